This is an optimization exercise on Yosys and OpenROAD, whose aim is small area, not a production implementation.
Where RTL was checked, it was by simulation tests only, not by an equivalence proof against the original.
The runs stand in the order in which they began. Some may have run side by side, so a run need not build on the results above it, and the first need not be the original design.
Not every run is shown, and edits may drop behaviour that the tests do not exercise.
Function not checked in run 4: the RTL went through the layout flow alone.
No driver is modelled on the clock port, so clocking that relies on it looks cheaper here than on a real chip.
No activity file was given, so power comes from the tool's default toggle rates.

## flow/design.v

```verilog
module noryr_rx (
    input  wire        clk,
    input  wire        rst,             
    input  wire        in_valid,
    input  wire [9:0]  in_cg,           
    output reg         os_valid,
    output reg  [7:0]  os_type,
    output reg  [7:0]  os_arg0,
    output reg  [7:0]  os_arg1,
    output reg         fr_word_valid,
    output reg  [31:0] fr_word,
    output reg  [6:0]  fr_word_num,
    output reg         fr_done,
    output reg  [1:0]  fr_status,       
    output reg  [15:0] cnt_code,
    output reg  [15:0] cnt_ok,
    output reg  [15:0] cnt_bad,
    output reg  [15:0] cnt_drop
);
    localparam [1:0] ST_IDLE = 2'd0, ST_OS = 2'd1, ST_FRAME = 2'd2;
    localparam [1:0] FS_OK = 2'd0, FS_BAD = 2'd1, FS_DROP = 2'd2, FS_ABORT = 2'd3;
    localparam [7:0] K28_5 = 8'hBC, K27_7 = 8'hFB, K29_7 = 8'hFD, K30_7 = 8'hFE;
    localparam [31:0] CRC_RESIDUE = 32'hDEBB20E3;
    localparam [8:0] MAX_BYTES = 9'd272;    
    function [9:0] dec8b10b;
        input        rd;
        input [9:0]  cg;
        begin
            case ({rd, cg})
            11'b0_0001010111: dec8b10b = 10'b1_1_11110111;
            11'b0_0001011011: dec8b10b = 10'b1_1_11111011;
            11'b0_0001011101: dec8b10b = 10'b1_1_11111101;
            11'b0_0001011110: dec8b10b = 10'b1_1_11111110;
            11'b0_0001111100: dec8b10b = 10'b1_1_11111100;
            11'b0_0010010111: dec8b10b = 10'b1_0_00010111;
            11'b0_0010011011: dec8b10b = 10'b1_0_00011011;
            11'b0_0010011101: dec8b10b = 10'b1_0_00011101;
            11'b0_0010011110: dec8b10b = 10'b1_0_00011110;
            11'b0_0010100111: dec8b10b = 10'b1_0_00001000;
            11'b0_0010101011: dec8b10b = 10'b1_0_00000100;
            11'b0_0010101101: dec8b10b = 10'b1_0_00000010;
            11'b0_0010101110: dec8b10b = 10'b1_0_00000001;
            11'b0_0010110011: dec8b10b = 10'b1_0_00011000;
            11'b0_0010110101: dec8b10b = 10'b1_0_00011111;
            11'b0_0010110110: dec8b10b = 10'b1_0_00010000;
            11'b0_0010111001: dec8b10b = 10'b1_0_00000000;
            11'b0_0010111010: dec8b10b = 10'b1_0_00001111;
            11'b0_0010111100: dec8b10b = 10'b1_1_00011100;
            11'b0_0011000111: dec8b10b = 10'b1_0_01100111;
            11'b0_0011001011: dec8b10b = 10'b1_0_01101011;
            11'b0_0011001101: dec8b10b = 10'b1_0_01101101;
            11'b0_0011001110: dec8b10b = 10'b1_0_01101110;
            11'b0_0011010011: dec8b10b = 10'b1_0_01110011;
            11'b0_0011010101: dec8b10b = 10'b1_0_01110101;
            11'b0_0011010110: dec8b10b = 10'b1_0_01110110;
            11'b0_0011011001: dec8b10b = 10'b1_0_01111001;
            11'b0_0011011010: dec8b10b = 10'b1_0_01111010;
            11'b0_0011011100: dec8b10b = 10'b1_0_01111100;
            11'b0_0011100011: dec8b10b = 10'b1_0_01100011;
            11'b0_0011100101: dec8b10b = 10'b1_0_01100101;
            11'b0_0011100110: dec8b10b = 10'b1_0_01100110;
            11'b0_0011101001: dec8b10b = 10'b1_0_01101001;
            11'b0_0011101010: dec8b10b = 10'b1_0_01101010;
            11'b0_0011101100: dec8b10b = 10'b1_0_01101100;
            11'b0_0011110001: dec8b10b = 10'b1_0_01110001;
            11'b0_0011110010: dec8b10b = 10'b1_0_01110010;
            11'b0_0011110100: dec8b10b = 10'b1_0_01110100;
            11'b0_0100010111: dec8b10b = 10'b1_0_10010111;
            11'b0_0100011011: dec8b10b = 10'b1_0_10011011;
            11'b0_0100011101: dec8b10b = 10'b1_0_10011101;
            11'b0_0100011110: dec8b10b = 10'b1_0_10011110;
            11'b0_0100100111: dec8b10b = 10'b1_0_10001000;
            11'b0_0100101011: dec8b10b = 10'b1_0_10000100;
            11'b0_0100101101: dec8b10b = 10'b1_0_10000010;
            11'b0_0100101110: dec8b10b = 10'b1_0_10000001;
            11'b0_0100110011: dec8b10b = 10'b1_0_10011000;
            11'b0_0100110101: dec8b10b = 10'b1_0_10011111;
            11'b0_0100110110: dec8b10b = 10'b1_0_10010000;
            11'b0_0100111001: dec8b10b = 10'b1_0_10000000;
            11'b0_0100111010: dec8b10b = 10'b1_0_10001111;
            11'b0_0100111100: dec8b10b = 10'b1_1_10011100;
            11'b0_0101000111: dec8b10b = 10'b1_0_10100111;
            11'b0_0101001011: dec8b10b = 10'b1_0_10101011;
            11'b0_0101001101: dec8b10b = 10'b1_0_10101101;
            11'b0_0101001110: dec8b10b = 10'b1_0_10101110;
            11'b0_0101010011: dec8b10b = 10'b1_0_10110011;
            11'b0_0101010101: dec8b10b = 10'b1_0_10110101;
            11'b0_0101010110: dec8b10b = 10'b1_0_10110110;
            11'b0_0101010111: dec8b10b = 10'b1_0_10110111;
            11'b0_0101011001: dec8b10b = 10'b1_0_10111001;
            11'b0_0101011010: dec8b10b = 10'b1_0_10111010;
            11'b0_0101011011: dec8b10b = 10'b1_0_10111011;
            11'b0_0101011100: dec8b10b = 10'b1_0_10111100;
            11'b0_0101011101: dec8b10b = 10'b1_0_10111101;
            11'b0_0101011110: dec8b10b = 10'b1_0_10111110;
            11'b0_0101100011: dec8b10b = 10'b1_0_10100011;
            11'b0_0101100101: dec8b10b = 10'b1_0_10100101;
            11'b0_0101100110: dec8b10b = 10'b1_0_10100110;
            11'b0_0101100111: dec8b10b = 10'b1_0_10101000;
            11'b0_0101101001: dec8b10b = 10'b1_0_10101001;
            11'b0_0101101010: dec8b10b = 10'b1_0_10101010;
            11'b0_0101101011: dec8b10b = 10'b1_0_10100100;
            11'b0_0101101100: dec8b10b = 10'b1_0_10101100;
            11'b0_0101101101: dec8b10b = 10'b1_0_10100010;
            11'b0_0101101110: dec8b10b = 10'b1_0_10100001;
            11'b0_0101110001: dec8b10b = 10'b1_0_10110001;
            11'b0_0101110010: dec8b10b = 10'b1_0_10110010;
            11'b0_0101110011: dec8b10b = 10'b1_0_10111000;
            11'b0_0101110100: dec8b10b = 10'b1_0_10110100;
            11'b0_0101110101: dec8b10b = 10'b1_0_10111111;
            11'b0_0101110110: dec8b10b = 10'b1_0_10110000;
            11'b0_0101111001: dec8b10b = 10'b1_0_10100000;
            11'b0_0101111010: dec8b10b = 10'b1_0_10101111;
            11'b0_0101111100: dec8b10b = 10'b1_1_10111100;
            11'b0_0110000111: dec8b10b = 10'b1_0_11000111;
            11'b0_0110001011: dec8b10b = 10'b1_0_11001011;
            11'b0_0110001101: dec8b10b = 10'b1_0_11001101;
            11'b0_0110001110: dec8b10b = 10'b1_0_11001110;
            11'b0_0110010011: dec8b10b = 10'b1_0_11010011;
            11'b0_0110010101: dec8b10b = 10'b1_0_11010101;
            11'b0_0110010110: dec8b10b = 10'b1_0_11010110;
            11'b0_0110010111: dec8b10b = 10'b1_0_11010111;
            11'b0_0110011001: dec8b10b = 10'b1_0_11011001;
            11'b0_0110011010: dec8b10b = 10'b1_0_11011010;
            11'b0_0110011011: dec8b10b = 10'b1_0_11011011;
            11'b0_0110011100: dec8b10b = 10'b1_0_11011100;
            11'b0_0110011101: dec8b10b = 10'b1_0_11011101;
            11'b0_0110011110: dec8b10b = 10'b1_0_11011110;
            11'b0_0110100011: dec8b10b = 10'b1_0_11000011;
            11'b0_0110100101: dec8b10b = 10'b1_0_11000101;
            11'b0_0110100110: dec8b10b = 10'b1_0_11000110;
            11'b0_0110100111: dec8b10b = 10'b1_0_11001000;
            11'b0_0110101001: dec8b10b = 10'b1_0_11001001;
            11'b0_0110101010: dec8b10b = 10'b1_0_11001010;
            11'b0_0110101011: dec8b10b = 10'b1_0_11000100;
            11'b0_0110101100: dec8b10b = 10'b1_0_11001100;
            11'b0_0110101101: dec8b10b = 10'b1_0_11000010;
            11'b0_0110101110: dec8b10b = 10'b1_0_11000001;
            11'b0_0110110001: dec8b10b = 10'b1_0_11010001;
            11'b0_0110110010: dec8b10b = 10'b1_0_11010010;
            11'b0_0110110011: dec8b10b = 10'b1_0_11011000;
            11'b0_0110110100: dec8b10b = 10'b1_0_11010100;
            11'b0_0110110101: dec8b10b = 10'b1_0_11011111;
            11'b0_0110110110: dec8b10b = 10'b1_0_11010000;
            11'b0_0110111001: dec8b10b = 10'b1_0_11000000;
            11'b0_0110111010: dec8b10b = 10'b1_0_11001111;
            11'b0_0110111100: dec8b10b = 10'b1_1_11011100;
            11'b0_0111000111: dec8b10b = 10'b1_0_11100111;
            11'b0_0111001011: dec8b10b = 10'b1_0_11101011;
            11'b0_0111001101: dec8b10b = 10'b1_0_11101101;
            11'b0_0111001110: dec8b10b = 10'b1_0_11101110;
            11'b0_0111010011: dec8b10b = 10'b1_0_11110011;
            11'b0_0111010101: dec8b10b = 10'b1_0_11110101;
            11'b0_0111010110: dec8b10b = 10'b1_0_11110110;
            11'b0_0111011001: dec8b10b = 10'b1_0_11111001;
            11'b0_0111011010: dec8b10b = 10'b1_0_11111010;
            11'b0_0111011100: dec8b10b = 10'b1_0_11111100;
            11'b0_0111100011: dec8b10b = 10'b1_0_11100011;
            11'b0_0111100101: dec8b10b = 10'b1_0_11100101;
            11'b0_0111100110: dec8b10b = 10'b1_0_11100110;
            11'b0_0111101001: dec8b10b = 10'b1_0_11101001;
            11'b0_0111101010: dec8b10b = 10'b1_0_11101010;
            11'b0_0111101100: dec8b10b = 10'b1_0_11101100;
            11'b0_1000010111: dec8b10b = 10'b1_0_11110111;
            11'b0_1000011011: dec8b10b = 10'b1_0_11111011;
            11'b0_1000011101: dec8b10b = 10'b1_0_11111101;
            11'b0_1000011110: dec8b10b = 10'b1_0_11111110;
            11'b0_1000100111: dec8b10b = 10'b1_0_11101000;
            11'b0_1000101011: dec8b10b = 10'b1_0_11100100;
            11'b0_1000101101: dec8b10b = 10'b1_0_11100010;
            11'b0_1000101110: dec8b10b = 10'b1_0_11100001;
            11'b0_1000110011: dec8b10b = 10'b1_0_11111000;
            11'b0_1000110101: dec8b10b = 10'b1_0_11111111;
            11'b0_1000110110: dec8b10b = 10'b1_0_11110000;
            11'b0_1000111001: dec8b10b = 10'b1_0_11100000;
            11'b0_1000111010: dec8b10b = 10'b1_0_11101111;
            11'b0_1001000111: dec8b10b = 10'b1_0_00100111;
            11'b0_1001001011: dec8b10b = 10'b1_0_00101011;
            11'b0_1001001101: dec8b10b = 10'b1_0_00101101;
            11'b0_1001001110: dec8b10b = 10'b1_0_00101110;
            11'b0_1001010011: dec8b10b = 10'b1_0_00110011;
            11'b0_1001010101: dec8b10b = 10'b1_0_00110101;
            11'b0_1001010110: dec8b10b = 10'b1_0_00110110;
            11'b0_1001010111: dec8b10b = 10'b1_0_00110111;
            11'b0_1001011001: dec8b10b = 10'b1_0_00111001;
            11'b0_1001011010: dec8b10b = 10'b1_0_00111010;
            11'b0_1001011011: dec8b10b = 10'b1_0_00111011;
            11'b0_1001011100: dec8b10b = 10'b1_0_00111100;
            11'b0_1001011101: dec8b10b = 10'b1_0_00111101;
            11'b0_1001011110: dec8b10b = 10'b1_0_00111110;
            11'b0_1001100011: dec8b10b = 10'b1_0_00100011;
            11'b0_1001100101: dec8b10b = 10'b1_0_00100101;
            11'b0_1001100110: dec8b10b = 10'b1_0_00100110;
            11'b0_1001100111: dec8b10b = 10'b1_0_00101000;
            11'b0_1001101001: dec8b10b = 10'b1_0_00101001;
            11'b0_1001101010: dec8b10b = 10'b1_0_00101010;
            11'b0_1001101011: dec8b10b = 10'b1_0_00100100;
            11'b0_1001101100: dec8b10b = 10'b1_0_00101100;
            11'b0_1001101101: dec8b10b = 10'b1_0_00100010;
            11'b0_1001101110: dec8b10b = 10'b1_0_00100001;
            11'b0_1001110001: dec8b10b = 10'b1_0_00110001;
            11'b0_1001110010: dec8b10b = 10'b1_0_00110010;
            11'b0_1001110011: dec8b10b = 10'b1_0_00111000;
            11'b0_1001110100: dec8b10b = 10'b1_0_00110100;
            11'b0_1001110101: dec8b10b = 10'b1_0_00111111;
            11'b0_1001110110: dec8b10b = 10'b1_0_00110000;
            11'b0_1001111001: dec8b10b = 10'b1_0_00100000;
            11'b0_1001111010: dec8b10b = 10'b1_0_00101111;
            11'b0_1001111100: dec8b10b = 10'b1_1_00111100;
            11'b0_1010000111: dec8b10b = 10'b1_0_01000111;
            11'b0_1010001011: dec8b10b = 10'b1_0_01001011;
            11'b0_1010001101: dec8b10b = 10'b1_0_01001101;
            11'b0_1010001110: dec8b10b = 10'b1_0_01001110;
            11'b0_1010010011: dec8b10b = 10'b1_0_01010011;
            11'b0_1010010101: dec8b10b = 10'b1_0_01010101;
            11'b0_1010010110: dec8b10b = 10'b1_0_01010110;
            11'b0_1010010111: dec8b10b = 10'b1_0_01010111;
            11'b0_1010011001: dec8b10b = 10'b1_0_01011001;
            11'b0_1010011010: dec8b10b = 10'b1_0_01011010;
            11'b0_1010011011: dec8b10b = 10'b1_0_01011011;
            11'b0_1010011100: dec8b10b = 10'b1_0_01011100;
            11'b0_1010011101: dec8b10b = 10'b1_0_01011101;
            11'b0_1010011110: dec8b10b = 10'b1_0_01011110;
            11'b0_1010100011: dec8b10b = 10'b1_0_01000011;
            11'b0_1010100101: dec8b10b = 10'b1_0_01000101;
            11'b0_1010100110: dec8b10b = 10'b1_0_01000110;
            11'b0_1010100111: dec8b10b = 10'b1_0_01001000;
            11'b0_1010101001: dec8b10b = 10'b1_0_01001001;
            11'b0_1010101010: dec8b10b = 10'b1_0_01001010;
            11'b0_1010101011: dec8b10b = 10'b1_0_01000100;
            11'b0_1010101100: dec8b10b = 10'b1_0_01001100;
            11'b0_1010101101: dec8b10b = 10'b1_0_01000010;
            11'b0_1010101110: dec8b10b = 10'b1_0_01000001;
            11'b0_1010110001: dec8b10b = 10'b1_0_01010001;
            11'b0_1010110010: dec8b10b = 10'b1_0_01010010;
            11'b0_1010110011: dec8b10b = 10'b1_0_01011000;
            11'b0_1010110100: dec8b10b = 10'b1_0_01010100;
            11'b0_1010110101: dec8b10b = 10'b1_0_01011111;
            11'b0_1010110110: dec8b10b = 10'b1_0_01010000;
            11'b0_1010111001: dec8b10b = 10'b1_0_01000000;
            11'b0_1010111010: dec8b10b = 10'b1_0_01001111;
            11'b0_1010111100: dec8b10b = 10'b1_1_01011100;
            11'b0_1011000111: dec8b10b = 10'b1_0_10000111;
            11'b0_1011001011: dec8b10b = 10'b1_0_10001011;
            11'b0_1011001101: dec8b10b = 10'b1_0_10001101;
            11'b0_1011001110: dec8b10b = 10'b1_0_10001110;
            11'b0_1011010011: dec8b10b = 10'b1_0_10010011;
            11'b0_1011010101: dec8b10b = 10'b1_0_10010101;
            11'b0_1011010110: dec8b10b = 10'b1_0_10010110;
            11'b0_1011011001: dec8b10b = 10'b1_0_10011001;
            11'b0_1011011010: dec8b10b = 10'b1_0_10011010;
            11'b0_1011011100: dec8b10b = 10'b1_0_10011100;
            11'b0_1011100011: dec8b10b = 10'b1_0_10000011;
            11'b0_1011100101: dec8b10b = 10'b1_0_10000101;
            11'b0_1011100110: dec8b10b = 10'b1_0_10000110;
            11'b0_1011101001: dec8b10b = 10'b1_0_10001001;
            11'b0_1011101010: dec8b10b = 10'b1_0_10001010;
            11'b0_1011101100: dec8b10b = 10'b1_0_10001100;
            11'b0_1011110001: dec8b10b = 10'b1_0_10010001;
            11'b0_1011110010: dec8b10b = 10'b1_0_10010010;
            11'b0_1011110100: dec8b10b = 10'b1_0_10010100;
            11'b0_1100010111: dec8b10b = 10'b1_0_01110111;
            11'b0_1100011011: dec8b10b = 10'b1_0_01111011;
            11'b0_1100011101: dec8b10b = 10'b1_0_01111101;
            11'b0_1100011110: dec8b10b = 10'b1_0_01111110;
            11'b0_1100100111: dec8b10b = 10'b1_0_01101000;
            11'b0_1100101011: dec8b10b = 10'b1_0_01100100;
            11'b0_1100101101: dec8b10b = 10'b1_0_01100010;
            11'b0_1100101110: dec8b10b = 10'b1_0_01100001;
            11'b0_1100110011: dec8b10b = 10'b1_0_01111000;
            11'b0_1100110101: dec8b10b = 10'b1_0_01111111;
            11'b0_1100110110: dec8b10b = 10'b1_0_01110000;
            11'b0_1100111001: dec8b10b = 10'b1_0_01100000;
            11'b0_1100111010: dec8b10b = 10'b1_0_01101111;
            11'b0_1100111100: dec8b10b = 10'b1_1_01111100;
            11'b0_1101000111: dec8b10b = 10'b1_0_00000111;
            11'b0_1101001011: dec8b10b = 10'b1_0_00001011;
            11'b0_1101001101: dec8b10b = 10'b1_0_00001101;
            11'b0_1101001110: dec8b10b = 10'b1_0_00001110;
            11'b0_1101010011: dec8b10b = 10'b1_0_00010011;
            11'b0_1101010101: dec8b10b = 10'b1_0_00010101;
            11'b0_1101010110: dec8b10b = 10'b1_0_00010110;
            11'b0_1101011001: dec8b10b = 10'b1_0_00011001;
            11'b0_1101011010: dec8b10b = 10'b1_0_00011010;
            11'b0_1101011100: dec8b10b = 10'b1_0_00011100;
            11'b0_1101100011: dec8b10b = 10'b1_0_00000011;
            11'b0_1101100101: dec8b10b = 10'b1_0_00000101;
            11'b0_1101100110: dec8b10b = 10'b1_0_00000110;
            11'b0_1101101001: dec8b10b = 10'b1_0_00001001;
            11'b0_1101101010: dec8b10b = 10'b1_0_00001010;
            11'b0_1101101100: dec8b10b = 10'b1_0_00001100;
            11'b0_1101110001: dec8b10b = 10'b1_0_00010001;
            11'b0_1101110010: dec8b10b = 10'b1_0_00010010;
            11'b0_1101110100: dec8b10b = 10'b1_0_00010100;
            11'b0_1110110001: dec8b10b = 10'b1_0_11110001;
            11'b0_1110110010: dec8b10b = 10'b1_0_11110010;
            11'b0_1110110100: dec8b10b = 10'b1_0_11110100;
            11'b1_0001001011: dec8b10b = 10'b1_0_11101011;
            11'b1_0001001101: dec8b10b = 10'b1_0_11101101;
            11'b1_0001001110: dec8b10b = 10'b1_0_11101110;
            11'b1_0010001011: dec8b10b = 10'b1_0_00001011;
            11'b1_0010001101: dec8b10b = 10'b1_0_00001101;
            11'b1_0010001110: dec8b10b = 10'b1_0_00001110;
            11'b1_0010010011: dec8b10b = 10'b1_0_00010011;
            11'b1_0010010101: dec8b10b = 10'b1_0_00010101;
            11'b1_0010010110: dec8b10b = 10'b1_0_00010110;
            11'b1_0010011001: dec8b10b = 10'b1_0_00011001;
            11'b1_0010011010: dec8b10b = 10'b1_0_00011010;
            11'b1_0010011100: dec8b10b = 10'b1_0_00011100;
            11'b1_0010100011: dec8b10b = 10'b1_0_00000011;
            11'b1_0010100101: dec8b10b = 10'b1_0_00000101;
            11'b1_0010100110: dec8b10b = 10'b1_0_00000110;
            11'b1_0010101001: dec8b10b = 10'b1_0_00001001;
            11'b1_0010101010: dec8b10b = 10'b1_0_00001010;
            11'b1_0010101100: dec8b10b = 10'b1_0_00001100;
            11'b1_0010110001: dec8b10b = 10'b1_0_00010001;
            11'b1_0010110010: dec8b10b = 10'b1_0_00010010;
            11'b1_0010110100: dec8b10b = 10'b1_0_00010100;
            11'b1_0010111000: dec8b10b = 10'b1_0_00000111;
            11'b1_0011000011: dec8b10b = 10'b1_1_01111100;
            11'b1_0011000101: dec8b10b = 10'b1_0_01101111;
            11'b1_0011000110: dec8b10b = 10'b1_0_01100000;
            11'b1_0011001001: dec8b10b = 10'b1_0_01110000;
            11'b1_0011001010: dec8b10b = 10'b1_0_01111111;
            11'b1_0011001100: dec8b10b = 10'b1_0_01111000;
            11'b1_0011010001: dec8b10b = 10'b1_0_01100001;
            11'b1_0011010010: dec8b10b = 10'b1_0_01100010;
            11'b1_0011010100: dec8b10b = 10'b1_0_01100100;
            11'b1_0011011000: dec8b10b = 10'b1_0_01101000;
            11'b1_0011100001: dec8b10b = 10'b1_0_01111110;
            11'b1_0011100010: dec8b10b = 10'b1_0_01111101;
            11'b1_0011100100: dec8b10b = 10'b1_0_01111011;
            11'b1_0011101000: dec8b10b = 10'b1_0_01110111;
            11'b1_0100001011: dec8b10b = 10'b1_0_10001011;
            11'b1_0100001101: dec8b10b = 10'b1_0_10001101;
            11'b1_0100001110: dec8b10b = 10'b1_0_10001110;
            11'b1_0100010011: dec8b10b = 10'b1_0_10010011;
            11'b1_0100010101: dec8b10b = 10'b1_0_10010101;
            11'b1_0100010110: dec8b10b = 10'b1_0_10010110;
            11'b1_0100011001: dec8b10b = 10'b1_0_10011001;
            11'b1_0100011010: dec8b10b = 10'b1_0_10011010;
            11'b1_0100011100: dec8b10b = 10'b1_0_10011100;
            11'b1_0100100011: dec8b10b = 10'b1_0_10000011;
            11'b1_0100100101: dec8b10b = 10'b1_0_10000101;
            11'b1_0100100110: dec8b10b = 10'b1_0_10000110;
            11'b1_0100101001: dec8b10b = 10'b1_0_10001001;
            11'b1_0100101010: dec8b10b = 10'b1_0_10001010;
            11'b1_0100101100: dec8b10b = 10'b1_0_10001100;
            11'b1_0100110001: dec8b10b = 10'b1_0_10010001;
            11'b1_0100110010: dec8b10b = 10'b1_0_10010010;
            11'b1_0100110100: dec8b10b = 10'b1_0_10010100;
            11'b1_0100111000: dec8b10b = 10'b1_0_10000111;
            11'b1_0101000011: dec8b10b = 10'b1_1_01011100;
            11'b1_0101000101: dec8b10b = 10'b1_0_10101111;
            11'b1_0101000110: dec8b10b = 10'b1_0_10100000;
            11'b1_0101001001: dec8b10b = 10'b1_0_10110000;
            11'b1_0101001010: dec8b10b = 10'b1_0_10111111;
            11'b1_0101001011: dec8b10b = 10'b1_0_10101011;
            11'b1_0101001100: dec8b10b = 10'b1_0_10111000;
            11'b1_0101001101: dec8b10b = 10'b1_0_10101101;
            11'b1_0101001110: dec8b10b = 10'b1_0_10101110;
            11'b1_0101010001: dec8b10b = 10'b1_0_10100001;
            11'b1_0101010010: dec8b10b = 10'b1_0_10100010;
            11'b1_0101010011: dec8b10b = 10'b1_0_10110011;
            11'b1_0101010100: dec8b10b = 10'b1_0_10100100;
            11'b1_0101010101: dec8b10b = 10'b1_0_10110101;
            11'b1_0101010110: dec8b10b = 10'b1_0_10110110;
            11'b1_0101011000: dec8b10b = 10'b1_0_10101000;
            11'b1_0101011001: dec8b10b = 10'b1_0_10111001;
            11'b1_0101011010: dec8b10b = 10'b1_0_10111010;
            11'b1_0101011100: dec8b10b = 10'b1_0_10111100;
            11'b1_0101100001: dec8b10b = 10'b1_0_10111110;
            11'b1_0101100010: dec8b10b = 10'b1_0_10111101;
            11'b1_0101100011: dec8b10b = 10'b1_0_10100011;
            11'b1_0101100100: dec8b10b = 10'b1_0_10111011;
            11'b1_0101100101: dec8b10b = 10'b1_0_10100101;
            11'b1_0101100110: dec8b10b = 10'b1_0_10100110;
            11'b1_0101101000: dec8b10b = 10'b1_0_10110111;
            11'b1_0101101001: dec8b10b = 10'b1_0_10101001;
            11'b1_0101101010: dec8b10b = 10'b1_0_10101010;
            11'b1_0101101100: dec8b10b = 10'b1_0_10101100;
            11'b1_0101110001: dec8b10b = 10'b1_0_10110001;
            11'b1_0101110010: dec8b10b = 10'b1_0_10110010;
            11'b1_0101110100: dec8b10b = 10'b1_0_10110100;
            11'b1_0101111000: dec8b10b = 10'b1_0_10100111;
            11'b1_0110000011: dec8b10b = 10'b1_1_00111100;
            11'b1_0110000101: dec8b10b = 10'b1_0_11001111;
            11'b1_0110000110: dec8b10b = 10'b1_0_11000000;
            11'b1_0110001001: dec8b10b = 10'b1_0_11010000;
            11'b1_0110001010: dec8b10b = 10'b1_0_11011111;
            11'b1_0110001011: dec8b10b = 10'b1_0_11001011;
            11'b1_0110001100: dec8b10b = 10'b1_0_11011000;
            11'b1_0110001101: dec8b10b = 10'b1_0_11001101;
            11'b1_0110001110: dec8b10b = 10'b1_0_11001110;
            11'b1_0110010001: dec8b10b = 10'b1_0_11000001;
            11'b1_0110010010: dec8b10b = 10'b1_0_11000010;
            11'b1_0110010011: dec8b10b = 10'b1_0_11010011;
            11'b1_0110010100: dec8b10b = 10'b1_0_11000100;
            11'b1_0110010101: dec8b10b = 10'b1_0_11010101;
            11'b1_0110010110: dec8b10b = 10'b1_0_11010110;
            11'b1_0110011000: dec8b10b = 10'b1_0_11001000;
            11'b1_0110011001: dec8b10b = 10'b1_0_11011001;
            11'b1_0110011010: dec8b10b = 10'b1_0_11011010;
            11'b1_0110011100: dec8b10b = 10'b1_0_11011100;
            11'b1_0110100001: dec8b10b = 10'b1_0_11011110;
            11'b1_0110100010: dec8b10b = 10'b1_0_11011101;
            11'b1_0110100011: dec8b10b = 10'b1_0_11000011;
            11'b1_0110100100: dec8b10b = 10'b1_0_11011011;
            11'b1_0110100101: dec8b10b = 10'b1_0_11000101;
            11'b1_0110100110: dec8b10b = 10'b1_0_11000110;
            11'b1_0110101000: dec8b10b = 10'b1_0_11010111;
            11'b1_0110101001: dec8b10b = 10'b1_0_11001001;
            11'b1_0110101010: dec8b10b = 10'b1_0_11001010;
            11'b1_0110101100: dec8b10b = 10'b1_0_11001100;
            11'b1_0110110001: dec8b10b = 10'b1_0_11010001;
            11'b1_0110110010: dec8b10b = 10'b1_0_11010010;
            11'b1_0110110100: dec8b10b = 10'b1_0_11010100;
            11'b1_0110111000: dec8b10b = 10'b1_0_11000111;
            11'b1_0111000101: dec8b10b = 10'b1_0_11101111;
            11'b1_0111000110: dec8b10b = 10'b1_0_11100000;
            11'b1_0111001001: dec8b10b = 10'b1_0_11110000;
            11'b1_0111001010: dec8b10b = 10'b1_0_11111111;
            11'b1_0111001100: dec8b10b = 10'b1_0_11111000;
            11'b1_0111010001: dec8b10b = 10'b1_0_11100001;
            11'b1_0111010010: dec8b10b = 10'b1_0_11100010;
            11'b1_0111010100: dec8b10b = 10'b1_0_11100100;
            11'b1_0111011000: dec8b10b = 10'b1_0_11101000;
            11'b1_0111100001: dec8b10b = 10'b1_0_11111110;
            11'b1_0111100010: dec8b10b = 10'b1_0_11111101;
            11'b1_0111100100: dec8b10b = 10'b1_0_11111011;
            11'b1_0111101000: dec8b10b = 10'b1_0_11110111;
            11'b1_1000010011: dec8b10b = 10'b1_0_11110011;
            11'b1_1000010101: dec8b10b = 10'b1_0_11110101;
            11'b1_1000010110: dec8b10b = 10'b1_0_11110110;
            11'b1_1000011001: dec8b10b = 10'b1_0_11111001;
            11'b1_1000011010: dec8b10b = 10'b1_0_11111010;
            11'b1_1000011100: dec8b10b = 10'b1_0_11111100;
            11'b1_1000100011: dec8b10b = 10'b1_0_11100011;
            11'b1_1000100101: dec8b10b = 10'b1_0_11100101;
            11'b1_1000100110: dec8b10b = 10'b1_0_11100110;
            11'b1_1000101001: dec8b10b = 10'b1_0_11101001;
            11'b1_1000101010: dec8b10b = 10'b1_0_11101010;
            11'b1_1000101100: dec8b10b = 10'b1_0_11101100;
            11'b1_1000110001: dec8b10b = 10'b1_0_11110001;
            11'b1_1000110010: dec8b10b = 10'b1_0_11110010;
            11'b1_1000110100: dec8b10b = 10'b1_0_11110100;
            11'b1_1000111000: dec8b10b = 10'b1_0_11100111;
            11'b1_1001000011: dec8b10b = 10'b1_1_11011100;
            11'b1_1001000101: dec8b10b = 10'b1_0_00101111;
            11'b1_1001000110: dec8b10b = 10'b1_0_00100000;
            11'b1_1001001001: dec8b10b = 10'b1_0_00110000;
            11'b1_1001001010: dec8b10b = 10'b1_0_00111111;
            11'b1_1001001011: dec8b10b = 10'b1_0_00101011;
            11'b1_1001001100: dec8b10b = 10'b1_0_00111000;
            11'b1_1001001101: dec8b10b = 10'b1_0_00101101;
            11'b1_1001001110: dec8b10b = 10'b1_0_00101110;
            11'b1_1001010001: dec8b10b = 10'b1_0_00100001;
            11'b1_1001010010: dec8b10b = 10'b1_0_00100010;
            11'b1_1001010011: dec8b10b = 10'b1_0_00110011;
            11'b1_1001010100: dec8b10b = 10'b1_0_00100100;
            11'b1_1001010101: dec8b10b = 10'b1_0_00110101;
            11'b1_1001010110: dec8b10b = 10'b1_0_00110110;
            11'b1_1001011000: dec8b10b = 10'b1_0_00101000;
            11'b1_1001011001: dec8b10b = 10'b1_0_00111001;
            11'b1_1001011010: dec8b10b = 10'b1_0_00111010;
            11'b1_1001011100: dec8b10b = 10'b1_0_00111100;
            11'b1_1001100001: dec8b10b = 10'b1_0_00111110;
            11'b1_1001100010: dec8b10b = 10'b1_0_00111101;
            11'b1_1001100011: dec8b10b = 10'b1_0_00100011;
            11'b1_1001100100: dec8b10b = 10'b1_0_00111011;
            11'b1_1001100101: dec8b10b = 10'b1_0_00100101;
            11'b1_1001100110: dec8b10b = 10'b1_0_00100110;
            11'b1_1001101000: dec8b10b = 10'b1_0_00110111;
            11'b1_1001101001: dec8b10b = 10'b1_0_00101001;
            11'b1_1001101010: dec8b10b = 10'b1_0_00101010;
            11'b1_1001101100: dec8b10b = 10'b1_0_00101100;
            11'b1_1001110001: dec8b10b = 10'b1_0_00110001;
            11'b1_1001110010: dec8b10b = 10'b1_0_00110010;
            11'b1_1001110100: dec8b10b = 10'b1_0_00110100;
            11'b1_1001111000: dec8b10b = 10'b1_0_00100111;
            11'b1_1010000011: dec8b10b = 10'b1_1_10111100;
            11'b1_1010000101: dec8b10b = 10'b1_0_01001111;
            11'b1_1010000110: dec8b10b = 10'b1_0_01000000;
            11'b1_1010001001: dec8b10b = 10'b1_0_01010000;
            11'b1_1010001010: dec8b10b = 10'b1_0_01011111;
            11'b1_1010001011: dec8b10b = 10'b1_0_01001011;
            11'b1_1010001100: dec8b10b = 10'b1_0_01011000;
            11'b1_1010001101: dec8b10b = 10'b1_0_01001101;
            11'b1_1010001110: dec8b10b = 10'b1_0_01001110;
            11'b1_1010010001: dec8b10b = 10'b1_0_01000001;
            11'b1_1010010010: dec8b10b = 10'b1_0_01000010;
            11'b1_1010010011: dec8b10b = 10'b1_0_01010011;
            11'b1_1010010100: dec8b10b = 10'b1_0_01000100;
            11'b1_1010010101: dec8b10b = 10'b1_0_01010101;
            11'b1_1010010110: dec8b10b = 10'b1_0_01010110;
            11'b1_1010011000: dec8b10b = 10'b1_0_01001000;
            11'b1_1010011001: dec8b10b = 10'b1_0_01011001;
            11'b1_1010011010: dec8b10b = 10'b1_0_01011010;
            11'b1_1010011100: dec8b10b = 10'b1_0_01011100;
            11'b1_1010100001: dec8b10b = 10'b1_0_01011110;
            11'b1_1010100010: dec8b10b = 10'b1_0_01011101;
            11'b1_1010100011: dec8b10b = 10'b1_0_01000011;
            11'b1_1010100100: dec8b10b = 10'b1_0_01011011;
            11'b1_1010100101: dec8b10b = 10'b1_0_01000101;
            11'b1_1010100110: dec8b10b = 10'b1_0_01000110;
            11'b1_1010101000: dec8b10b = 10'b1_0_01010111;
            11'b1_1010101001: dec8b10b = 10'b1_0_01001001;
            11'b1_1010101010: dec8b10b = 10'b1_0_01001010;
            11'b1_1010101100: dec8b10b = 10'b1_0_01001100;
            11'b1_1010110001: dec8b10b = 10'b1_0_01010001;
            11'b1_1010110010: dec8b10b = 10'b1_0_01010010;
            11'b1_1010110100: dec8b10b = 10'b1_0_01010100;
            11'b1_1010111000: dec8b10b = 10'b1_0_01000111;
            11'b1_1011000011: dec8b10b = 10'b1_1_10011100;
            11'b1_1011000101: dec8b10b = 10'b1_0_10001111;
            11'b1_1011000110: dec8b10b = 10'b1_0_10000000;
            11'b1_1011001001: dec8b10b = 10'b1_0_10010000;
            11'b1_1011001010: dec8b10b = 10'b1_0_10011111;
            11'b1_1011001100: dec8b10b = 10'b1_0_10011000;
            11'b1_1011010001: dec8b10b = 10'b1_0_10000001;
            11'b1_1011010010: dec8b10b = 10'b1_0_10000010;
            11'b1_1011010100: dec8b10b = 10'b1_0_10000100;
            11'b1_1011011000: dec8b10b = 10'b1_0_10001000;
            11'b1_1011100001: dec8b10b = 10'b1_0_10011110;
            11'b1_1011100010: dec8b10b = 10'b1_0_10011101;
            11'b1_1011100100: dec8b10b = 10'b1_0_10011011;
            11'b1_1011101000: dec8b10b = 10'b1_0_10010111;
            11'b1_1100001011: dec8b10b = 10'b1_0_01101011;
            11'b1_1100001101: dec8b10b = 10'b1_0_01101101;
            11'b1_1100001110: dec8b10b = 10'b1_0_01101110;
            11'b1_1100010011: dec8b10b = 10'b1_0_01110011;
            11'b1_1100010101: dec8b10b = 10'b1_0_01110101;
            11'b1_1100010110: dec8b10b = 10'b1_0_01110110;
            11'b1_1100011001: dec8b10b = 10'b1_0_01111001;
            11'b1_1100011010: dec8b10b = 10'b1_0_01111010;
            11'b1_1100011100: dec8b10b = 10'b1_0_01111100;
            11'b1_1100100011: dec8b10b = 10'b1_0_01100011;
            11'b1_1100100101: dec8b10b = 10'b1_0_01100101;
            11'b1_1100100110: dec8b10b = 10'b1_0_01100110;
            11'b1_1100101001: dec8b10b = 10'b1_0_01101001;
            11'b1_1100101010: dec8b10b = 10'b1_0_01101010;
            11'b1_1100101100: dec8b10b = 10'b1_0_01101100;
            11'b1_1100110001: dec8b10b = 10'b1_0_01110001;
            11'b1_1100110010: dec8b10b = 10'b1_0_01110010;
            11'b1_1100110100: dec8b10b = 10'b1_0_01110100;
            11'b1_1100111000: dec8b10b = 10'b1_0_01100111;
            11'b1_1101000011: dec8b10b = 10'b1_1_00011100;
            11'b1_1101000101: dec8b10b = 10'b1_0_00001111;
            11'b1_1101000110: dec8b10b = 10'b1_0_00000000;
            11'b1_1101001001: dec8b10b = 10'b1_0_00010000;
            11'b1_1101001010: dec8b10b = 10'b1_0_00011111;
            11'b1_1101001100: dec8b10b = 10'b1_0_00011000;
            11'b1_1101010001: dec8b10b = 10'b1_0_00000001;
            11'b1_1101010010: dec8b10b = 10'b1_0_00000010;
            11'b1_1101010100: dec8b10b = 10'b1_0_00000100;
            11'b1_1101011000: dec8b10b = 10'b1_0_00001000;
            11'b1_1101100001: dec8b10b = 10'b1_0_00011110;
            11'b1_1101100010: dec8b10b = 10'b1_0_00011101;
            11'b1_1101100100: dec8b10b = 10'b1_0_00011011;
            11'b1_1101101000: dec8b10b = 10'b1_0_00010111;
            11'b1_1110000011: dec8b10b = 10'b1_1_11111100;
            11'b1_1110100001: dec8b10b = 10'b1_1_11111110;
            11'b1_1110100010: dec8b10b = 10'b1_1_11111101;
            11'b1_1110100100: dec8b10b = 10'b1_1_11111011;
            11'b1_1110101000: dec8b10b = 10'b1_1_11110111;
            default: dec8b10b = 10'b0_0_00000000;
            endcase
        end
    endfunction
    function [31:0] crc_byte;
        input [31:0] c;
        input [7:0]  b;
        integer i;
        reg [31:0] r;
        begin
            r = c;
            for (i = 0; i < 8; i = i + 1)
                r = (r[0] ^ b[i]) ? ((r >> 1) ^ 32'hEDB88320) : (r >> 1);
            crc_byte = r;
        end
    endfunction
    function is_os_type;
        input [7:0] t;
        begin
            case (t)
                8'h10, 8'h20, 8'h21, 8'h28, 8'h30, 8'h31, 8'h38,
                8'h40, 8'h41, 8'h50, 8'h51, 8'h52, 8'h53, 8'h60: is_os_type = 1'b1;
                default: is_os_type = 1'b0;
            endcase
        end
    endfunction
    reg        rd;
    reg [1:0]  state;
    reg [1:0]  os_cnt;
    reg        os_err;
    reg [7:0]  os_b0, os_b1;
    reg [8:0]  byte_cnt;
    reg        f_err;
    reg [31:0] crc;
    reg [23:0] cur_word;
    reg [31:0] held_word;
    reg        held_valid;
    reg [6:0]  held_num;
    reg [3:0]  f_type;
    reg [6:0]  f_len;
    wire [9:0] dec    = dec8b10b(rd, in_cg);
    wire       d_ok   = dec[9];
    wire       d_k    = dec[8];
    wire [7:0] d_byte = dec[7:0];
    wire       d_data = d_ok && !d_k;
    wire [3:0] ones = in_cg[0] + in_cg[1] + in_cg[2] + in_cg[3] + in_cg[4] +
                      in_cg[5] + in_cg[6] + in_cg[7] + in_cg[8] + in_cg[9];
    wire       rd_next = (ones > 4'd5) ? 1'b1 : (ones < 4'd5) ? 1'b0 : rd;
    wire [31:0] word_now = {d_byte, cur_word};
    wire [1:0]  lane     = byte_cnt[1:0];
    wire len_ok = (f_len <= 7'd65) && (byte_cnt == 9'd12 + {f_len, 2'b00});
    wire good   = !f_err && len_ok && (crc == CRC_RESIDUE);
    always @(posedge clk) begin
        if (rst) begin
            rd            <= 1'b0;
            state         <= ST_IDLE;
            os_cnt        <= 2'd0;
            os_err        <= 1'b0;
            os_b0         <= 8'd0;
            os_b1         <= 8'd0;
            byte_cnt      <= 9'd0;
            f_err         <= 1'b0;
            crc           <= 32'hFFFFFFFF;
            cur_word      <= 24'd0;
            held_word     <= 32'd0;
            held_valid    <= 1'b0;
            held_num      <= 7'd0;
            f_type        <= 4'd0;
            f_len         <= 7'd0;
            os_valid      <= 1'b0;
            os_type       <= 8'd0;
            os_arg0       <= 8'd0;
            os_arg1       <= 8'd0;
            fr_word_valid <= 1'b0;
            fr_word       <= 32'd0;
            fr_word_num   <= 7'd0;
            fr_done       <= 1'b0;
            fr_status     <= 2'd0;
            cnt_code      <= 16'd0;
            cnt_ok        <= 16'd0;
            cnt_bad       <= 16'd0;
            cnt_drop      <= 16'd0;
        end else begin
            os_valid      <= 1'b0;
            fr_word_valid <= 1'b0;
            fr_done       <= 1'b0;
            if (in_valid) begin
                rd <= rd_next;
                case (state)
                ST_IDLE: begin
                    if (d_ok && d_k && d_byte == K28_5) begin
                        state  <= ST_OS;
                        os_cnt <= 2'd0;
                        os_err <= 1'b0;
                    end else if (d_ok && d_k && d_byte == K27_7) begin
                        state      <= ST_FRAME;
                        byte_cnt   <= 9'd0;
                        f_err      <= 1'b0;
                        crc        <= 32'hFFFFFFFF;
                        held_valid <= 1'b0;
                    end else begin
                        cnt_code <= cnt_code + 16'd1;
                    end
                end
                ST_OS: begin
                    os_cnt <= os_cnt + 2'd1;
                    if (os_cnt == 2'd0) os_b0 <= d_byte;
                    if (os_cnt == 2'd1) os_b1 <= d_byte;
                    if (os_cnt == 2'd2) begin
                        state <= ST_IDLE;
                        if (!os_err && d_data && is_os_type(os_b0)) begin
                            os_valid <= 1'b1;
                            os_type  <= os_b0;
                            os_arg0  <= os_b1;
                            os_arg1  <= d_byte;
                        end else begin
                            cnt_code <= cnt_code + 16'd1;
                        end
                    end else if (!d_data) begin
                        os_err <= 1'b1;
                    end
                end
                ST_FRAME: begin
                    if (d_data) begin
                        if (byte_cnt == MAX_BYTES) begin
                            f_err <= 1'b1;
                        end else begin
                            byte_cnt <= byte_cnt + 9'd1;
                            crc      <= crc_byte(crc, d_byte);
                            case (lane)
                                2'd0: cur_word[7:0]   <= d_byte;
                                2'd1: cur_word[15:8]  <= d_byte;
                                2'd2: cur_word[23:16] <= d_byte;
                                default: begin
                                    held_word  <= word_now;
                                    held_num   <= byte_cnt[8:2];
                                    held_valid <= 1'b1;
                                    if (held_valid) begin
                                        fr_word_valid <= 1'b1;
                                        fr_word       <= held_word;
                                        fr_word_num   <= held_num;
                                    end
                                    if (byte_cnt[8:2] == 7'd0) begin
                                        f_type <= word_now[31:28];
                                        f_len  <= word_now[6:0];
                                    end
                                end
                            endcase
                        end
                    end else if (d_ok && d_k && d_byte == K29_7) begin
                        state   <= ST_IDLE;
                        fr_done <= 1'b1;
                        if (!good) begin
                            fr_status <= FS_BAD;
                            cnt_bad   <= cnt_bad + 16'd1;
                        end else if (f_type >= 4'd9) begin
                            fr_status <= FS_DROP;
                            cnt_drop  <= cnt_drop + 16'd1;
                        end else begin
                            fr_status <= FS_OK;
                            cnt_ok    <= cnt_ok + 16'd1;
                        end
                    end else if (d_ok && d_k && d_byte == K30_7) begin
                        state     <= ST_IDLE;
                        fr_done   <= 1'b1;
                        fr_status <= FS_ABORT;
                    end else begin
                        f_err <= 1'b1;
                    end
                end
                default: state <= ST_IDLE;
                endcase
            end
        end
    end
endmodule
```

## flow/run.sh

```bash
#!/bin/bash
# synth_recipe.tcl (not shown) runs the flow's synth.tcl, then flattens the netlist and writes it again
# the make line also repeats each setting of config.mk as NAME=value (left out here)
make -C /OpenROAD-flow-scripts/flow DESIGN_CONFIG=/design/flow/config.mk WORK_HOME=/design/flow/orfs CLKGATE_MAP_FILE= SYNTH_SCRIPT=/design/flow/synth_recipe.tcl finish
```

## flow/constraint.sdc

```tcl
create_clock -name core_clock -period 10.0 [get_ports {clk}]
set_input_delay 2.0000 -clock core_clock [delete_from_list [all_inputs] [get_ports {clk}]]
set_output_delay 2.0000 -clock core_clock [all_outputs]
set_load 0.01 [all_outputs]
```

## flow/config.mk

```make
export PLATFORM = sky130hd
export DESIGN_NAME = noryr_rx
export DESIGN_NICKNAME = noryr_rx
export VERILOG_FILES = /design/flow/design.v
export SDC_FILE = /design/flow/constraint.sdc
export NUM_CORES = 4
export LEC_CHECK = 0
export CAP_MARGIN = 20
export CORE_MARGIN = 2
export CORE_UTILIZATION = 40
export SLEW_MARGIN = 20
export SYNTH_MEMORY_MAX_BITS = 32768
```

==> impl_results.md, run 1 <==
- Via Count: 15.8k
- Crit path DAT: 8.13 ns
- CTS sink count: 271
- Initial antenna violation count: 0
- Netlist cell types: 107
- RR Endpoint: crc[26]
- DIE AREA: 43300 um^2
- FF-to-FF path depth: 14
- Initial Utilization: 40.7%
- # H-tree levels: 1
- TNS Setup: 0 ns
- Die Wd: 208 um
- Core area: 40900 um^2
- CP max FO: 24
- CTS tree: done
- Total Wirelength: 55500 um
- Endpoint type of the worst setup path: register
- Synth area leader: dfxtp_1
- Pin count of the biggest net entering global routing: 113
- Max_slew headroom: 21.2%
- Row Count: 74
- Fraction of registers with async set/reset: 0%
- Post-synth EDFFs: 0
- Vias per cell: 5.97
- Post-Place Setup Slack: 1.66 ns
- Syn nets: 2079
- Remaining antenna violation count: 0
- Final nets: 2134
- CTS buffer count: 29
- Post-synthesis sequential element count: 271
- Clk buf depth: 3
- Post-CTS setup buffers: 0
- Worst Setup SP: in_cg[1]
- Antenna diodes: 0
- Required time of the critical path: 10.46 ns
- Maximum vdd drop: 0.149 mV
- # hold bufs at CTS: 0
- Kind of critical path: input pin to register
- Tot GR Track Use: 24.7%
- Clk slew on worst S/H paths: 0.06 ns
- Vias in the first global route: 15.1k
- Fin. Hold Viols: 0
- Achievable frequency: 130 MHz
- Die Span Y: 208 um
- Crit start category: input pin
- Status: finished clean
- Cell Pwr Density: 161 nW/um^2
- Post-CTS sizing: 0
- Dpl hpwl: 38900 um
- I/O Buffers: 144
- R2r startpoint: rd
- Hold crit path type: register to register
- # DRC: 0
- Final Wtd Congestion: 0.972
- R2r setup slk: 5.58 ns
- Global-route wire length before repair: 87500 um
- Ports: 145
- Commonest register cell after synthesis: dfxtp_1
- Final WS setup: 2.32 ns
- P&R area growth vs syn: 16.2%
- Leak: 6.72 nW
- Maximum capacitance violations: 0
- Tmin final: 7.68 ns
- Mapped Area: 16600 um^2
- Grt ovf: 0
- CP Capture Point: crc[26]
- Final period util: 76.8%
- Routed wire per std cell: 21.0 um
- Post-synthesis sequential area ratio: 32.6%
- Endpoints failing setup: 0
- Layout fillers: 3981
- Top cell type's share of synthesized area: 32.6%
- Cell depth of the worst min-delay path: 2
- Fraction of layout cells with a size suffix above 1: 8.42%
- Synth warn: 1
- Post-Syn Instances: 2036
- Mapped Avg Cell Area: 8.18 um^2
- DRT iter0 DRCs: 1486
- Final Skew: 0.0219 ns
- 1st-pass router iterations: 5
- Slew @ Worst Pin: 1.18 ns
- RSZ-0062 raised after global routing: no
- Clock Tree Root: clkbuf_16
- Fin. max-slew vios: 0
- Clk Latency, worst-skew pair: 0.57 ns
- Top post-synthesis cells by area: dfxtp_1 33%, mux2i_1 7.2%, nor2_1 5.8%
-- Yosys cell counts (10+ instances only) --
cell / instances
a211o_1: 15
a211oi_1: 30
a21oi_1: 145
a221oi_1: 14
a22oi_1: 11
a31o_2: 16
a31oi_1: 17
and2_1: 11
and3_1: 25
buf_1: 10
buf_2: 32
buf_6: 14
clkbuf_1: 87
dfxtp_1: 271
ha_1: 24
inv_1: 34
mux2_2: 26
mux2i_1: 119
nand2_1: 205
nand2b_1: 37
nand3_1: 65
nand4_1: 31
nor2_1: 258
nor2b_1: 39
nor3_1: 33
nor3b_1: 14
nor4_1: 10
o211ai_1: 25
o21ai_0: 58
o221ai_1: 14
o22ai_1: 15
o31ai_1: 14
or3_1: 13
or4_1: 10
xnor2_1: 64
xor2_1: 31
-- worst min path at each step --
stage,from,endpoint,slack [ns]
2_1_floorplan,held_word[0],fr_word[0],0.43
3_3_place_gp,held_word[6],fr_word[6],0.44
3_5_place_dp,held_word[30],fr_word[30],0.44
4_1_cts,fr_word[1],fr_word[1],0.46
5_1_grt,fr_word[4],fr_word[4],0.47
6_report,held_word[30],fr_word[30],0.45
-- where the power goes --
| part | switching, mW | leakage, nW | internal, mW |
|---|---|---|---|
| Sequential | 0.00175 | 2.18 | 1.08 |
| Combinational | 0.508 | 3.99 | 0.301 |
| Clock | 0.460 | 0.541 | 0.764 |
| Total | 0.971 | 6.72 | 2.15 |
-- registers in the layout (all words and copies together) (netlist names), 2 cells and up --
register and count:
cnt_drop 16, f_len 7, os_type 8, fr_word_num 7
cnt_ok 16, crc 32, fr_status 2, byte_cnt 9
os_b1 8, held_num 7, state 2, f_type 4
cnt_bad 16, os_cnt 2, os_arg1 8, held_word 32
os_b0 8, os_arg0 8, cur_word 24, fr_word 32
cnt_code 16
-- worst max-delay path, cell delays in order --
cell	delay, ns
clkdlybuf4s50_1	0.55
inv_1	0.29
ha_1	0.81
nand3b_1	0.51
o21ai_0	0.22
o32a_1	0.40
a31oi_1	0.15
a211o_1	0.34
a211oi_4	0.61
nor3b_4	0.35
or4b_1	0.53
a21o_1	0.49
nor2_1	0.57
and3_1	0.24
nor3_1	0.05
-- per-stage QoR --
| step | hold WS (ns) | utilization (%) | total power [mW] | std cells | area, um^2 |
|---|---|---|---|---|---|
| 3_5_place_dp | 0.443 | 44.5 | 1.90 | 2592 | 18200 |
| 5_1_grt | 0.471 | 47.3 | 3.24 | 2645 | 19300 |
| 2_1_floorplan | 0.431 | - | 1.69 | 2036 | 16600 |
| 3_3_place_gp | 0.442 | 44.5 | 1.90 | 2592 | 18200 |
| 6_report | 0.455 | 47.3 | 3.12 | 2645 | 19300 |
| 4_1_cts | 0.458 | 47.3 | 3.13 | 2645 | 19300 |
-- placed cells by master (no fill, tap or decap), types with 33 or more instances in the layout --
cell             instances
dfxtp_1                271
nor2_1                 258
nand2_1                205
a21oi_1                145
clkdlybuf4s50_1        138
mux2i_1                118
nand3_1                 65
xnor2_1                 64
o21ai_0                 58
nor2b_1                 39
nand2b_1                37
inv_1                   34
nor3_1                  33
-- cells by family after synthesis --
| group | after synthesis | synth area share (%) |
|---|---|---|
| and+or+nand+nor | 809 | 23.8 |
| AOI/OAI and AO/OA | 481 | 20.2 |
| DFF | 271 | 32.6 |
| muxes | 149 | 9.18 |
| buffers and inverters | 188 | 5.29 |
| xor gates and xnor gates | 106 | 6.28 |
| adders and majority gates | 32 | 2.65 |
-- final cells by class --
cell class	instances	area [um^2]	share of cell area, %
clock inverter	14	254	1.31
timing repair buffer	175	1650	8.54
sequential	271	5430	28.0
multi-input combinational	1577	10300	53.5
clock buffer	39	863	4.46
inverter	37	139	0.718
tap	532	666	3.44
-- layer usage --
metal	global-route usage, %	routed length, um	vias up
met5	0	0	-
met4	9.46	2280	0
met3	3.94	4060	149
met2	39.4	24800	692
met1	33.6	24400	7519
li1	-	-	7433
==> run 2, diff against run 1 <==
==> flow/design.v (replaced) <==
module noryr_rx (
    input  wire        clk,
    input  wire        rst,             
    input  wire        in_valid,
    input  wire [9:0]  in_cg,           
    output reg         os_valid,
    output wire [7:0]  os_type,
    output wire [7:0]  os_arg0,
    output wire [7:0]  os_arg1,
    output reg         fr_word_valid,
    output wire [31:0] fr_word,
    output wire [6:0]  fr_word_num,
    output reg         fr_done,
    output wire [1:0]  fr_status,       
    output reg  [15:0] cnt_code,
    output reg  [15:0] cnt_ok,
    output reg  [15:0] cnt_bad,
    output reg  [15:0] cnt_drop
);
    localparam [31:0] CRC_RESIDUE = 32'hDEBB20E3;
    function [31:0] crc_byte;
        input [31:0] c;
        input [7:0]  b;
        integer k;
        reg [31:0] r;
        begin
            r = c;
            for (k = 0; k < 8; k = k + 1)
                r = (r[0] ^ b[k]) ? ((r >> 1) ^ 32'hEDB88320) : (r >> 1);
            crc_byte = r;
        end
    endfunction
    function is_os_type;
        input [7:0] t;
        begin
            case (t)
                8'h10, 8'h20, 8'h21, 8'h28, 8'h30, 8'h31, 8'h38,
                8'h40, 8'h41, 8'h50, 8'h51, 8'h52, 8'h53, 8'h60: is_os_type = 1'b1;
                default: is_os_type = 1'b0;
            endcase
        end
    endfunction
    reg        rd;           
    reg        st_fr;        
    reg  [1:0] os_ph;        
    reg [63:0] sr;           
    reg [31:0] crc;
    reg  [6:0] wc;           
    reg  [1:0] lane;         
    reg  [6:0] flen;         
    reg        fdrop;        
    reg        ferr;
    reg        fab;          
    wire a = in_cg[0], b = in_cg[1], c = in_cg[2], d = in_cg[3], e = in_cg[4];
    wire i = in_cg[5], f = in_cg[6], g = in_cg[7], h = in_cg[8], j = in_cg[9];
    wire [5:0] y  = in_cg[5:0] ^ {6{rd}};
    wire [2:0] ny = y[0] + y[1] + y[2] + y[3] + y[4] + y[5];
    wire v6 = (ny == 3'd3 && y != 6'b111000) ||
              (ny == 3'd4 && y != 6'b111100 && y != 6'b001111);
    wire rd1 = rd ^ (ny == 3'd4);              
    wire [3:0] z  = in_cg[9:6] ^ {4{rd1}};
    wire ei = (e ^ rd1) & (i ^ rd1);
    wire [2:0] nz = z[0] + z[1] + z[2] + z[3];
    wire v4 = (z == 4'b1110) ? ei :
              (z == 4'b0111) ? !ei :
              (nz == 3'd3) || (nz == 3'd2 && z != 4'b1100);
    wire dd = v6 && v4;                        
    wire [9:0] ck = in_cg ^ {10{rd}};
    wire k285 = (ck == 10'b0101111100);
    wire k277 = (ck == 10'b0001011011);
    wire k297 = (ck == 10'b0001011101);
    wire k307 = (ck == 10'b0001011110);
    reg [4:0] x5;
    reg [2:0] x3;
    always @* begin
        x5[0] = (a&e&~i)|(a&c&~i)|(b&~c&~e&~i)|(a&~b&c&~d)|(~a&d&e&i)|(b&~c&~d&~e)|(~b&~c&d&~e&i)|(~b&c&~d&~e)|(b&c&d&i)|(~b&~c&~d&e);
        x5[1] = (b&e&~i)|(~a&~c&d&i)|(b&d&~i)|(a&~d&~e&~i)|(a&~c&~d&~e)|(~a&c&~d&~e&i)|(a&c&d&i)|(a&c&e&i)|(~a&~c&~d&e);
        x5[2] = (c&e&~i)|(a&c&~i)|(~a&~b&d&i)|(~b&c&e)|(a&~b&~d&~e)|(~a&b&d&~e&~i)|(~a&b&~d&~e&i)|(a&b&d&i)|(b&d&e&i);
        x5[3] = (~a&d&~i)|(d&e&~i)|(~a&~b&c&~e)|(~a&b&~c&d)|(~b&c&~e&~i)|(a&~b&~c&~e&i)|(b&d&~i)|(~a&~c&~d&~e)|(a&b&c&i)|(a&b&e&i)|(a&c&e&i);
        x5[4] = (~d&e&i)|(a&b&e)|(c&d&e)|(~a&b&~c&d&~i)|(a&~b&~c&d&~i)|(a&c&e)|(b&c&e)|(~a&~c&~d&~e)|(~b&~c&~d&~e)|(~a&~b&~d&i)|(~a&~b&~c&~e)|(~a&~b&~e&~i);
        x3[0] = (f&~j)|(~g&~h)|(~f&h&j);
        x3[1] = (~f&j)|(g&h)|(f&~h&~j);
        x3[2] = (h&~j)|(~g&~j)|(g&h)|(~f&~g&~h)|(f&g&j);
    end
    wire [7:0] byte_d = {x3, x5};              
    wire lim    = (wc == 7'd66) && (lane == 2'd0);    
    wire len_ok = (lane == 2'd0) && ({1'b0, wc} == {1'b0, flen} + 8'd1);
    wire good   = !ferr && len_ok && (crc == CRC_RESIDUE);
    assign os_type     = sr[47:40];
    assign os_arg0     = sr[55:48];
    assign os_arg1     = sr[63:56];
    assign fr_word     = sr[31:0];
    assign fr_word_num = wc;
    assign fr_status   = {fab | (good & fdrop), fab | !good};
    wire idle   = !st_fr && (os_ph == 2'd0);
    wire accept = st_fr && dd && !lim;
    wire shift  = in_valid && ((os_ph != 2'd0) || accept);
    wire [3:0] ones = in_cg[0] + in_cg[1] + in_cg[2] + in_cg[3] + in_cg[4] +
                      in_cg[5] + in_cg[6] + in_cg[7] + in_cg[8] + in_cg[9];
    wire       rd_next = (ones > 4'd5) ? 1'b1 : (ones < 4'd5) ? 1'b0 : rd;
    reg os_bad;
    always @(posedge clk) begin
        fab <= k307;
        if (shift) sr <= {byte_d, sr[63:8]};
        if (rst) begin
            rd            <= 1'b0;
            st_fr         <= 1'b0;
            os_ph         <= 2'd0;
            os_valid      <= 1'b0;
            fr_word_valid <= 1'b0;
            fr_done       <= 1'b0;
            cnt_code      <= 16'd0;
            cnt_ok        <= 16'd0;
            cnt_bad       <= 16'd0;
            cnt_drop      <= 16'd0;
        end else begin
            os_valid      <= 1'b0;
            fr_word_valid <= 1'b0;
            fr_done       <= 1'b0;
            if (in_valid) begin
                rd <= rd_next;
                if (idle) begin
                    if (k285) begin
                        os_ph  <= 2'd1;
                        os_bad <= 1'b0;
                    end else if (k277) begin
                        st_fr <= 1'b1;
                        wc    <= 7'd126;
                        lane  <= 2'd0;
                        ferr  <= 1'b0;
                        crc   <= 32'hFFFFFFFF;
                    end else begin
                        cnt_code <= cnt_code + 16'd1;
                    end
                end
                if (os_ph != 2'd0) begin
                    os_ph <= os_ph + 2'd1;
                    if (!dd) os_bad <= 1'b1;
                    if (os_ph == 2'd3) begin
                        if (!os_bad && dd && is_os_type(sr[55:48]))
                            os_valid <= 1'b1;
                        else
                            cnt_code <= cnt_code + 16'd1;
                    end
                end
                if (st_fr) begin
                    if (dd) begin
                        if (lim) begin
                            ferr <= 1'b1;
                        end else begin
                            crc  <= crc_byte(crc, byte_d);
                            lane <= lane + 2'd1;
                            if (lane == 2'd0 && wc == 7'd126)
                                flen <= byte_d[6:0];
                            if (lane == 2'd3) begin
                                wc <= wc + 7'd1;
                                if (wc != 7'd126)
                                    fr_word_valid <= 1'b1;
                                else
                                    fdrop <= byte_d[7] & (byte_d[6:4] != 3'd0);
                            end
                        end
                    end else if (k297) begin
                        st_fr   <= 1'b0;
                        fr_done <= 1'b1;
                        if (!good)
                            cnt_bad  <= cnt_bad + 16'd1;
                        else if (fdrop)
                            cnt_drop <= cnt_drop + 16'd1;
                        else
                            cnt_ok   <= cnt_ok + 16'd1;
                    end else if (k307) begin
                        st_fr   <= 1'b0;
                        fr_done <= 1'b1;
                    end else begin
                        ferr <= 1'b1;
                    end
                end
            end
        end
    end
endmodule
==> run 2 against run 1 <==
Sequential cell count down 84. Non-clock buffer count down 17. Sequential share of layout area up 12 points. Critical endpoint is now cnt_code[15]. Synthesized cell count down 50%. Largest cell class is now sequential cells. Still clean on timing, DRC and antenna. Register-to-register slack worse by 2.3 ns.
==> impl_results.md, run 2 <==
- Maximum vdd drop: 0.115 mV (-23%)
- Post-CTS setup buffers: 0 (unchanged)
- # DRC: 0 (unchanged)
- Top reg by flops: sr
- DRT iter0 DRCs: 466 (-69%)
- Most common cell in the netlist: edfxtp_1
- Mapped Avg Cell Area: 10.2 um^2 (+25%)
- Synth area leader: edfxtp_1
- R2r setup slk: 3.26 ns (-2.32 ns)
- Initial antenna violation count: 0 (unchanged)
- FF-to-FF path depth: 21 (+7)
- Fraction of registers with async set/reset: 0% (unchanged)
- Synth top cells by count: 115 x edfxtp_1, 72 x dfxtp_1, 69 x nor2_1
- RSZ-0062 raised after global routing: no
- Commonest register cell after synthesis: edfxtp_1
- Slew @ Worst Pin: 1.11 ns (-0.0737 ns)
- Die Span Y: 165 um (-21%)
- Required time of the critical path: 10.34 ns (-0.12 ns)
- Biggest regs: sr x64, crc x32
- Post-synthesis sequential element count: 187 (-31%)
- Post-Place Setup Slack: 1.48 ns (-0.181 ns)
- Initial Utilization: 40.9% (+0.25 points)
- Post-CTS sizing: 0 (unchanged)
- Clock Tree Root: clkbuf_16
- Routed wire per std cell: 17.0 um (-19%)
- Pwr Total: 1.97 mW (-37%)
- Leak: 4.28 nW (-36%)
- Clk buf depth: 2 (-1)
- CTS tree: done
- Fin. max-slew vios: 0 (unchanged)
- Maximum capacitance violations: 0 (unchanged)
- Fraction of layout cells with a size suffix above 1: 6.46% (-2.0 points)
- Total Wirelength: 24300 um (-56%)
- I/O Buffers: 144 (unchanged)
- Top Metal Used: met4
- # H-tree levels: 4 (+3)
- Final Skew: 0.0178 ns (-0.00415 ns)
- Tmin final: 8.14 ns (+0.462 ns)
- Clk Latency, worst-skew pair: 0.44 ns (-0.13 ns)
- Clk slew on worst S/H paths: 0.08 ns (+0.02 ns)
- Hold_sp: sr[39]
- Antenna diodes: 0 (unchanged)
- Logic pwr share: 20.6% (-5.4 points)
- Metal2 WL: 11400 um (-54%)
- Met3 Wirelength: 1270 um (-69%)
- Tot GR Track Use: 18.0% (-6.7 points)
- Post-synth EDFFs: 115 (+115)
- Cell Chain, Critical Path: clkdlybuf4s50_1 -> buf_4 -> inv_1 -> ha_1 -> ha_1 -> inv_1 -> fa_1 -> inv_1 -> ha_1 -> inv_1 -> fa_1 -> nor3b_4 -> xnor2_2 -> xnor2_1 -> ha_1 -> ha_1 -> o22a_1 -> or3_1 -> a32o_2 -> a21oi_1 -> o2111ai_1 -> nor4_1 -> mux2_2
- P_int: 1.37 mW (-36%)
- Achievable frequency: 123 MHz (-5.7%)
- Netlist cell types: 74 (-31%)
- Met1 Wirelength: 11100 um (-54%)
- Post-route design area: 12400 um^2 (-36%)
- Max stage delay on crit path: 0.52 ns (-0.29 ns)
- Endpoint type of the worst setup path: register
- Hold WS: 0.422 ns (-0.0329 ns)
- Post-synthesis sequential area ratio: 47.2% (+15 points)
- R2r startpoint: rd
- Top post-synthesis cells by area: edfxtp_1 33%, dfxtp_1 14%, xnor2_1 5.2%
- Dpl hpwl: 17400 um (-55%)
- Vias per cell: 5.38 (-9.9%)
- 1st-pass router iterations: 5 (unchanged)
- Via Count: 7691 (-51%)
- P&R area growth vs syn: 19.3%
- Placed cell areas: 11700 um^2 (-36%)
- Worst hold endpoint: sr[31]
- CP max FO: 24 (unchanged)
- CTS buffer count: 17 (-41%)
- Most common cell after layout, fill and taps aside: clkdlybuf4s50_1
- Flop pwr share: 42.6% (+7.8 points)
- Top cell type's share of synthesized area: 33.3% (+0.73 points)
- RR Endpoint: cnt_code[15]
- Switching power: 0.602 mW (-38%)
- Switching part of the total power: 30.5% (-0.62 points)
- Worst Setup SP: in_cg[0]
- Endpoints failing setup: 0 (unchanged)
- Cell Pwr Density: 159 nW/um^2 (-1.0%)
- Post-Syn Instances: 1012 (-50%)
- Cell depth of the worst min-delay path: 0 (-2)
- Critical Path Slowest Stage Cell: o2111ai_1
- Clock power share: 36.7% (-2.6 points)
- Final Wtd Congestion: 0.836 (-14%)
- Syn nets: 1058 (-49%)
- Max_slew headroom: 26.2% (+5.1 points)
- Hold crit path type: register to register
- Fin. Hold Viols: 0 (unchanged)
- # hold bufs at CTS: 0 (unchanged)
- Core area: 25300 um^2 (-38%)
- Remaining antenna violation count: 0 (unchanged)
- Vias in the first global route: 7139 (-53%)
- Die Wd: 165 um (-21%)
- CP most frequent cell: ha_1
- Number of flip-flops in the largest register: 64
- TNS Setup: 0 ns (unchanged)
- Crit start category: input pin
- Synth warn: 1 (unchanged)
- Grt ovf: 0 (unchanged)
- Mapped Area: 10400 um^2 (-38%)
- DIE AREA: 27200 um^2 (-37%)
- Status: finished clean
- Pin count of the biggest net entering global routing: 66 (-42%)
- Crit path DAT: 8.48 ns (+0.35 ns)
- Most used cells in the layout excluding fill and tap cells: 143 x clkdlybuf4s50_1, 115 x edfxtp_1, 72 x dfxtp_1
- Final nets: 1132 (-47%)
- Final period util: 81.4% (+4.6 points)
- Kind of critical path: input pin to register
- Final WS setup: 1.86 ns (-0.462 ns)
- CTS sink count: 187 (-31%)
- Row Count: 58 (-22%)
- Ports: 145 (unchanged)
- Global-route wire length before repair: 38300 um (-56%)
## run 2: critical path: cells and delay by family
kind            cells  cell delay (ns)
mux                 1             0.37
buf+inv             6             0.99
simple gates        3             1.00
xor+xnor            2             0.59
fa+ha+maj           7             2.20
compound gates      4             1.29
## run 2: how the worst max path moves through the flow
stage              endpoint  slack, ns
2_1_floorplan         sr[0]       1.26
3_3_place_gp   cnt_code[15]       1.66
3_5_place_dp   cnt_code[15]       1.48
4_1_cts        cnt_code[15]       1.91
5_1_grt        cnt_code[15]       1.49
6_report       cnt_code[15]       1.86
## run 2: cells by family after synthesis
family,Yosys count,share of synthesized area (%)
simple gates,340,17.8
compound gates,184,11.7
buf+inv,138,7.28
mux,9,0.893
flops,187,47.2
xor+xnor,121,10.6
fa+ha+maj,33,4.56
## run 2: routing by layer
| metal | global-route usage (%) | up-vias |
|---|---|---|
| met5 | 0 | - |
| met4 | 6.13 | 0 |
| met3 | 3.44 | 31 |
| met2 | 29.1 | 233 |
| met1 | 24.3 | 3672 |
| li1 | - | 3755 |
## run 2: cell type report
type / instances / area [um^2]
inverters: 35 / 131
multi-input cells: 687 / 4740
clock buffers: 17 / 425
well taps: 330 / 413
fillers: 2312 / 13000
flip-flops and latches: 187 / 4890
clock inverters: 15 / 218
repair buffers: 158 / 1540
## run 2: metrics by stage
stage | std cells | util (%)
5_1_grt | 1429 | 48.8
4_1_cts | 1429 | 48.8
3_5_place_dp | 1397 | 46.3
3_3_place_gp | 1397 | 46.3
2_1_floorplan | 1012 | -
6_report | 1429 | 48.8
## run 2: power groups by stage
| stage | Combinational (mW) | Sequential (mW) | Clock [mW] |
|---|---|---|---|
| 2_1_floorplan | 0.322 | 0.850 | 0 |
| 3_3_place_gp | 0.397 | 0.858 | 0 |
| 3_5_place_dp | 0.405 | 0.858 | 0 |
| 4_1_cts | 0.409 | 0.841 | 0.737 |
| 5_1_grt | 0.450 | 0.843 | 0.766 |
| 6_report | 0.406 | 0.841 | 0.724 |
==> run 3, diff against run 2 <==
==> flow/flow/run.sh (new file) <==
#!/bin/bash
# Own layout flow: the standard synthesis, then its combinational logic
# re-mapped for area by ABC (flip-flops, their names and cell types kept),
# then the standard ORFS steps with smaller port buffers and no CTS dummy
# loads. Each tool's output goes to a log file of its own here.
set -euo pipefail
HERE=$(pwd)
R=$HERE/orfs/results/$FLOW_PLATFORM/noryr_rx/base
LIB=$FLOW_HOME/platforms/$FLOW_PLATFORM/lib/sky130_fd_sc_hd__tt_025C_1v80.lib

# 1. standard synthesis (unchanged)
bash standard.sh synth > log_1_standard_synth.txt 2>&1

# 2. re-map the combinational logic for area
cp $R/1_2_yosys.v $HERE/synth_standard.v
sed -e "s|@LIB@|$LIB|g" -e "s|@IN@|$HERE/synth_standard.v|g" \
    -e "s|@OUT@|$HERE/synth_area.v|g" -e "s|@ABC@|$HERE/flow/area.abc|g" \
    flow/reopt.ys > reopt_run.ys
yosys -c /dev/null > /dev/null 2>&1 || true
yosys -l log_2_reopt.txt -q reopt_run.ys > /dev/null 2>&1
sleep 1
cp $HERE/synth_area.v $R/1_2_yosys.v
touch $R/1_2_yosys.v

# 3. the rest of the standard flow
bash standard.sh \
    "BUFFER_PORTS_ARGS=-buffer_cell sky130_fd_sc_hd__buf_1" \
    "CTS_ARGS=-sink_clustering_enable -repair_clock_nets -dont_use_dummy_load" \
    finish > log_3_standard_finish.txt 2>&1
==> flow/flow/area.abc (new file) <==
strash
&get -n
&st
&syn2
&dch
&nf
&st
&syn2
&dch
&nf
&put
==> flow/flow/reopt.ys (new file) <==
read_liberty -ignore_miss_func -ignore_miss_dir @LIB@
blackbox sky130_fd_sc_hd__*df* sky130_fd_sc_hd__*dl* sky130_fd_sc_hd__conb_1
read_verilog @IN@
hierarchy -top noryr_rx
flatten
opt_clean
stat
abc -liberty @LIB@ -dont_use *probe* -dont_use *lpflow* -script @ABC@
opt_clean -purge
setundef -zero
splitnets
opt_clean -purge
hilomap -singleton -hicell sky130_fd_sc_hd__conb_1 HI -locell sky130_fd_sc_hd__conb_1 LO
stat -liberty @LIB@
read_liberty -lib -ignore_redef @LIB@
check -assert
select -clear
select noryr_rx
write_verilog -noattr -nohex -nodec -selected @OUT@
==> flow/standard.sh (new file) <==
#!/bin/bash
# synth_recipe.tcl (not shown) runs the flow's synth.tcl, then flattens the netlist and writes it again
# the make line also repeats each setting of config.mk as NAME=value (left out here)
make -C /OpenROAD-flow-scripts/flow DESIGN_CONFIG=/design/flow/config.mk WORK_HOME=/design/flow/orfs CLKGATE_MAP_FILE= SYNTH_SCRIPT=/design/flow/synth_recipe.tcl "${@:-finish}"
removed: flow/run.sh
==> run 3 against run 2 <==
Register-to-register slack gained 2.3 ns. Count of clock-buffer cells in the layout unchanged. Sequential power hardly changed. Sequential share of layout area rose by 6.6 points. Still clean. Combinational power down 36%. Highest routed layer unchanged. Clock skew up 0.013 ns. First-iteration DRC count increased by 29%. Maximum frequency increased by 35%. Critical path depth is 11 lower. Final cell count down 8.9%.
==> impl_results.md, run 3 <==
- Status: finished clean
- Final period util: 60.4% (-21 points)
- Switching power: 0.423 mW (-30%)
- Clk slew on worst S/H paths: 0.07 ns (about the same)
- Dpl hpwl: 16600 um (-5.0%)
- Kind of critical path: input pin to register
- Grt ovf: 0 (unchanged)
- Critical path buffer and inverter count: 2 (-4)
- Ports: 145 (unchanged)
- Vias per cell: 5.70 (+5.9%)
- FF-to-FF path depth: 11 (-48%)
- Slew @ Worst Pin: 1.04 ns (-0.0686 ns)
- Mapped Area: 9170 um^2 (-12%)
- Maximum capacitance violations: 0 (unchanged)
- P&R area growth vs syn: 15.6%
- Routed wire per std cell: 17.9 um (+5.2%)
- # DRC: 0 (unchanged)
- Switching part of the total power: 25.7% (-4.9 points)
- Logic pwr share: 15.7% (-4.9 points)
- TNS Setup: 0 ns (unchanged)
- Critical Path Slowest Stage Cell: buf_1
- Critical path depth: 12 (-48%)
- Cell Pwr Density: 156 nW/um^2 (-2.4%)
- CP Capture Point: sr[34]
- Remaining antenna violation count: 0 (unchanged)
- Hold WS: 0.404 ns (-0.0183 ns)
- I/O Buffers: 144 (unchanged)
- DRT iter0 DRCs: 600 (+29%)
- Crit start category: input pin
- Most used cells in the layout excluding fill and tap cells: 143 x buf_1, 115 x edfxtp_1, 77 x nor2_1
- Via Count: 7418 (-3.5%)
- Clk Latency, worst-skew pair: 0.44 ns (about the same)
- Syn nets: 857 (-19%)
- P_int: 1.23 mW (-10%)
- Fin. max-slew vios: 0 (unchanged)
- Cell Chain, Critical Path: buf_1 -> xor2_1 -> xnor3_1 -> a2111oi_0 -> o21a_1 -> xnor2_1 -> mux2i_1 -> nor2_1 -> o21ai_0 -> or2_0 -> a21oi_4 -> buf_4
- Tmin final: 6.04 ns (-2.10 ns)
- Vias in the first global route: 6675 (-6.5%)
- R2r setup slk: 5.52 ns (+2.26 ns)
- Die Span Y: 155 um (-5.8%)
- # hold bufs at CTS: 0 (unchanged)
- Die Wd: 155 um (-5.8%)
- Row Count: 55 (-5.2%)
- Total Wirelength: 23300 um (-4.1%)
- Max stage delay on crit path: 0.65 ns (+0.13 ns)
- Synth warn: 1 (unchanged)
- Mapped Avg Cell Area: 10.9 um^2 (+6.1%)
- Leak: 3.45 nW (-19%)
- Hold crit path type: register to register
- Fin. Hold Viols: 0 (unchanged)
- Family with the most delay on the worst path: buffers and inverters
- Antenna diodes: 0 (unchanged)
- CTS sink count: 187 (unchanged)
- Placed cell areas: 10200 um^2 (-13%)
- Final Wtd Congestion: 0.873 (+4.4%)
- Post-route design area: 10600 um^2 (-14%)
- Initial Utilization: 40.6% (-0.30 points)
- Maximum vdd drop: 0.0779 mV (-32%)
- CP max FO: 64 (+170%)
- Max_slew headroom: 30.6% (+4.3 points)
- DIE AREA: 24200 um^2 (-11%)
- Number of flip-flops in the largest register: 64 (unchanged)
- Core area: 22600 um^2 (-11%)
- Clk buf depth: 2 (unchanged)
- Tot GR Track Use: 19.0% (+0.97 points)
- Post-CTS sizing: 0 (unchanged)
- Fraction of layout cells with a size suffix above 1: 3.24% (-3.2 points)
- RR Endpoint: sr[34]
- Crit path DAT: 6.08 ns (-2.40 ns)
- Endpoints failing setup: 0 (unchanged)
- CTS tree: done
- Top reg by flops: sr
- Most common cell after layout, fill and taps aside: buf_1
- Post-CTS setup buffers: 0 (unchanged)
- Global-route wire length before repair: 36400 um (-4.9%)
- Endpoint type of the worst setup path: register
- Achievable frequency: 166 MHz (+35%)
- Final nets: 1032 (-8.8%)
- Final Skew: 0.0309 ns (+0.0131 ns)
- Worst Setup SP: in_cg[1]
- Clock power share: 33.4% (-3.3 points)
- Biggest regs: sr x64, crc x32
- Post-Syn Instances: 844 (-17%)
- CTS buffer count: 17 (unchanged)
- Clock Tree Root: clkbuf_16
- Initial antenna violation count: 0 (unchanged)
- Required time of the critical path: 10.04 ns (-0.30 ns)
- R2r startpoint: rd
- Flop pwr share: 50.9% (+8.3 points)
- 1st-pass router iterations: 5 (unchanged)
- RSZ-0062 raised after global routing: no
- # H-tree levels: 4 (unchanged)
- Pin count of the biggest net entering global routing: 70 (+6.1%)
run 3: worst min path at each step:
stage	start	endpoint	slack [ns]	cells after the start
floorplan	sr[32]	sr[24]	0.40	0
global placement	sr[34]	sr[26]	0.40	0
detailed placement	sr[34]	sr[26]	0.40	0
CTS	sr[34]	sr[26]	0.40	0
global route	sr[37]	sr[29]	0.42	0
finish	sr[34]	sr[26]	0.40	0
run 3: metrics by stage:
stage / instances / utilization (%) / worst slack (ns) / power, mW
final: 1302 / 47.0 / 3.96 / 1.65
after global placement: 1285 / 45.1 / 3.37 / 1.11
after floorplan: 844 / - / 2.27 / 1.04
after CTS: 1302 / 47.0 / 4.06 / 1.66
after global routing: 1302 / 47.0 / 3.64 / 1.71
after detailed placement: 1285 / 45.1 / 3.63 / 1.11
run 3: power by group through the flow:
stage,Sequential (mW),Clock [mW],Combinational [mW]
after floorplan,0.851,0,0.190
after global placement,0.855,0,0.257
after detailed placement,0.855,0,0.256
after CTS,0.839,0.561,0.258
after global routing,0.840,0.591,0.284
final,0.839,0.551,0.259
run 3: worst register-to-register path: stages, from the launching register on:
cell and delay (ns):
dfxtp_1 0.89, xor2_1 0.32, xnor3_1 0.33, a2111oi_0 0.45, o21a_1 0.24, xnor2_1 0.14, mux2i_1 0.13, nor2_1 0.15
o21ai_0 0.18, or2_0 0.39, a21oi_4 0.20, buf_4 0.65
run 3: layer usage:
metal	track usage (%)	routed length (um)	part of all wire, %	vias to the layer above
met4	4.81	302	1.3	0
li1	-	-	-	3594
met1	26.3	10800	47	3540
met5	0	0	0	-
met2	30.7	10900	47	261
met3	3.62	1260	5.4	23
run 3: final cells by class:
class                      count  area, um^2
fill                        2127       12000
sequential                   187        4890
multi-input combinational    633        4210
tap                          285         357
inverter                      24        90.1
clock buffer                  17         425
timing repair buffer         156         632
==> run 4, diff against run 3 <==
--- a/flow/design.v
+++ b/flow/design.v
@@ -53,23 +53,23 @@
     reg        fab;          
     wire a = in_cg[0], b = in_cg[1], c = in_cg[2], d = in_cg[3], e = in_cg[4];
     wire i = in_cg[5], f = in_cg[6], g = in_cg[7], h = in_cg[8], j = in_cg[9];
+    wire [2:0] n6 = in_cg[0] + in_cg[1] + in_cg[2] + in_cg[3] + in_cg[4] + in_cg[5];
+    wire [2:0] n4 = in_cg[6] + in_cg[7] + in_cg[8] + in_cg[9];
+    wire [3:0] ones = n6 + n4;
+    wire       rd_next = (ones > 4'd5) ? 1'b1 : (ones < 4'd5) ? 1'b0 : rd;
     wire [5:0] y  = in_cg[5:0] ^ {6{rd}};
-    wire [2:0] ny = y[0] + y[1] + y[2] + y[3] + y[4] + y[5];
-    wire v6 = (ny == 3'd3 && y != 6'b111000) ||
-              (ny == 3'd4 && y != 6'b111100 && y != 6'b001111);
-    wire rd1 = rd ^ (ny == 3'd4);              
+    wire b6 = (n6 == 3'd3);
+    wire u6 = rd ? (n6 == 3'd2) : (n6 == 3'd4);
+    wire v6 = (b6 && y != 6'b111000) || (u6 && y != 6'b111100 && y != 6'b001111);
+    wire rd1 = b6 ? rd : n6[2];
     wire [3:0] z  = in_cg[9:6] ^ {4{rd1}};
     wire ei = (e ^ rd1) & (i ^ rd1);
-    wire [2:0] nz = z[0] + z[1] + z[2] + z[3];
-    wire v4 = (z == 4'b1110) ? ei :
-              (z == 4'b0111) ? !ei :
-              (nz == 3'd3) || (nz == 3'd2 && z != 4'b1100);
-    wire dd = v6 && v4;                        
-    wire [9:0] ck = in_cg ^ {10{rd}};
-    wire k285 = (ck == 10'b0101111100);
-    wire k277 = (ck == 10'b0001011011);
-    wire k297 = (ck == 10'b0001011101);
-    wire k307 = (ck == 10'b0001011110);
+    wire b4 = (n4 == 3'd2);
+    wire u4 = rd1 ? (n4 == 3'd1) : (n4 == 3'd3);
+    wire a7 = (z == 4'b1110);
+    wire v4 = a7 ? ei : (z == 4'b0111) ? !ei : (u4 || (b4 && z != 4'b1100));
+    wire dd = v6 && v4;
+    wire kx7 = v6 && a7 && !ei;
     reg [4:0] x5;
     reg [2:0] x3;
     always @* begin
@@ -82,6 +82,10 @@
         x3[1] = (~f&j)|(g&h)|(f&~h&~j);
         x3[2] = (h&~j)|(~g&~j)|(g&h)|(~f&~g&~h)|(f&g&j);
     end
+    wire k277 = kx7 && x5 == 5'd27;
+    wire k297 = kx7 && x5 == 5'd29;
+    wire k307 = kx7 && x5 == 5'd30;
+    wire k285 = (y == 6'b111100) && (z == 4'b1010);
     wire [7:0] byte_d = {x3, x5};              
     wire lim    = (wc == 7'd66) && (lane == 2'd0);    
     wire len_ok = (lane == 2'd0) && ({1'b0, wc} == {1'b0, flen} + 8'd1);
@@ -95,9 +99,6 @@
     wire idle   = !st_fr && (os_ph == 2'd0);
     wire accept = st_fr && dd && !lim;
     wire shift  = in_valid && ((os_ph != 2'd0) || accept);
-    wire [3:0] ones = in_cg[0] + in_cg[1] + in_cg[2] + in_cg[3] + in_cg[4] +
-                      in_cg[5] + in_cg[6] + in_cg[7] + in_cg[8] + in_cg[9];
-    wire       rd_next = (ones > 4'd5) ? 1'b1 : (ones < 4'd5) ? 1'b0 : rd;
     reg os_bad;
     always @(posedge clk) begin
         fab <= k307;
==> flow/flow/run.sh (replaced) <==
#!/bin/bash
# Own layout flow: the standard synthesis, then its combinational logic
# re-mapped for area by ABC (flip-flops, their instance names and cell types
# kept; the smallest of a few ABC scripts is taken), then the standard ORFS
# steps with buf_1 port buffers, small clock buffers and no CTS dummy loads.
# Each tool's output goes to a log file of its own in this folder.
set -euo pipefail
HERE=$(pwd)
R=$HERE/orfs/results/$FLOW_PLATFORM/noryr_rx/base
LIB=$FLOW_HOME/platforms/$FLOW_PLATFORM/lib/sky130_fd_sc_hd__tt_025C_1v80.lib

# 1. standard synthesis (unchanged)
bash standard.sh synth > log_1_standard_synth.txt 2>&1
cp $R/1_2_yosys.v $HERE/synth_standard.v

# 2. re-map the combinational logic for area, several ABC scripts in parallel
for s in flow/abc_*.abc; do
  n=$(basename $s .abc)
  sed -e "s|@LIB@|$LIB|g" -e "s|@IN@|$HERE/synth_standard.v|g" \
      -e "s|@OUT@|$HERE/synth_$n.v|g" -e "s|@ABC@|$HERE/$s|g" \
      flow/reopt.ys > reopt_$n.ys
  (yosys -l log_2_reopt_$n.txt -q reopt_$n.ys > /dev/null 2>&1 || true) &
done
wait
best=""; bestA=""
for s in flow/abc_*.abc; do
  n=$(basename $s .abc)
  if [[ -s synth_$n.v ]] && grep -q "Found and reported 0 problems" log_2_reopt_$n.txt; then
    A=$(grep "Chip area" log_2_reopt_$n.txt | tail -1 | awk '{print $NF}')
    echo "$n $A" >> reopt_areas.txt
    if [[ -z "$best" ]] || awk "BEGIN{exit !($A < $bestA)}"; then best=$n; bestA=$A; fi
  fi
done
echo "best $best $bestA" >> reopt_areas.txt
if [[ -n "$best" ]]; then
  sleep 1
  cp synth_$best.v $R/1_2_yosys.v
  touch $R/1_2_yosys.v
fi

# 3. the rest of the standard flow
bash standard.sh \
    "BUFFER_PORTS_ARGS=-buffer_cell sky130_fd_sc_hd__buf_1" \
    "CTS_ARGS=-sink_clustering_enable -repair_clock_nets -dont_use_dummy_load -buf_list sky130_fd_sc_hd__clkbuf_8" \
    finish > log_3_standard_finish.txt 2>&1
==> flow/flow/abc_a.abc (new file) <==
&get -n
&st
&syn2
&dch
&nf -a -R 1000
&st
&syn2
&dch
&nf -a -R 1000
&st
&syn2
&dch
&nf -a -R 1000
&st
&syn2
&dch
&nf -a -R 1000
&put
==> flow/flow/abc_b.abc (new file) <==
&get -n
&st
&syn2
&dch
&nf -a -R 1000
&st
&deepsyn -T 60
&dch -f
&nf -a -R 1000
&put
==> flow/flow/abc_c.abc (new file) <==
&get -n
&st
&deepsyn -T 60
&dch -f
&nf -a -R 1000
&st
&dch -f
&nf -a -R 1000
&st
&dch -f
&nf -a -R 1000
&put
--- a/flow/flow/reopt.ys
+++ b/flow/flow/reopt.ys
@@ -6,6 +6,8 @@
 opt_clean
 stat
 abc -liberty @LIB@ -dont_use *probe* -dont_use *lpflow* -script @ABC@
+opt_clean -purge
+rename -hide w:*.*
 opt_clean -purge
 setundef -zero
 splitnets
removed: flow/flow/area.abc
==> run 4 against run 3 <==
Still clean on timing, DRC and antenna. Maximum frequency fell by 21%. Worst setup slack lost 1.6 ns. Clock skew up 0.015 ns. Power decreased by 15%. Critical path depth rose by 17. Sequential power barely moved. Via count is 16% lower. Largest cell class unchanged. Highest routed layer unchanged.
==> impl_results.md, run 4 <==
- Clk Latency, worst-skew pair: 0.45 ns (about the same)
- Worst hold endpoint: sr[26]
- Maximum capacitance violations: 0 (unchanged)
- DRT iter0 DRCs: 463 (-23%)
- R2r startpoint: rd
- Max_slew headroom: 33.9% (+3.3 points)
- Hold WS: 0.409 ns (+0.00480 ns)
- Mapped Area: 8110 um^2 (-12%)
- Mapped Avg Cell Area: 10.9 um^2 (-0.12%)
- Dpl hpwl: 13000 um (-22%)
- Initial Utilization: 40.5% (-0.17 points)
- P&R area growth vs syn: 14.7%
- Clock power share: 26.9% (-6.5 points)
- R2r setup slk: 4.96 ns (-0.56 ns)
- Placed cell areas: 9070 um^2 (-11%)
- Die Span Y: 146 um (-5.8%)
- Final Wtd Congestion: 0.817 (-6.4%)
- Ports: 145 (unchanged)
- Achievable frequency: 130 MHz (-21%)
- Crit start category: input pin
- Die Wd: 146 um (-5.8%)
- Tot GR Track Use: 16.8% (-2.2 points)
- Row Count: 52 (-5.5%)
- Syn nets: 760 (-11%)
- Endpoint type of the worst setup path: register
- Post-route design area: 9300 um^2 (-12%)
- Number of flip-flops in the largest register: 64 (unchanged)
- Endpoints failing setup: 0 (unchanged)
- Post-CTS sizing: 0 (unchanged)
- Fin. max-slew vios: 0 (unchanged)
- Fin. Hold Viols: 0 (unchanged)
- RR Endpoint: cnt_ok[15]
- # hold bufs at CTS: 0 (unchanged)
- Dpl cells: 1169 (-9.0%)
- Clock Tree Root: clkbuf_8
- Clk slew on worst S/H paths: 0.10 ns (+0.03 ns)
- Global-route wire length before repair: 29000 um (-20%)
- Post-CTS setup buffers: 0 (unchanged)
- Max stage delay on crit path: 0.58 ns (-0.07 ns)
- Cell Pwr Density: 151 nW/um^2 (-3.1%)
- Crit path DAT: 7.99 ns (+1.91 ns)
- Met3 Resource Use GR: 3.72% (+0.098 points)
- Most used cells in the layout excluding fill and tap cells: 143 x buf_1, 115 x edfxtp_1, 98 x nor2_1
- Remaining antenna violation count: 0 (unchanged)
- Met1 Track Usage GR: 23.5% (-2.8 points)
- Flop pwr share: 59.7% (+8.8 points)
- Final Skew: 0.0460 ns (+0.0151 ns)
- Kind of critical path: input pin to register
- FF-to-FF path depth: 23 (+12)
- CP max FO: 20 (-69%)
- CTS tree: done
- Critical Path Slowest Stage Cell: buf_1
- CTS buffer count: 17 (unchanged)
- Cell depth of the worst min-delay path: 0 (unchanged)
- Post-Syn Instances: 747 (-11%)
- Initial antenna violation count: 0 (unchanged)
- Busiest grt layer: met2
- Vias per cell: 5.25 (-7.8%)
- Final period util: 76.7% (+16 points)
- DIE AREA: 21400 um^2 (-11%)
- Met2 Use GR: 26.6% (-4.1 points)
- Slew @ Worst Pin: 0.984 ns (-0.0537 ns)
- # H-tree levels: 4 (unchanged)
- Clk buf depth: 2 (unchanged)
- Fin cells: 1186 (-8.9%)
- Pin count of the biggest net entering global routing: 65 (-7.1%)
- Core area: 20000 um^2 (-11%)
- Via Count: 6228 (-16%)
- I/O Buffers: 144 (unchanged)
- Switching part of the total power: 25.6% (about the same)
- Top reg by flops: sr
- TNS Setup: 0 ns (unchanged)
- Final core occ: 46.4% (-0.58 points)
- P_int: 1.04 mW (-15%)
- CP most frequent cell: and3_1
- Layout fillers: 1913 (-10%)
- Routed wire per std cell: 15.5 um (-13%)
- Switching power: 0.359 mW (-15%)
- CTS sink count: 187 (unchanged)
- RSZ-0062 raised after global routing: no
- 1st-pass router iterations: 4 (-1)
- Leak: 3.10 nW (-10%)
- Hold crit path type: register to register
- Synth warn: 1 (unchanged)
- Hold_sp: sr[34]
- Maximum vdd drop: 0.0853 mV (+9.5%)
- Tmin final: 7.67 ns (+1.63 ns)
- Grt ovf: 0 (unchanged)
- Vias in the first global route: 5599 (-16%)
- Antenna diodes: 0 (unchanged)
- Status: finished clean
- Most common cell after layout, fill and taps aside: buf_1
- Total Wirelength: 18400 um (-21%)
- Required time of the critical path: 10.32 ns (+0.28 ns)
- Fraction of layout cells with a size suffix above 1: 3.06% (-0.19 points)
- # DRC: 0 (unchanged)
- Biggest regs: sr x64, crc x32
- Final nets: 931 (-9.8%)
- Logic pwr share: 13.4% (-2.3 points)
## run 4: changes by cell type in the layout (fill, tap and decap cells not counted), moves of 19 or more
| cell | change |
|---|---|
| a2bb2oi_1 | -30 |
| xnor2_1 | -34 |
| o21ai_0 | +35 |
| a21oi_1 | +19 |
| nor2_1 | +21 |
## run 4: per-stage QoR
step / worst slack (ns) / total power, mW
floorplan: 0.744 / 0.985
global placement: 2.15 / 1.04
finish: 2.33 / 1.40
CTS: 2.36 / 1.41
global route: 1.68 / 1.46
detailed placement: 1.89 / 1.04
## run 4: final cells by class
| cell class | count | area (um^2) | area share (%) |
|---|---|---|---|
| Inverter | 15 | 56.3 | 0.605 |
| Sequential cell | 187 | 4890 | 52.6 |
| Multi-Input combinational cell | 545 | 3180 | 34.1 |
| Timing Repair Buffer | 152 | 602 | 6.47 |
| Clock buffer | 17 | 234 | 2.52 |
| Tap cell | 270 | 338 | 3.63 |
## run 4: metal layers
layer / vias up / share of wire, %
li1: 3111 / -
met5: - / 0
met2: 186 / 46
met3: 17 / 5.2
met4: 0 / 1.3
met1: 2914 / 48
## run 4: how the worst max path moves through the flow
stage,start,to,depth (start not counted)
global placement,in_cg[5],cnt_ok[15],29
detailed placement,in_cg[5],cnt_ok[15],29
finish,in_cg[4],cnt_ok[15],29
floorplan,in_cg[3],sr[0],12
global route,in_cg[4],cnt_ok[15],29
CTS,in_cg[5],cnt_ok[15],29
## run 4: worst max-delay path, delay by kind of cell
kind            cells  cell delay, ns
xor+xnor            1            0.27
compound gates      4            0.72
simple gates       22            4.38
buf+inv             2            0.63
## run 4: power groups by stage
stage                     Combinational [mW]  Sequential [mW]  Clock [mW]
final                                  0.187            0.836       0.378
after global routing                   0.208            0.838       0.418
after CTS                              0.187            0.836       0.390
after detailed placement               0.186            0.854           0
after global placement                 0.186            0.854           0
after floorplan                        0.131            0.854           0
==> run 5, diff against run 4 <==
--- a/flow/design.v
+++ b/flow/design.v
@@ -97,12 +97,30 @@
     assign fr_word_num = wc;
     assign fr_status   = {fab | (good & fdrop), fab | !good};
     wire idle   = !st_fr && (os_ph == 2'd0);
+    wire in_os  = (os_ph != 2'd0);
     wire accept = st_fr && dd && !lim;
-    wire shift  = in_valid && ((os_ph != 2'd0) || accept);
+    wire os_start = in_valid && idle && k285;
+    wire fr_start = in_valid && idle && k277;
+    wire stray    = in_valid && idle && !k285 && !k277;
+    wire os_end   = in_valid && (os_ph == 2'd3);
+    wire os_good  = !os_bad && dd && is_os_type(sr[55:48]);
+    wire acc      = in_valid && accept;
+    wire wdone    = acc && (lane == 2'd3);
+    wire hdr      = (wc == 7'd126);                
+    wire end29    = in_valid && st_fr && k297;
+    wire end30    = in_valid && st_fr && k307;
+    wire f_bad    = in_valid && (dd ? lim : !(k297 || k307));
     reg os_bad;
     always @(posedge clk) begin
-        fab <= k307;
-        if (shift) sr <= {byte_d, sr[63:8]};
+        crc    <= (crc ^ ({32{acc}} & (crc_byte(crc, byte_d) ^ crc))) | {32{fr_start}};
+        fab    <= k307;
+        os_bad <= !os_start && (os_bad || (in_valid && !dd));
+        ferr   <= !fr_start && (ferr || f_bad);
+        lane   <= (lane + {1'b0, acc}) & {2{!fr_start}};
+        wc     <= fr_start ? 7'd126 : wc + {6'd0, wdone};
+        if (in_valid && (in_os || accept)) sr <= {byte_d, sr[63:8]};
+        if (acc && lane == 2'd0 && hdr) flen <= byte_d[6:0];
+        if (wdone && hdr) fdrop <= byte_d[7] & (byte_d[6:4] != 3'd0);
         if (rst) begin
             rd            <= 1'b0;
             st_fr         <= 1'b0;
@@ -115,69 +133,16 @@
             cnt_bad       <= 16'd0;
             cnt_drop      <= 16'd0;
         end else begin
-            os_valid      <= 1'b0;
-            fr_word_valid <= 1'b0;
-            fr_done       <= 1'b0;
-            if (in_valid) begin
-                rd <= rd_next;
-                if (idle) begin
-                    if (k285) begin
-                        os_ph  <= 2'd1;
-                        os_bad <= 1'b0;
-                    end else if (k277) begin
-                        st_fr <= 1'b1;
-                        wc    <= 7'd126;
-                        lane  <= 2'd0;
-                        ferr  <= 1'b0;
-                        crc   <= 32'hFFFFFFFF;
-                    end else begin
-                        cnt_code <= cnt_code + 16'd1;
-                    end
-                end
-                if (os_ph != 2'd0) begin
-                    os_ph <= os_ph + 2'd1;
-                    if (!dd) os_bad <= 1'b1;
-                    if (os_ph == 2'd3) begin
-                        if (!os_bad && dd && is_os_type(sr[55:48]))
-                            os_valid <= 1'b1;
-                        else
-                            cnt_code <= cnt_code + 16'd1;
-                    end
-                end
-                if (st_fr) begin
-                    if (dd) begin
-                        if (lim) begin
-                            ferr <= 1'b1;
-                        end else begin
-                            crc  <= crc_byte(crc, byte_d);
-                            lane <= lane + 2'd1;
-                            if (lane == 2'd0 && wc == 7'd126)
-                                flen <= byte_d[6:0];
-                            if (lane == 2'd3) begin
-                                wc <= wc + 7'd1;
-                                if (wc != 7'd126)
-                                    fr_word_valid <= 1'b1;
-                                else
-                                    fdrop <= byte_d[7] & (byte_d[6:4] != 3'd0);
-                            end
-                        end
-                    end else if (k297) begin
-                        st_fr   <= 1'b0;
-                        fr_done <= 1'b1;
-                        if (!good)
-                            cnt_bad  <= cnt_bad + 16'd1;
-                        else if (fdrop)
-                            cnt_drop <= cnt_drop + 16'd1;
-                        else
-                            cnt_ok   <= cnt_ok + 16'd1;
-                    end else if (k307) begin
-                        st_fr   <= 1'b0;
-                        fr_done <= 1'b1;
-                    end else begin
-                        ferr <= 1'b1;
-                    end
-                end
-            end
+            if (in_valid) rd <= rd_next;
+            st_fr         <= (st_fr && !end29 && !end30) || fr_start;
+            os_ph         <= os_start ? 2'd1 : os_ph + {1'b0, in_valid && in_os};
+            os_valid      <= os_end && os_good;
+            fr_word_valid <= wdone && !hdr;
+            fr_done       <= end29 || end30;
+            cnt_code      <= cnt_code + {15'd0, stray || (os_end && !os_good)};
+            cnt_bad       <= cnt_bad  + {15'd0, end29 && !good};
+            cnt_drop      <= cnt_drop + {15'd0, end29 && good && fdrop};
+            cnt_ok        <= cnt_ok   + {15'd0, end29 && good && !fdrop};
         end
     end
 endmodule
==> run 5 against run 4 <==
Power up 7.0%. Clock power about the same. Die area decreased by 5.1%. Register-to-register slack worse by 0.85 ns. Sequential cell count did not move. Routed wire length fell by 4.6%. Global-route usage rose by 0.27 points. Highest routed layer unchanged.
==> impl_results.md, run 5 <==
- Status: finished clean
- Max stage delay on crit path: 0.64 ns (+0.06 ns)
- Fin cells: 1153 (-2.8%)
- CP max FO: 13 (-35%)
- Initial Utilization: 40.9% (+0.47 points)
- Grt ovf: 0 (unchanged)
- Tot GR Track Use: 17.1% (+0.27 points)
- Slew @ Worst Pin: 0.834 ns (-0.150 ns)
- Tmin final: 7.83 ns (+0.158 ns)
- Hold crit path type: register to register
- Placed cell areas: 8570 um^2 (-5.5%)
- Number of flip-flops in the largest register: 64 (unchanged)
- Fraction of layout cells with a size suffix above 1: 2.72% (-0.34 points)
- DRT iter0 DRCs: 360 (-22%)
- Endpoints failing setup: 0 (unchanged)
- Global-route wire length before repair: 27600 um (-4.8%)
- Cell Chain, Critical Path: buf_1 -> or2_0 -> nand2_1 -> xnor2_1 -> xnor2_1 -> nor2_1 -> o21ai_0 -> o2111ai_1 -> or3_1 -> or3_1 -> or2_0 -> nand2b_1 -> nor4bb_1 -> and3_1 -> and3_1 -> and2_0 -> and3_1 -> and2_0 -> and3_1 -> and2_0 -> and3_1 -> and3_1 -> nor3_1
- Maximum capacitance violations: 0 (unchanged)
- Total Wirelength: 17600 um (-4.6%)
- CTS sink count: 187 (unchanged)
- Max_slew headroom: 44.0% (+10 points)
- Fin. max-slew vios: 0 (unchanged)
- # H-tree levels: 4 (unchanged)
- 1st-pass router iterations: 5 (+1)
- Post-CTS setup buffers: 0 (unchanged)
- Maximum vdd drop: 0.0998 mV (+17%)
- Post-route design area: 8800 um^2 (-5.3%)
- Endpoint type of the worst setup path: register
- Kind of critical path: input pin to register
- Biggest regs: sr x64, crc x32
- Final period util: 78.3% (+1.6 points)
- Final nets: 934 (+0.32%)
- TNS Setup: 0 ns (unchanged)
- Pin count of the biggest net entering global routing: 72 (+11%)
- Most common cell after layout, fill and taps aside: buf_1
- Syn nets: 765 (+0.66%)
- Mapped Avg Cell Area: 10.2 um^2 (-5.9%)
- P&R area growth vs syn: 14.6% (about the same)
- RSZ-0062 raised after global routing: no
- Top reg by flops: sr
- Post-Place Setup Slack: 1.85 ns (-0.0328 ns)
- Ports: 145 (unchanged)
- Final WS setup: 2.17 ns (-0.158 ns)
- Final Wtd Congestion: 0.828 (+1.3%)
- Initial antenna violation count: 0 (unchanged)
- Post-Syn Instances: 752 (+0.67%)
- DIE AREA: 20300 um^2 (-5.1%)
- Leak: 3.09 nW (-0.50%)
- Pwr Total: 1.50 mW (+7.0%)
- Dpl hpwl: 12400 um (-4.2%)
- Vias in the first global route: 5474 (-2.2%)
- Layout fillers: 1854 (-3.1%)
- Vias per cell: 5.23 (-0.42%)
- CTS buffer count: 17 (unchanged)
- Core area: 18800 um^2 (-6.3%)
- Die Span Y: 143 um (-2.6%)
- Hold WS: 0.382 ns (-0.0265 ns)
- Cell Pwr Density: 170 nW/um^2 (+13%)
- Antenna diodes: 0 (unchanged)
- Row Count: 50 (-3.8%)
- Synth warn: 1 (unchanged)
- Crit start category: input pin
- Clk slew on worst S/H paths: 0.11 ns (about the same)
- Final Skew: 0.0484 ns (+0.00241 ns)
- # hold bufs at CTS: 0 (unchanged)
- Post-CTS sizing: 0 (unchanged)
- Required time of the critical path: 10.30 ns (-0.02 ns)
- Critical Path Slowest Stage Cell: nor4bb_1
- Clock Tree Root: clkbuf_8
- Final core occ: 46.9% (+0.50 points)
- Die Wd: 143 um (-2.6%)
- Clk Latency, worst-skew pair: 0.47 ns (+0.02 ns)
- Achievable frequency: 128 MHz (-2.0%)
- CP most frequent cell: and3_1
- Clk buf depth: 2 (unchanged)
- Crit path DAT: 8.13 ns (+0.14 ns)
- I/O Buffers: 144 (unchanged)
- Mapped Area: 7680 um^2 (-5.3%)
- # DRC: 0 (unchanged)
- Via Count: 6029 (-3.2%)
- Most used cells in the layout excluding fill and tap cells: 143 x buf_1, 115 x dfxtp_1, 99 x nor2_1
- Remaining antenna violation count: 0 (unchanged)
- Dpl cells: 1136 (-2.8%)
- Fin. Hold Viols: 0 (unchanged)
- Routed wire per std cell: 15.2 um (-1.9%)
- CTS tree: done
[run 5: cell types whose count changed in the layout (fill, tap and decap cells not counted), sizes merged, moves of 7 or more]
cell,previous run,this run
dfxtp,72,115
edfxtp,115,72
nand2,31,45
nand4,8,1
nor3,42,56
o21ai,52,29
o21bai,0,11
xnor2,24,32
[run 5: worst max-delay path: cells and delay by family]
kind            cells  cell delay [ns]
simple gates       18             4.84
buf+inv             1             0.37
compound gates      2             0.34
xor+xnor            2             0.58
[run 5: where the power goes]
group | switching (mW) | internal (mW)
registers | 0.0272 | 0.812
logic | 0.173 | 0.108
clock network | 0.229 | 0.151
total | 0.428 | 1.07
[run 5: path summary, 6_finish.rpt]
path / start / end / slack (ns) / depth (start not counted)
min: sr[39] / sr[31] / 0.38 / 0
max: in_cg[0] / cnt_ok[15] / 2.17 / 23
min reg2reg: sr[39] / sr[31] / 0.38 / 0
max reg2reg: rd / cnt_ok[15] / 4.11 / 21
[run 5: area by class of cell]
class | count | area, um^2 | area share (%)
clock buffer | 17 | 234 | 2.66
inverter | 11 | 41.3 | 0.469
multi-input combinational | 554 | 3180 | 36.1
sequential | 187 | 4460 | 50.7
tap | 234 | 293 | 3.33
timing repair buffer | 150 | 594 | 6.75
[run 5: metal layers]
metal | global-route usage (%) | share of wire, % | vias up
met3 | 3.84 | 5.8 | 18
met5 | 0 | 0 | -
met4 | 5.58 | 1.4 | 0
met2 | 28.0 | 46 | 161
met1 | 22.4 | 47 | 2765
li1 | - | - | 3085
==> run 6, diff against run 5 <==
==> flow/flow/abc_b.abc (replaced) <==
&get -n
&st
&syn2
&dch
&nf -a -R 1000
&st
&deepsyn -T 120 -S 1
&dch -f
&nf -a -R 1000
&put
==> flow/flow/abc_c.abc (replaced) <==
&get -n
&st
&deepsyn -T 120 -S 2
&dch -f
&nf -a -R 1000
&st
&dch -f
&nf -a -R 1000
&st
&dch -f
&nf -a -R 1000
&put
==> flow/flow/abc_d.abc (new file) <==
&get -n
&st
&deepsyn -T 120 -S 3
&dch -f
&nf -a -R 1000
&st
&dch -f
&nf -a -R 1000
&st
&dch -f
&nf -a -R 1000
&put
==> flow/flow/abc_e.abc (new file) <==
&get -n
&st
&syn2
&dch
&nf -a -R 1000
&st
&deepsyn -T 120 -S 4
&dch -f
&nf -a -R 1000
&put
removed: flow/flow/abc_a.abc
==> run 6 against run 5 <==
Still clean. Power grew 8.5%. Register-to-register slack gained 1.4 ns. Critical path depth grew 2. Worst setup slack gained 0.91 ns. Highest routed layer unchanged. Synthesized area shrank 0.55%. Routed wire length shrank 2.3%. Largest power group unchanged. Design area shrank 0.48%. Sequential share of layout area grew 0.25 points. Core utilization shrank 0.071 points.
==> impl_results.md, run 6 <==
- Post-CTS setup buffers: 0 (unchanged)
- Top reg by flops: sr
- Max_slew headroom: 37.4% (-6.6 points)
- Crit start category: input pin
- Tot GR Track Use: 17.1% (+0.055 points)
- Endpoints failing setup: 0 (unchanged)
- Biggest regs: sr x64, crc x32
- Required time of the critical path: 10.30 ns (about the same)
- RSZ-0062 raised after global routing: no
- # H-tree levels: 4 (unchanged)
- Fraction of layout cells with a size suffix above 1: 2.74% (+0.024 points)
- R2r startpoint: rd
- Final Skew: 0.0484 ns (-0.0000813 ns)
- I/O Buffers: 144 (unchanged)
- P&R area growth vs syn: 14.7% (about the same)
- Grt ovf: 0 (unchanged)
- Maximum capacitance violations: 0 (unchanged)
- Crit path DAT: 7.22 ns (-0.91 ns)
- Core area: 18700 um^2 (-0.33%)
- RR Endpoint: cnt_ok[15]
- # hold bufs at CTS: 0 (unchanged)
- Remaining antenna violation count: 0 (unchanged)
- Clk Latency, worst-skew pair: 0.46 ns (about the same)
- Achievable frequency: 145 MHz (+13%)
- CP Capture Point: cnt_ok[15]
- Kind of critical path: input pin to register
- Pin count of the biggest net entering global routing: 72 (unchanged)
- Post-CTS sizing: 0 (unchanged)
- Final nets: 926 (-0.86%)
- Leak: 3.07 nW (-0.37%)
- Slew @ Worst Pin: 0.931 ns (+0.0973 ns)
- Maximum vdd drop: 0.118 mV (+19%)
- 1st-pass router iterations: 5 (unchanged)
- Status: finished clean
- Die Wd: 142 um (-0.27%)
- Clock Tree Root: clkbuf_8
- Syn nets: 758 (-0.92%)
- Post-Syn Instances: 745 (-0.93%)
- Tmin final: 6.91 ns (-0.914 ns)
- Most used cells in the layout excluding fill and tap cells: 143 x buf_1, 115 x dfxtp_1, 95 x nor2_1
- R2r setup slk: 5.52 ns (+1.41 ns)
- Dpl hpwl: 12400 um (-0.32%)
- Clock power share: 22.8% (-2.5 points)
- CTS sink count: 187 (unchanged)
- Total Wirelength: 17200 um (-2.3%)
- Sequential cell area: 4460 um^2 (unchanged)
- Post-Place Setup Slack: 2.67 ns (+0.815 ns)
- Clk slew on worst S/H paths: 0.09 ns (-0.02 ns)
- Layout fillers: 1783 (-3.8%)
- Vias per cell: 5.26 (+0.65%)
- # DRC: 0 (unchanged)
- Via Count: 6026 (-0.050%)
- Routed wire per std cell: 15.0 um (-1.7%)
- Global-route wire length before repair: 27500 um (-0.48%)
- Number of flip-flops in the largest register: 64 (unchanged)
- CTS buffer count: 17 (unchanged)
- TNS Setup: 0 ns (unchanged)
- Initial antenna violation count: 0 (unchanged)
- DIE AREA: 20200 um^2 (-0.54%)
- Endpoint type of the worst setup path: register
- CTS tree: done
- Final period util: 69.1% (-9.1 points)
- CP max FO: 14 (+1)
- Vias in the first global route: 5386 (-1.6%)
- Fin. Hold Viols: 0 (unchanged)
- Final core occ: 46.8% (-0.071 points)
- Die Span Y: 142 um (-0.27%)
- Ports: 145 (unchanged)
- Hold WS: 0.409 ns (+0.0268 ns)
- Switching part of the total power: 29.8% (+1.3 points)
- DRT iter0 DRCs: 339 (-5.8%)
- Mapped Area: 7640 um^2 (-0.55%)
- Final WS setup: 3.09 ns (+0.914 ns)
- Switching power: 0.485 mW (+13%)
- Synth warn: 1 (unchanged)
- Logic pwr share: 23.2% (+4.5 points)
- Worst Setup SP: in_cg[1]
- Hold crit path type: register to register
- Row Count: 50 (unchanged)
- Mapped Avg Cell Area: 10.3 um^2 (+0.38%)
- Most common cell after layout, fill and taps aside: buf_1
- Initial Utilization: 40.8% (-0.091 points)
- Multi-input logic area: 3130 um^2 (-1.5%)
- FF-to-FF path depth: 19 (-9.5%)
- Cell Pwr Density: 186 nW/um^2 (+9.0%)
- Fin. max-slew vios: 0 (unchanged)
- Flop pwr share: 54.0% (-2.0 points)
- Final Wtd Congestion: 0.874 (+5.6%)
- Cell depth of the worst min-delay path: 0 (unchanged)
- P_int: 1.14 mW (+6.6%)
- Antenna diodes: 0 (unchanged)
- Clk buf depth: 2 (unchanged)
[run 6: area by class of cell]
cell class	instances	area share (%)
clock buffer	17	2.67
timing repair buffer	149	6.61
sequential	187	50.9
tap	234	3.34
multi-input combinational	542	35.7
inverter	16	0.685
[run 6: critical path, stage by stage]
cell     delay (ns)
buf_1          0.40
nor2_1         0.18
nor2b_1        0.22
xor2_1         0.29
nor2_1         0.10
o21a_1         0.20
nor3_1         0.27
nand3_1        0.11
o21ai_0        0.11
nand3_1        0.12
nor2_1         0.14
and2_0         0.17
nand4_1        0.18
or3_1          0.42
nor2_1         0.24
and3_1         0.28
and3_1         0.21
and2_0         0.28
nand3_1        0.13
nor2_1         0.23
and3_1         0.23
and2_0         0.24
and3_1         0.27
and3_1         0.17
nor3_1         0.04
[run 6: power by group through the flow]
stage	Combinational [mW]	Sequential (mW)	Clock [mW]
detailed placement	0.376	0.895	0
finish	0.377	0.878	0.371
floorplan	0.294	0.884	0
global placement	0.374	0.894	0
CTS	0.378	0.877	0.391
global route	0.420	0.883	0.419
[run 6: per-stage QoR]
stage,std cells,total power [mW],cell area [um^2]
5_1_grt,1145,1.72,8760
2_1_floorplan,745,1.18,7640
3_5_place_dp,1128,1.27,8530
4_1_cts,1145,1.65,8760
3_3_place_gp,1128,1.27,8530
6_report,1145,1.63,8760
[run 6: worst min-delay path by stage]
stage,start,to,slack [ns]
final,sr[34],sr[26],0.41
after CTS,sr[33],sr[25],0.41
after detailed placement,sr[38],sr[30],0.40
after global routing,sr[34],sr[26],0.42
after global placement,sr[37],sr[29],0.40
after floorplan,sr[32],sr[24],0.40
[run 6: layer usage]
| metal | GRT usage, % | up-vias | part of all wire (%) |
|---|---|---|---|
| met5 | 0 | - | 0 |
| met3 | 3.63 | 17 | 4.9 |
| met1 | 23.6 | 2790 | 49 |
| met2 | 26.8 | 147 | 45 |
| li1 | - | 3072 | - |
| met4 | 5.84 | 0 | 1.9 |
==> run 7, diff against run 6 <==
--- a/flow/config.mk
+++ b/flow/config.mk
@@ -7,6 +7,6 @@
 export LEC_CHECK = 0
 export CAP_MARGIN = 20
 export CORE_MARGIN = 2
-export CORE_UTILIZATION = 40
+export CORE_UTILIZATION = 70
 export SLEW_MARGIN = 20
 export SYNTH_MEMORY_MAX_BITS = 32768
==> run 7 against run 6 <==
Still clean. Worst setup slack got worse by 0.94 ns. Final cell count fell by 6.7%. Clock skew fell by 0.019 ns. Sequential power fell by 6.8%. Power fell by 15%. Synthesized cell count rose by 2.4%. Sequential share of layout area rose by 0.53 points. Synthesized area rose by 0.62%. Core utilization rose by 34 points. Hold slack improved by 0.013 ns.
==> impl_results.md, run 7 <==
- # H-tree levels: 4 (unchanged)
- Final core occ: 80.4% (+34 points)
- Met3 Wirelength: 1440 um (+73%)
- Sequential cell area: 4460 um^2 (unchanged)
- Post-CTS sizing: 0 (unchanged)
- CTS tree: done
- Clk slew on worst S/H paths: 0.08 ns (about the same)
- TNS Setup: 0 ns (unchanged)
- Achievable frequency: 127 MHz (-12%)
- Met1 Wirelength: 7300 um (-12%)
- Fin cells: 1068 (-6.7%)
- Post-Syn Instances: 763 (+2.4%)
- Remaining antenna violation count: 0 (unchanged)
- Grt ovf: 0 (unchanged)
- RSZ-0062 raised after global routing: no
- Clk Latency, worst-skew pair: 0.46 ns (about the same)
- CP max FO: 15 (+1)
- Post-CTS setup buffers: 0 (unchanged)
- Pin count of the biggest net entering global routing: 72 (unchanged)
- Slew @ Worst Pin: 0.926 ns (-0.00507 ns)
- Core area: 10800 um^2 (-42%)
- Final Skew: 0.0296 ns (-0.0188 ns)
- Routed wire per std cell: 16.7 um (+12%)
- Maximum vdd drop: 0.122 mV (+3.2%)
- Endpoints failing setup: 0 (unchanged)
- Max_slew headroom: 38.0% (+0.59 points)
- CTS buffer count: 17 (unchanged)
- Most used cells in the layout excluding fill and tap cells: 143 x buf_1, 116 x nor2_1, 115 x dfxtp_1
- Via Count: 6382 (+5.9%)
- Crit start category: input pin
- Final period util: 78.5% (+9.4 points)
- Tmin final: 7.85 ns (+0.938 ns)
- Maximum capacitance violations: 0 (unchanged)
- Mapped Area: 7690 um^2 (+0.62%)
- Hold crit path type: register to register
- Multi-input logic area: 3190 um^2 (+1.7%)
- Tot GR Track Use: 30.4% (+13 points)
- Final nets: 943 (+1.8%)
- Leak: 3.10 nW (+0.99%)
- P&R area growth vs syn: 12.8%
- Row Count: 38 (-24%)
- Dpl cells: 1051 (-6.8%)
- Fin. Hold Viols: 0 (unchanged)
- Layout fillers: 700 (-61%)
- Endpoint type of the worst setup path: register
- CTS sink count: 187 (unchanged)
- DRT iter0 DRCs: 594 (+75%)
- Crit path DAT: 8.17 ns (+0.95 ns)
- Post-route design area: 8670 um^2 (-1.0%)
- Synth warn: 1 (unchanged)
- Biggest regs: sr x64, crc x32
- Fraction of layout cells with a size suffix above 1: 2.59% (-0.16 points)
- # hold bufs at CTS: 0 (unchanged)
- I/O Buffers: 144 (unchanged)
- Number of flip-flops in the largest register: 64 (unchanged)
- Most common cell after layout, fill and taps aside: buf_1
- Ports: 145 (unchanged)
- 1st-pass router iterations: 5 (unchanged)
- DIE AREA: 11800 um^2 (-41%)
- Dpl hpwl: 13200 um (+6.6%)
- Vias in the first global route: 5823 (+8.1%)
- Final Wtd Congestion: 0.999 (+14%)
- Global-route wire length before repair: 27900 um (+1.6%)
- Top reg by flops: sr
- Clock Tree Root: clkbuf_8
- Top Metal Used: met4
- Total Wirelength: 17900 um (+4.1%)
- Vias per cell: 5.98 (+14%)
- Metal2 WL: 8630 um (+13%)
- # DRC: 0 (unchanged)
- Clk buf depth: 2 (unchanged)
- Kind of critical path: input pin to register
- Initial Utilization: 71.2% (+30 points)
- Antenna diodes: 0 (unchanged)
- Status: finished clean
- Die Wd: 109 um (-23%)
- Placed cell areas: 8440 um^2 (-1.1%)
- Die Span Y: 109 um (-23%)
- Required time of the critical path: 10.32 ns (+0.02 ns)
- Syn nets: 776 (+2.4%)
- Initial antenna violation count: 0 (unchanged)
- Mapped Avg Cell Area: 10.1 um^2 (-1.8%)
- Fin. max-slew vios: 0 (unchanged)
- Cell Pwr Density: 160 nW/um^2 (-14%)
==> run 7: path summary, 6_finish.rpt <==
path / from / to / slack [ns] / depth (start not counted)
min: sr[33] / sr[25] / 0.42 / 0
max: in_cg[0] / cnt_ok[15] / 2.15 / 25
max reg2reg: crc[10] / cnt_ok[15] / 4.43 / 19
min reg2reg: sr[33] / sr[25] / 0.42 / 0
==> run 7: metrics by stage <==
step	power [mW]	worst slack [ns]	hold slack, ns
floorplan	0.978	3.32	0.400
CTS	1.39	2.26	0.422
global route	1.44	1.82	0.434
global placement	1.02	2.49	0.401
finish	1.39	2.15	0.422
detailed placement	1.03	1.83	0.405
==> run 7: power by group <==
part / total (mW) / internal [mW] / switching (mW)
clock: 0.369 / 0.150 / 0.219
sequential: 0.818 / 0.802 / 0.0160
combinational: 0.202 / 0.0752 / 0.127
total: 1.39 / 1.03 / 0.362
==> run 7: area by class of cell <==
type                       instances  area share [%]
timing repair buffer             148            6.59
multi-input combinational        565            36.7
sequential                       187            51.5
tap                              140            2.02
inverter                          11           0.476
clock buffer                      17            2.70
==> run 7: routing by layer <==
layer | global-route usage [%] | up-vias
li1 | - | 3082
met1 | 37.6 | 2946
met2 | 51.2 | 298
met3 | 8.13 | 56
met4 | 11.9 | 0
met5 | 0 | -
==> run 7: worst max-delay path, stage by stage <==
cell and delay [ns]:
buf_1 0.47, xor2_1 0.28, xor2_1 0.22, xnor2_1 0.17, nand2b_1 0.23, xnor2_1 0.33
nor2_1 0.10, a211oi_1 0.32, nand4_1 0.16, or3_1 0.48, clkinv_1 0.09, nand4_1 0.16
or3b_1 0.44, nor2_1 0.26, and3_1 0.30, and3_1 0.24, and2_0 0.32, and3_1 0.26
and2_0 0.29, and3_1 0.25, and2_0 0.28, and3_1 0.24, nand2_1 0.09, xor2_1 0.13
nor2_1 0.05
==> run 8, diff against run 7 <==
--- a/flow/flow/run.sh
+++ b/flow/flow/run.sh
@@ -2,7 +2,8 @@
 # Own layout flow: the standard synthesis, then its combinational logic
 # re-mapped for area by ABC (flip-flops, their instance names and cell types
 # kept; the smallest of a few ABC scripts is taken), then the standard ORFS
-# steps with buf_1 port buffers, small clock buffers and no CTS dummy loads.
+# steps with buf_1 port buffers, small clock buffers (the ones whose flip-flops see a slow clock edge
+# upsized after CTS) and no CTS dummy loads.
 # Each tool's output goes to a log file of its own in this folder.
 set -euo pipefail
 HERE=$(pwd)
@@ -41,5 +42,6 @@
 # 3. the rest of the standard flow
 bash standard.sh \
     "BUFFER_PORTS_ARGS=-buffer_cell sky130_fd_sc_hd__buf_1" \
-    "CTS_ARGS=-sink_clustering_enable -repair_clock_nets -dont_use_dummy_load -buf_list sky130_fd_sc_hd__clkbuf_8" \
+    "POST_CTS_TCL=$HERE/flow/post_cts.tcl" \
+    "CTS_ARGS=-sink_clustering_enable -repair_clock_nets -dont_use_dummy_load -buf_list sky130_fd_sc_hd__clkbuf_4" \
     finish > log_3_standard_finish.txt 2>&1
==> flow/flow/post_cts.tcl (new file) <==
# Upsize clock buffers whose flip-flop clock pins see a slow slew.
estimate_parasitics -placement
set big [[ord::get_db] findMaster sky130_fd_sc_hd__clkbuf_8]
set n 0
foreach inst [[ord::get_db_block] getInsts] {
  if {[[$inst getMaster] getName] ne "sky130_fd_sc_hd__clkbuf_4"} { continue }
  set worst 0
  set onet [[$inst findITerm X] getNet]
  if {$onet eq "NULL"} { continue }
  foreach it [$onet getITerms] {
    if {[$it isInputSignal] || [[$it getMTerm] getName] eq "CLK"} {
      set p [get_pins [$it getName]]
      set s [get_property $p slew_max]
      if {$s > $worst} { set worst $s }
    }
  }
  if {$worst > 0.100} { $inst swapMaster $big; incr n }
}
puts "post_cts: upsized $n clock buffers"
detailed_placement
estimate_parasitics -placement
==> run 8 against run 7 <==
Still clean on timing, DRC and antenna. Non-clock buffer count stayed put. Synthesized cell count unchanged. Via count increased by 0.11%. Sequential power barely moved. Sequential cell count unchanged. Hold slack got worse by 0.0010 ns. Highest routed layer unchanged.
==> impl_results.md, run 8 <==
- Status: finished clean
- TNS Setup: 0 ns (unchanged)
- Achievable frequency: 126 MHz (-1.2%)
- Clk slew on worst S/H paths: 0.08 ns (about the same)
- Tmin final: 7.94 ns (+0.0923 ns)
- I/O Buffers: 144 (unchanged)
- Hold crit path type: register to register
- Row Count: 38 (unchanged)
- Layout fillers: 703 (+0.43%)
- Grt ovf: 0 (unchanged)
- Remaining antenna violation count: 0 (unchanged)
- DIE AREA: 11800 um^2 (unchanged)
- CTS sink count: 187 (unchanged)
- Most common cell after layout, fill and taps aside: buf_1
- Tot GR Track Use: 30.7% (+0.25 points)
- Kind of critical path: input pin to register
- Fin. max-slew vios: 0 (unchanged)
- # DRC: 0 (unchanged)
- Vias in the first global route: 5914 (+1.6%)
- Synth warn: 1 (unchanged)
- Worst Setup SP: in_cg[0]
- Number of flip-flops in the largest register: 64 (unchanged)
- Max stage delay on crit path: 0.48 ns (about the same)
- CTS tree: done
- Core area: 10800 um^2 (unchanged)
- Sequential cell area: 4460 um^2 (unchanged)
- Slew @ Worst Pin: 0.938 ns (+0.0121 ns)
- Required time of the critical path: 10.31 ns (about the same)
- Crit start category: input pin
- Antenna diodes: 0 (unchanged)
- R2r startpoint: crc[10]
- Fin. Hold Viols: 0 (unchanged)
- Maximum vdd drop: 0.118 mV (-3.6%)
- Final Wtd Congestion: 0.999 (unchanged)
- Clk Latency, worst-skew pair: 0.46 ns (about the same)
- Leak: 3.09 nW (-0.33%)
- Max_slew headroom: 37.2% (-0.81 points)
- Mapped Area: 7690 um^2 (unchanged)
- Global-route wire length before repair: 28100 um (+0.77%)
- Maximum capacitance violations: 0 (unchanged)
- Top reg by flops: sr
- Hold_sp: sr[35]
- Critical path buffer and inverter count: 2 (unchanged)
- Initial antenna violation count: 0 (unchanged)
- Fraction of layout cells with a size suffix above 1: 2.59% (unchanged)
- Dpl cells: 1051 (unchanged)
- Vias per cell: 5.98 (+0.11%)
- 1st-pass router iterations: 5 (unchanged)
- Routed wire per std cell: 16.8 um (+0.47%)
- R2r setup slk: 4.33 ns (-0.10 ns)
- Endpoints failing setup: 0 (unchanged)
- Family with the most delay on the worst path: simple AND/OR/NAND/NOR gates
- Post-Syn Instances: 763 (unchanged)
- Die Wd: 109 um (unchanged)
- Initial Utilization: 71.2% (unchanged)
- Ports: 145 (unchanged)
- Mapped Avg Cell Area: 10.1 um^2 (unchanged)
- CP max FO: 15 (unchanged)
- DRT iter0 DRCs: 599 (+0.84%)
- Fin cells: 1068 (unchanged)
- P&R area growth vs syn: 12.5%
- Cell Pwr Density: 158 nW/um^2 (-1.1%)
- Multi-input logic area: 3190 um^2 (unchanged)
- Crit path DAT: 8.25 ns (+0.08 ns)
- Dpl hpwl: 13200 um (unchanged)
- Die Span Y: 109 um (unchanged)
- Final period util: 79.4% (+0.92 points)
- RSZ-0062 raised after global routing: no
- Final Skew: 0.0344 ns (+0.00480 ns)
- Via Count: 6389 (+0.11%)
- Endpoint type of the worst setup path: register
- Most used cells in the layout excluding fill and tap cells: 143 x buf_1, 116 x nor2_1, 115 x dfxtp_1
- CP most frequent cell: and3_1
- Biggest regs: sr x64, crc x32
- Syn nets: 776 (unchanged)
- Pin count of the biggest net entering global routing: 72 (unchanged)
- Critical Path Slowest Stage Cell: or3_1
- Final nets: 943 (unchanged)
- Total Wirelength: 18000 um (+0.47%)
run 8: final cells by class:
| cell class | count | area share [%] |
|---|---|---|
| tap | 140 | 2.03 |
| inverter | 11 | 0.477 |
| clock buffer | 17 | 2.42 |
| sequential | 187 | 51.6 |
| multi-input combinational | 565 | 36.8 |
| timing repair buffer | 148 | 6.61 |
run 8: worst paths after layout:
| kind | to | cells past startpoint |
|---|---|---|
| setup / recovery | cnt_ok[15] | 25 |
| hold / removal | sr[27] | 0 |
| setup reg to reg | cnt_ok[15] | 19 |
| hold reg to reg | sr[27] | 0 |
run 8: metrics by stage:
step	utilization, %	area (um^2)	hold slack, ns	total power, mW	worst slack, ns
after global placement	78.2	8440	0.401	1.02	2.49
final	80.1	8650	0.421	1.37	2.06
after floorplan	-	7690	0.400	0.978	3.32
after detailed placement	78.2	8440	0.405	1.03	1.83
after global routing	80.1	8650	0.427	1.42	1.74
run 8: per-layer routing:
metal | vias up | track usage [%] | part of all wire, % | wire (um)
met3 | 52 | 7.47 | 8.1 | 1460
met1 | 2967 | 37.5 | 41 | 7310
met2 | 293 | 51.9 | 49 | 8720
met4 | 0 | 13.3 | 2.6 | 469
met5 | - | 0 | 0 | 0
li1 | 3077 | - | - | -
run 8: report_power, final:
part | internal, mW | switching (mW) | leakage, nW | total [mW]
registers | 0.802 | 0.0160 | 1.57 | 0.818
logic | 0.0752 | 0.126 | 1.41 | 0.201
clock network | 0.134 | 0.218 | 0.112 | 0.351
==> run 9, diff against run 8 <==
--- a/flow/flow/run.sh
+++ b/flow/flow/run.sh
@@ -14,13 +14,17 @@
 bash standard.sh synth > log_1_standard_synth.txt 2>&1
 cp $R/1_2_yosys.v $HERE/synth_standard.v
 
-# 2. re-map the combinational logic for area, several ABC scripts in parallel
+# 2. re-map the combinational logic for area: several ABC scripts and
+#    seeds, four at a time
+i=0
 for s in flow/abc_*.abc; do
   n=$(basename $s .abc)
   sed -e "s|@LIB@|$LIB|g" -e "s|@IN@|$HERE/synth_standard.v|g" \
       -e "s|@OUT@|$HERE/synth_$n.v|g" -e "s|@ABC@|$HERE/$s|g" \
       flow/reopt.ys > reopt_$n.ys
   (yosys -l log_2_reopt_$n.txt -q reopt_$n.ys > /dev/null 2>&1 || true) &
+  i=$((i + 1))
+  if (( i % 4 == 0 )); then wait; fi
 done
 wait
 best=""; bestA=""
==> flow/flow/abc_p1.abc (new file) <==
&get -n
&st
&syn2
&dch
&nf -a -R 1000
&st
&deepsyn -T 120 -S 1
&dch -f
&nf -a -R 1000
&put
==> flow/flow/abc_p4.abc (new file) <==
&get -n
&st
&syn2
&dch
&nf -a -R 1000
&st
&deepsyn -T 120 -S 4
&dch -f
&nf -a -R 1000
&put
==> flow/flow/abc_p5.abc (new file) <==
&get -n
&st
&syn2
&dch
&nf -a -R 1000
&st
&deepsyn -T 120 -S 5
&dch -f
&nf -a -R 1000
&put
==> flow/flow/abc_p6.abc (new file) <==
&get -n
&st
&syn2
&dch
&nf -a -R 1000
&st
&deepsyn -T 120 -S 6
&dch -f
&nf -a -R 1000
&put
==> flow/flow/abc_q2.abc (new file) <==
&get -n
&st
&deepsyn -T 120 -S 2
&dch -f
&nf -a -R 1000
&st
&dch -f
&nf -a -R 1000
&st
&dch -f
&nf -a -R 1000
&put
==> flow/flow/abc_q3.abc (new file) <==
&get -n
&st
&deepsyn -T 120 -S 3
&dch -f
&nf -a -R 1000
&st
&dch -f
&nf -a -R 1000
&st
&dch -f
&nf -a -R 1000
&put
==> flow/flow/abc_q7.abc (new file) <==
&get -n
&st
&deepsyn -T 120 -S 7
&dch -f
&nf -a -R 1000
&st
&dch -f
&nf -a -R 1000
&st
&dch -f
&nf -a -R 1000
&put
==> flow/flow/abc_q8.abc (new file) <==
&get -n
&st
&deepsyn -T 120 -S 8
&dch -f
&nf -a -R 1000
&st
&dch -f
&nf -a -R 1000
&st
&dch -f
&nf -a -R 1000
&put
removed: flow/flow/abc_b.abc
removed: flow/flow/abc_c.abc
removed: flow/flow/abc_d.abc
removed: flow/flow/abc_e.abc
==> run 9 against run 8 <==
Still clean. Final cell count down 2.5%. Maximum frequency up 1.6%. Combinational power up 140%. First-iteration DRC count down 4.0%. Die area down 0.82%. Synthesized cell count down 3.7%.
==> impl_results.md, run 9 <==
- Biggest regs: sr x64, crc x32
- Slew @ Worst Pin: 0.938 ns (+0.0000335 ns)
- 1st-pass router iterations: 6 (+1)
- Dpl hpwl: 13200 um (+0.38%)
- Worst Setup SP: in_cg[5]
- Endpoint type of the worst setup path: register
- Remaining antenna violation count: 0 (unchanged)
- Achievable frequency: 128 MHz (+1.6%)
- Crit start category: input pin
- CP most frequent cell: and3_1
- Grt ovf: 0 (unchanged)
- Syn nets: 748 (-3.6%)
- I/O Buffers: 144 (unchanged)
- TNS Setup: 0 ns (unchanged)
- Kind of critical path: input pin to register
- Required time of the critical path: 10.31 ns (about the same)
- Row Count: 38 (unchanged)
- CTS sink count: 187 (unchanged)
- Die Wd: 108 um (-0.41%)
- Ports: 145 (unchanged)
- CTS tree: done
- Final WS setup: 2.18 ns (+0.127 ns)
- Fraction of layout cells with a size suffix above 1: 2.77% (+0.19 points)
- Antenna diodes: 0 (unchanged)
- Crit path DAT: 8.12 ns (-0.13 ns)
- Total Wirelength: 18200 um (+1.2%)
- Most used cells in the layout excluding fill and tap cells: 143 x buf_1, 115 x dfxtp_1, 98 x nor2_1
- # DRC: 0 (unchanged)
- Max_slew headroom: 35.8% (-1.4 points)
- Initial antenna violation count: 0 (unchanged)
- Tot GR Track Use: 31.1% (+0.42 points)
- Hold crit path type: register to register
- Final nets: 916 (-2.9%)
- Via Count: 6295 (-1.5%)
- Mapped Area: 7620 um^2 (-0.85%)
- Top reg by flops: sr
- Hold_sp: sr[34]
- Layout fillers: 637 (-9.4%)
- Initial Utilization: 70.9% (-0.29 points)
- Final Wtd Congestion: 0.882 (-12%)
- Post-Syn Instances: 735 (-3.7%)
- Final Skew: 0.0367 ns (+0.00233 ns)
- Max stage delay on crit path: 0.55 ns (+0.07 ns)
- P&R area growth vs syn: 12.9%
- Status: finished clean
- Maximum capacitance violations: 0 (unchanged)
- Critical Path Slowest Stage Cell: buf_1
- DRT iter0 DRCs: 575 (-4.0%)
- DIE AREA: 11700 um^2 (-0.82%)
- Tmin final: 7.82 ns (-0.127 ns)
- Fin. Hold Viols: 0 (unchanged)
- Post-Place Setup Slack: 1.85 ns (+0.0135 ns)
- Maximum vdd drop: 0.208 mV (+76%)
- Core area: 10700 um^2 (-0.44%)
- CP max FO: 17 (+2)
- Global-route wire length before repair: 28300 um (+0.47%)
- Clk slew on worst S/H paths: 0.08 ns (about the same)
- Most common cell after layout, fill and taps aside: buf_1
- Number of flip-flops in the largest register: 64 (unchanged)
- Fin. max-slew vios: 0 (unchanged)
- Final period util: 78.2% (-1.3 points)
- Cell Pwr Density: 199 nW/um^2 (+26%)
- Clk Latency, worst-skew pair: 0.47 ns (about the same)
- Vias per cell: 6.05 (+1.1%)
- Die Span Y: 108 um (-0.41%)
- R2r startpoint: crc[18]
- RSZ-0062 raised after global routing: no
- Synth warn: 1 (unchanged)
- Routed wire per std cell: 17.5 um (+3.8%)
- Leak: 3.12 nW (+0.77%)
- Mapped Avg Cell Area: 10.4 um^2 (+2.9%)
- Pin count of the biggest net entering global routing: 72 (unchanged)
- Endpoints failing setup: 0 (unchanged)
- Vias in the first global route: 5861 (-0.90%)
run 9: final cells by class:
type	instances	area (um^2)	area share, %
Multi-Input combinational cell	534	3120	36.2
Clock buffer	17	215	2.50
Inverter	14	52.6	0.611
Sequential cell	187	4460	51.9
Tap cell	140	175	2.04
Timing Repair Buffer	149	579	6.73
run 9: worst max-delay path: cells and delay by family:
| kind | cells | cell delay [ns] |
|---|---|---|
| AND/OR/NAND/NOR | 18 | 4.40 |
| AO/OA/AOI/OAI | 2 | 0.27 |
| buffers and inverters | 2 | 0.62 |
| XOR/XNOR | 3 | 0.83 |
run 9: report_power, final:
part / leakage [nW] / switching, mW / internal [mW]
logic: 1.43 / 0.279 / 0.197
registers: 1.58 / 0.0496 / 0.833
clock network: 0.114 / 0.218 / 0.138
total: 3.12 / 0.547 / 1.17
run 9: path summary, 6_finish.rpt:
| kind | endpoint | slack [ns] | cells past startpoint |
|---|---|---|---|
| worst max-delay path | cnt_ok[15] | 2.18 | 25 |
| worst min-delay path | sr[26] | 0.42 | 0 |
| worst max register to register | cnt_ok[15] | 4.47 | 19 |
| worst min register to register | sr[26] | 0.42 | 0 |
run 9: through the flow:
step                      power, mW  hold slack (ns)  instances  utilization, %  instance area [um^2]
final                          1.72            0.419       1041            80.1                  8600
after global routing           1.79            0.425       1041            80.1                  8600
after global placement         1.35            0.401       1024            78.0                  8380
after floorplan                1.26            0.400        735               -                  7620
after detailed placement       1.37            0.405       1024            78.1                  8390
run 9: routing by layer:
layer	vias to the layer above	wire (um)	part of all wire, %	track usage (%)
li1	3010	-	-	-
met1	2956	6900	38	36.0
met2	277	9300	51	53.9
met3	52	1400	7.7	7.84
met4	0	570	3.1	15.2
met5	-	0	0	0
==> run 10, diff against run 9 <==
--- a/flow/design.v
+++ b/flow/design.v
@@ -50,7 +50,6 @@
     reg  [6:0] flen;         
     reg        fdrop;        
     reg        ferr;
-    reg        fab;          
     wire a = in_cg[0], b = in_cg[1], c = in_cg[2], d = in_cg[3], e = in_cg[4];
     wire i = in_cg[5], f = in_cg[6], g = in_cg[7], h = in_cg[8], j = in_cg[9];
     wire [2:0] n6 = in_cg[0] + in_cg[1] + in_cg[2] + in_cg[3] + in_cg[4] + in_cg[5];
@@ -95,6 +94,7 @@
     assign os_arg1     = sr[63:56];
     assign fr_word     = sr[31:0];
     assign fr_word_num = wc;
+    wire fab = wc[6] & !wc[5] & wc[4];
     assign fr_status   = {fab | (good & fdrop), fab | !good};
     wire idle   = !st_fr && (os_ph == 2'd0);
     wire in_os  = (os_ph != 2'd0);
@@ -113,11 +113,10 @@
     reg os_bad;
     always @(posedge clk) begin
         crc    <= (crc ^ ({32{acc}} & (crc_byte(crc, byte_d) ^ crc))) | {32{fr_start}};
-        fab    <= k307;
         os_bad <= !os_start && (os_bad || (in_valid && !dd));
         ferr   <= !fr_start && (ferr || f_bad);
         lane   <= (lane + {1'b0, acc}) & {2{!fr_start}};
-        wc     <= fr_start ? 7'd126 : wc + {6'd0, wdone};
+        wc     <= fr_start ? 7'd126 : end30 ? 7'd80 : wc + {6'd0, wdone};
         if (in_valid && (in_os || accept)) sr <= {byte_d, sr[63:8]};
         if (acc && lane == 2'd0 && hdr) flen <= byte_d[6:0];
         if (wdone && hdr) fdrop <= byte_d[7] & (byte_d[6:4] != 3'd0);
==> run 10 against run 9 <==
Still clean. Count of clock-buffer cells in the layout stayed put. Clock skew shrank 0.0052 ns. Global-route usage is 0.76 points higher. Power shrank 9.9%. Non-clock buffer count rose by 1. Maximum frequency increased by 4.9%. Worst setup slack improved by 0.37 ns. Final cell count rose by 0.58%. Die area is 0.16% higher. Clock power is 1% lower. Largest cell class unchanged.
==> impl_results.md, run 10 <==
- Fin. max-slew vios: 0 (unchanged)
- Global-route wire length before repair: 29000 um (+2.5%)
- P&R area growth vs syn: 12.9% (about the same)
- Multi-input logic area: 3140 um^2 (+0.80%)
- Maximum capacitance violations: 0 (unchanged)
- RR Endpoint: cnt_ok[15]
- Cell depth of the worst min-delay path: 0 (unchanged)
- Kind of critical path: input pin to register
- Critical Path Slowest Stage Cell: nor4_1
- Final core occ: 80.2% (+0.12 points)
- Mapped Area: 7630 um^2 (+0.16%)
- Max_slew headroom: 38.5% (+2.7 points)
- Via Count: 6449 (+2.4%)
- Required time of the critical path: 10.31 ns (about the same)
- Post-Syn Instances: 740 (+0.68%)
- R2r startpoint: crc[2]
- Endpoints failing setup: 0 (unchanged)
- Vias per cell: 6.16 (+1.9%)
- FF-to-FF path depth: 18 (-1)
- Max stage delay on crit path: 0.57 ns (+0.02 ns)
- TNS Setup: 0 ns (unchanged)
- CTS sink count: 186 (-0.53%)
- Cell Chain, Critical Path: buf_1 -> nor2_1 -> nor2_1 -> xnor2_1 -> or2_0 -> a21oi_1 -> nor2_1 -> o21ai_0 -> nand3_1 -> a21oi_1 -> nand4_1 -> nor4_1 -> and3_1 -> and2_0 -> and3_1 -> and3_1 -> and2_0 -> and3_1 -> and2_0 -> and3_1 -> and2_0 -> and3_1 -> nor3_1
- Mapped Avg Cell Area: 10.3 um^2 (-0.51%)
- 1st-pass router iterations: 5 (-1)
- Final WS setup: 2.55 ns (+0.367 ns)
- Number of flip-flops in the largest register: 64 (unchanged)
- Initial Utilization: 71.0% (+0.12 points)
- Crit path DAT: 7.76 ns (-0.36 ns)
- Die Span Y: 108 um (about the same)
- Final period util: 74.5% (-3.7 points)
- Initial antenna violation count: 0 (unchanged)
- I/O Buffers: 144 (unchanged)
- Post-route design area: 8620 um^2 (+0.15%)
- RSZ-0062 raised after global routing: no
- Clk Latency, worst-skew pair: 0.47 ns (about the same)
- Hold_sp: sr[39]
- Leak: 3.06 nW (-1.7%)
- Crit start category: input pin
- Syn nets: 753 (+0.67%)
- Antenna diodes: 0 (unchanged)
- Worst hold endpoint: sr[31]
- Die Wd: 108 um (about the same)
- Synth warn: 1 (unchanged)
- Placed cell areas: 8400 um^2 (+0.15%)
- Tot GR Track Use: 31.9% (+0.76 points)
- Clk slew on worst S/H paths: 0.10 ns (+0.02 ns)
- Hold crit path type: register to register
- Pin count of the biggest net entering global routing: 72 (unchanged)
- Most used cells in the layout excluding fill and tap cells: 143 x buf_1, 114 x dfxtp_1, 96 x nor2_1
- Biggest regs: sr x64, crc x32
- Tmin final: 7.45 ns (-0.367 ns)
- Fin. Hold Viols: 0 (unchanged)
- DIE AREA: 11800 um^2 (+0.16%)
- Top reg by flops: sr
- Slew @ Worst Pin: 0.919 ns (-0.0192 ns)
- CP max FO: 11 (-6)
- Layout fillers: 658 (+3.3%)
- Achievable frequency: 134 MHz (+4.9%)
- Endpoint type of the worst setup path: register
- Status: finished clean
- Post-Place Setup Slack: 2.27 ns (+0.429 ns)
- Remaining antenna violation count: 0 (unchanged)
- Vias in the first global route: 5959 (+1.7%)
- Final Skew: 0.0315 ns (-0.00518 ns)
- Core area: 10700 um^2 (unchanged)
- Final Wtd Congestion: 0.893 (+1.3%)
- Most common cell after layout, fill and taps aside: buf_1
- Maximum vdd drop: 0.144 mV (-31%)
- Total Wirelength: 18500 um (+1.7%)
- CP most frequent cell: and3_1
- Dpl hpwl: 13200 um (-0.56%)
- Ports: 145 (unchanged)
- Final nets: 922 (+0.66%)
- # DRC: 0 (unchanged)
- Routed wire per std cell: 17.6 um (+1.1%)
- Grt ovf: 0 (unchanged)
- DRT iter0 DRCs: 622 (+8.2%)
- CTS tree: done
- Fraction of layout cells with a size suffix above 1: 2.87% (+0.092 points)
- Cell Pwr Density: 179 nW/um^2 (-10%)
- R2r setup slk: 4.80 ns (+0.33 ns)
- Row Count: 38 (unchanged)
- Sequential cell area: 4440 um^2 (-0.45%)
run 10: final cells by class:
class	instances	share of cell area, %
clock buffer	17	2.50
inverter	14	0.610
multi-input combinational	540	36.5
sequential	186	51.6
tap	140	2.03
timing repair buffer	150	6.81
run 10: per-stage QoR:
step / hold slack (ns) / cells / total power [mW]
3_5_place_dp: 0.408 / 1030 / 1.20
5_1_grt: 0.398 / 1047 / 1.61
2_1_floorplan: 0.400 / 740 / 1.12
6_report: 0.397 / 1047 / 1.55
3_3_place_gp: 0.401 / 1030 / 1.19
run 10: worst max path at each step:
stage,startpoint,endpoint,depth (start not counted),slack (ns)
3_3_place_gp,in_cg[0],cnt_ok[15],23,2.66
3_5_place_dp,in_cg[0],cnt_ok[15],23,2.27
6_report,in_cg[3],cnt_ok[15],23,2.55
5_1_grt,in_cg[0],cnt_ok[15],23,1.89
2_1_floorplan,in_cg[2],sr[0],13,3.31
run 10: worst max-delay path: cells and delay by family:
kind	cells	cell delay (ns)
AOI/OAI and AO/OA	3	0.82
xor gates and xnor gates	1	0.17
buffers and inverters	1	0.40
and+or+nand+nor	18	4.38
run 10: per-layer routing:
layer	up-vias	GRT usage, %	share of wire [%]
met3	70	7.29	7.8
li1	3048	-	-
met4	0	13.9	3.2
met5	-	0	0
met2	344	54.4	51
met1	2987	38.7	38
run 10: power by group:
| part | total [mW] | internal, mW | switching [mW] |
|---|---|---|---|
| clock network | 0.351 | 0.138 | 0.213 |
| registers | 0.856 | 0.817 | 0.0390 |
| logic | 0.339 | 0.134 | 0.205 |
| total | 1.55 | 1.09 | 0.457 |

==> afterwards: timing with drivers on the ports <==
Ports are ideal in the flow. The routed layouts listed here were re-timed in OpenROAD. Step 1 (the two cells are an assumption about what drives the block):
set clk [get_ports {clk}]
set_driving_cell -lib_cell sky130_fd_sc_hd__clkbuf_16 $clk
set_driving_cell -lib_cell sky130_fd_sc_hd__buf_2 [delete_from_list [all_inputs] $clk]
Step 2, shift: input delay + t, output delay - t, t = (earliest + latest rising clock arrival at the registers) / 2. This alone moves slack from input paths to output paths. Three values: no drivers, after step 1, after step 2; two values: the first two.
| run | t (ns) | setup WS [ns] | worst setup path after step 2 |
|---|---|---|---|
| run 1 | 0.614 | 2.323 / 2.346 / 1.732 | input to register |
| run 2 | 0.482 | 1.860 / 1.884 / 1.402 | input to register |
| run 3 | 0.466 | 3.963 / 3.979 / 3.514 | input to register |
| run 4 | 0.465 | 2.331 / 2.338 / 1.873 | input to register |
| run 5 | 0.491 | 2.173 / 2.191 / 1.700 | input to register |
| run 6 | 0.476 | 3.087 / 3.100 / 2.624 | input to register |
| run 7 | 0.487 | 2.150 / 2.164 / 1.677 | input to register |
| run 8 | 0.482 | 2.057 / 2.070 / 1.588 | input to register |
| run 9 | 0.482 | 2.185 / 2.194 / 1.712 | input to register |
| run 10 | 0.486 | 2.551 / 2.564 / 2.078 | input to register |
After both steps setup and hold are still met in every run listed. For run 1, which loses most, drivers alone change the setup slack by +0.023 ns; drivers and shift together by -0.591 ns.
